From an optimization exercise on the open Yosys and OpenROAD flow, aimed at small area, a short achievable clock period and few clock cycles per item; shortcuts taken in it are not production practice.
RTL that was checked went through simulation tests only; none was proved equivalent to the original.
The runs stand in the order in which they began. Some may have run side by side, so a run need not build on the results above it, and the first need not be the original design.
Some runs may be left out. An edit can pass the tests and still lose a function that they never use.
Only the layout flow was run in runs 7, 8, 14, 15, 17 and 18; the RTL was not checked for function there.

## flow/run.sh

```bash
#!/bin/bash
# synth_recipe.tcl (not shown) runs the flow's synth.tcl, then flattens the netlist and writes it again
# the make line also repeats each setting of config.mk as NAME=value (left out here)
make -C /OpenROAD-flow-scripts/flow DESIGN_CONFIG=/design/flow/config.mk WORK_HOME=/design/flow/orfs CLKGATE_MAP_FILE= SYNTH_SCRIPT=/design/flow/synth_recipe.tcl finish
```

## flow/config.mk

```make
export PLATFORM = sky130hd
export DESIGN_NAME = sgl_flit_rx
export DESIGN_NICKNAME = sgl_flit_rx
export VERILOG_FILES = /design/flow/design.v
export SDC_FILE = /design/flow/constraint.sdc
export NUM_CORES = 4
export LEC_CHECK = 0
export CAP_MARGIN = 20
export CORE_MARGIN = 2
export CORE_UTILIZATION = 40
export SLEW_MARGIN = 20
```

## flow/constraint.sdc

```tcl
create_clock -name core_clock -period 14.0 [get_ports {clk}]
set_input_delay 2.8000 -clock core_clock [delete_from_list [all_inputs] [get_ports {clk}]]
set_output_delay 2.8000 -clock core_clock [all_outputs]
set_load 0.01 [all_outputs]
```

## flow/design.v

```verilog
module sgl_flit_rx (
  input  wire        clk,
  input  wire        rst,            
  input  wire        in_valid,
  input  wire [63:0] in_data,        
  output wire        in_ready,
  output wire        out_valid,
  output wire [63:0] out_data,       
  output wire        out_last,       
  output wire        out_pass,       
  output wire        out_fec_ok,     
  output wire [2:0]  out_corr,       
  output wire [23:0] out_corr_pos    
);
  localparam [63:0] CRC_POLY = 64'h42F0_E1EB_A9EA_3693;
  localparam [1:0] S_RX  = 2'd0;
  localparam [1:0] S_DEC = 2'd1;
  localparam [1:0] S_OUT = 2'd2;
  function automatic [7:0] gf_mul2(input [7:0] a);
    gf_mul2 = {a[6:0], 1'b0} ^ (a[7] ? 8'h1D : 8'h00);
  endfunction
  function automatic [7:0] gf_log(input [7:0] a);
    case (a)
      8'd1: gf_log = 8'd0;
      8'd2: gf_log = 8'd1;
      8'd3: gf_log = 8'd25;
      8'd4: gf_log = 8'd2;
      8'd5: gf_log = 8'd50;
      8'd6: gf_log = 8'd26;
      8'd7: gf_log = 8'd198;
      8'd8: gf_log = 8'd3;
      8'd9: gf_log = 8'd223;
      8'd10: gf_log = 8'd51;
      8'd11: gf_log = 8'd238;
      8'd12: gf_log = 8'd27;
      8'd13: gf_log = 8'd104;
      8'd14: gf_log = 8'd199;
      8'd15: gf_log = 8'd75;
      8'd16: gf_log = 8'd4;
      8'd17: gf_log = 8'd100;
      8'd18: gf_log = 8'd224;
      8'd19: gf_log = 8'd14;
      8'd20: gf_log = 8'd52;
      8'd21: gf_log = 8'd141;
      8'd22: gf_log = 8'd239;
      8'd23: gf_log = 8'd129;
      8'd24: gf_log = 8'd28;
      8'd25: gf_log = 8'd193;
      8'd26: gf_log = 8'd105;
      8'd27: gf_log = 8'd248;
      8'd28: gf_log = 8'd200;
      8'd29: gf_log = 8'd8;
      8'd30: gf_log = 8'd76;
      8'd31: gf_log = 8'd113;
      8'd32: gf_log = 8'd5;
      8'd33: gf_log = 8'd138;
      8'd34: gf_log = 8'd101;
      8'd35: gf_log = 8'd47;
      8'd36: gf_log = 8'd225;
      8'd37: gf_log = 8'd36;
      8'd38: gf_log = 8'd15;
      8'd39: gf_log = 8'd33;
      8'd40: gf_log = 8'd53;
      8'd41: gf_log = 8'd147;
      8'd42: gf_log = 8'd142;
      8'd43: gf_log = 8'd218;
      8'd44: gf_log = 8'd240;
      8'd45: gf_log = 8'd18;
      8'd46: gf_log = 8'd130;
      8'd47: gf_log = 8'd69;
      8'd48: gf_log = 8'd29;
      8'd49: gf_log = 8'd181;
      8'd50: gf_log = 8'd194;
      8'd51: gf_log = 8'd125;
      8'd52: gf_log = 8'd106;
      8'd53: gf_log = 8'd39;
      8'd54: gf_log = 8'd249;
      8'd55: gf_log = 8'd185;
      8'd56: gf_log = 8'd201;
      8'd57: gf_log = 8'd154;
      8'd58: gf_log = 8'd9;
      8'd59: gf_log = 8'd120;
      8'd60: gf_log = 8'd77;
      8'd61: gf_log = 8'd228;
      8'd62: gf_log = 8'd114;
      8'd63: gf_log = 8'd166;
      8'd64: gf_log = 8'd6;
      8'd65: gf_log = 8'd191;
      8'd66: gf_log = 8'd139;
      8'd67: gf_log = 8'd98;
      8'd68: gf_log = 8'd102;
      8'd69: gf_log = 8'd221;
      8'd70: gf_log = 8'd48;
      8'd71: gf_log = 8'd253;
      8'd72: gf_log = 8'd226;
      8'd73: gf_log = 8'd152;
      8'd74: gf_log = 8'd37;
      8'd75: gf_log = 8'd179;
      8'd76: gf_log = 8'd16;
      8'd77: gf_log = 8'd145;
      8'd78: gf_log = 8'd34;
      8'd79: gf_log = 8'd136;
      8'd80: gf_log = 8'd54;
      8'd81: gf_log = 8'd208;
      8'd82: gf_log = 8'd148;
      8'd83: gf_log = 8'd206;
      8'd84: gf_log = 8'd143;
      8'd85: gf_log = 8'd150;
      8'd86: gf_log = 8'd219;
      8'd87: gf_log = 8'd189;
      8'd88: gf_log = 8'd241;
      8'd89: gf_log = 8'd210;
      8'd90: gf_log = 8'd19;
      8'd91: gf_log = 8'd92;
      8'd92: gf_log = 8'd131;
      8'd93: gf_log = 8'd56;
      8'd94: gf_log = 8'd70;
      8'd95: gf_log = 8'd64;
      8'd96: gf_log = 8'd30;
      8'd97: gf_log = 8'd66;
      8'd98: gf_log = 8'd182;
      8'd99: gf_log = 8'd163;
      8'd100: gf_log = 8'd195;
      8'd101: gf_log = 8'd72;
      8'd102: gf_log = 8'd126;
      8'd103: gf_log = 8'd110;
      8'd104: gf_log = 8'd107;
      8'd105: gf_log = 8'd58;
      8'd106: gf_log = 8'd40;
      8'd107: gf_log = 8'd84;
      8'd108: gf_log = 8'd250;
      8'd109: gf_log = 8'd133;
      8'd110: gf_log = 8'd186;
      8'd111: gf_log = 8'd61;
      8'd112: gf_log = 8'd202;
      8'd113: gf_log = 8'd94;
      8'd114: gf_log = 8'd155;
      8'd115: gf_log = 8'd159;
      8'd116: gf_log = 8'd10;
      8'd117: gf_log = 8'd21;
      8'd118: gf_log = 8'd121;
      8'd119: gf_log = 8'd43;
      8'd120: gf_log = 8'd78;
      8'd121: gf_log = 8'd212;
      8'd122: gf_log = 8'd229;
      8'd123: gf_log = 8'd172;
      8'd124: gf_log = 8'd115;
      8'd125: gf_log = 8'd243;
      8'd126: gf_log = 8'd167;
      8'd127: gf_log = 8'd87;
      8'd128: gf_log = 8'd7;
      8'd129: gf_log = 8'd112;
      8'd130: gf_log = 8'd192;
      8'd131: gf_log = 8'd247;
      8'd132: gf_log = 8'd140;
      8'd133: gf_log = 8'd128;
      8'd134: gf_log = 8'd99;
      8'd135: gf_log = 8'd13;
      8'd136: gf_log = 8'd103;
      8'd137: gf_log = 8'd74;
      8'd138: gf_log = 8'd222;
      8'd139: gf_log = 8'd237;
      8'd140: gf_log = 8'd49;
      8'd141: gf_log = 8'd197;
      8'd142: gf_log = 8'd254;
      8'd143: gf_log = 8'd24;
      8'd144: gf_log = 8'd227;
      8'd145: gf_log = 8'd165;
      8'd146: gf_log = 8'd153;
      8'd147: gf_log = 8'd119;
      8'd148: gf_log = 8'd38;
      8'd149: gf_log = 8'd184;
      8'd150: gf_log = 8'd180;
      8'd151: gf_log = 8'd124;
      8'd152: gf_log = 8'd17;
      8'd153: gf_log = 8'd68;
      8'd154: gf_log = 8'd146;
      8'd155: gf_log = 8'd217;
      8'd156: gf_log = 8'd35;
      8'd157: gf_log = 8'd32;
      8'd158: gf_log = 8'd137;
      8'd159: gf_log = 8'd46;
      8'd160: gf_log = 8'd55;
      8'd161: gf_log = 8'd63;
      8'd162: gf_log = 8'd209;
      8'd163: gf_log = 8'd91;
      8'd164: gf_log = 8'd149;
      8'd165: gf_log = 8'd188;
      8'd166: gf_log = 8'd207;
      8'd167: gf_log = 8'd205;
      8'd168: gf_log = 8'd144;
      8'd169: gf_log = 8'd135;
      8'd170: gf_log = 8'd151;
      8'd171: gf_log = 8'd178;
      8'd172: gf_log = 8'd220;
      8'd173: gf_log = 8'd252;
      8'd174: gf_log = 8'd190;
      8'd175: gf_log = 8'd97;
      8'd176: gf_log = 8'd242;
      8'd177: gf_log = 8'd86;
      8'd178: gf_log = 8'd211;
      8'd179: gf_log = 8'd171;
      8'd180: gf_log = 8'd20;
      8'd181: gf_log = 8'd42;
      8'd182: gf_log = 8'd93;
      8'd183: gf_log = 8'd158;
      8'd184: gf_log = 8'd132;
      8'd185: gf_log = 8'd60;
      8'd186: gf_log = 8'd57;
      8'd187: gf_log = 8'd83;
      8'd188: gf_log = 8'd71;
      8'd189: gf_log = 8'd109;
      8'd190: gf_log = 8'd65;
      8'd191: gf_log = 8'd162;
      8'd192: gf_log = 8'd31;
      8'd193: gf_log = 8'd45;
      8'd194: gf_log = 8'd67;
      8'd195: gf_log = 8'd216;
      8'd196: gf_log = 8'd183;
      8'd197: gf_log = 8'd123;
      8'd198: gf_log = 8'd164;
      8'd199: gf_log = 8'd118;
      8'd200: gf_log = 8'd196;
      8'd201: gf_log = 8'd23;
      8'd202: gf_log = 8'd73;
      8'd203: gf_log = 8'd236;
      8'd204: gf_log = 8'd127;
      8'd205: gf_log = 8'd12;
      8'd206: gf_log = 8'd111;
      8'd207: gf_log = 8'd246;
      8'd208: gf_log = 8'd108;
      8'd209: gf_log = 8'd161;
      8'd210: gf_log = 8'd59;
      8'd211: gf_log = 8'd82;
      8'd212: gf_log = 8'd41;
      8'd213: gf_log = 8'd157;
      8'd214: gf_log = 8'd85;
      8'd215: gf_log = 8'd170;
      8'd216: gf_log = 8'd251;
      8'd217: gf_log = 8'd96;
      8'd218: gf_log = 8'd134;
      8'd219: gf_log = 8'd177;
      8'd220: gf_log = 8'd187;
      8'd221: gf_log = 8'd204;
      8'd222: gf_log = 8'd62;
      8'd223: gf_log = 8'd90;
      8'd224: gf_log = 8'd203;
      8'd225: gf_log = 8'd89;
      8'd226: gf_log = 8'd95;
      8'd227: gf_log = 8'd176;
      8'd228: gf_log = 8'd156;
      8'd229: gf_log = 8'd169;
      8'd230: gf_log = 8'd160;
      8'd231: gf_log = 8'd81;
      8'd232: gf_log = 8'd11;
      8'd233: gf_log = 8'd245;
      8'd234: gf_log = 8'd22;
      8'd235: gf_log = 8'd235;
      8'd236: gf_log = 8'd122;
      8'd237: gf_log = 8'd117;
      8'd238: gf_log = 8'd44;
      8'd239: gf_log = 8'd215;
      8'd240: gf_log = 8'd79;
      8'd241: gf_log = 8'd174;
      8'd242: gf_log = 8'd213;
      8'd243: gf_log = 8'd233;
      8'd244: gf_log = 8'd230;
      8'd245: gf_log = 8'd231;
      8'd246: gf_log = 8'd173;
      8'd247: gf_log = 8'd232;
      8'd248: gf_log = 8'd116;
      8'd249: gf_log = 8'd214;
      8'd250: gf_log = 8'd244;
      8'd251: gf_log = 8'd234;
      8'd252: gf_log = 8'd168;
      8'd253: gf_log = 8'd80;
      8'd254: gf_log = 8'd88;
      8'd255: gf_log = 8'd175;
      default: gf_log = 8'd0;
    endcase
  endfunction
  function automatic [63:0] crc64_word(input [63:0] crc_in, input [63:0] d);
    integer i;
    reg [63:0] c;
    reg        fb;
    begin
      c = crc_in;
      for (i = 63; i >= 0; i = i - 1) begin
        fb = c[63] ^ d[i];
        c  = {c[62:0], 1'b0} ^ (fb ? CRC_POLY : 64'd0);
      end
      crc64_word = c;
    end
  endfunction
  function automatic [7:0] log_sub(input [7:0] a, input [7:0] b);
    log_sub = (a >= b) ? (a - b) : (a + 8'd255 - b);
  endfunction
  reg [1:0]  state;
  reg [4:0]  wcnt;           
  reg [1:0]  ph;             
  reg [63:0] flit_buf [0:30];
  reg [7:0]  syn0 [0:2];     
  reg [7:0]  syn1 [0:2];     
  reg [7:0]  syn2 [0:2];     
  reg [63:0] crc;
  reg [2:0]  corr_vld;
  reg [7:0]  corr_pos [0:2];
  reg [7:0]  corr_val [0:2];
  reg [2:0]  cw_ok;
  wire accept = in_valid && (state == S_RX);
  reg [7:0] n_syn0 [0:2];
  reg [7:0] n_syn1 [0:2];
  reg [7:0] n_syn2 [0:2];
  always @* begin : syn_next
    integer b, c;
    reg [7:0] byte_v;
    for (c = 0; c < 3; c = c + 1) begin
      n_syn0[c] = syn0[c];
      n_syn1[c] = syn1[c];
      n_syn2[c] = syn2[c];
    end
    for (b = 0; b < 8; b = b + 1) begin
      byte_v = in_data[63 - 8*b -: 8];
      c = ({30'd0, ph} + b) % 3;
      n_syn0[c] = n_syn0[c] ^ byte_v;
      n_syn1[c] = gf_mul2(n_syn1[c]) ^ byte_v;
      n_syn2[c] = gf_mul2(gf_mul2(n_syn2[c])) ^ byte_v;
    end
  end
  reg [2:0] d_ok, d_vld;
  reg [7:0] d_pos [0:2];
  always @* begin : decode
    integer c;
    reg [7:0] l0, l1, l2, p, q, n;
    reg       zero, single;
    for (c = 0; c < 3; c = c + 1) begin
      n  = (c == 0) ? 8'd86 : 8'd85;
      l0 = gf_log(syn0[c]);
      l1 = gf_log(syn1[c]);
      l2 = gf_log(syn2[c]);
      p  = log_sub(l1, l0);           
      q  = log_sub(l2, l1);
      if (c == 1) begin               
        zero   = (syn0[c] == 8'd0) && (syn1[c] == 8'd0);
        single = (syn0[c] != 8'd0) && (syn1[c] != 8'd0) && (p < n);
      end else begin                  
        zero   = (syn0[c] == 8'd0) && (syn1[c] == 8'd0) && (syn2[c] == 8'd0);
        single = (syn0[c] != 8'd0) && (syn1[c] != 8'd0) && (syn2[c] != 8'd0)
                 && (q == p) && (p < n);
      end
      d_ok[c]  = zero || single;
      d_vld[c] = single;
      d_pos[c] = 8'd3 * (n - 8'd1 - p) + c[7:0];
    end
  end
  function automatic [63:0] corr_mask(input [4:0] w);
    integer b, c;
    reg [7:0] idx;
    reg [63:0] m;
    begin
      m = 64'd0;
      for (b = 0; b < 8; b = b + 1) begin
        idx = {w, 3'd0} + b[7:0];
        for (c = 0; c < 3; c = c + 1)
          if (corr_vld[c] && corr_pos[c] == idx)
            m[63 - 8*b -: 8] = m[63 - 8*b -: 8] ^ corr_val[c];
      end
      corr_mask = m;
    end
  endfunction
  wire [63:0] word_out = ((wcnt == 5'd31) ? 64'd0 : flit_buf[wcnt]) ^ corr_mask(wcnt);
  wire [63:0] crc_next = crc64_word(crc, word_out);
  wire [63:0] crc_rx   = flit_buf[30] ^ corr_mask(5'd30);
  wire        fec_ok   = &cw_ok;
  reg         out_valid_q;
  reg  [63:0] out_data_q;
  reg         out_last_q;
  reg         out_pass_q;
  always @(posedge clk) begin
    if (rst) begin
      out_valid_q <= 1'b0;
      out_last_q  <= 1'b0;
      out_pass_q  <= 1'b0;
    end else begin
      out_valid_q <= (state == S_OUT);
      out_last_q  <= (state == S_OUT) && (wcnt == 5'd29);
      out_pass_q  <= fec_ok && (~crc_next == crc_rx);
    end
  end
  always @(posedge clk) begin
    out_data_q <= word_out;
  end
  assign in_ready     = (state == S_RX);
  assign out_valid    = out_valid_q;
  assign out_data     = out_data_q;
  assign out_last     = out_last_q;
  assign out_pass     = out_pass_q;
  assign out_fec_ok   = fec_ok;
  assign out_corr     = corr_vld;
  assign out_corr_pos = {corr_pos[2], corr_pos[1], corr_pos[0]};
  integer k;
  always @(posedge clk) begin
    if (accept && wcnt <= 5'd30)
      flit_buf[wcnt] <= in_data;
  end
  always @(posedge clk) begin
    if (rst) begin
      state <= S_RX;
      wcnt  <= 5'd0;
      ph    <= 2'd0;
      crc   <= {64{1'b1}};
      for (k = 0; k < 3; k = k + 1) begin
        syn0[k] <= 8'd0;
        syn1[k] <= 8'd0;
        syn2[k] <= 8'd0;
        corr_pos[k] <= 8'd0;
        corr_val[k] <= 8'd0;
      end
      corr_vld <= 3'd0;
      cw_ok    <= 3'd0;
    end else begin
      case (state)
        S_RX: if (accept) begin
          for (k = 0; k < 3; k = k + 1) begin
            syn0[k] <= n_syn0[k];
            syn1[k] <= n_syn1[k];
            syn2[k] <= n_syn2[k];
          end
          ph <= (ph == 2'd0) ? 2'd2 : ph - 2'd1;
          if (wcnt == 5'd31) begin
            wcnt  <= 5'd0;
            state <= S_DEC;
          end else begin
            wcnt <= wcnt + 5'd1;
          end
        end
        S_DEC: begin
          corr_vld <= d_vld;
          cw_ok    <= d_ok;
          for (k = 0; k < 3; k = k + 1) begin
            corr_pos[k] <= d_pos[k];
            corr_val[k] <= syn0[k];
            syn0[k] <= 8'd0;
            syn1[k] <= 8'd0;
            syn2[k] <= 8'd0;
          end
          ph    <= 2'd0;
          crc   <= {64{1'b1}};
          state <= S_OUT;
        end
        S_OUT: begin
          crc <= crc_next;
          if (wcnt == 5'd29) begin
            wcnt  <= 5'd0;
            state <= S_RX;
          end else begin
            wcnt <= wcnt + 5'd1;
          end
        end
        default: state <= S_RX;
      endcase
    end
  end
endmodule
```

==> results.json, run 1 <==
{
  "first_global_vias": 118929,
  "period_minus_slack_ps": 13380,
  "vias": 129198,
  "rsz0062_at_grt": "false",
  "r2r-end": "out_pass_q",
  "grt_pass1_wl_mm": 944,
  "clock.fmax_mhz": 74.7,
  "place.gp.congestion": 1.09,
  "start_kind": "flop",
  "routedWlPerCell_um": 34.5,
  "synth-seq-cells": 2319,
  "drc_errors": 0,
  "die_area_um2": 391000,
  "overflow": 0,
  "core_area_um2": 385000,
  "arrival_ps": 14270,
  "min_from": "cw_ok[0]",
  "drt_iter0_drc": 21819,
  "yosys_warnings": 10,
  "whs_path_depth": 2,
  "cts_resized": 0,
  "path_clk_slew_ps": 70,
  "status": "no timing/DRC/antenna violations",
  "r2r_start": "wcnt[1]",
  "synth_nets": 14683,
  "fp.dieH_um": 625,
  "setup_tns_ps": 0,
  "drv_slew": 0,
  "synth.area.top_cells": "edfxtp_1 (39%), mux4_2 (7.9%), xnor2_1 (7.3%)",
  "maxSlewHeadroom": 0.108,
  "post_cts_buffers": 0,
  "drt-vias-per-instance": 6.57,
  "pin_count": 163,
  "endpoint_kind": "flop",
  "cts_made_buffers": 240,
  "postCtsHoldBufs": 0,
  "wirelength_mm": 679,
  "yosys.area.top_type_share": 0.386,
  "slowest_stage": "xnor2_1",
  "crit_fanout": 18,
  "hold_path_class": "reg -> reg",
  "grt_use_total": 0.336,
  "nets": 14630,
  "yosys-top-cells-count": "edfxtp_1 (1984), nand2_1 (1437), xnor2_1 (1290)",
  "r2r_cells": 32,
  "cts_buffer_depth": 4,
  "drive_gt1_frac": 0.140,
  "antenna_left": 0,
  "ys_types": 104,
  "async_reset_ff_frac": 0,
  "cp_top_family": "XOR/XNOR gates",
  "maxCapViolations": 0,
  "crit_type": "reg -> reg",
  "yosysTopAreaCell": "edfxtp_1",
  "worst_slew_pin_slew_ps": 1300,
  "synth_edf_count": 1984,
  "synth_area_um2": 154000,
  "htree_levels": 4,
  "num_rows": 228,
  "cts_tree": "built",
  "worst_path_most_repeated_cell": "xnor3_1",
  "synth_ff_type": "edfxtp_1",
  "firstDrtPassIters": 8,
  "dp_hpwl_mm": 473,
  "synth_most_common_cell": "edfxtp_1",
  "buffer_ports.inserted": 162,
  "antenna_found_initial": 52,
  "setup_viol": 0,
  "finalHoldViolCount": 0,
  "clkLatencyLatePin_ps": 980,
  "finClkSkew_ps": 138,
  "avgSynthCellArea_um2": 10.7,
  "critPathRequiredTime_ps": 14890,
  "fin_crit_sh": 0.956,
  "path_buf_inv": 1,
  "syn_inst": 14418,
  "clkSinkCount": 2319,
  "max_stage_delay_ps": 780,
  "cts_root_buf": "clkbuf_16",
  "grt_start_max_net_pins": 156,
  "area_growth_pct": 11.0,
  "r2r_slack_ps": 620,
  "whs_endpoint": "cw_ok[0]",
  "die_w_um": 625,
  "start_util": 0.401,
  "seq_area_frac_synth": 0.429
}
-- final cells by class --
type / instances / area (um2)
Clock inverter: 146 / 1510
Antenna cell: 35 / 87.6
Multi-Input combinational cell: 10613 / 82600
Inverter: 278 / 1060
Tap cell: 5060 / 6330
Fill cell: 35901 / 214000
Clock buffer: 295 / 6310
Sequential cell: 2319 / 66300
Timing Repair Buffer: 913 / 7270
-- stage by stage --
step	setup slack [ps]	hold slack [ps]	cell area, um2	utilization	instances
floorplan	2510	446	154000	-	14418
global placement	173	463	163000	0.424	19181
detailed placement	381	469	163000	0.424	19182
CTS	834	485	171000	0.445	19623
global route	234	512	171000	0.445	19632
finish	621	483	171000	0.445	19659
-- sequential cells by signal, summed over array words and instances, names as in the netlist, 3 cells and up, named ones only --
name        cells
syn1           24
corr_vld        3
decode.l2       8
corr_pos       24
syn2           24
flit_buf     1984
cw_ok           3
crc            64
decode.l1       8
decode.l0       8
syn0           24
wcnt            5
corr_val       24
out_data_q     64
-- layer usage --
metal,vias to the layer above,track usage,wire length (um)
met2,9453,0.494,287000
met4,28,0.183,46800
li1,53947,-,-
met3,1875,0.0793,83600
met5,-,0,166
met1,63895,0.458,261000
-- worst max-delay path by stage --
stage          depth (start not counted)      endpoint  slack, ps        start
2_1_floorplan                         33  decode.l2[3]       2510  in_data[60]
3_5_place_dp                          33          flop        380  in_data[62]
4_1_cts                               33    out_pass_q        830      wcnt[1]
5_1_grt                               32    out_pass_q        230      wcnt[1]
6_report                              32    out_pass_q        620      wcnt[1]
3_3_place_gp                          30          flop        170  in_data[62]
-- cell usage in the layout, fill, tap and decap left out, types with 284 or more instances in the layout --
master    netlist  layout
a21oi_1       871     865
buf_4          44     727
dfxtp_1       335     330
edfxtp_1     1984    1984
mux2i_1       284     284
mux4_2        545     545
nand2_1      1437    1435
nand3_1       297     297
nor2_1       1034    1000
o21ai_0       893     886
xnor2_1      1290    1284
xor2_1        482     480
-- worst reg2reg max path: cells and delay by family (launching register included) --
kind                       cells  cell delay (ps)
adders and majority gates      2              710
DFF                            1              620
AOI/OAI and AO/OA              1              250
buffers and inverters          1              220
and+or+nand+nor                9             2570
xor gates and xnor gates      19             9070
-- logic make-up after synthesis --
kind of cell	share of synthesized area
multiplexers	0.101
adder cells (fa/ha/maj)	0.0168
AND/OR/NAND/NOR	0.104
AO/OA/AOI/OAI	0.162
flip-flops	0.429
buffers and inverters	0.0399
XOR/XNOR	0.147
Testbench counts, summed over its fixed seeds: cycles 32,264, flits 512.
Power of run 1 is left out: the tool's default activity adds up to more than one toggle a clock period on the data nets, which glitch-free logic cannot reach.
==> run 2: changes to the inputs <==
==> flow/design.v (replaced) <==
module sgl_flit_rx (
  input  wire        clk,
  input  wire        rst,            
  input  wire        in_valid,
  input  wire [63:0] in_data,        
  output wire        in_ready,
  output wire        out_valid,
  output wire [63:0] out_data,       
  output wire        out_last,       
  output wire        out_pass,       
  output wire        out_fec_ok,     
  output wire [2:0]  out_corr,       
  output wire [23:0] out_corr_pos    
);
  localparam [63:0] CRC_POLY = 64'h42F0_E1EB_A9EA_3693;
  function automatic [7:0] gf_mul2(input [7:0] a);
    gf_mul2 = {a[6:0], 1'b0} ^ (a[7] ? 8'h1D : 8'h00);
  endfunction
  function automatic [7:0] gf_mul(input [7:0] a, input [7:0] b);
    integer i;
    reg [7:0] r, x;
    begin
      r = 8'd0;
      x = a;
      for (i = 0; i < 8; i = i + 1) begin
        if (b[i]) r = r ^ x;
        x = gf_mul2(x);
      end
      gf_mul = r;
    end
  endfunction
  function automatic [7:0] gf_mulp(input [7:0] a, input integer k);
    gf_mulp = gf_mul(a, 8'd1 << k);
  endfunction
  localparam [7:0] ALPHA_M85 = 8'hD7;    
  localparam [7:0] ALPHA_M84 = 8'hB3;    
  function automatic [63:0] crc64_word(input [63:0] crc_in, input [63:0] d);
    integer i;
    reg [63:0] c;
    reg        fb;
    begin
      c = crc_in;
      for (i = 63; i >= 0; i = i - 1) begin
        fb = c[63] ^ d[i];
        c  = {c[62:0], 1'b0} ^ (fb ? CRC_POLY : 64'd0);
      end
      crc64_word = c;
    end
  endfunction
  reg  [4:0] phi;         
  reg  [4:0] wcnt;        
  reg        in_rdy_q;
  reg        acc_q;       
  reg  [4:0] wq;          
  reg        tx_act;      
  wire accept  = in_valid && in_rdy_q;
  wire load    = acc_q && (wq == 5'd31);    
  wire [4:0] phi_n    = (accept && wcnt == 5'd0) ? 5'd1 : phi + 5'd1;
  wire [4:0] wcnt_n   = accept ? wcnt + 5'd1 : wcnt;
  wire       tx_act_n = (phi == 5'd0) ? load : tx_act;
  wire       load_n   = accept && (wcnt == 5'd31);
  wire       idle_n   = !tx_act_n && !load_n;
  wire       rdy_n    = (phi_n == wcnt_n) || (wcnt_n == 5'd0 && idle_n);
  always @(posedge clk) begin
    if (rst) begin
      phi      <= 5'd0;
      wcnt     <= 5'd0;
      in_rdy_q <= 1'b1;
      acc_q    <= 1'b0;
      tx_act   <= 1'b0;
    end else begin
      phi      <= phi_n;
      wcnt     <= wcnt_n;
      in_rdy_q <= rdy_n;
      acc_q    <= accept;
      tx_act   <= tx_act_n;
    end
  end
  always @(posedge clk) begin
    wq <= wcnt;
  end
  reg [2047:0] ring;
  reg [63:0]   rd_q;       
  always @(posedge clk) begin
    ring <= {ring[1983:0], in_rdy_q ? in_data : ring[2047:1984]};
    rd_q <= ring[2047:1984];
  end
  wire [63:0] wr_w = ring[63:0];
  function automatic [7:0] lane(input [63:0] w, input integer b);
    lane = w[63 - 8*b -: 8];
  endfunction
  reg  [7:0] a0 [0:2];
  reg  [7:0] a1 [0:2];
  reg  [7:0] a2 [0:2];
  reg  [7:0] ns0 [0:2];
  reg  [7:0] ns1 [0:2];
  reg  [7:0] ns2 [0:2];
  always @* begin : syn_next
    integer g, i, cnt, m;
    reg [7:0] t0, t1, t2, b, p0, p1, p2;
    for (g = 0; g < 3; g = g + 1) begin
      cnt = (g == 2) ? 2 : 3;
      t0 = 8'd0; t1 = 8'd0; t2 = 8'd0;
      for (i = 0; i < 3; i = i + 1) if (g + 3*i < 8) begin
        b  = lane(wr_w, g + 3*i);
        t0 = t0 ^ b;
        t1 = t1 ^ gf_mulp(b, cnt - 1 - i);
        t2 = t2 ^ gf_mulp(b, 2*(cnt - 1 - i));
      end
      p0 = (wq == 5'd0) ? 8'd0 : a0[g];
      p1 = (wq == 5'd0) ? 8'd0 : gf_mulp(a1[g], cnt);
      p2 = (wq == 5'd0) ? 8'd0 : gf_mulp(a2[g], 2*cnt);
      m = (g + 1) % 3;
      ns0[m] = p0 ^ t0;
      ns1[m] = p1 ^ t1;
      ns2[m] = p2 ^ t2;
    end
  end
  integer k;
  always @(posedge clk) begin
    if (acc_q) begin
      for (k = 0; k < 3; k = k + 1) begin
        a0[k] <= ns0[k];
        a1[k] <= ns1[k];
        a2[k] <= ns2[k];
      end
    end
  end
  reg [2:0] zc_q;
  reg [2:0] cons_q;
  always @(posedge clk) begin : chk
    integer c, m;
    if (phi == 5'd1) begin
      for (c = 0; c < 3; c = c + 1) begin
        m = (c + 2) % 3;
        zc_q[c]   <= (a0[m] == 8'd0) && (a1[m] == 8'd0) && ((c == 1) || (a2[m] == 8'd0));
        cons_q[c] <= (c == 1) || (gf_mul(a0[m], a2[m]) == gf_mul(a1[m], a1[m]));
      end
    end
  end
  reg  [7:0] se [0:2];
  reg  [7:0] sr [0:2];
  reg        fnd [0:2];
  reg  [7:0] fps [0:2];
  wire [4:0] s = phi - 5'd1;
  reg  [63:0] mask;
  reg  [2:0]  hit;
  reg  [7:0]  hpos [0:2];
  always @* begin : search
    integer g, i, cnt, b;
    reg m;
    mask = 64'd0;
    for (g = 0; g < 3; g = g + 1) begin
      cnt = (g == 2) ? 2 : 3;
      hit[g]  = 1'b0;
      hpos[g] = {s, 3'd0};
      for (i = 0; i < 3; i = i + 1) if (g + 3*i < 8) begin
        b = g + 3*i;
        m = (se[g] != 8'd0) && (gf_mulp(sr[g], i) == se[g]);
        if (m) begin
          mask[63 - 8*b -: 8] = se[g];
          hit[g]  = 1'b1;
          hpos[g] = {s, b[2:0]};
        end
      end
    end
  end
  always @(posedge clk) begin : srch
    integer g, m, cnt;
    for (g = 0; g < 3; g = g + 1) begin
      m   = (g + 1) % 3;
      cnt = (g == 2) ? 2 : 3;
      if (load) begin
        se[g] <= ns0[(g + 2) % 3];
        sr[g] <= gf_mul(ns1[(g + 2) % 3], (g == 0) ? ALPHA_M85 : ALPHA_M84);
      end else begin
        se[m] <= se[g];
        sr[m] <= gf_mulp(sr[g], cnt);
      end
      fnd[m] <= ((s == 5'd0) ? 1'b0 : fnd[g]) | hit[g];
      fps[m] <= hit[g] ? hpos[g] : fps[g];
    end
  end
  reg  [63:0] out_data_q;
  reg         out_valid_q, out_last_q, out_pass_q, out_fec_q;
  reg  [2:0]  out_corr_q;
  reg  [63:0] crc;
  reg         crc_ok;
  wire [63:0] word_c   = rd_q ^ mask;           
  wire [63:0] crc_next = crc64_word(crc, out_data_q);
  reg [2:0] corr_f;
  reg       fec_f;
  always @* begin : fin
    integer c, g;
    fec_f = 1'b1;
    for (c = 0; c < 3; c = c + 1) begin
      g = (c + 1) % 3;
      corr_f[c] = (fnd[g] | hit[g]) && cons_q[c];
      fec_f = fec_f && (zc_q[c] || corr_f[c]);
    end
  end
  always @(posedge clk) begin
    if (phi != 5'd0 && phi != 5'd31)
      out_data_q <= word_c;
    crc <= (phi == 5'd1) ? {64{1'b1}} : crc_next;
    if (phi == 5'd31)
      crc_ok <= ((crc_next ^ word_c) == {64{1'b1}});
    if (phi == 5'd0) begin
      out_fec_q  <= fec_f;
      out_corr_q <= corr_f;
    end
  end
  always @(posedge clk) begin
    if (rst) begin
      out_valid_q <= 1'b0;
      out_last_q  <= 1'b0;
      out_pass_q  <= 1'b0;
    end else begin
      out_valid_q <= tx_act && (phi <= 5'd29);
      out_last_q  <= tx_act && (phi == 5'd0);
      out_pass_q  <= fec_f && crc_ok;
    end
  end
  assign in_ready     = in_rdy_q;
  assign out_valid    = out_valid_q;
  assign out_data     = out_data_q;
  assign out_last     = out_last_q;
  assign out_pass     = out_pass_q;
  assign out_fec_ok   = out_fec_q;
  assign out_corr     = out_corr_q;
  assign out_corr_pos = {fps[1], fps[0], fps[2]};
endmodule
==> results.json, run 2 <==
{
  "regArea_um2": 49900,
  "clkSinkCount": 2418,
  "synth-seq-cells": 2418,
  "period_minus_slack_ps": 11780,
  "wirelength_mm": 206,
  "drc_errors": 0,
  "yosysTopAreaCell": "dfxtp_1",
  "clock.fmax_mhz": 84.9,
  "drt-vias-per-instance": 4.46,
  "cts_tree": "built",
  "yosys-top-cells-count": "dfxtp_1 (2272), xnor2_1 (1146), xor2_1 (451)",
  "nFillCells": 16946,
  "vias": 37858,
  "fp.dieH_um": 445,
  "crit_type": "reg -> reg",
  "cts_resized": 0,
  "cts_buffer_depth": 3,
  "status": "no timing/DRC/antenna violations",
  "cp_top_family": "XOR/XNOR gates",
  "first_global_vias": 37965,
  "cts_root_buf": "clkbuf_16",
  "yosys_warnings": 8,
  "htree_levels": 4,
  "drive_gt1_frac": 0.0985,
  "setup_tns_ps": 0,
  "finClkSkew_ps": 84.2,
  "start_util": 0.403,
  "synth_edf_count": 146,
  "die_w_um": 445,
  "grt_use_total": 0.206,
  "crit_chain": "xnor2_2, xnor2_1, buf_4, xnor3_1, xnor3_1, xnor3_1, xnor3_1, xnor3_2, xnor2_1, xnor3_1, xor2_1, xnor3_1, xnor3_1, xnor2_2, xor3_1, xnor3_1, xor2_2, xnor2_1, o31ai_1, or4_1, nand4b_1, nor4_1",
  "path_buf_inv": 1,
  "mostFrequentLayoutCells": "dfxtp_1 (2270), xnor2_1 (1143), xor2_1 (451), nand2_1 (364), xnor3_1 (257)",
  "buffer_ports.inserted": 162,
  "antenna_left": 0,
  "post_cts_buffers": 0,
  "max_stage_delay_ps": 970,
  "arrival_ps": 12430,
  "synth_nets": 5584,
  "endpoint_kind": "flop",
  "clkLatencyLatePin_ps": 870,
  "layout_commonest_cell": "dfxtp_1",
  "fin_crit_sh": 0.841,
  "ys_types": 70,
  "routedWlPerCell_um": 24.2,
  "fin_hold_ws_ps": 263,
  "place.gp.congestion": 0.948,
  "critPathRequiredTime_ps": 14660,
  "slowest_stage": "xnor3_1",
  "area_growth_pct": 15.9,
  "maxCapViolations": 0,
  "multiInputGateArea_um2": 27200,
  "pin_count": 163,
  "overflow": 0,
  "seq_area_frac_synth": 0.641,
  "dp_hpwl_mm": 159,
  "num_rows": 161,
  "setup_viol": 0,
  "cts_made_buffers": 213,
  "path_clk_slew_ps": 70,
  "nets": 5850,
  "worst_slew_pin_slew_ps": 1060,
  "synth.area.top_cells": "dfxtp_1 (58%), xnor2_1 (13%), xnor3_1 (7.4%)",
  "grt_start_max_net_pins": 67,
  "drt_iter0_drc": 2317,
  "start_kind": "flop",
  "crit_fanout": 13,
  "rsz0062_at_grt": "false",
  "worst_path_most_repeated_cell": "xnor3_1",
  "hold_path_class": "reg -> reg",
  "avgSynthCellArea_um2": 14.1,
  "firstDrtPassIters": 5,
  "async_reset_ff_frac": 0,
  "max_flop_register": "ring",
  "finalHoldViolCount": 0,
  "largest_reg_flops": 2048,
  "core_area_um2": 193000,
  "postCtsHoldBufs": 0,
  "yosys.area.top_type_share": 0.585,
  "synth_most_common_cell": "dfxtp_1",
  "grt_pass1_wl_mm": 286,
  "drv_slew": 0,
  "maxSlewHeadroom": 0.286,
  "die_area_um2": 198000,
  "synth_area_um2": 77800,
  "antenna_found_initial": 11,
  "synth_ff_type": "dfxtp_1",
  "syn_inst": 5506
}
## run 2: changes by cell type after synthesis, sizes merged, moves of 216 or more
cell    before   now
a21oi      872    58
inv        251    35
nand3      297    21
clkbuf     830   124
buf        378    39
mux4       547     0
nor2      1034   122
a211oi     284     5
nand2     1437   366
dfxtp      335  2272
edfxtp    1984   146
mux2i      284    25
o211ai     233     0
o21ai      916    42
## run 2: logic make-up after synthesis
| group | count (synthesis) | synth area share |
|---|---|---|
| AOI/OAI and AO/OA | 149 | 0.0114 |
| and+or+nand+nor | 664 | 0.0376 |
| DFF | 2418 | 0.641 |
| muxes | 102 | 0.0144 |
| adders and majority gates | 11 | 0.00177 |
| buffers and inverters | 198 | 0.0101 |
| xor gates and xnor gates | 1964 | 0.284 |
## run 2: layer usage
layer	track usage	up-vias	part of all wire
met1	0.250	18630	0.42
met4	0.0892	0	0.044
met3	0.0263	295	0.034
li1	-	18105	-
met2	0.365	828	0.51
met5	0	-	0
## run 2: worst paths after layout
| kind | end | slack (ps) | cells after the start | startpoint |
|---|---|---|---|---|
| worst min register to register | ring[687] | 260 | 0 | ring[623] |
| worst max register to register | crc_ok | 2220 | 22 | out_data_q[62] |
| worst min-delay path | ring[687] | 260 | 0 | ring[623] |
| worst max-delay path | crc_ok | 2220 | 22 | out_data_q[62] |
## run 2: cell type report
class / count / area share
flip-flops and latches: 2418 / 0.553
inverters: 35 / 0.00146
clock inverters: 96 / 0.0174
clock buffers: 304 / 0.0692
well taps: 2526 / 0.0350
diodes: 4 / 0.000111
repair buffers: 214 / 0.0223
multi-input cells: 2890 / 0.301
## run 2: metrics by stage
stage / cells / util / cell area, um2 / worst slack (ps)
floorplan: 5506 / - / 77800 / 4850
global route: 8483 / 0.467 / 90200 / 1810
global placement: 8083 / 0.427 / 82300 / 2380
CTS: 8483 / 0.467 / 90200 / 2320
detailed placement: 8083 / 0.427 / 82400 / 2410
finish: 8487 / 0.467 / 90200 / 2220
Testbench counts for the RTL of run 2, summed over its fixed seeds: cycles 16,656, flits 512.
Power of run 2 is left out for the same reason.
==> run 3: changes to the inputs <==
--- a/flow/design.v
+++ b/flow/design.v
@@ -12,7 +12,6 @@
   output wire [2:0]  out_corr,       
   output wire [23:0] out_corr_pos    
 );
-  localparam [63:0] CRC_POLY = 64'h42F0_E1EB_A9EA_3693;
   function automatic [7:0] gf_mul2(input [7:0] a);
     gf_mul2 = {a[6:0], 1'b0} ^ (a[7] ? 8'h1D : 8'h00);
   endfunction
@@ -34,19 +33,6 @@
   endfunction
   localparam [7:0] ALPHA_M85 = 8'hD7;    
   localparam [7:0] ALPHA_M84 = 8'hB3;    
-  function automatic [63:0] crc64_word(input [63:0] crc_in, input [63:0] d);
-    integer i;
-    reg [63:0] c;
-    reg        fb;
-    begin
-      c = crc_in;
-      for (i = 63; i >= 0; i = i - 1) begin
-        fb = c[63] ^ d[i];
-        c  = {c[62:0], 1'b0} ^ (fb ? CRC_POLY : 64'd0);
-      end
-      crc64_word = c;
-    end
-  endfunction
   reg  [4:0] phi;         
   reg  [4:0] wcnt;        
   reg        in_rdy_q;
@@ -187,7 +173,8 @@
   reg  [63:0] crc;
   reg         crc_ok;
   wire [63:0] word_c   = rd_q ^ mask;           
-  wire [63:0] crc_next = crc64_word(crc, out_data_q);
+  wire [63:0] crc_next;
+  sgl_crc64_upd u_crc (.crc(crc), .d(out_data_q), .q(crc_next));
   reg [2:0] corr_f;
   reg       fec_f;
   always @* begin : fin
@@ -230,3 +217,333 @@
   assign out_corr     = out_corr_q;
   assign out_corr_pos = {fps[1], fps[0], fps[2]};
 endmodule
+module sgl_crc64_upd (
+  input  wire [63:0] crc,
+  input  wire [63:0] d,
+  output wire [63:0] q
+);
+  wire [63:0] x = crc ^ d;
+  wire t64 = x[0] ^ x[63];
+  wire t65 = x[4] ^ x[24];
+  wire t66 = x[9] ^ x[16];
+  wire t67 = x[10] ^ x[17];
+  wire t68 = x[11] ^ x[18];
+  wire t69 = x[37] ^ x[42];
+  wire t70 = x[19] ^ x[54];
+  wire t71 = x[5] ^ x[59];
+  wire t72 = x[20] ^ x[55];
+  wire t73 = x[36] ^ x[41];
+  wire t74 = x[7] ^ x[12];
+  wire t75 = x[2] ^ x[22];
+  wire t76 = x[29] ^ x[43];
+  wire t77 = x[3] ^ x[23];
+  wire t78 = x[30] ^ x[44];
+  wire t79 = x[31] ^ x[45];
+  wire t80 = x[8] ^ x[13];
+  wire t81 = x[51] ^ x[58];
+  wire t82 = x[14] ^ x[50];
+  wire t83 = x[28] ^ x[53];
+  wire t84 = x[1] ^ x[48];
+  wire t85 = x[35] ^ x[47];
+  wire t86 = x[32] ^ x[57];
+  wire t87 = x[33] ^ x[56];
+  wire t88 = x[21] ^ x[46];
+  wire t89 = x[15] ^ t67;
+  wire t90 = x[34] ^ x[49];
+  wire t91 = x[6] ^ x[39];
+  wire t92 = x[38] ^ x[40];
+  wire t93 = x[52] ^ t74;
+  wire t94 = t66 ^ t68;
+  wire t95 = x[26] ^ t64;
+  wire t96 = x[27] ^ t73;
+  wire t97 = t70 ^ t79;
+  wire t98 = t65 ^ t71;
+  wire t99 = x[62] ^ t72;
+  wire t100 = t69 ^ t75;
+  wire t101 = t76 ^ t77;
+  wire t102 = t78 ^ t81;
+  wire t103 = x[25] ^ t80;
+  wire t104 = t82 ^ t87;
+  wire t105 = x[41] ^ t83;
+  wire t106 = t84 ^ t92;
+  wire t107 = x[12] ^ t89;
+  wire t108 = x[17] ^ x[21];
+  wire t109 = x[1] ^ x[60];
+  wire t110 = x[22] ^ x[25];
+  wire t111 = x[37] ^ t88;
+  wire t112 = t65 ^ t91;
+  wire t113 = x[16] ^ t85;
+  wire t114 = x[39] ^ t86;
+  wire t115 = x[34] ^ t102;
+  wire t116 = x[57] ^ t94;
+  wire t117 = x[13] ^ x[61];
+  wire t118 = x[8] ^ x[60];
+  wire t119 = x[19] ^ x[48];
+  wire t120 = x[38] ^ x[51];
+  wire t121 = x[27] ^ x[35];
+  wire t122 = x[15] ^ x[59];
+  wire t123 = x[7] ^ x[40];
+  wire t124 = t69 ^ t88;
+  wire t125 = x[58] ^ t76;
+  wire t126 = x[18] ^ t75;
+  wire t127 = x[63] ^ t86;
+  wire t128 = x[14] ^ t95;
+  wire t129 = x[46] ^ t100;
+  wire t130 = x[47] ^ x[52];
+  wire t131 = x[34] ^ x[54];
+  wire t132 = x[32] ^ x[48];
+  wire t133 = x[5] ^ x[53];
+  wire t134 = x[7] ^ t82;
+  wire t135 = x[20] ^ t90;
+  wire t136 = x[4] ^ t71;
+  wire t137 = t68 ^ t78;
+  wire t138 = x[6] ^ t84;
+  wire t139 = x[56] ^ t85;
+  wire t140 = x[45] ^ t80;
+  wire t141 = x[44] ^ t66;
+  wire t142 = x[28] ^ t96;
+  wire t143 = x[49] ^ t101;
+  wire t144 = x[50] ^ t93;
+  wire t145 = x[15] ^ x[30];
+  wire t146 = x[21] ^ x[31];
+  wire t147 = x[0] ^ x[26];
+  wire t148 = x[24] ^ x[33];
+  wire t149 = x[32] ^ x[59];
+  wire t150 = x[9] ^ x[35];
+  wire t151 = x[19] ^ t90;
+  wire t152 = x[3] ^ t70;
+  wire t153 = t73 ^ t74;
+  wire t154 = x[61] ^ t77;
+  wire t155 = x[2] ^ t83;
+  wire t156 = x[57] ^ t64;
+  wire t157 = t69 ^ t87;
+  wire t158 = x[11] ^ t74;
+  wire t159 = x[47] ^ t110;
+  wire t160 = x[17] ^ t81;
+  wire t161 = t81 ^ t103;
+  wire t162 = x[5] ^ t112;
+  wire t163 = t97 ^ t122;
+  wire t164 = t76 ^ t98;
+  wire t165 = t79 ^ t99;
+  wire t166 = t72 ^ t101;
+  wire t167 = x[43] ^ t114;
+  wire t168 = x[33] ^ t93;
+  wire t169 = x[35] ^ x[52];
+  wire t170 = x[56] ^ x[63];
+  wire t171 = x[29] ^ x[42];
+  wire t172 = x[40] ^ x[62];
+  wire t173 = x[16] ^ x[30];
+  wire t174 = x[23] ^ x[61];
+  wire t175 = x[18] ^ x[51];
+  wire t176 = x[29] ^ x[53];
+  wire t177 = x[1] ^ x[55];
+  wire t178 = x[42] ^ x[44];
+  wire t179 = x[34] ^ x[42];
+  wire t180 = x[23] ^ x[38];
+  wire t181 = x[36] ^ x[49];
+  wire t182 = x[37] ^ x[45];
+  wire t183 = x[10] ^ x[50];
+  wire t184 = t65 ^ t66;
+  wire t185 = t73 ^ t123;
+  wire t186 = x[31] ^ t70;
+  wire t187 = x[46] ^ t117;
+  wire t188 = x[3] ^ t78;
+  wire t189 = t68 ^ t79;
+  wire t190 = t65 ^ t87;
+  wire t191 = x[14] ^ t87;
+  wire t192 = x[54] ^ t83;
+  wire t193 = x[10] ^ t92;
+  wire t194 = x[25] ^ t67;
+  wire t195 = t80 ^ t109;
+  wire t196 = x[51] ^ t70;
+  wire t197 = x[36] ^ t150;
+  wire t198 = t75 ^ t85;
+  wire t199 = x[43] ^ t72;
+  wire t200 = x[2] ^ t95;
+  wire t201 = x[1] ^ t89;
+  wire t202 = t99 ^ t100;
+  wire t203 = t105 ^ t121;
+  wire t204 = x[62] ^ t104;
+  wire t205 = t97 ^ t103;
+  wire t206 = t105 ^ t139;
+  wire t207 = t90 ^ t106;
+  wire t208 = x[4] ^ t111;
+  wire t209 = t68 ^ t113;
+  wire t210 = x[7] ^ t143;
+  wire t211 = x[8] ^ t107;
+  wire t212 = x[40] ^ t107;
+  wire t213 = t97 ^ t116;
+  wire t214 = t67 ^ t129;
+  wire t215 = x[6] ^ x[60];
+  wire t216 = x[21] ^ x[58];
+  wire t217 = x[22] ^ x[32];
+  wire t218 = x[24] ^ x[55];
+  wire t219 = x[28] ^ x[41];
+  wire t220 = x[38] ^ x[61];
+  wire t221 = x[39] ^ x[53];
+  wire t222 = x[13] ^ x[49];
+  wire t223 = x[52] ^ x[58];
+  wire t224 = x[20] ^ x[46];
+  wire t225 = x[28] ^ x[46];
+  wire t226 = x[29] ^ x[39];
+  wire t227 = x[8] ^ x[31];
+  wire t228 = x[18] ^ x[55];
+  wire t229 = x[39] ^ x[43];
+  wire t230 = x[25] ^ x[26];
+  wire t231 = x[52] ^ x[56];
+  wire t232 = x[16] ^ t64;
+  wire t233 = t120 ^ t145;
+  wire t234 = t71 ^ t92;
+  wire t235 = x[33] ^ t109;
+  wire t236 = x[0] ^ t130;
+  wire t237 = t82 ^ t176;
+  wire t238 = t131 ^ t175;
+  wire t239 = t69 ^ t132;
+  wire t240 = t145 ^ t147;
+  wire t241 = x[27] ^ t177;
+  wire t242 = x[27] ^ t66;
+  wire t243 = x[50] ^ t120;
+  wire t244 = t64 ^ t91;
+  wire t245 = t108 ^ t123;
+  wire t246 = x[61] ^ t118;
+  wire t247 = x[9] ^ t88;
+  wire t248 = x[20] ^ t79;
+  wire t249 = x[57] ^ t77;
+  wire t250 = t119 ^ t180;
+  wire t251 = x[44] ^ t182;
+  wire t252 = t85 ^ t91;
+  wire t253 = t82 ^ t132;
+  wire t254 = t84 ^ t149;
+  wire t255 = t86 ^ t119;
+  wire t256 = x[2] ^ t64;
+  wire t257 = x[58] ^ t78;
+  wire t258 = t73 ^ t133;
+  wire t259 = x[14] ^ t84;
+  wire t260 = x[38] ^ t91;
+  wire t261 = x[5] ^ t77;
+  wire t262 = x[16] ^ t77;
+  wire t263 = t72 ^ t91;
+  wire t264 = x[30] ^ t72;
+  wire t265 = t83 ^ t108;
+  wire t266 = x[13] ^ t110;
+  wire t267 = t124 ^ t134;
+  wire t268 = t111 ^ t125;
+  wire t269 = t117 ^ t152;
+  wire t270 = x[28] ^ t134;
+  wire t271 = t126 ^ t153;
+  wire t272 = x[60] ^ t126;
+  wire t273 = t114 ^ t146;
+  wire t274 = x[17] ^ t155;
+  wire t275 = t89 ^ t138;
+  wire t276 = t98 ^ t127;
+  wire t277 = x[37] ^ t125;
+  wire t278 = t122 ^ t190;
+  wire t279 = t140 ^ t247;
+  wire t280 = t141 ^ t248;
+  wire t281 = x[53] ^ t94;
+  wire t282 = x[45] ^ t192;
+  wire t283 = t76 ^ t96;
+  wire t284 = t94 ^ t187;
+  wire t285 = t95 ^ t139;
+  wire t286 = t99 ^ t112;
+  wire t287 = x[10] ^ t104;
+  wire t288 = x[22] ^ t196;
+  wire t289 = t121 ^ t137;
+  wire t290 = x[24] ^ t93;
+  wire t291 = t96 ^ t113;
+  wire t292 = x[6] ^ t159;
+  wire t293 = t153 ^ t189;
+  wire t294 = x[18] ^ t135;
+  wire t295 = x[23] ^ t138;
+  wire t296 = x[47] ^ t94;
+  wire t297 = t98 ^ t120;
+  wire t298 = t71 ^ t188;
+  wire t299 = t93 ^ t157;
+  wire t300 = t86 ^ t197;
+  wire t301 = x[11] ^ t193;
+  wire t302 = t105 ^ t200;
+  wire t303 = t161 ^ t184;
+  wire t304 = t142 ^ t162;
+  wire t305 = t137 ^ t202;
+  wire t306 = t115 ^ t154;
+  wire t307 = x[60] ^ t164;
+  wire t308 = t186 ^ t274;
+  wire t309 = t118 ^ t165;
+  wire t310 = x[21] ^ t166;
+  wire t311 = t128 ^ t282;
+  wire t312 = t115 ^ t194;
+  wire t313 = t128 ^ t133;
+  wire t314 = t71 ^ t144;
+  wire t315 = t166 ^ t227;
+  wire t316 = x[26] ^ t163;
+  wire t317 = x[4] ^ t142;
+  wire t318 = t140 ^ t201;
+  wire t319 = t136 ^ t296;
+  wire t320 = t116 ^ t230;
+  wire t321 = t124 ^ t210;
+  wire t322 = t81 ^ t211;
+  assign q[0] = ((t267 ^ (t151 ^ (t215 ^ ((x[38] ^ x[59]) ^ t169)))) ^ (t302 ^ t303));
+  assign q[1] = (((t232 ^ ((x[47] ^ t75) ^ t135)) ^ t304) ^ (t269 ^ (t201 ^ t268)));
+  assign q[2] = (t305 ^ (((t106 ^ t113) ^ t270) ^ (t136 ^ ((t108 ^ t77) ^ (x[6] ^ (x[25] ^ x[29]))))));
+  assign q[3] = ((t143 ^ t162) ^ (t271 ^ (((t118 ^ t119) ^ (t170 ^ t79)) ^ ((x[26] ^ t108) ^ t233))));
+  assign q[4] = (((t203 ^ t272) ^ t306) ^ (t273 ^ ((x[20] ^ t234) ^ t128)));
+  assign q[5] = (((t217 ^ (t169 ^ t171)) ^ t142) ^ (t163 ^ (((t172 ^ t216) ^ t112) ^ (t154 ^ t235))));
+  assign q[6] = (t307 ^ ((((x[63] ^ (x[25] ^ x[32])) ^ t185) ^ t129) ^ (t99 ^ (((x[33] ^ x[34]) ^ t173) ^ (t174 ^ t83)))));
+  assign q[7] = ((((t66 ^ t102) ^ t204) ^ (t236 ^ (t136 ^ t187))) ^ (t210 ^ t308));
+  assign q[8] = (t309 ^ (((t130 ^ t188) ^ (t237 ^ t238)) ^ (t275 ^ t276)));
+  assign q[9] = ((((t71 ^ t80) ^ t104) ^ (t189 ^ t239)) ^ (t240 ^ ((t131 ^ t218) ^ (t219 ^ t220))));
+  assign q[10] = (((t273 ^ t277) ^ t302) ^ (t278 ^ (((x[62] ^ t80) ^ t241) ^ t144)));
+  assign q[11] = (((t191 ^ t192) ^ (t234 ^ t242)) ^ (t115 ^ (((t171 ^ t75) ^ (x[3] ^ t109)) ^ (t103 ^ t127))));
+  assign q[12] = ((((t156 ^ t243) ^ t205) ^ (t89 ^ (((x[55] ^ x[61]) ^ t148) ^ (t173 ^ t221)))) ^ t321);
+  assign q[13] = (t305 ^ (((t186 ^ t244) ^ t206) ^ (t245 ^ ((t149 ^ t222) ^ (x[43] ^ t109)))));
+  assign q[14] = (t310 ^ (((t106 ^ t127) ^ (t178 ^ t104)) ^ ((t246 ^ t97) ^ t271)));
+  assign q[15] = ((t202 ^ t279) ^ (((t151 ^ t154) ^ t167) ^ (t190 ^ ((x[15] ^ x[41]) ^ t102))));
+  assign q[16] = (((t249 ^ t98) ^ t204) ^ (t280 ^ ((((x[43] ^ x[63]) ^ t110) ^ (t179 ^ t223)) ^ ((t85 ^ t88) ^ t193))));
+  assign q[17] = ((t89 ^ (((x[11] ^ x[5]) ^ t181) ^ t100)) ^ (((t140 ^ t141) ^ (t236 ^ t250)) ^ (t167 ^ t270)));
+  assign q[18] = (((((t148 ^ t224) ^ (t82 ^ t91)) ^ (t106 ^ t251)) ^ (t143 ^ t281)) ^ t322);
+  assign q[19] = (t311 ^ (((t137 ^ t252) ^ (t69 ^ (x[58] ^ t118))) ^ t212));
+  assign q[20] = ((((x[55] ^ t74) ^ t106) ^ t163) ^ (t283 ^ t284));
+  assign q[21] = (t312 ^ (((t149 ^ ((x[21] ^ x[38]) ^ (x[53] ^ x[9]))) ^ t144) ^ (t285 ^ t286)));
+  assign q[22] = ((((x[0] ^ x[58]) ^ t129) ^ (t207 ^ t287)) ^ (t213 ^ t304));
+  assign q[23] = (((((x[11] ^ t130) ^ t114) ^ (t184 ^ t195)) ^ t212) ^ (t310 ^ t313));
+  assign q[24] = ((((t246 ^ t89) ^ t207) ^ (t288 ^ t289)) ^ ((t95 ^ (t225 ^ t157)) ^ t314));
+  assign q[25] = ((t165 ^ t283) ^ (((((x[12] ^ x[52]) ^ t174) ^ t151) ^ (t155 ^ t195)) ^ ((t243 ^ t252) ^ t116)));
+  assign q[26] = ((t269 ^ t290) ^ ((((x[20] ^ t170) ^ t102) ^ (t124 ^ t155)) ^ ((t197 ^ t253) ^ (t67 ^ (t172 ^ t226)))));
+  assign q[27] = (t213 ^ ((((t148 ^ t179) ^ (t183 ^ t215)) ^ (t125 ^ t198)) ^ ((t225 ^ ((x[36] ^ x[3]) ^ t123)) ^ (t240 ^ t99))));
+  assign q[28] = (((t208 ^ t291) ^ (t254 ^ (((x[19] ^ x[61]) ^ t170) ^ t158))) ^ (t312 ^ t315));
+  assign q[29] = ((t292 ^ t293) ^ (((t224 ^ (x[17] ^ t133)) ^ (t232 ^ t255)) ^ (t115 ^ t204)));
+  assign q[30] = (((t168 ^ t294) ^ t316) ^ (t295 ^ (((t80 ^ t85) ^ t124) ^ (t127 ^ t160))));
+  assign q[31] = (t317 ^ (t292 ^ (((x[33] ^ t175) ^ t199) ^ (t239 ^ t95))));
+  assign q[32] = (((t256 ^ (t104 ^ t141)) ^ t307) ^ (t295 ^ ((t121 ^ (x[53] ^ (x[41] ^ x[46]))) ^ t161)));
+  assign q[33] = (t318 ^ ((((x[50] ^ t220) ^ t113) ^ (t152 ^ t156)) ^ ((t257 ^ t258) ^ t208)));
+  assign q[34] = (t319 ^ ((((x[36] ^ x[54]) ^ t160) ^ (t259 ^ t260)) ^ (t129 ^ t165)));
+  assign q[35] = ((t206 ^ (((t147 ^ t179) ^ (t228 ^ t229)) ^ (t253 ^ t261))) ^ (t212 ^ t303));
+  assign q[36] = (((t96 ^ ((t178 ^ t222) ^ (x[40] ^ t169))) ^ t320) ^ (t275 ^ ((t191 ^ t196) ^ t164)));
+  assign q[37] = ((t289 ^ t297) ^ ((t107 ^ t279) ^ (t199 ^ (x[36] ^ t156))));
+  assign q[38] = ((t285 ^ t293) ^ (t297 ^ ((t75 ^ t90) ^ (((x[1] ^ x[8]) ^ t178) ^ (t183 ^ t221)))));
+  assign q[39] = (((t98 ^ (t216 ^ t158)) ^ t311) ^ (t207 ^ ((t262 ^ t96) ^ t167)));
+  assign q[40] = (t313 ^ (((((x[15] ^ x[34]) ^ t108) ^ (t226 ^ t92)) ^ (t141 ^ t241)) ^ (t168 ^ t288)));
+  assign q[41] = (t318 ^ (t203 ^ ((((x[23] ^ x[40]) ^ t131) ^ (t173 ^ t231)) ^ (t126 ^ t263))));
+  assign q[42] = (t308 ^ (t116 ^ (((t171 ^ t218) ^ (t77 ^ t88)) ^ ((x[56] ^ (x[14] ^ x[35])) ^ t185))));
+  assign q[43] = (t211 ^ (((t152 ^ t159) ^ (t86 ^ ((x[18] ^ x[56]) ^ t65))) ^ (t264 ^ ((t69 ^ t73) ^ t125))));
+  assign q[44] = (t320 ^ ((t250 ^ t257) ^ (((x[13] ^ t146) ^ t136) ^ (t157 ^ t199))));
+  assign q[45] = (((t103 ^ (t64 ^ ((x[4] ^ x[51]) ^ (x[56] ^ x[5])))) ^ (t144 ^ t167)) ^ ((t203 ^ t280) ^ t214));
+  assign q[46] = ((t98 ^ ((t86 ^ t90) ^ (x[50] ^ t70))) ^ (((t101 ^ t185) ^ (t194 ^ t235)) ^ ((t251 ^ t256) ^ t209)));
+  assign q[47] = (((t72 ^ (t181 ^ t64)) ^ t168) ^ (t298 ^ (((x[45] ^ t117) ^ t259) ^ (t265 ^ t94))));
+  assign q[48] = (((t90 ^ (x[6] ^ (x[56] ^ x[62]))) ^ t107) ^ (t208 ^ ((t126 ^ t195) ^ (t237 ^ t97))));
+  assign q[49] = ((((t70 ^ t72) ^ t127) ^ (t134 ^ t198)) ^ ((t233 ^ t261) ^ t284));
+  assign q[50] = ((t286 ^ (((t130 ^ t146) ^ (x[36] ^ t119)) ^ (t191 ^ t262))) ^ t322);
+  assign q[51] = ((t266 ^ (t135 ^ t245)) ^ (t281 ^ ((t231 ^ (x[48] ^ (x[15] ^ x[37]))) ^ t276)));
+  assign q[52] = (t214 ^ (t168 ^ ((((x[13] ^ x[23]) ^ (x[28] ^ x[9])) ^ t156) ^ (t238 ^ t98))));
+  assign q[53] = (((((t183 ^ t219) ^ (x[51] ^ t177)) ^ t200) ^ t319) ^ t321);
+  assign q[54] = (((t206 ^ t268) ^ (t266 ^ (t158 ^ t242))) ^ (t298 ^ ((t90 ^ (t67 ^ t84)) ^ t128)));
+  assign q[55] = ((((t89 ^ t96) ^ t115) ^ t213) ^ (t290 ^ (((t64 ^ t84) ^ (x[23] ^ t176)) ^ (t111 ^ t159))));
+  assign q[56] = (((t264 ^ ((t180 ^ t223) ^ t254)) ^ t214) ^ (t209 ^ ((t83 ^ ((x[12] ^ x[24]) ^ (x[26] ^ x[49]))) ^ t205)));
+  assign q[57] = (((t209 ^ t299) ^ (t244 ^ ((t131 ^ t132) ^ t160))) ^ (t315 ^ t317));
+  assign q[58] = ((t299 ^ t300) ^ (((t80 ^ (t228 ^ t78)) ^ t164) ^ (t265 ^ (t106 ^ t151))));
+  assign q[59] = (((t260 ^ (t135 ^ t258)) ^ (t272 ^ t277)) ^ (t287 ^ ((t78 ^ (x[57] ^ t150)) ^ t205)));
+  assign q[60] = (((t263 ^ t267) ^ (t300 ^ t301)) ^ (t306 ^ t316));
+  assign q[61] = (((t278 ^ t291) ^ t309) ^ (t301 ^ ((t111 ^ t93) ^ (t81 ^ (t217 ^ t229)))));
+  assign q[62] = ((t255 ^ (((x[40] ^ x[44]) ^ t147) ^ (t174 ^ t181))) ^ (t162 ^ ((t104 ^ t158) ^ (t160 ^ t198))));
+  assign q[63] = (((t96 ^ ((t172 ^ t182) ^ (x[15] ^ t148))) ^ t314) ^ (t294 ^ ((t138 ^ t249) ^ t161)));
+endmodule
==> results.json, run 3 <==
{
  "status": "no timing/DRC/antenna violations",
  "max_stage_delay_ps": 850,
  "dp_hpwl_mm": 151,
  "async_reset_ff_frac": 0,
  "yosysTopAreaCell": "dfxtp_1",
  "yosys_warnings": 8,
  "clock.fmax_mhz": 189,
  "clkLatencyLatePin_ps": 890,
  "core_area_um2": 181000,
  "worst_slew_pin_slew_ps": 1190,
  "dpl.cell_count": 7577,
  "antenna_found_initial": 16,
  "worst_path_most_repeated_cell": "xnor2_1",
  "synth_area_um2": 72800,
  "vias": 35775,
  "overflow": 0,
  "firstDrtPassIters": 5,
  "crit_chain": "xnor2_2, xor2_1, xnor2_1, xnor2_1, xor2_1, xnor2_1, mux2i_1, nor4_1, nand4_1, nor4_2",
  "routedWlPerCell_um": 25.0,
  "crit_fanout": 7,
  "synth_ff_type": "dfxtp_1",
  "finClkSkew_ps": 74.6,
  "maxSlewHeadroom": 0.200,
  "avgSynthCellArea_um2": 14.2,
  "maxCapViolations": 0,
  "max_flop_register": "ring",
  "setup_viol": 0,
  "nets": 5508,
  "drt-vias-per-instance": 4.48,
  "grt_start_max_net_pins": 74,
  "post_cts_buffers": 0,
  "ys_types": 66,
  "finalHoldViolCount": 0,
  "largest_reg_flops": 2048,
  "place.gp.congestion": 1.02,
  "synth-seq-cells": 2418,
  "synth_most_common_cell": "dfxtp_1",
  "synth_edf_count": 146,
  "path_clk_slew_ps": 70,
  "rsz0062_at_grt": "false",
  "postCtsHoldBufs": 0,
  "cp_top_family": "XOR/XNOR gates",
  "fin_crit_sh": 0.378,
  "grt_pass1_wl_mm": 274,
  "cts_buffer_depth": 3,
  "hold_path_class": "reg -> reg",
  "mostFrequentLayoutCells": "dfxtp_1 (2270), xnor2_1 (945), nand2_1 (412), xor2_1 (340), clkbuf_16 (228)",
  "cts_tree": "built",
  "setup_tns_ps": 0,
  "fp.dieH_um": 431,
  "die_w_um": 431,
  "syn_inst": 5117,
  "yosys.area.top_type_share": 0.625,
  "cts_root_buf": "clkbuf_16",
  "start_util": 0.403,
  "drv_slew": 0,
  "drc_errors": 0,
  "drive_gt1_frac": 0.114,
  "first_global_vias": 35315,
  "area_growth_pct": 16.9,
  "yosys-top-cells-count": "dfxtp_1 (2272), xnor2_1 (952), nand2_1 (412)",
  "cts_made_buffers": 220,
  "critPathRequiredTime_ps": 14660,
  "endpoint_kind": "flop",
  "htree_levels": 4,
  "antenna_left": 0,
  "stdcell_area_um2": 85100,
  "placed_area_um2": 77500,
  "synth_nets": 5196,
  "instances_no_fill": 7992,
  "nFillCells": 15879,
  "drt_iter0_drc": 2612,
  "seq_area_frac_synth": 0.685,
  "pin_count": 163,
  "buffer_ports.inserted": 162,
  "wirelength_mm": 200,
  "start_kind": "flop",
  "layout_commonest_cell": "dfxtp_1",
  "grt_use_total": 0.214,
  "arrival_ps": 5950,
  "clkSinkCount": 2418,
  "die_area_um2": 185000,
  "path_buf_inv": 0,
  "cts_resized": 0,
  "synth.area.top_cells": "dfxtp_1 (62%), xnor2_1 (11%), edfxtp_1 (6.0%)",
  "num_rows": 156,
  "crit_type": "reg -> reg",
  "slowest_stage": "xnor2_2",
  "period_minus_slack_ps": 5290
}
## run 3: changes by cell type after synthesis, moves of 18 or more
cell,change
nand2_1,+46
xnor2_4,+18
xnor2_2,+21
xnor2_1,-194
xor2_1,-111
xnor3_1,-120
nor2_1,-22
## run 3: cell families after synthesis
| group | synth area share |
|---|---|
| simple gates | 0.0415 |
| buf+inv | 0.0101 |
| fa+ha+maj | 0.00206 |
| flops | 0.685 |
| compound gates | 0.0148 |
| mux | 0.0138 |
| xor+xnor | 0.233 |
## run 3: per-stage QoR
stage | worst slack (ps) | hold WS [ps] | util
after global routing | 8720 | 265 | 0.471
final | 8710 | 272 | 0.471
after floorplan | 9660 | 310 | -
after CTS | 8710 | 260 | 0.471
after global placement | 8600 | 310 | 0.428
after detailed placement | 8760 | 312 | 0.429
## run 3: cell type report
cell class | instances | area [um2] | share of cell area
timing repair buffer | 234 | 2160 | 0.0254
clock buffer | 326 | 6510 | 0.0765
multi-input combinational | 2506 | 22300 | 0.262
clock inverter | 87 | 1150 | 0.0135
inverter | 49 | 184 | 0.00216
tap | 2370 | 2970 | 0.0348
antenna | 2 | 5.00 | 0.0000588
sequential | 2418 | 49900 | 0.586
## run 3: worst paths after layout
path                  from         to  slack (ps)  cells after the start
min reg2reg       ring[97]  ring[161]         270                      0
min               ring[97]  ring[161]         270                      0
max reg2reg  out_data_q[1]     crc_ok        8710                     10
max          out_data_q[1]     crc_ok        8710                     10
## run 3: per-layer routing
| layer | wire length, um | track usage | vias to the layer above |
|---|---|---|---|
| met5 | 13 | 0 | - |
| met4 | 8910 | 0.0930 | 2 |
| met3 | 9240 | 0.0368 | 286 |
| met2 | 97100 | 0.364 | 922 |
| met1 | 84400 | 0.267 | 17585 |
| li1 | - | - | 16980 |
## run 3: worst register-to-register path: cells and delay by family (launching register included)
kind	cells	cell delay, ps
XOR/XNOR	6	3400
AND/OR/NAND/NOR	3	1070
flip-flops	1	420
multiplexers	1	230
Testbench counts for the RTL of run 3, summed over its fixed seeds: cycles 16,656, flits 512.
Power of run 3 is left out for the same reason.
==> run 4: changes to the inputs <==
--- a/flow/design.v
+++ b/flow/design.v
@@ -36,42 +36,31 @@
   reg  [4:0] phi;         
   reg  [4:0] wcnt;        
   reg        in_rdy_q;
-  reg        acc_q;       
-  reg  [4:0] wq;          
   reg        tx_act;      
   wire accept  = in_valid && in_rdy_q;
-  wire load    = acc_q && (wq == 5'd31);    
+  wire load    = accept && (wcnt == 5'd31);    
   wire [4:0] phi_n    = (accept && wcnt == 5'd0) ? 5'd1 : phi + 5'd1;
   wire [4:0] wcnt_n   = accept ? wcnt + 5'd1 : wcnt;
-  wire       tx_act_n = (phi == 5'd0) ? load : tx_act;
-  wire       load_n   = accept && (wcnt == 5'd31);
-  wire       idle_n   = !tx_act_n && !load_n;
-  wire       rdy_n    = (phi_n == wcnt_n) || (wcnt_n == 5'd0 && idle_n);
+  wire       tx_act_n = (phi == 5'd31) ? load : tx_act;
+  wire       rdy_n    = (phi_n == wcnt_n) || (wcnt_n == 5'd0 && !tx_act_n);
   always @(posedge clk) begin
     if (rst) begin
       phi      <= 5'd0;
       wcnt     <= 5'd0;
       in_rdy_q <= 1'b1;
-      acc_q    <= 1'b0;
       tx_act   <= 1'b0;
     end else begin
       phi      <= phi_n;
       wcnt     <= wcnt_n;
       in_rdy_q <= rdy_n;
-      acc_q    <= accept;
       tx_act   <= tx_act_n;
     end
   end
-  always @(posedge clk) begin
-    wq <= wcnt;
-  end
   reg [2047:0] ring;
-  reg [63:0]   rd_q;       
   always @(posedge clk) begin
     ring <= {ring[1983:0], in_rdy_q ? in_data : ring[2047:1984]};
-    rd_q <= ring[2047:1984];
   end
-  wire [63:0] wr_w = ring[63:0];
+  wire [63:0] rd_w = ring[2047:1984];    
   function automatic [7:0] lane(input [63:0] w, input integer b);
     lane = w[63 - 8*b -: 8];
   endfunction
@@ -88,14 +77,14 @@
       cnt = (g == 2) ? 2 : 3;
       t0 = 8'd0; t1 = 8'd0; t2 = 8'd0;
       for (i = 0; i < 3; i = i + 1) if (g + 3*i < 8) begin
-        b  = lane(wr_w, g + 3*i);
+        b  = lane(in_data, g + 3*i);
         t0 = t0 ^ b;
         t1 = t1 ^ gf_mulp(b, cnt - 1 - i);
         t2 = t2 ^ gf_mulp(b, 2*(cnt - 1 - i));
       end
-      p0 = (wq == 5'd0) ? 8'd0 : a0[g];
-      p1 = (wq == 5'd0) ? 8'd0 : gf_mulp(a1[g], cnt);
-      p2 = (wq == 5'd0) ? 8'd0 : gf_mulp(a2[g], 2*cnt);
+      p0 = (wcnt == 5'd0) ? 8'd0 : a0[g];
+      p1 = (wcnt == 5'd0) ? 8'd0 : gf_mulp(a1[g], cnt);
+      p2 = (wcnt == 5'd0) ? 8'd0 : gf_mulp(a2[g], 2*cnt);
       m = (g + 1) % 3;
       ns0[m] = p0 ^ t0;
       ns1[m] = p1 ^ t1;
@@ -104,7 +93,7 @@
   end
   integer k;
   always @(posedge clk) begin
-    if (acc_q) begin
+    if (accept) begin
       for (k = 0; k < 3; k = k + 1) begin
         a0[k] <= ns0[k];
         a1[k] <= ns1[k];
@@ -116,7 +105,7 @@
   reg [2:0] cons_q;
   always @(posedge clk) begin : chk
     integer c, m;
-    if (phi == 5'd1) begin
+    if (phi == 5'd0) begin
       for (c = 0; c < 3; c = c + 1) begin
         m = (c + 2) % 3;
         zc_q[c]   <= (a0[m] == 8'd0) && (a1[m] == 8'd0) && ((c == 1) || (a2[m] == 8'd0));
@@ -128,7 +117,7 @@
   reg  [7:0] sr [0:2];
   reg        fnd [0:2];
   reg  [7:0] fps [0:2];
-  wire [4:0] s = phi - 5'd1;
+  wire [4:0] s = phi;
   reg  [63:0] mask;
   reg  [2:0]  hit;
   reg  [7:0]  hpos [0:2];
@@ -172,7 +161,7 @@
   reg  [2:0]  out_corr_q;
   reg  [63:0] crc;
   reg         crc_ok;
-  wire [63:0] word_c   = rd_q ^ mask;           
+  wire [63:0] word_c   = rd_w ^ mask;           
   wire [63:0] crc_next;
   sgl_crc64_upd u_crc (.crc(crc), .d(out_data_q), .q(crc_next));
   reg [2:0] corr_f;
@@ -187,12 +176,12 @@
     end
   end
   always @(posedge clk) begin
-    if (phi != 5'd0 && phi != 5'd31)
+    if (phi <= 5'd29)
       out_data_q <= word_c;
-    crc <= (phi == 5'd1) ? {64{1'b1}} : crc_next;
-    if (phi == 5'd31)
+    crc <= (phi == 5'd0) ? {64{1'b1}} : crc_next;
+    if (phi == 5'd30)
       crc_ok <= ((crc_next ^ word_c) == {64{1'b1}});
-    if (phi == 5'd0) begin
+    if (phi == 5'd31) begin
       out_fec_q  <= fec_f;
       out_corr_q <= corr_f;
     end
@@ -203,8 +192,8 @@
       out_last_q  <= 1'b0;
       out_pass_q  <= 1'b0;
     end else begin
-      out_valid_q <= tx_act && (phi <= 5'd29);
-      out_last_q  <= tx_act && (phi == 5'd0);
+      out_valid_q <= tx_act && (phi <= 5'd28 || phi == 5'd31);
+      out_last_q  <= tx_act && (phi == 5'd31);
       out_pass_q  <= fec_f && crc_ok;
     end
   end
==> results.json, run 4 <==
{
  "status": "no timing/DRC/antenna violations",
  "synth_edf_count": 146,
  "vias": 34440,
  "drt-vias-per-instance": 4.46,
  "clock.fmax_mhz": 196,
  "maxSlewHeadroom": 0.209,
  "fin_hold_ws_ps": 277,
  "place.gp.congestion": 0.978,
  "grt_start_max_net_pins": 73,
  "period_minus_slack_ps": 5110,
  "seq_area_frac_synth": 0.684,
  "max_flop_register": "ring",
  "max_stage_delay_ps": 590,
  "synth_area_um2": 70900,
  "antenna_found_initial": 14,
  "layout_commonest_cell": "dfxtp_1",
  "r2r_cells": 10,
  "largest_reg_flops": 2048,
  "synth_most_common_cell": "dfxtp_1",
  "yosysTopAreaCell": "dfxtp_1",
  "top_usage_layer": "met2",
  "endpoint": "sr[2][0]",
  "buffer_ports.inserted": 162,
  "cts_root_buf": "clkbuf_16",
  "finalHoldViolCount": 0,
  "drt_iter0_drc": 2368,
  "rsz0062_at_grt": "false",
  "met3_usage": 0.0349,
  "antenna_left": 0,
  "multiInputGateArea_um2": 21800,
  "dp_hpwl_mm": 140,
  "maxCapViolations": 0,
  "min_from": "ring[1038]",
  "clkSinkCount": 2348,
  "r2r_start": "out_data_q[3]",
  "worst_slew_pin_slew_ps": 1180,
  "drive_gt1_frac": 0.120,
  "area_growth_pct": 17.2,
  "die_area_um2": 181000,
  "postCtsHoldBufs": 0,
  "start_kind": "primary input",
  "synth_nets": 4957,
  "regArea_um2": 48500,
  "syn_inst": 4878,
  "htree_levels": 4,
  "fin_crit_sh": 0.365,
  "clkLatencyLatePin_ps": 880,
  "yosys-top-cells-count": "dfxtp_1 (2202), xnor2_1 (906), nand2_1 (333), xor2_1 (333), xnor3_1 (183)",
  "drv_slew": 0,
  "crit_type": "in -> reg",
  "top_regs": "ring x2048, crc x64, out_data_q x64",
  "setup_tns_ps": 0,
  "wirelength_mm": 185,
  "path_buf_inv": 1,
  "met1_usage": 0.254,
  "finClkSkew_ps": 84.9,
  "core_area_um2": 176000,
  "grt_pass1_wl_mm": 256,
  "endpoint_kind": "flop",
  "overflow": 0,
  "slowest_stage": "clkdlybuf4s50_1",
  "crit_chain": "clkdlybuf4s50_1, xnor2_1, xor2_1, xnor2_1, xnor2_1, xnor2_1, xnor2_1, xnor2_1, xnor2_1, o21ai_0",
  "worst_path_most_repeated_cell": "xnor2_1",
  "fp.dieH_um": 425,
  "async_reset_ff_frac": 0,
  "die_w_um": 425,
  "pin_count": 163,
  "synth.area.top_cells": "dfxtp_1 (62%), xnor2_1 (11%), edfxtp_1 (6.2%)",
  "ys_types": 60,
  "first_global_vias": 33971,
  "hold_path_class": "reg -> reg",
  "mostFrequentLayoutCells": "dfxtp_1 (2201), xnor2_1 (904), xor2_1 (333), nand2_1 (332), clkbuf_16 (223)",
  "cp-startpoint": "in_data[39]",
  "nets": 5275,
  "gr-usage-met2": 0.342,
  "synth_ff_type": "dfxtp_1",
  "r2r_slack_ps": 9020,
  "grt_use_total": 0.204,
  "r2r-end": "crc_ok",
  "nFillCells": 15348,
  "routedWlPerCell_um": 24.0,
  "yosys_warnings": 8,
  "post_cts_buffers": 0,
  "crit_fanout": 5,
  "cts_made_buffers": 213,
  "avgSynthCellArea_um2": 14.5,
  "cp_num_cells": 10,
  "arrival_ps": 5840,
  "cts_tree": "built",
  "critPathRequiredTime_ps": 14730,
  "num_rows": 154,
  "cp_top_family": "XOR/XNOR gates",
  "cts_resized": 0,
  "drc_errors": 0,
  "synth-seq-cells": 2348,
  "yosys.area.top_type_share": 0.622,
  "firstDrtPassIters": 5,
  "start_util": 0.402,
  "path_clk_slew_ps": 60,
  "setup_viol": 0,
  "cts_buffer_depth": 3
}
## run 4: changes by cell type after synthesis, moves of 15 or more
cell	delta
xnor2_1	-46
o21ai_0	-15
nand2_1	-79
dfxtp_1	-70
xnor3_1	+46
xnor2_4	-19
mux2_2	+31
clkbuf_1	-15
## run 4: cell type report
type	instances	area share
antenna	6	0.000181
clock buffer	299	0.0754
clock inverter	96	0.0153
inverter	39	0.00176
multi-input combinational	2359	0.263
sequential	2348	0.583
tap	2340	0.0352
timing repair buffer	235	0.0261
## run 4: through the flow
| stage | util | cell area (um2) | setup WS, ps | std cells |
|---|---|---|---|---|
| floorplan | - | 70900 | 8600 | 4878 |
| global placement | 0.429 | 75500 | 7970 | 7321 |
| detailed placement | 0.429 | 75500 | 8010 | 7321 |
| CTS | 0.472 | 83100 | 8970 | 7716 |
| global route | 0.472 | 83100 | 8750 | 7716 |
| finish | 0.472 | 83100 | 8890 | 7722 |
## run 4: worst min-delay path by stage
| stage | to | slack, ps | cells past startpoint |
|---|---|---|---|
| floorplan | ring[1000] | 310 | 0 |
| global placement | ring[1586] | 310 | 0 |
| detailed placement | ring[1511] | 310 | 0 |
| CTS | ring[1102] | 270 | 0 |
| global route | ring[1116] | 280 | 0 |
| finish | ring[1102] | 280 | 0 |
## run 4: per-layer routing
layer  share of wire  wire (um)
met2            0.48      89600
met5         0.00019         35
met4           0.053       9750
met3           0.048       8920
met1            0.42      77200
## run 4: kinds of logic after synthesis
| group | synth area share |
|---|---|
| fa+ha+maj | 0.00212 |
| mux | 0.0195 |
| simple gates | 0.0364 |
| compound gates | 0.0100 |
| xor+xnor | 0.239 |
| flops | 0.684 |
| buf+inv | 0.00909 |
Testbench counts for the RTL of run 4, summed over its fixed seeds: cycles 16,648, flits 512.
Power of run 4 is left out for the same reason.
==> run 5: changes to the inputs <==
--- a/flow/config.mk
+++ b/flow/config.mk
@@ -5,7 +5,7 @@
 export SDC_FILE = /design/flow/constraint.sdc
 export NUM_CORES = 4
 export LEC_CHECK = 0
-export CAP_MARGIN = 20
+export CAP_MARGIN = 80
 export CORE_MARGIN = 2
 export CORE_UTILIZATION = 40
-export SLEW_MARGIN = 20
+export SLEW_MARGIN = 80
==> results.json, run 5 <==
{
  "nets": 5782,
  "fin_hold_ws_ps": 270,
  "max_stage_delay_ps": 560,
  "cts_resized": 0,
  "path_buf_inv": 2,
  "place.gp.congestion": 0.978,
  "finClkSkew_ps": 81.6,
  "drc_errors": 0,
  "setup_viol": 0,
  "drt_iter0_drc": 2454,
  "clock.fmax_mhz": 203,
  "avgSynthCellArea_um2": 14.5,
  "endpoint_kind": "output port",
  "synth_edf_count": 146,
  "core_area_um2": 176000,
  "ys_types": 60,
  "die_area_um2": 181000,
  "yosys.area.top_type_share": 0.622,
  "area_growth_pct": 29.7,
  "vias": 36629,
  "syn_inst": 4878,
  "synth_ff_type": "dfxtp_1",
  "synth_area_um2": 70900,
  "stdcell_area_um2": 91900,
  "slowest_stage": "clkdlybuf4s50_1",
  "num_rows": 154,
  "yosys-top-cells-count": "dfxtp_1 (2202), xnor2_1 (906), nand2_1 (333), xor2_1 (333), xnor3_1 (183)",
  "fin_crit_sh": 0.351,
  "drt-vias-per-instance": 4.45,
  "synth_most_common_cell": "dfxtp_1",
  "arrival_ps": 2120,
  "top_regs": "ring x2048, crc x64, out_data_q x64",
  "overflow": 0,
  "seq_area_frac_synth": 0.684,
  "post_cts_buffers": 0,
  "firstDrtPassIters": 5,
  "synth.area.top_cells": "dfxtp_1 (62%), xnor2_1 (11%), edfxtp_1 (6.2%)",
  "grt_pass1_wl_mm": 266,
  "first_global_vias": 36502,
  "finalHoldViolCount": 0,
  "period_minus_slack_ps": 4920,
  "drv_slew": 0,
  "max_flop_register": "ring",
  "final_util": 0.522,
  "critPathRequiredTime_ps": 11200,
  "path_clk_slew_ps": 60,
  "antenna_left": 0,
  "synth-seq-cells": 2348,
  "grt_start_max_net_pins": 37,
  "yosys_warnings": 8,
  "cts_root_buf": "clkbuf_16",
  "dp_hpwl_mm": 149,
  "multiInputGateArea_um2": 27400,
  "htree_levels": 4,
  "antenna_found_initial": 17,
  "die_w_um": 425,
  "worst_slew_pin_slew_ps": 334,
  "crit_type": "reg -> out",
  "crit_chain": "clkdlybuf4s18_2, clkdlybuf4s50_1",
  "hold_path_class": "reg -> reg",
  "setup_tns_ps": 0,
  "rsz0062_at_grt": "false",
  "crit_fanout": 3,
  "buffer_ports.inserted": 162,
  "yosysTopAreaCell": "dfxtp_1",
  "routedWlPerCell_um": 23.1,
  "placed_area_um2": 83100,
  "postCtsHoldBufs": 0,
  "async_reset_ff_frac": 0,
  "grt_use_total": 0.210,
  "maxSlewHeadroom": 0.777,
  "regArea_um2": 48600,
  "cts_made_buffers": 213,
  "cts_buffer_depth": 3,
  "synth_nets": 4957,
  "mostFrequentLayoutCells": "dfxtp_1 (2097), xnor2_1 (542), xnor2_2 (372), nand2_1 (332), buf_2 (320)",
  "largest_reg_flops": 2048,
  "nFillCells": 14660,
  "pin_count": 163,
  "clkSinkCount": 2348,
  "layout_commonest_cell": "dfxtp_1",
  "wirelength_mm": 190,
  "cts_tree": "built",
  "status": "no timing/DRC/antenna violations",
  "fp.dieH_um": 425,
  "clkLatencyLatePin_ps": 870,
  "start_kind": "flop",
  "start_util": 0.402,
  "cp_top_family": "buffers and inverters",
  "maxCapViolations": 0,
  "drive_gt1_frac": 0.309
}
==> run 5: cell counts after synthesis <==
No cell type changed its count.
==> run 5: stage by stage <==
stage	worst slack (ps)	instances
after floorplan	8600	4878
after global placement	7970	7321
after detailed placement	8660	7813
after CTS	8990	8213
after global routing	9040	8228
final	9080	8232
==> run 5: path summary, 6_finish.rpt <==
path / start / slack (ps) / to / cells after the start
max reg2reg: out_data_q[30] / 9270 / crc_ok / 17
min reg2reg: ring[423] / 270 / ring[487] / 0
max: out_data_q[8] / 9080 / out_data[8] / 2
min: ring[423] / 270 / ring[487] / 0
==> run 5: cells by family after synthesis <==
| family | after synthesis | synth area share |
|---|---|---|
| flops | 2348 | 0.684 |
| fa+ha+maj | 12 | 0.00212 |
| compound gates | 116 | 0.0100 |
| xor+xnor | 1522 | 0.239 |
| mux | 125 | 0.0195 |
| buf+inv | 171 | 0.00909 |
| simple gates | 584 | 0.0364 |
==> run 5: cell type report <==
cell class / count / area share
clock buffers: 298 / 0.0669
repair buffers: 742 / 0.0572
well taps: 2340 / 0.0319
clock inverters: 102 / 0.0146
inverters: 39 / 0.00162
multi-input cells: 2359 / 0.298
flip-flops and latches: 2348 / 0.529
diodes: 4 / 0.000109
==> run 5: worst reg2reg max path, cell delays in order (launching register included) <==
cell	delay, ps
edfxtp_1	490
xnor2_2	180
buf_4	170
buf_6	170
xnor2_4	250
buf_2	210
buf_4	160
buf_2	180
xnor3_1	400
xnor2_2	230
buf_2	210
xnor3_1	470
xor2_1	180
nor4_2	260
clkdlybuf4s25_1	330
and4_1	300
and4_1	220
and4_1	180
==> run 5: routing by layer <==
metal  vias to the layer above  part of all wire  GRT usage
met1                     17999              0.40      0.260
li1                      17183                 -          -
met2                      1065              0.49      0.357
met4                         4             0.052     0.0975
met5                         -           0.00014          0
met3                       378             0.053     0.0359
Power of run 5 is left out for the same reason.
==> run 6: changes to the inputs <==
--- a/flow/config.mk
+++ b/flow/config.mk
@@ -5,7 +5,8 @@
 export SDC_FILE = /design/flow/constraint.sdc
 export NUM_CORES = 4
 export LEC_CHECK = 0
-export CAP_MARGIN = 80
+export ABC_CLOCK_PERIOD_IN_PS = 3000
+export CAP_MARGIN = 20
 export CORE_MARGIN = 2
 export CORE_UTILIZATION = 40
-export SLEW_MARGIN = 80
+export SLEW_MARGIN = 20
==> results.json, run 6 <==
{
  "status": "no timing/DRC/antenna violations",
  "arrival_ps": 5840,
  "mostFrequentLayoutCells": "dfxtp_1 (2201), xnor2_1 (904), xor2_1 (333), nand2_1 (332), clkbuf_16 (223)",
  "post_cts_buffers": 0,
  "endpoint_kind": "flop",
  "top_layer_used": "met5",
  "drt-vias-per-instance": 4.46,
  "synth_most_common_cell": "dfxtp_1",
  "synth_edf_count": 146,
  "drc_errors": 0,
  "period_minus_slack_ps": 5110,
  "pre_cts_ws_ps": 8010,
  "overflow": 0,
  "synth_area_um2": 70900,
  "worst_slew_pin_slew_ps": 1180,
  "ys_types": 60,
  "synth.area.top_cells": "dfxtp_1 (62%), xnor2_1 (11%), edfxtp_1 (6.2%)",
  "cts_tree": "built",
  "finalHoldViolCount": 0,
  "setup_tns_ps": 0,
  "synth_nets": 4957,
  "synth-seq-cells": 2348,
  "cts_resized": 0,
  "yosys_warnings": 8,
  "nets": 5275,
  "pin_count": 163,
  "path_clk_slew_ps": 60,
  "routedWlPerCell_um": 24.0,
  "crit_type": "in -> reg",
  "yosys-top-cells-count": "dfxtp_1 (2202), xnor2_1 (906), nand2_1 (333), xor2_1 (333), xnor3_1 (183)",
  "vias": 34440,
  "async_reset_ff_frac": 0,
  "area_growth_pct": 17.2,
  "start_util": 0.402,
  "wirelength_mm": 185,
  "drive_gt1_frac": 0.120,
  "clkLatencyLatePin_ps": 880,
  "postCtsHoldBufs": 0,
  "max_flop_register": "ring",
  "hold_path_class": "reg -> reg",
  "place.gp.congestion": 0.978,
  "avgSynthCellArea_um2": 14.5,
  "finClkSkew_ps": 84.9,
  "grt_use_total": 0.204,
  "setup_viol": 0,
  "cts_made_buffers": 213,
  "yosys.area.top_type_share": 0.622,
  "die_area_um2": 181000,
  "crit_fanout": 5,
  "grt_start_max_net_pins": 73,
  "cts_buffer_depth": 3,
  "layout_commonest_cell": "dfxtp_1",
  "core_area_um2": 176000,
  "min_from": "ring[1038]",
  "top_regs": "ring x2048, crc x64, out_data_q x64",
  "antenna_left": 0,
  "maxCapViolations": 0,
  "drv_slew": 0,
  "num_rows": 154,
  "met2WireLength_mm": 89.6,
  "seq_area_frac_synth": 0.684,
  "htree_levels": 4,
  "maxSlewHeadroom": 0.209,
  "fin_ws_ps": 8890,
  "critPathRequiredTime_ps": 14730,
  "syn_inst": 4878,
  "cp-startpoint": "in_data[39]",
  "fin_crit_sh": 0.365,
  "wl_met1_mm": 77.2,
  "grt_pass1_wl_mm": 256,
  "buffer_ports.inserted": 162,
  "dp_hpwl_mm": 140,
  "antenna_found_initial": 14,
  "start_kind": "primary input",
  "first_global_vias": 33971,
  "wl_met3_mm": 8.92,
  "synth_ff_type": "dfxtp_1",
  "fp.dieH_um": 425,
  "firstDrtPassIters": 5,
  "yosysTopAreaCell": "dfxtp_1",
  "drt_iter0_drc": 2368,
  "cts_root_buf": "clkbuf_16",
  "r2r_start": "out_data_q[3]",
  "largest_reg_flops": 2048,
  "rsz0062_at_grt": "false",
  "clkSinkCount": 2348,
  "clock.fmax_mhz": 196,
  "die_w_um": 425,
  "fin_hold_ws_ps": 277
}
## run 6: final timing paths
path | endpoint | slack [ps] | cells past startpoint
hold reg to reg | ring[1102] | 280 | 0
setup reg to reg | crc_ok | 9020 | 10
hold / removal | ring[1102] | 280 | 0
setup / recovery | sr[2][0] | 8890 | 10
## run 6: layer usage
| metal | global-route usage | vias up |
|---|---|---|
| met3 | 0.0349 | 338 |
| li1 | - | 16235 |
| met2 | 0.342 | 945 |
| met5 | 0 | - |
| met4 | 0.103 | 6 |
| met1 | 0.254 | 16916 |
## run 6: cells by family (layout without fill, tap and decap cells)
| logic type | Yosys count | count (layout) | synth area share |
|---|---|---|---|
| flip-flops | 2348 | 2348 | 0.684 |
| XOR/XNOR | 1522 | 1522 | 0.239 |
| AND/OR/NAND/NOR | 584 | 584 | 0.0364 |
| buffers and inverters | 171 | 669 | 0.00909 |
| multiplexers | 125 | 125 | 0.0195 |
| AO/OA/AOI/OAI | 116 | 116 | 0.0100 |
| adder cells (fa/ha/maj) | 12 | 12 | 0.00212 |
| other | 0 | 6 | 0 |
## run 6: layout make-up
cell class	count	area, um2
Timing Repair Buffer	235	2170
Clock buffer	299	6270
Sequential cell	2348	48500
Fill cell	15348	93000
Inverter	39	146
Tap cell	2340	2930
Clock inverter	96	1270
Multi-Input combinational cell	2359	21800
Antenna cell	6	15.0
## run 6: worst max-delay path, cell delays in order
cell,delay (ps)
clkdlybuf4s50_1,590
xnor2_1,410
xor2_1,280
xnor2_1,140
xnor2_1,520
xnor2_1,220
xnor2_1,400
xnor2_1,220
xnor2_1,160
o21ai_0,80
## run 6: through the flow
step / instances / util / area, um2
floorplan: 4878 / - / 70900
global placement: 7321 / 0.429 / 75500
detailed placement: 7321 / 0.429 / 75500
CTS: 7716 / 0.472 / 83100
global route: 7716 / 0.472 / 83100
finish: 7722 / 0.472 / 83100
Power of run 6 is left out for the same reason.
==> run 7: changes to the inputs <==
--- a/flow/design.v
+++ b/flow/design.v
@@ -121,6 +121,16 @@
   reg  [63:0] mask;
   reg  [2:0]  hit;
   reg  [7:0]  hpos [0:2];
+  reg  [7:0]  se_w [0:2];
+  reg  [7:0]  sr_w [0:2];
+  always @* begin : srch_in
+    integer g;
+    for (g = 0; g < 3; g = g + 1) begin
+      se_w[g] = (phi == 5'd0) ? a0[(g + 2) % 3] : se[g];
+      sr_w[g] = (phi == 5'd0) ? gf_mul(a1[(g + 2) % 3], (g == 0) ? ALPHA_M85 : ALPHA_M84)
+                              : sr[g];
+    end
+  end
   always @* begin : search
     integer g, i, cnt, b;
     reg m;
@@ -131,9 +141,9 @@
       hpos[g] = {s, 3'd0};
       for (i = 0; i < 3; i = i + 1) if (g + 3*i < 8) begin
         b = g + 3*i;
-        m = (se[g] != 8'd0) && (gf_mulp(sr[g], i) == se[g]);
+        m = (se_w[g] != 8'd0) && (gf_mulp(sr_w[g], i) == se_w[g]);
         if (m) begin
-          mask[63 - 8*b -: 8] = se[g];
+          mask[63 - 8*b -: 8] = se_w[g];
           hit[g]  = 1'b1;
           hpos[g] = {s, b[2:0]};
         end
@@ -145,13 +155,8 @@
     for (g = 0; g < 3; g = g + 1) begin
       m   = (g + 1) % 3;
       cnt = (g == 2) ? 2 : 3;
-      if (load) begin
-        se[g] <= ns0[(g + 2) % 3];
-        sr[g] <= gf_mul(ns1[(g + 2) % 3], (g == 0) ? ALPHA_M85 : ALPHA_M84);
-      end else begin
-        se[m] <= se[g];
-        sr[m] <= gf_mulp(sr[g], cnt);
-      end
+      se[m]  <= se_w[g];
+      sr[m]  <= gf_mulp(sr_w[g], cnt);
       fnd[m] <= ((s == 5'd0) ? 1'b0 : fnd[g]) | hit[g];
       fps[m] <= hit[g] ? hpos[g] : fps[g];
     end
@@ -160,10 +165,10 @@
   reg         out_valid_q, out_last_q, out_pass_q, out_fec_q;
   reg  [2:0]  out_corr_q;
   reg  [63:0] crc;
-  reg         crc_ok;
+  reg  [63:0] crc_d_q;                          
   wire [63:0] word_c   = rd_w ^ mask;           
   wire [63:0] crc_next;
-  sgl_crc64_upd u_crc (.crc(crc), .d(out_data_q), .q(crc_next));
+  sgl_crc64_upd u_crc (.crc(crc), .d(crc_d_q), .q(crc_next));
   reg [2:0] corr_f;
   reg       fec_f;
   always @* begin : fin
@@ -178,9 +183,8 @@
   always @(posedge clk) begin
     if (phi <= 5'd29)
       out_data_q <= word_c;
+    crc_d_q <= word_c;
     crc <= (phi == 5'd0) ? {64{1'b1}} : crc_next;
-    if (phi == 5'd30)
-      crc_ok <= ((crc_next ^ word_c) == {64{1'b1}});
     if (phi == 5'd31) begin
       out_fec_q  <= fec_f;
       out_corr_q <= corr_f;
@@ -194,7 +198,7 @@
     end else begin
       out_valid_q <= tx_act && (phi <= 5'd28 || phi == 5'd31);
       out_last_q  <= tx_act && (phi == 5'd31);
-      out_pass_q  <= fec_f && crc_ok;
+      out_pass_q  <= fec_f && ((crc ^ crc_d_q) == {64{1'b1}});
     end
   end
   assign in_ready     = in_rdy_q;
--- a/flow/config.mk
+++ b/flow/config.mk
@@ -5,7 +5,6 @@
 export SDC_FILE = /design/flow/constraint.sdc
 export NUM_CORES = 4
 export LEC_CHECK = 0
-export ABC_CLOCK_PERIOD_IN_PS = 3000
 export CAP_MARGIN = 20
 export CORE_MARGIN = 2
 export CORE_UTILIZATION = 40
==> results.json, run 7 <==
{
  "status": "no timing/DRC/antenna violations",
  "synth-seq-cells": 2411,
  "clock.fmax_mhz": 184,
  "synthXorXnorAreaFrac": 0.217,
  "synth.area.top_cells": "dfxtp_1 (63%), xnor2_1 (15%), edfxtp_1 (6.1%)",
  "slowest_stage": "a211oi_4",
  "max_stage_delay_ps": 960,
  "maxCapViolations": 0,
  "synth-simple-area-share": 0.0400,
  "worst_slew_pin_slew_ps": 1140,
  "grt_start_max_net_pins": 76,
  "r2r_slack_ps": 8570,
  "async_reset_ff_frac": 0,
  "routedWlPerCell_um": 22.8,
  "drc_errors": 0,
  "critPathRequiredTime_ps": 14710,
  "crit_chain": "inv_1, ha_1, or4b_4, inv_2, buf_4, mux2i_1, xor2_1, a2111o_1, a211oi_4, nor3_4, mux2_4",
  "mostFrequentLayoutCells": "dfxtp_1 (2265), xnor2_1 (1167), xor2_1 (317), nand2_1 (308), clkbuf_16 (222)",
  "fin_crit_sh": 0.388,
  "buffer_ports.inserted": 162,
  "endpoint_kind": "flop",
  "synth_edf_count": 145,
  "synth_comb_area_leader": "XOR/XNOR gates",
  "r2r_cells": 11,
  "finalHoldViolCount": 0,
  "die_w_um": 427,
  "synth_ff_type": "dfxtp_1",
  "clkSinkCount": 2411,
  "multiInputGateArea_um2": 21300,
  "cp_num_cells": 11,
  "start_util": 0.402,
  "overflow": 0,
  "antenna_found_initial": 19,
  "path_clk_slew_ps": 70,
  "maxSlewHeadroom": 0.234,
  "ys_types": 81,
  "nFillCells": 15492,
  "clkLatencyLatePin_ps": 890,
  "crit_fanout": 63,
  "endpoint": "fps[0][14]",
  "wirelength_mm": 184,
  "cts_root_buf": "clkbuf_16",
  "yosysTopAreaCell": "dfxtp_1",
  "avgSynthCellArea_um2": 13.8,
  "r2r_start": "phi[0]",
  "firstDrtPassIters": 6,
  "hold_path_class": "reg -> reg",
  "grt_use_total": 0.202,
  "cp_top_family": "compound AO/OA/AOI/OAI gates",
  "yosys-top-cells-count": "dfxtp_1 (2266), xnor2_1 (1192), xor2_1 (317)",
  "pin_count": 163,
  "finClkSkew_ps": 76.9,
  "synth_fa_ha_area_frac": 0.00384,
  "syn_inst": 5199,
  "synth_compound_area_frac": 0.0162,
  "layout_commonest_cell": "dfxtp_1",
  "core_area_um2": 178000,
  "setup_viol": 0,
  "drt_iter0_drc": 2585,
  "arrival_ps": 6150,
  "post_cts_buffers": 0,
  "num_rows": 155,
  "regArea_um2": 49700,
  "seq_area_frac_synth": 0.694,
  "muxShareOfSynthArea": 0.0175,
  "synth_area_um2": 71700,
  "yosys_warnings": 10,
  "rsz0062_at_grt": "false",
  "vias": 35860,
  "die_area_um2": 183000,
  "area_growth_pct": 17.6,
  "htree_levels": 4,
  "yosys.area.top_type_share": 0.633,
  "cts_buffer_depth": 3,
  "dp_hpwl_mm": 135,
  "place.gp.congestion": 0.944,
  "start_kind": "flop",
  "period_minus_slack_ps": 5430,
  "cts_resized": 0,
  "drive_gt1_frac": 0.119,
  "nets": 5630,
  "drt-vias-per-instance": 4.43,
  "largest_reg_flops": 2048,
  "drv_slew": 0,
  "synth_most_common_cell": "dfxtp_1",
  "max_flop_register": "ring",
  "first_global_vias": 35536,
  "fp.dieH_um": 427,
  "cts_made_buffers": 217,
  "cp-startpoint": "phi[0]",
  "setup_tns_ps": 0,
  "r2r-end": "fps[0][14]",
  "path_buf_inv": 3,
  "synth_nets": 5288,
  "crit_type": "reg -> reg",
  "cts_tree": "built",
  "antenna_left": 0,
  "grt_pass1_wl_mm": 260,
  "postCtsHoldBufs": 0
}
-- run 7: kinds of logic after synthesis --
| group | Yosys count |
|---|---|
| compound gates | 178 |
| xor+xnor | 1631 |
| fa+ha+maj | 22 |
| buf+inv | 212 |
| flops | 2411 |
| mux | 111 |
| simple gates | 634 |
-- run 7: cell type report --
type / count / share of cell area
diodes: 4 / 0.000119
clock buffers: 299 / 0.0733
clock inverters: 107 / 0.0167
inverters: 63 / 0.00282
multi-input cells: 2576 / 0.253
flip-flops and latches: 2411 / 0.590
well taps: 2355 / 0.0350
repair buffers: 272 / 0.0293
-- run 7: per-layer routing --
metal  GRT usage  up-vias  routed length [um]
met5           0        -                  52
met4      0.0669        8                5850
met3      0.0366      276                9340
met2       0.323      907               84800
met1       0.275    17464               84100
li1            -    17205                   -
-- run 7: how the worst min path moves through the flow --
stage,depth (start not counted),to,slack [ps],start
after floorplan,0,ring[1000],310,ring[936]
after global placement,0,ring[439],310,ring[375]
after detailed placement,0,ring[104],310,ring[40]
after CTS,0,ring[363],280,ring[299]
after global routing,0,ring[1790],280,ring[1726]
final,0,ring[363],280,ring[299]
-- run 7: metrics by stage --
| stage | area (um2) | cells | utilization | setup WS [ps] | hold WS [ps] |
|---|---|---|---|---|---|
| CTS | 84300 | 8082 | 0.473 | 8610 | 282 |
| detailed placement | 76700 | 7676 | 0.430 | 8180 | 312 |
| floorplan | 71700 | 5199 | - | 8910 | 310 |
| global route | 84300 | 8083 | 0.473 | 8330 | 281 |
| global placement | 76600 | 7675 | 0.430 | 8070 | 310 |
| finish | 84300 | 8087 | 0.473 | 8570 | 283 |
Power of run 7 is left out for the same reason.
==> run 8: changes to the inputs <==
--- a/flow/config.mk
+++ b/flow/config.mk
@@ -8,4 +8,6 @@
 export CAP_MARGIN = 20
 export CORE_MARGIN = 2
 export CORE_UTILIZATION = 40
+export CTS_BUF_LIST = sky130_fd_sc_hd__clkbuf_4 sky130_fd_sc_hd__clkbuf_8
+export CTS_CLUSTER_SIZE = 30
 export SLEW_MARGIN = 20
==> results.json, run 8 <==
{
  "grt_pass1_wl_mm": 262,
  "drc_errors": 0,
  "cts_made_buffers": 362,
  "ys_types": 81,
  "dpl.cell_count": 7676,
  "cts_buffer_depth": 4,
  "finalHoldViolCount": 0,
  "clkSinkCount": 2411,
  "synth_area_um2": 71700,
  "synth_ff_type": "dfxtp_1",
  "setup_viol": 0,
  "pin_count": 163,
  "max_flop_register": "ring",
  "worst_slew_pin_slew_ps": 1250,
  "drt-vias-per-instance": 4.44,
  "yosys.area.top_type_share": 0.633,
  "mostFrequentLayoutCells": "dfxtp_1 (2265), xnor2_1 (1167), clkbuf_8 (431), xor2_1 (317), nand2_1 (308)",
  "drive_gt1_frac": 0.156,
  "wirelength_mm": 185,
  "vias": 36786,
  "setup_tns_ps": 0,
  "firstDrtPassIters": 5,
  "postCtsHoldBufs": 0,
  "period_minus_slack_ps": 5340,
  "layout_commonest_cell": "dfxtp_1",
  "place.gp.congestion": 0.944,
  "area_growth_pct": 17.4,
  "async_reset_ff_frac": 0,
  "cts_tree": "built",
  "buffer_ports.inserted": 162,
  "synth_most_common_cell": "dfxtp_1",
  "start_kind": "flop",
  "final_util": 0.472,
  "htree_levels": 5,
  "clkLatencyLatePin_ps": 1050,
  "grt_start_max_net_pins": 76,
  "maxCapViolations": 0,
  "syn_inst": 5199,
  "dp_hpwl_mm": 135,
  "cts_resized": 0,
  "clock.fmax_mhz": 187,
  "r2r-end": "fps[0][20]",
  "num_rows": 155,
  "finClkSkew_ps": 64.4,
  "hold_path_class": "reg -> reg",
  "drt_iter0_drc": 2478,
  "status": "no timing/DRC/antenna violations",
  "min_from": "ring[1612]",
  "arrival_ps": 6230,
  "core_area_um2": 178000,
  "start_util": 0.402,
  "nets": 5775,
  "crit_type": "reg -> reg",
  "drv_slew": 0,
  "routedWlPerCell_um": 22.4,
  "rsz0062_at_grt": "false",
  "endpoint_kind": "flop",
  "r2r_cells": 11,
  "die_w_um": 427,
  "instances_no_fill": 8290,
  "synth_edf_count": 145,
  "overflow": 0,
  "cts_root_buf": "clkbuf_8",
  "grt_use_total": 0.203,
  "yosys_warnings": 10,
  "antenna_found_initial": 26,
  "synth.area.top_cells": "dfxtp_1 (63%), xnor2_1 (15%), edfxtp_1 (6.1%)",
  "avgSynthCellArea_um2": 13.8,
  "r2r_start": "phi[0]",
  "path_clk_slew_ps": 60,
  "synth-seq-cells": 2411,
  "yosys-top-cells-count": "dfxtp_1 (2266), xnor2_1 (1192), xor2_1 (317)",
  "fin_hold_ws_ps": 277,
  "fin_crit_sh": 0.381,
  "critPathRequiredTime_ps": 14890,
  "yosysTopAreaCell": "dfxtp_1",
  "r2r_slack_ps": 8660,
  "crit_fanout": 63,
  "fp.dieH_um": 427,
  "seq_area_frac_synth": 0.694,
  "first_global_vias": 36835,
  "die_area_um2": 183000,
  "whs_endpoint": "ring[1676]",
  "maxSlewHeadroom": 0.164,
  "whs_path_depth": 0,
  "antenna_left": 0,
  "nFillCells": 15596,
  "synth_nets": 5288,
  "post_cts_buffers": 0,
  "largest_reg_flops": 2048
}
[run 8: cell counts after synthesis]
Identical to the previous run, type by type.
[run 8: layout make-up]
| cell class | instances | area [um2] | area share |
|---|---|---|---|
| clock buffers | 548 | 6810 | 0.0809 |
| diodes | 7 | 17.5 | 0.000208 |
| clock inverters | 58 | 633 | 0.00752 |
| inverters | 63 | 238 | 0.00283 |
| multi-input cells | 2576 | 21300 | 0.253 |
| well taps | 2355 | 2950 | 0.0350 |
| flip-flops and latches | 2411 | 49700 | 0.591 |
| repair buffers | 272 | 2450 | 0.0291 |
[run 8: worst max path at each step]
stage                     startpoint         end  slack (ps)  cells after the start
after CTS                     phi[0]  fps[0][12]        8600                     11
final                         phi[0]  fps[0][20]        8660                     11
after floorplan             in_valid    in_rdy_q        8910                      9
after detailed placement    in_valid    in_rdy_q        8180                     11
after global routing          phi[0]  fps[0][12]        8410                     11
after global placement      in_valid    in_rdy_q        8070                     11
[run 8: kinds of logic (layout without fill, tap and decap cells)]
kind of cell               Yosys count  count (layout)  share of synthesized area
DFF                               2411            2411                      0.694
xor gates and xnor gates          1631            1631                      0.217
and+or+nand+nor                    634             634                     0.0400
buffers and inverters              212             941                     0.0119
AOI/OAI and AO/OA                  178             178                     0.0162
muxes                              111             111                     0.0175
adders and majority gates           22              22                    0.00384
other                                0               7                          0
[run 8: per-layer routing]
metal / up-vias / global-route usage / part of all wire
met2: 1069 / 0.324 / 0.46
met1: 17862 / 0.273 / 0.45
met4: 10 / 0.0768 / 0.034
li1: 17528 / - / -
met3: 317 / 0.0409 / 0.053
met5: - / 0 / 0.00035
[run 8: worst max-delay path, stage by stage, from the launching register on]
cell      delay (ps)
dfxtp_1          400
inv_1            190
ha_1             200
or4b_4           750
inv_2            430
buf_4            700
mux2i_1          570
xnor2_1          160
a211oi_2         200
nand3_1          520
and3_1           620
mux2_4           370
[run 8: metrics by stage]
step | setup WS, ps | area (um2)
2_1_floorplan | 8910 | 71700
3_3_place_gp | 8070 | 76600
3_5_place_dp | 8180 | 76700
4_1_cts | 8600 | 84100
5_1_grt | 8410 | 84100
6_report | 8660 | 84100
Power of run 8 is left out for the same reason.
==> run 9: changes to the inputs <==
--- a/flow/design.v
+++ b/flow/design.v
@@ -31,12 +31,23 @@
   function automatic [7:0] gf_mulp(input [7:0] a, input integer k);
     gf_mulp = gf_mul(a, 8'd1 << k);
   endfunction
-  localparam [7:0] ALPHA_M85 = 8'hD7;    
-  localparam [7:0] ALPHA_M84 = 8'hB3;    
+  function automatic [7:0] alpha_m(input integer k);
+    case (k)
+      81: alpha_m = 8'hF1;
+      82: alpha_m = 8'hF6;
+      83: alpha_m = 8'h7B;
+      84: alpha_m = 8'hB3;
+      85: alpha_m = 8'hD7;
+      default: alpha_m = 8'h00;
+    endcase
+  endfunction
   reg  [4:0] phi;         
   reg  [4:0] wcnt;        
   reg        in_rdy_q;
   reg        tx_act;      
+  reg        ph0_q;       
+  reg        ph31_q;      
+  reg        ph_le29_q;   
   wire accept  = in_valid && in_rdy_q;
   wire load    = accept && (wcnt == 5'd31);    
   wire [4:0] phi_n    = (accept && wcnt == 5'd0) ? 5'd1 : phi + 5'd1;
@@ -46,11 +57,17 @@
   always @(posedge clk) begin
     if (rst) begin
       phi      <= 5'd0;
+      ph0_q    <= 1'b1;
+      ph31_q   <= 1'b0;
+      ph_le29_q <= 1'b1;
       wcnt     <= 5'd0;
       in_rdy_q <= 1'b1;
       tx_act   <= 1'b0;
     end else begin
       phi      <= phi_n;
+      ph0_q    <= (phi_n == 5'd0);
+      ph31_q   <= (phi_n == 5'd31);
+      ph_le29_q <= (phi_n <= 5'd29);
       wcnt     <= wcnt_n;
       in_rdy_q <= rdy_n;
       tx_act   <= tx_act_n;
@@ -105,7 +122,7 @@
   reg [2:0] cons_q;
   always @(posedge clk) begin : chk
     integer c, m;
-    if (phi == 5'd0) begin
+    if (ph0_q) begin
       for (c = 0; c < 3; c = c + 1) begin
         m = (c + 2) % 3;
         zc_q[c]   <= (a0[m] == 8'd0) && (a1[m] == 8'd0) && ((c == 1) || (a2[m] == 8'd0));
@@ -122,26 +139,24 @@
   reg  [2:0]  hit;
   reg  [7:0]  hpos [0:2];
   reg  [7:0]  se_w [0:2];
-  reg  [7:0]  sr_w [0:2];
-  always @* begin : srch_in
-    integer g;
-    for (g = 0; g < 3; g = g + 1) begin
-      se_w[g] = (phi == 5'd0) ? a0[(g + 2) % 3] : se[g];
-      sr_w[g] = (phi == 5'd0) ? gf_mul(a1[(g + 2) % 3], (g == 0) ? ALPHA_M85 : ALPHA_M84)
-                              : sr[g];
-    end
-  end
+  reg  [7:0]  sr_n [0:2];
   always @* begin : search
-    integer g, i, cnt, b;
+    integer g, i, cnt, b, n1;
     reg m;
+    reg [7:0] cv;
     mask = 64'd0;
     for (g = 0; g < 3; g = g + 1) begin
       cnt = (g == 2) ? 2 : 3;
+      n1  = (g == 0) ? 85 : 84;           
+      se_w[g] = ph0_q ? a0[(g + 2) % 3] : se[g];
+      sr_n[g] = ph0_q ? gf_mul(a1[(g + 2) % 3], alpha_m(n1 - cnt))
+                      : gf_mulp(sr[g], cnt);
       hit[g]  = 1'b0;
       hpos[g] = {s, 3'd0};
       for (i = 0; i < 3; i = i + 1) if (g + 3*i < 8) begin
-        b = g + 3*i;
-        m = (se_w[g] != 8'd0) && (gf_mulp(sr_w[g], i) == se_w[g]);
+        b  = g + 3*i;
+        cv = ph0_q ? gf_mul(a1[(g + 2) % 3], alpha_m(n1 - i)) : gf_mulp(sr[g], i);
+        m  = (se_w[g] != 8'd0) && (cv == se_w[g]);
         if (m) begin
           mask[63 - 8*b -: 8] = se_w[g];
           hit[g]  = 1'b1;
@@ -156,8 +171,8 @@
       m   = (g + 1) % 3;
       cnt = (g == 2) ? 2 : 3;
       se[m]  <= se_w[g];
-      sr[m]  <= gf_mulp(sr_w[g], cnt);
-      fnd[m] <= ((s == 5'd0) ? 1'b0 : fnd[g]) | hit[g];
+      sr[m]  <= sr_n[g];
+      fnd[m] <= (ph0_q ? 1'b0 : fnd[g]) | hit[g];
       fps[m] <= hit[g] ? hpos[g] : fps[g];
     end
   end
@@ -181,11 +196,11 @@
     end
   end
   always @(posedge clk) begin
-    if (phi <= 5'd29)
+    if (ph_le29_q)
       out_data_q <= word_c;
     crc_d_q <= word_c;
-    crc <= (phi == 5'd0) ? {64{1'b1}} : crc_next;
-    if (phi == 5'd31) begin
+    crc <= ph0_q ? {64{1'b1}} : crc_next;
+    if (ph31_q) begin
       out_fec_q  <= fec_f;
       out_corr_q <= corr_f;
     end
@@ -196,8 +211,8 @@
       out_last_q  <= 1'b0;
       out_pass_q  <= 1'b0;
     end else begin
-      out_valid_q <= tx_act && (phi <= 5'd28 || phi == 5'd31);
-      out_last_q  <= tx_act && (phi == 5'd31);
+      out_valid_q <= tx_act && ((ph_le29_q && phi != 5'd29) || ph31_q);
+      out_last_q  <= tx_act && ph31_q;
       out_pass_q  <= fec_f && ((crc ^ crc_d_q) == {64{1'b1}});
     end
   end
--- a/flow/config.mk
+++ b/flow/config.mk
@@ -8,6 +8,4 @@
 export CAP_MARGIN = 20
 export CORE_MARGIN = 2
 export CORE_UTILIZATION = 40
-export CTS_BUF_LIST = sky130_fd_sc_hd__clkbuf_4 sky130_fd_sc_hd__clkbuf_8
-export CTS_CLUSTER_SIZE = 30
 export SLEW_MARGIN = 20
==> results.json, run 9 <==
{
  "layout_commonest_cell": "dfxtp_1",
  "synth_ff_type": "dfxtp_1",
  "routedWlPerCell_um": 23.7,
  "critPathRequiredTime_ps": 11200,
  "synth.area.top_cells": "dfxtp_1 (63%), xnor2_1 (15%), edfxtp_1 (6.0%)",
  "yosys-top-cells-count": "dfxtp_1 (2269), xnor2_1 (1238), xor2_1 (329)",
  "fin_crit_sh": 0.362,
  "rsz0062_at_grt": "false",
  "core_area_um2": 179000,
  "status": "no timing/DRC/antenna violations",
  "clkLatencyLatePin_ps": 890,
  "overflow": 0,
  "maxCapViolations": 0,
  "drc_errors": 0,
  "die_area_um2": 184000,
  "endpoint_kind": "output port",
  "maxSlewHeadroom": 0.215,
  "drive_gt1_frac": 0.119,
  "setup_viol": 0,
  "syn_inst": 5294,
  "period_minus_slack_ps": 5070,
  "yosysTopAreaCell": "dfxtp_1",
  "drv_slew": 0,
  "grt_start_max_net_pins": 72,
  "vias": 36846,
  "area_growth_pct": 17.6,
  "antenna_left": 0,
  "setup_tns_ps": 0,
  "wirelength_mm": 194,
  "synth_nets": 5384,
  "pin_count": 163,
  "path_clk_slew_ps": 60,
  "finClkSkew_ps": 73.5,
  "cts_made_buffers": 219,
  "htree_levels": 4,
  "mostFrequentLayoutCells": "dfxtp_1 (2266), xnor2_1 (1211), xor2_1 (329), nand2_1 (303), clkbuf_16 (228)",
  "grt_pass1_wl_mm": 273,
  "yosys_warnings": 10,
  "cts_root_buf": "clkbuf_16",
  "nets": 5738,
  "largest_reg_flops": 2048,
  "drt_iter0_drc": 2716,
  "start_kind": "flop",
  "worst_slew_pin_slew_ps": 1170,
  "cts_tree": "built",
  "start_util": 0.404,
  "num_rows": 155,
  "grt_use_total": 0.210,
  "fp.dieH_um": 429,
  "place.gp.congestion": 0.923,
  "synth-seq-cells": 2414,
  "async_reset_ff_frac": 0,
  "avgSynthCellArea_um2": 13.6,
  "dp_hpwl_mm": 143,
  "finalHoldViolCount": 0,
  "ys_types": 86,
  "slowest_stage": "dfxtp_4",
  "yosys.area.top_type_share": 0.630,
  "max_stage_delay_ps": 750,
  "first_global_vias": 36838,
  "postCtsHoldBufs": 0,
  "crit_chain": "clkdlybuf4s50_1",
  "clock.fmax_mhz": 197,
  "cp_top_family": "flip-flops",
  "cts_resized": 0,
  "crit_type": "reg -> out",
  "cts_buffer_depth": 3,
  "arrival_ps": 2270,
  "seq_area_frac_synth": 0.690,
  "path_buf_inv": 1,
  "hold_path_class": "reg -> reg",
  "drt-vias-per-instance": 4.50,
  "antenna_found_initial": 31,
  "post_cts_buffers": 0,
  "synth_area_um2": 72200,
  "synth_edf_count": 145,
  "max_flop_register": "ring",
  "crit_fanout": 33,
  "synth_most_common_cell": "dfxtp_1",
  "die_w_um": 429,
  "buffer_ports.inserted": 162,
  "clkSinkCount": 2414,
  "firstDrtPassIters": 5
}
## run 9: cell types whose count changed in the layout (fill, tap and decap cells not counted), sizes merged, moves of 13 or more
| cell | delta |
|---|---|
| clkbuf | -243 |
| clkinv | +38 |
| buf | +15 |
| inv | +14 |
| xnor2 | +22 |
| mux2i | +13 |
## run 9: layout make-up
cell class / count / area, um2
tap: 2355 / 2950
fill: 15748 / 93900
clock buffer: 305 / 6390
inverter: 72 / 273
timing repair buffer: 287 / 2560
multi-input combinational: 2654 / 21700
sequential: 2414 / 49800
antenna: 8 / 20.0
clock inverter: 102 / 1210
## run 9: kinds of logic (layout without fill, tap and decap cells)
family,count (synthesis),count (layout),synth area share
and+or+nand+nor,620,620,0.0387
adders and majority gates,23,23,0.00399
AOI/OAI and AO/OA,223,223,0.0207
buffers and inverters,226,766,0.0125
xor gates and xnor gates,1655,1655,0.214
other,0,8,0
DFF,2414,2414,0.690
muxes,133,133,0.0203
## run 9: final timing paths
path | slack [ps] | startpoint | end | depth (start not counted)
setup / recovery | 8930 | in_rdy_q | in_ready | 1
hold / removal | 280 | ring[1097] | ring[1161] | 0
setup reg to reg | 9130 | ph0_q | out_corr_q[1] | 10
hold reg to reg | 280 | ring[1097] | ring[1161] | 0
## run 9: layer usage
metal | global-route usage | wire length (um)
met1 | 0.273 | 86300
met2 | 0.347 | 92100
met3 | 0.0358 | 8650
met4 | 0.0799 | 7100
met5 | 0 | 72
## run 9: stage by stage
step | instances | setup WS [ps] | area (um2) | utilization | hold WS [ps]
6_report | 8197 | 8930 | 84900 | 0.475 | 280
5_1_grt | 8191 | 8820 | 84900 | 0.475 | 284
4_1_cts | 8189 | 8800 | 84900 | 0.475 | 278
3_5_place_dp | 7782 | 8950 | 77300 | 0.432 | 312
3_3_place_gp | 7782 | 8960 | 77300 | 0.432 | 310
2_1_floorplan | 5294 | 8080 | 72200 | - | 310
Testbench counts for the RTL of run 9, summed over its fixed seeds: cycles 16,648, flits 512.
Power of run 9 is left out for the same reason.
==> run 10: changes to the inputs <==
==> flow/flow/run.sh (new file) <==
#!/bin/bash
# Standard ORFS layout with stronger port buffers and no CTS dummy loads.
set -euo pipefail
export BUFFER_PORTS_ARGS="-buffer_cell sky130_fd_sc_hd__buf_4"
export CTS_ARGS="-sink_clustering_enable -repair_clock_nets -dont_use_dummy_load"
export SETUP_SLACK_MARGIN=9.5
bash standard.sh > standard.log 2>&1
==> flow/standard.sh (new file) <==
#!/bin/bash
# synth_recipe.tcl (not shown) runs the flow's synth.tcl, then flattens the netlist and writes it again
# the make line also repeats each setting of config.mk as NAME=value (left out here)
make -C /OpenROAD-flow-scripts/flow DESIGN_CONFIG=/design/flow/config.mk WORK_HOME=/design/flow/orfs CLKGATE_MAP_FILE= SYNTH_SCRIPT=/design/flow/synth_recipe.tcl "${@:-finish}"
removed: flow/run.sh
==> results.json, run 10 <==
{
  "status": "no timing/DRC/antenna violations",
  "dp_hpwl_mm": 141,
  "setup_viol": 0,
  "buffer_ports.inserted": 162,
  "routedWlPerCell_um": 23.8,
  "arrival_ps": 1570,
  "cts_root_buf": "clkbuf_16",
  "grt_start_max_net_pins": 79,
  "async_reset_ff_frac": 0,
  "stdcell_area_um2": 82300,
  "r2r_slack_ps": 9680,
  "finalHoldViolCount": 0,
  "yosysTopAreaCell": "dfxtp_1",
  "area_growth_pct": 14.0,
  "yosys-top-cells-count": "dfxtp_1 (2269), xnor2_1 (1238), xor2_1 (329)",
  "first_global_vias": 36549,
  "yosys.area.top_type_share": 0.630,
  "r2r-end": "out_data_q[46]",
  "place.gp.congestion": 0.964,
  "cp_num_cells": 1,
  "worst_slew_pin_slew_ps": 1210,
  "clkSinkCount": 2414,
  "fin_hold_ws_ps": 257,
  "synth_ff_type": "dfxtp_1",
  "crit_chain": "buf_4",
  "cp_top_family": "flip-flops",
  "mostFrequentLayoutCells": "dfxtp_1 (2266), xnor2_1 (1207), xor2_1 (329), nand2_1 (302), buf_4 (265)",
  "die_area_um2": 184000,
  "start_kind": "flop",
  "start_util": 0.404,
  "yosys_warnings": 10,
  "htree_levels": 4,
  "avgSynthCellArea_um2": 13.6,
  "largest_reg_flops": 2048,
  "cts_made_buffers": 219,
  "critPathRequiredTime_ps": 11200,
  "rsz0062_at_grt": "false",
  "r2r_start": "a1[1][6]",
  "drt-vias-per-instance": 4.57,
  "synth_nets": 5384,
  "crit_fanout": 16,
  "fin_crit_sh": 0.312,
  "path_clk_slew_ps": 60,
  "hold_path_class": "reg -> reg",
  "period_minus_slack_ps": 4370,
  "drt_iter0_drc": 2424,
  "cts_tree": "built",
  "synth_most_common_cell": "dfxtp_1",
  "endpoint_kind": "output port",
  "firstDrtPassIters": 7,
  "drc_errors": 0,
  "cts_buffer_depth": 3,
  "clock.fmax_mhz": 229,
  "slowest_stage": "dfxtp_4",
  "clkLatencyLatePin_ps": 840,
  "max_flop_register": "ring",
  "placed_area_um2": 76700,
  "crit_type": "reg -> out",
  "nFillCells": 15950,
  "antenna_found_initial": 22,
  "path_buf_inv": 1,
  "grt_use_total": 0.205,
  "maxSlewHeadroom": 0.185,
  "seq_area_frac_synth": 0.690,
  "pre_cts_ws_ps": 9180,
  "num_rows": 155,
  "die_w_um": 429,
  "multiInputGateArea_um2": 21700,
  "r2r_cells": 9,
  "drv_slew": 0,
  "fp.dieH_um": 429,
  "max_stage_delay_ps": 560,
  "regArea_um2": 49800,
  "setup_tns_ps": 0,
  "ys_types": 86,
  "synth_area_um2": 72200,
  "maxCapViolations": 0,
  "fin_ws_ps": 9630,
  "wirelength_mm": 190,
  "core_area_um2": 179000,
  "synth_edf_count": 145,
  "synth.area.top_cells": "dfxtp_1 (63%), xnor2_1 (15%), edfxtp_1 (6.0%)",
  "syn_inst": 5294,
  "grt_pass1_wl_mm": 268,
  "cp-startpoint": "in_rdy_q",
  "finClkSkew_ps": 85.3,
  "layout_commonest_cell": "dfxtp_1",
  "endpoint": "in_ready",
  "antenna_left": 0,
  "overflow": 0,
  "nets": 5718,
  "vias": 36447,
  "pin_count": 163,
  "synth-seq-cells": 2414,
  "drive_gt1_frac": 0.124
}
==> run 10: cell counts after synthesis <==
Identical to the previous run, type by type.
==> run 10: final cells by class <==
type	count	share of cell area
Sequential cell	2414	0.605
Multi-Input combinational cell	2654	0.264
Clock buffer	219	0.0666
Tap cell	2355	0.0358
Timing Repair Buffer	267	0.0247
Inverter	72	0.00345
Antenna cell	2	0.0000608
==> run 10: timing repair <==
item	in CTS	in global routing
hold buffers	0	0
setup endpoints to repair	22	25
endpoints found under the hold margin	0	0
resized for setup	2	2
setup buffers	1	1
==> run 10: worst min path at each step <==
stage,start,to,cells past startpoint
4_1_cts,ring[1968],ring[2032],0
3_3_place_gp,ring[1887],ring[1951],0
5_1_grt,ring[1968],ring[2032],0
2_1_floorplan,ring[936],ring[1000],0
6_report,ring[1968],ring[2032],0
3_5_place_dp,ring[43],ring[107],0
==> run 10: routing by layer <==
layer / GRT usage / vias to the layer above / wire length [um]
li1: - / 17379 / -
met3: 0.0305 / 323 / 8190
met2: 0.333 / 917 / 88100
met5: 0 / - / 29
met1: 0.270 / 17822 / 84800
met4: 0.0931 / 6 / 8710
==> run 10: kinds of logic after synthesis <==
group	Yosys count	synth area share
multiplexers	133	0.0203
AO/OA/AOI/OAI	223	0.0207
buffers and inverters	226	0.0125
XOR/XNOR	1655	0.214
flip-flops	2414	0.690
AND/OR/NAND/NOR	620	0.0387
adder cells (fa/ha/maj)	23	0.00399
==> run 10: metrics by stage <==
step / std cells / utilization
after floorplan: 5294 / -
after global placement: 7760 / 0.429
after detailed placement: 7760 / 0.429
after CTS: 7980 / 0.460
after global routing: 7982 / 0.460
final: 7983 / 0.460
Power of run 10 is left out for the same reason.
==> run 11: changes to the inputs <==
==> flow/flow/run.sh (replaced) <==
#!/bin/bash
# Standard ORFS layout with stronger port buffers and no CTS dummy loads.
set -euo pipefail
export BUFFER_PORTS_ARGS="-buffer_cell sky130_fd_sc_hd__buf_4"
export CTS_ARGS="-sink_clustering_enable -repair_clock_nets -dont_use_dummy_load"
bash standard.sh > standard.log 2>&1
==> results.json, run 11 <==
{
  "largest_reg_flops": 2048,
  "whs_path_depth": 0,
  "crit_fanout": 58,
  "finClkSkew_ps": 103,
  "synth-seq-cells": 2414,
  "hold_path_class": "reg -> reg",
  "path_clk_slew_ps": 70,
  "wirelength_mm": 188,
  "yosysTopAreaCell": "dfxtp_1",
  "synth.area.top_cells": "dfxtp_1 (63%), xnor2_1 (15%), edfxtp_1 (6.0%)",
  "maxSlewHeadroom": 0.254,
  "setup_tns_ps": 0,
  "vias": 36480,
  "setup_viol": 0,
  "area_growth_pct": 14.0,
  "yosys.area.top_type_share": 0.630,
  "htree_levels": 4,
  "arrival_ps": 5470,
  "synth_edf_count": 145,
  "drt_iter0_drc": 2386,
  "start_util": 0.404,
  "postCtsHoldBufs": 0,
  "yosys_warnings": 10,
  "rsz0062_at_grt": "false",
  "synth_ff_type": "dfxtp_1",
  "whs_endpoint": "ring[1512]",
  "buffer_ports.inserted": 162,
  "avgSynthCellArea_um2": 13.6,
  "min_from": "ring[1448]",
  "start_kind": "flop",
  "post_cts_buffers": 0,
  "cts_root_buf": "clkbuf_16",
  "clkSinkCount": 2414,
  "ys_types": 86,
  "syn_inst": 5294,
  "synth_most_common_cell": "dfxtp_1",
  "fp.dieH_um": 429,
  "overflow": 0,
  "synth_nets": 5384,
  "final_util": 0.460,
  "worst_slew_pin_slew_ps": 1110,
  "routedWlPerCell_um": 23.6,
  "dp_hpwl_mm": 139,
  "drc_errors": 0,
  "status": "no timing/DRC/antenna violations",
  "endpoint_kind": "flop",
  "place.gp.congestion": 0.962,
  "async_reset_ff_frac": 0,
  "yosys-top-cells-count": "dfxtp_1 (2269), xnor2_1 (1238), xor2_1 (329)",
  "cts_buffer_depth": 3,
  "clock.fmax_mhz": 208,
  "first_global_vias": 36532,
  "r2r_cells": 10,
  "nets": 5720,
  "mostFrequentLayoutCells": "dfxtp_1 (2266), xnor2_1 (1214), xor2_1 (329), nand2_1 (303), buf_4 (267)",
  "drive_gt1_frac": 0.122,
  "max_flop_register": "ring",
  "period_minus_slack_ps": 4800,
  "die_w_um": 429,
  "maxCapViolations": 0,
  "cts_made_buffers": 220,
  "pin_count": 163,
  "cts_tree": "built",
  "r2r-end": "fps[0][4]",
  "nFillCells": 15924,
  "core_area_um2": 179000,
  "cts_resized": 0,
  "seq_area_frac_synth": 0.690,
  "fin_crit_sh": 0.343,
  "r2r_slack_ps": 9200,
  "clkLatencyLatePin_ps": 860,
  "critPathRequiredTime_ps": 14670,
  "grt_use_total": 0.203,
  "synth_area_um2": 72200,
  "die_area_um2": 184000,
  "num_rows": 155,
  "finalHoldViolCount": 0,
  "layout_commonest_cell": "dfxtp_1",
  "r2r_start": "ph0_q",
  "grt_start_max_net_pins": 66,
  "antenna_left": 0,
  "drv_slew": 0,
  "grt_pass1_wl_mm": 267,
  "drt-vias-per-instance": 4.57,
  "firstDrtPassIters": 5,
  "antenna_found_initial": 17,
  "crit_type": "reg -> reg"
}
==> run 11: cell count changes in the layout (fill, tap and decap cells not counted), moves of 2 or more <==
cell,before,now
xnor2_2,75,68
buf_4,265,267
diode_2,2,6
xnor2_1,1207,1214
==> run 11: worst max path at each step <==
stage	startpoint	cells after the start	slack, ps	end
finish	ph0_q	10	9200	fps[0][4]
global route	ph0_q	10	9020	fps[0][4]
CTS	ph0_q	10	9250	fps[0][4]
detailed placement	in_valid	10	9030	in_rdy_q
global placement	in_valid	10	8990	in_rdy_q
floorplan	in_valid	9	8080	in_rdy_q
==> run 11: per-layer routing <==
layer | global-route usage | vias to the layer above | routed length [um] | part of all wire
li1 | - | 17376 | - | -
met3 | 0.0350 | 335 | 8530 | 0.045
met5 | 0 | - | 55 | 0.00029
met2 | 0.325 | 966 | 86600 | 0.46
met4 | 0.0962 | 8 | 9100 | 0.048
met1 | 0.268 | 17795 | 83900 | 0.45
==> run 11: area by class of cell <==
| type | instances | area (um2) | share of cell area |
|---|---|---|---|
| Antenna cell | 6 | 15.0 | 0.000183 |
| Clock buffer | 220 | 5510 | 0.0670 |
| Inverter | 72 | 273 | 0.00332 |
| Multi-Input combinational cell | 2654 | 21700 | 0.264 |
| Sequential cell | 2414 | 49800 | 0.606 |
| Tap cell | 2355 | 2950 | 0.0358 |
| Timing Repair Buffer | 268 | 2020 | 0.0245 |
==> run 11: worst max-delay path: stages (launching register included) <==
cell and delay [ps]:
dfxtp_4 630, buf_4 660, buf_4 640, mux2i_1 500, inv_1 130, or2_2 310
mux2i_1 130, a41oi_1 120, a2111o_1 670, nand2_1 390, mux2_2 380
==> run 11: stage by stage <==
stage / instances / hold slack [ps] / cell area (um2) / setup slack [ps]
CTS: 7983 / 256 / 82200 / 9250
detailed placement: 7763 / 312 / 76700 / 9030
global placement: 7762 / 309 / 76700 / 8990
finish: 7989 / 248 / 82200 / 9200
floorplan: 5294 / 310 / 72200 / 8080
global route: 7984 / 260 / 82200 / 9020
==> run 11: cell families (layout without fill, tap and decap cells) <==
family | Yosys count | in the layout | synth area share
AOI/OAI and AO/OA | 223 | 223 | 0.0207
xor gates and xnor gates | 1655 | 1655 | 0.214
adders and majority gates | 23 | 23 | 0.00399
buffers and inverters | 226 | 560 | 0.0125
DFF | 2414 | 2414 | 0.690
muxes | 133 | 133 | 0.0203
other | 0 | 6 | 0
and+or+nand+nor | 620 | 620 | 0.0387
Power of run 11 is left out for the same reason.
==> run 12: changes to the inputs <==
==> flow/flow/run.sh (replaced) <==
#!/bin/bash
# The standard ORFS layout (standard.sh), with three changes to how the
# layout is made (the SDC, clock period and all constraints are unchanged):
#  - ports are buffered with buf_4 instead of the buffer ORFS picks,
#  - CTS inserts no dummy loads,
#  - repair_timing works towards a setup slack margin of 9.5 ns.
# The full make output goes to standard.log; ORFS's per-step logs are under
# orfs/logs.
set -euo pipefail
export BUFFER_PORTS_ARGS="-buffer_cell sky130_fd_sc_hd__buf_4"
export CTS_ARGS="-sink_clustering_enable -repair_clock_nets -dont_use_dummy_load"
export SETUP_SLACK_MARGIN=9.5
bash standard.sh > standard.log 2>&1
==> results.json, run 12 <==
{
  "drt-vias-per-instance": 4.57,
  "htree_levels": 4,
  "wirelength_mm": 190,
  "crit_fanout": 16,
  "whs_endpoint": "ring[2032]",
  "start_kind": "flop",
  "drv_slew": 0,
  "fp.dieH_um": 429,
  "die_area_um2": 184000,
  "fin_crit_sh": 0.312,
  "largest_reg_flops": 2048,
  "crit_chain": "buf_4",
  "yosys-top-cells-count": "dfxtp_1 (2269), xnor2_1 (1238), xor2_1 (329)",
  "synth_most_common_cell": "dfxtp_1",
  "die_w_um": 429,
  "max_stage_delay_ps": 560,
  "cts_made_buffers": 219,
  "yosys.area.top_type_share": 0.630,
  "r2r-end": "out_data_q[46]",
  "period_minus_slack_ps": 4370,
  "critPathRequiredTime_ps": 11200,
  "avgSynthCellArea_um2": 13.6,
  "mostFrequentLayoutCells": "dfxtp_1 (2266), xnor2_1 (1207), xor2_1 (329), nand2_1 (302), buf_4 (265)",
  "r2r_start": "a1[1][6]",
  "drt_iter0_drc": 2424,
  "core_area_um2": 179000,
  "setup_viol": 0,
  "routedWlPerCell_um": 23.8,
  "maxSlewHeadroom": 0.185,
  "setup_tns_ps": 0,
  "cts_tree": "built",
  "buffer_ports.inserted": 162,
  "grt_start_max_net_pins": 79,
  "max_flop_register": "ring",
  "place.gp.congestion": 0.964,
  "maxCapViolations": 0,
  "slowest_stage": "dfxtp_4",
  "synth_area_um2": 72200,
  "synth-seq-cells": 2414,
  "arrival_ps": 1570,
  "antenna_found_initial": 22,
  "r2r_cells": 9,
  "placed_area_um2": 76700,
  "pin_count": 163,
  "worst_slew_pin_slew_ps": 1210,
  "drive_gt1_frac": 0.124,
  "start_util": 0.404,
  "firstDrtPassIters": 7,
  "first_global_vias": 36549,
  "cts_root_buf": "clkbuf_16",
  "nets": 5718,
  "finClkSkew_ps": 85.3,
  "cp_top_family": "flip-flops",
  "seq_area_frac_synth": 0.690,
  "yosysTopAreaCell": "dfxtp_1",
  "synth_edf_count": 145,
  "min_from": "ring[1968]",
  "num_rows": 155,
  "async_reset_ff_frac": 0,
  "nFillCells": 15950,
  "path_clk_slew_ps": 60,
  "path_buf_inv": 1,
  "clkLatencyLatePin_ps": 840,
  "synth_ff_type": "dfxtp_1",
  "synth.area.top_cells": "dfxtp_1 (63%), xnor2_1 (15%), edfxtp_1 (6.0%)",
  "synth_nets": 5384,
  "status": "no timing/DRC/antenna violations",
  "yosys_warnings": 10,
  "cts_buffer_depth": 3,
  "layout_commonest_cell": "dfxtp_1",
  "crit_type": "reg -> out",
  "rsz0062_at_grt": "false",
  "antenna_left": 0,
  "whs_path_depth": 0,
  "vias": 36447,
  "ys_types": 86,
  "hold_path_class": "reg -> reg",
  "r2r_slack_ps": 9680,
  "dp_hpwl_mm": 141,
  "clkSinkCount": 2414,
  "fin_hold_ws_ps": 257,
  "overflow": 0,
  "drc_errors": 0,
  "finalHoldViolCount": 0,
  "syn_inst": 5294,
  "grt_use_total": 0.205,
  "endpoint_kind": "output port",
  "grt_pass1_wl_mm": 268,
  "clock.fmax_mhz": 229,
  "area_growth_pct": 14.0,
  "stdcell_area_um2": 82300
}
[run 12: cell count changes in the layout (fill, tap and decap cells not counted), sizes merged]
cell	change
diode	-4
buf	-1
inv	-2
clkinv	+2
clkbuf	-1
[run 12: how the worst max path moves through the flow]
| stage | startpoint | to | slack (ps) | depth (start not counted) |
|---|---|---|---|---|
| final | in_rdy_q | in_ready | 9630 | 1 |
| after global routing | a1[1][6] | out_corr_q[1] | 9490 | 9 |
| after CTS | out_data_q[29] | out_data[29] | 9520 | 1 |
| after detailed placement | in_valid | in_rdy_q | 9180 | 10 |
| after global placement | in_valid | in_rdy_q | 9040 | 10 |
| after floorplan | in_valid | in_rdy_q | 9600 | 9 |
[run 12: per-stage QoR]
| stage | worst slack [ps] | std cells | util |
|---|---|---|---|
| 6_report | 9630 | 7983 | 0.460 |
| 5_1_grt | 9490 | 7982 | 0.460 |
| 4_1_cts | 9520 | 7980 | 0.460 |
| 3_5_place_dp | 9180 | 7760 | 0.429 |
| 3_3_place_gp | 9040 | 7760 | 0.429 |
| 2_1_floorplan | 9600 | 5294 | - |
[run 12: logic make-up (layout without fill, tap and decap cells)]
kind of cell / count (synthesis) / after routing / synth area share
adder cells (fa/ha/maj): 23 / 23 / 0.00399
AND/OR/NAND/NOR: 620 / 620 / 0.0387
multiplexers: 133 / 133 / 0.0203
XOR/XNOR: 1655 / 1655 / 0.214
AO/OA/AOI/OAI: 223 / 223 / 0.0207
buffers and inverters: 226 / 558 / 0.0125
other: 0 / 2 / 0
flip-flops: 2414 / 2414 / 0.690
[run 12: layout make-up]
type                            instances  area, um2  area share
Tap cell                             2355       2950      0.0358
Antenna cell                            2       5.00   0.0000608
Multi-Input combinational cell       2654      21700       0.264
Inverter                               72        284     0.00345
Timing Repair Buffer                  267       2030      0.0247
Clock buffer                          219       5480      0.0666
Sequential cell                      2414      49800       0.605
[run 12: metal layers]
layer	part of all wire	wire [um]	track usage
met5	0.00015	29	0
met4	0.046	8710	0.0931
met3	0.043	8190	0.0305
met2	0.46	88100	0.333
met1	0.45	84800	0.270
[run 12: what timing repair did]
| item | CTS | global route |
|---|---|---|
| endpoints found under the hold margin | 0 | 0 |
| hold buffers | 0 | 0 |
| setup endpoints to repair | 22 | 25 |
| setup buffers | 1 | 1 |
| gates cloned | 0 | 0 |
| gates resized for setup | 2 | 2 |
Power of run 12 is left out for the same reason.
==> run 13: changes to the inputs <==
--- a/flow/flow/run.sh
+++ b/flow/flow/run.sh
@@ -8,6 +8,6 @@
 # orfs/logs.
 set -euo pipefail
 export BUFFER_PORTS_ARGS="-buffer_cell sky130_fd_sc_hd__buf_4"
-export CTS_ARGS="-sink_clustering_enable -repair_clock_nets -dont_use_dummy_load"
-export SETUP_SLACK_MARGIN=9.5
+export CTS_ARGS="-sink_clustering_enable -repair_clock_nets -dont_use_dummy_load -root_buf sky130_fd_sc_hd__clkbuf_16 -buf_list sky130_fd_sc_hd__clkbuf_8 -sink_clustering_size 20"
+export SETUP_SLACK_MARGIN=10.2
 bash standard.sh > standard.log 2>&1
==> results.json, run 13 <==
{
  "arrival_ps": 1560,
  "drc_errors": 0,
  "synth_most_common_cell": "dfxtp_1",
  "setup_viol": 0,
  "mostFrequentLayoutCells": "dfxtp_1 (2240), xnor2_1 (1184), clkbuf_8 (333), xor2_1 (313), nand2_1 (300)",
  "synth.area.top_cells": "dfxtp_1 (63%), xnor2_1 (15%), edfxtp_1 (6.0%)",
  "period_minus_slack_ps": 4360,
  "start_kind": "flop",
  "setup_tns_ps": 0,
  "drt-vias-per-instance": 4.56,
  "antenna_left": 0,
  "slowest_stage": "edfxtp_1",
  "yosys_warnings": 10,
  "critPathRequiredTime_ps": 11200,
  "largest_reg_flops": 2048,
  "drv_slew": 0,
  "htree_levels": 5,
  "hold_path_class": "reg -> reg",
  "start_util": 0.404,
  "synth_ff_type": "dfxtp_1",
  "r2r_start": "crc_d_q[41]",
  "synth_area_um2": 72200,
  "place.gp.congestion": 0.982,
  "worst_slew_pin_slew_ps": 1190,
  "vias": 37478,
  "cts_root_buf": "clkbuf_16",
  "rsz0062_at_grt": "true",
  "first_global_vias": 38109,
  "syn_inst": 5294,
  "pre_cts_ws_ps": 9180,
  "clkSinkCount": 2414,
  "layout_commonest_cell": "dfxtp_1",
  "ys_types": 86,
  "num_rows": 155,
  "drt_iter0_drc": 2492,
  "wirelength_mm": 194,
  "postCtsHoldBufs": 0,
  "cts_tree": "built",
  "crit_chain": "buf_6",
  "cts_buffer_depth": 4,
  "max_stage_delay_ps": 530,
  "max_flop_register": "ring",
  "yosys-top-cells-count": "dfxtp_1 (2269), xnor2_1 (1238), xor2_1 (329)",
  "grt_pass1_wl_mm": 274,
  "finClkSkew_ps": 89.6,
  "async_reset_ff_frac": 0,
  "firstDrtPassIters": 6,
  "avgSynthCellArea_um2": 13.6,
  "drive_gt1_frac": 0.173,
  "cp-startpoint": "out_data_q[52]",
  "cp_top_family": "flip-flops",
  "synth-seq-cells": 2414,
  "finalHoldViolCount": 0,
  "die_w_um": 429,
  "crit_type": "reg -> out",
  "status": "no timing/DRC/antenna violations",
  "dp_hpwl_mm": 142,
  "clock.fmax_mhz": 230,
  "cts_made_buffers": 366,
  "pin_count": 163,
  "maxCapViolations": 0,
  "fp.dieH_um": 429,
  "yosysTopAreaCell": "dfxtp_1",
  "endpoint_kind": "output port",
  "grt_start_max_net_pins": 79,
  "yosys.area.top_type_share": 0.630,
  "path_buf_inv": 1,
  "min_from": "ring[1024]",
  "area_growth_pct": 16.2,
  "nets": 5950,
  "r2r_slack_ps": 10230,
  "routedWlPerCell_um": 23.6,
  "seq_area_frac_synth": 0.690,
  "maxSlewHeadroom": 0.200,
  "crit_fanout": 1,
  "synth_edf_count": 145,
  "path_clk_slew_ps": 50,
  "overflow": 0,
  "clkLatencyLatePin_ps": 870,
  "antenna_found_initial": 20,
  "fin_crit_sh": 0.311,
  "fin_ws_ps": 9640,
  "core_area_um2": 179000,
  "synth_nets": 5384,
  "grt_use_total": 0.209,
  "die_area_um2": 184000,
  "buffer_ports.inserted": 162
}
[run 13: what timing repair did]
action,CTS,global route
gates cloned,0,2
pin swaps,1,7
setup endpoints to repair,222,158
setup buffers,24,49
resized for setup,155,35
[run 13: area by class of cell]
class,count,area [um2]
flip-flops and latches,2414,49800
clock buffers,366,5410
multi-input cells,2656,22200
well taps,2355,2950
fillers,15781,95000
diodes,10,25.0
inverters,72,308
repair buffers,350,3070
[run 13: logic make-up (layout without fill, tap and decap cells)]
group / after synthesis / after routing / share of synthesized area
adder cells (fa/ha/maj): 23 / 23 / 0.00399
flip-flops: 2414 / 2414 / 0.690
AO/OA/AOI/OAI: 223 / 224 / 0.0207
other: 0 / 10 / 0
buffers and inverters: 226 / 788 / 0.0125
AND/OR/NAND/NOR: 620 / 621 / 0.0387
XOR/XNOR: 1655 / 1655 / 0.214
multiplexers: 133 / 133 / 0.0203
[run 13: through the flow]
| stage | instance area, um2 | hold slack, ps | instances | util |
|---|---|---|---|---|
| detailed placement | 77000 | 312 | 7772 | 0.431 |
| finish | 83800 | 251 | 8223 | 0.469 |
| CTS | 83200 | 238 | 8162 | 0.465 |
| global placement | 77000 | 310 | 7771 | 0.430 |
| floorplan | 72300 | 310 | 5294 | - |
| global route | 83800 | 259 | 8218 | 0.469 |
[run 13: path summary, 6_finish.rpt]
| kind | end | cells past startpoint |
|---|---|---|
| hold / removal | ring[1088] | 0 |
| setup reg to reg | crc[35] | 9 |
| hold reg to reg | ring[1088] | 0 |
| setup / recovery | out_data[52] | 1 |
[run 13: metal layers]
metal	up-vias	part of all wire	track usage	wire (um)
li1	17827	-	-	-
met2	1095	0.46	0.337	89800
met4	10	0.053	0.104	10200
met5	-	0.00035	0	68
met3	404	0.050	0.0434	9670
met1	18142	0.43	0.266	84400
Power of run 13 is left out for the same reason.
==> run 14: changes to the inputs <==
--- a/flow/design.v
+++ b/flow/design.v
@@ -139,24 +139,20 @@
   reg  [2:0]  hit;
   reg  [7:0]  hpos [0:2];
   reg  [7:0]  se_w [0:2];
-  reg  [7:0]  sr_n [0:2];
+  reg  [7:0]  sr_w [0:2];
   always @* begin : search
-    integer g, i, cnt, b, n1;
+    integer g, i, cnt, b;
     reg m;
-    reg [7:0] cv;
     mask = 64'd0;
     for (g = 0; g < 3; g = g + 1) begin
       cnt = (g == 2) ? 2 : 3;
-      n1  = (g == 0) ? 85 : 84;           
       se_w[g] = ph0_q ? a0[(g + 2) % 3] : se[g];
-      sr_n[g] = ph0_q ? gf_mul(a1[(g + 2) % 3], alpha_m(n1 - cnt))
-                      : gf_mulp(sr[g], cnt);
+      sr_w[g] = ph0_q ? gf_mul(a1[(g + 2) % 3], alpha_m((g == 0) ? 85 : 84)) : sr[g];
       hit[g]  = 1'b0;
       hpos[g] = {s, 3'd0};
       for (i = 0; i < 3; i = i + 1) if (g + 3*i < 8) begin
         b  = g + 3*i;
-        cv = ph0_q ? gf_mul(a1[(g + 2) % 3], alpha_m(n1 - i)) : gf_mulp(sr[g], i);
-        m  = (se_w[g] != 8'd0) && (cv == se_w[g]);
+        m  = (se_w[g] != 8'd0) && (gf_mulp(sr_w[g], i) == se_w[g]);
         if (m) begin
           mask[63 - 8*b -: 8] = se_w[g];
           hit[g]  = 1'b1;
@@ -171,7 +167,7 @@
       m   = (g + 1) % 3;
       cnt = (g == 2) ? 2 : 3;
       se[m]  <= se_w[g];
-      sr[m]  <= sr_n[g];
+      sr[m]  <= gf_mulp(sr_w[g], cnt);
       fnd[m] <= (ph0_q ? 1'b0 : fnd[g]) | hit[g];
       fps[m] <= hit[g] ? hpos[g] : fps[g];
     end
--- a/flow/flow/run.sh
+++ b/flow/flow/run.sh
@@ -8,6 +8,6 @@
 # orfs/logs.
 set -euo pipefail
 export BUFFER_PORTS_ARGS="-buffer_cell sky130_fd_sc_hd__buf_4"
-export CTS_ARGS="-sink_clustering_enable -repair_clock_nets -dont_use_dummy_load -root_buf sky130_fd_sc_hd__clkbuf_16 -buf_list sky130_fd_sc_hd__clkbuf_8 -sink_clustering_size 20"
-export SETUP_SLACK_MARGIN=10.2
+export CTS_ARGS="-sink_clustering_enable -repair_clock_nets -dont_use_dummy_load"
+export SETUP_SLACK_MARGIN=9.6
 bash standard.sh > standard.log 2>&1
==> results.json, run 14 <==
{
  "arrival_ps": 1660,
  "nets": 5574,
  "grt_use_total": 0.204,
  "hold_path_class": "reg -> reg",
  "buffer_ports.inserted": 162,
  "clkLatencyLatePin_ps": 840,
  "placed_area_um2": 75600,
  "seq_area_frac_synth": 0.703,
  "max_flop_register": "ring",
  "critPathRequiredTime_ps": 11200,
  "cp_top_family": "flip-flops",
  "avgSynthCellArea_um2": 13.9,
  "crit_type": "reg -> out",
  "drc_errors": 0,
  "period_minus_slack_ps": 4460,
  "vias": 35458,
  "stdcell_area_um2": 81200,
  "setup_tns_ps": 0,
  "cts_tree": "built",
  "core_area_um2": 176000,
  "clock.fmax_mhz": 224,
  "mostFrequentLayoutCells": "dfxtp_1 (2265), xnor2_1 (1186), nand2_1 (327), buf_4 (281), xor2_1 (264)",
  "wirelength_mm": 184,
  "firstDrtPassIters": 5,
  "status": "no timing/DRC/antenna violations",
  "layout_commonest_cell": "dfxtp_1",
  "finClkSkew_ps": 69.3,
  "area_growth_pct": 14.7,
  "fin_hold_ws_ps": 279,
  "start_util": 0.402,
  "grt_pass1_wl_mm": 259,
  "synth_nets": 5199,
  "synth_most_common_cell": "dfxtp_1",
  "routedWlPerCell_um": 23.5,
  "pre_cts_ws_ps": 9220,
  "largest_reg_flops": 2048,
  "cts_buffer_depth": 3,
  "antenna_left": 0,
  "cp-startpoint": "out_data_q[1]",
  "synth_ff_type": "dfxtp_1",
  "yosys.area.top_type_share": 0.642,
  "cts_root_buf": "clkbuf_16",
  "num_rows": 154,
  "first_global_vias": 35414,
  "min_from": "ring[1970]",
  "maxSlewHeadroom": 0.242,
  "htree_levels": 4,
  "async_reset_ff_frac": 0,
  "fin_ws_ps": 9540,
  "dp_hpwl_mm": 137,
  "slowest_stage": "edfxtp_1",
  "syn_inst": 5111,
  "pin_count": 163,
  "rsz0062_at_grt": "true",
  "synth-seq-cells": 2414,
  "yosys_warnings": 10,
  "crit_chain": "buf_6",
  "fin_crit_sh": 0.318,
  "yosysTopAreaCell": "dfxtp_1",
  "path_buf_inv": 1,
  "drt_iter0_drc": 2501,
  "finalHoldViolCount": 0,
  "die_w_um": 425,
  "grt_start_max_net_pins": 81,
  "drive_gt1_frac": 0.129,
  "fp.dieH_um": 425,
  "synth.area.top_cells": "dfxtp_1 (64%), xnor2_1 (15%), edfxtp_1 (6.1%)",
  "ys_types": 82,
  "synth_edf_count": 145,
  "cts_made_buffers": 216,
  "antenna_found_initial": 17,
  "endpoint_kind": "output port",
  "die_area_um2": 180000,
  "synth_area_um2": 70800,
  "yosys-top-cells-count": "dfxtp_1 (2269), xnor2_1 (1221), nand2_1 (328)",
  "max_stage_delay_ps": 600,
  "drt-vias-per-instance": 4.53,
  "clkSinkCount": 2414,
  "overflow": 0,
  "drv_slew": 0,
  "worst_slew_pin_slew_ps": 1130,
  "r2r_start": "a1[1][5]",
  "setup_viol": 0,
  "start_kind": "flop",
  "place.gp.congestion": 0.945,
  "maxCapViolations": 0,
  "crit_fanout": 1,
  "path_clk_slew_ps": 60
}
==> run 14: cell count changes in the layout (fill, tap and decap cells not counted), sizes merged, moves of 6 or more <==
cell,previous run,this run
xor2,334,264
a31oi,7,13
clkbuf,366,216
nand2,303,328
nor4,32,39
xnor2,1283,1251
a21o,3,9
nor2b,10,16
nor2,142,92
a21oi,60,52
buf,350,289
inv,67,61
mux2i,41,31
==> run 14: final cells by class <==
cell class | count | area, um2
well taps | 2340 | 2930
fillers | 15498 | 94700
clock buffers | 216 | 5410
repair buffers | 289 | 2220
multi-input cells | 2502 | 20600
inverters | 63 | 253
flip-flops and latches | 2414 | 49800
diodes | 6 | 15.0
==> run 14: logic make-up after synthesis <==
group           after synthesis  synth area share
simple gates                600            0.0383
xor+xnor                   1559             0.205
compound gates              194            0.0184
flops                      2414             0.703
mux                         128            0.0202
fa+ha+maj                    21           0.00371
buf+inv                     195            0.0110
==> run 14: through the flow <==
| stage | utilization | instances |
|---|---|---|
| CTS | 0.461 | 7816 |
| detailed placement | 0.430 | 7594 |
| floorplan | - | 5111 |
| global route | 0.461 | 7825 |
| global placement | 0.430 | 7594 |
| finish | 0.462 | 7830 |
==> run 14: repair_timing <==
| item | 4_1_cts | 5_1_grt |
|---|---|---|
| hold buffers | 0 | 0 |
| endpoints found under the setup margin | 57 | 30 |
| gates resized for setup | 9 | 4 |
| endpoints found under the hold margin | 0 | 0 |
| setup buffers | 6 | 8 |
==> run 14: metal layers <==
layer  track usage  up-vias  routed length, um
li1              -    16879                  -
met1         0.273    17363              82500
met2         0.331      916              85700
met3        0.0299      296               8560
met4        0.0801        4               7250
met5             0        -                 20
==> run 14: worst paths after layout <==
kind,slack [ps],end,cells past startpoint
max,9540,out_data[1],1
min,280,ring[2034],0
max reg2reg,9690,out_data_q[42],9
min reg2reg,280,ring[2034],0
Power of run 14 is left out for the same reason.
==> run 15: changes to the inputs <==
--- a/flow/flow/run.sh
+++ b/flow/flow/run.sh
@@ -7,7 +7,7 @@
 # The full make output goes to standard.log; ORFS's per-step logs are under
 # orfs/logs.
 set -euo pipefail
-export BUFFER_PORTS_ARGS="-buffer_cell sky130_fd_sc_hd__buf_4"
-export CTS_ARGS="-sink_clustering_enable -repair_clock_nets -dont_use_dummy_load"
+export BUFFER_PORTS_ARGS="-buffer_cell sky130_fd_sc_hd__buf_2"
+export CTS_ARGS="-sink_clustering_enable -repair_clock_nets -dont_use_dummy_load -sink_clustering_size 30 -sink_clustering_max_diameter 60"
 export SETUP_SLACK_MARGIN=9.6
 bash standard.sh > standard.log 2>&1
==> results.json, run 15 <==
{
  "status": "no timing/DRC/antenna violations",
  "critPathRequiredTime_ps": 11200,
  "layout_commonest_cell": "dfxtp_1",
  "drt-vias-per-instance": 4.50,
  "path_clk_slew_ps": 100,
  "start_util": 0.402,
  "finClkSkew_ps": 98.7,
  "period_minus_slack_ps": 4440,
  "nets": 5496,
  "r2r_start": "a1[1][5]",
  "max_stage_delay_ps": 640,
  "synth-seq-cells": 2414,
  "multiInputGateArea_um2": 20600,
  "grt_use_total": 0.201,
  "core_area_um2": 176000,
  "fin_crit_sh": 0.317,
  "drt_iter0_drc": 2474,
  "setup_viol": 0,
  "dp_hpwl_mm": 136,
  "die_area_um2": 180000,
  "r2r_cells": 9,
  "vias": 34911,
  "antenna_left": 0,
  "cts_root_buf": "clkbuf_16",
  "cts_tree": "built",
  "clkLatencyLatePin_ps": 830,
  "slowest_stage": "edfxtp_1",
  "buffer_ports.inserted": 162,
  "maxCapViolations": 0,
  "async_reset_ff_frac": 0,
  "r2r-end": "out_data_q[44]",
  "synth.area.top_cells": "dfxtp_1 (64%), xnor2_1 (15%), edfxtp_1 (6.1%)",
  "regArea_um2": 49800,
  "r2r_slack_ps": 9690,
  "synth_nets": 5199,
  "yosys.area.top_type_share": 0.642,
  "grt_pass1_wl_mm": 254,
  "overflow": 0,
  "nFillCells": 15744,
  "setup_tns_ps": 0,
  "arrival_ps": 1640,
  "pin_count": 163,
  "place.gp.congestion": 0.952,
  "htree_levels": 4,
  "ys_types": 82,
  "drc_errors": 0,
  "min_from": "ring[1291]",
  "crit_type": "reg -> out",
  "path_buf_inv": 1,
  "wirelength_mm": 182,
  "synth_most_common_cell": "dfxtp_1",
  "maxSlewHeadroom": 0.228,
  "mostFrequentLayoutCells": "dfxtp_1 (2266), xnor2_1 (1184), nand2_1 (327), xor2_1 (264), buf_2 (162)",
  "whs_endpoint": "ring[1355]",
  "routedWlPerCell_um": 23.5,
  "yosys-top-cells-count": "dfxtp_1 (2269), xnor2_1 (1221), nand2_1 (328)",
  "antenna_found_initial": 41,
  "drv_slew": 0,
  "rsz0062_at_grt": "true",
  "die_w_um": 425,
  "cts_buffer_depth": 3,
  "first_global_vias": 33997,
  "synth_ff_type": "dfxtp_1",
  "yosysTopAreaCell": "dfxtp_1",
  "crit_fanout": 1,
  "start_kind": "flop",
  "grt_start_max_net_pins": 81,
  "hold_path_class": "reg -> reg",
  "num_rows": 154,
  "synth_edf_count": 145,
  "finalHoldViolCount": 0,
  "cp_top_family": "flip-flops",
  "yosys_warnings": 10,
  "clkSinkCount": 2414,
  "synth_area_um2": 70800,
  "crit_chain": "buf_2",
  "endpoint_kind": "output port",
  "largest_reg_flops": 2048,
  "syn_inst": 5111,
  "avgSynthCellArea_um2": 13.9,
  "seq_area_frac_synth": 0.703,
  "whs_path_depth": 0,
  "firstDrtPassIters": 7,
  "max_flop_register": "ring",
  "worst_slew_pin_slew_ps": 1150,
  "cts_made_buffers": 139,
  "area_growth_pct": 11.4,
  "fp.dieH_um": 425,
  "clock.fmax_mhz": 225,
  "drive_gt1_frac": 0.116
}
## run 15: layout make-up
| class | instances | area share |
|---|---|---|
| multi-input cells | 2502 | 0.261 |
| flip-flops and latches | 2414 | 0.631 |
| clock buffers | 139 | 0.0441 |
| repair buffers | 288 | 0.0227 |
| diodes | 7 | 0.000222 |
| well taps | 2340 | 0.0371 |
| inverters | 63 | 0.00321 |
## run 15: worst max-delay path by stage
stage                     depth (start not counted)            end  slack, ps     startpoint
after floorplan                                   9       in_rdy_q       9610       in_valid
after global placement                           10       in_rdy_q       9080       in_valid
after detailed placement                          9  out_data_q[6]       9090          ph0_q
after CTS                                         1    out_data[1]       9480  out_data_q[1]
after global routing                              1    out_data[1]       9530  out_data_q[1]
final                                             1    out_data[1]       9560  out_data_q[1]
## run 15: logic make-up (layout without fill, tap and decap cells)
logic type      Yosys count  count (layout)  synth area share
flops                  2414            2414             0.703
xor+xnor               1559            1559             0.205
simple gates            600             600            0.0383
buf+inv                 195             490            0.0110
compound gates          194             194            0.0184
mux                     128             128            0.0202
fa+ha+maj                21              21           0.00371
other cells               0               7                 0
## run 15: stage by stage
stage           util  std cells  hold slack, ps  cell area [um2]  worst slack, ps
2_1_floorplan      -       5111             310            70800             9610
3_3_place_gp   0.428       7599             310            75200             9080
3_5_place_dp   0.428       7599             312            75200             9090
4_1_cts        0.448       7743             231            78800             9480
5_1_grt        0.448       7748             230            78800             9530
6_report       0.448       7753             224            78900             9560
## run 15: metal layers
| metal | track usage | wire length (um) | vias to the layer above |
|---|---|---|---|
| met5 | 0 | 44 | - |
| met4 | 0.0784 | 7180 | 6 |
| met3 | 0.0348 | 8950 | 282 |
| met2 | 0.326 | 84500 | 865 |
| met1 | 0.267 | 81600 | 17044 |
| li1 | - | - | 16714 |
## run 15: what timing repair did
item	CTS	global route
pin swaps	1	0
hold buffers	0	0
endpoints found under the setup margin	59	23
setup buffers	5	3
resized for setup	4	4
Power of run 15 is left out for the same reason.
==> run 16: changes to the inputs <==
--- a/flow/design.v
+++ b/flow/design.v
@@ -47,6 +47,7 @@
   reg        tx_act;      
   reg        ph0_q;       
   reg        ph31_q;      
+  reg        ph1_q;       
   reg        ph_le29_q;   
   wire accept  = in_valid && in_rdy_q;
   wire load    = accept && (wcnt == 5'd31);    
@@ -59,6 +60,7 @@
       phi      <= 5'd0;
       ph0_q    <= 1'b1;
       ph31_q   <= 1'b0;
+      ph1_q    <= 1'b0;
       ph_le29_q <= 1'b1;
       wcnt     <= 5'd0;
       in_rdy_q <= 1'b1;
@@ -67,6 +69,7 @@
       phi      <= phi_n;
       ph0_q    <= (phi_n == 5'd0);
       ph31_q   <= (phi_n == 5'd31);
+      ph1_q    <= (phi_n == 5'd1);
       ph_le29_q <= (phi_n <= 5'd29);
       wcnt     <= wcnt_n;
       in_rdy_q <= rdy_n;
@@ -118,18 +121,6 @@
       end
     end
   end
-  reg [2:0] zc_q;
-  reg [2:0] cons_q;
-  always @(posedge clk) begin : chk
-    integer c, m;
-    if (ph0_q) begin
-      for (c = 0; c < 3; c = c + 1) begin
-        m = (c + 2) % 3;
-        zc_q[c]   <= (a0[m] == 8'd0) && (a1[m] == 8'd0) && ((c == 1) || (a2[m] == 8'd0));
-        cons_q[c] <= (c == 1) || (gf_mul(a0[m], a2[m]) == gf_mul(a1[m], a1[m]));
-      end
-    end
-  end
   reg  [7:0] se [0:2];
   reg  [7:0] sr [0:2];
   reg        fnd [0:2];
@@ -172,6 +163,27 @@
       fps[m] <= hit[g] ? hpos[g] : fps[g];
     end
   end
+  reg [2:0] zc_q;
+  reg [2:0] cons_q;
+  reg [7:0] s2c;
+  wire [7:0] cx = ph0_q ? a0[2] : se[0];
+  wire [7:0] cy = ph0_q ? a2[2] : s2c;
+  wire [7:0] cz = ph0_q ? a1[2] : sr[0];
+  wire       ceq = (gf_mul(cx, cy) == gf_mul(cz, cz));
+  always @(posedge clk) begin : chk
+    integer c, m;
+    if (ph0_q) begin
+      for (c = 0; c < 3; c = c + 1) begin
+        m = (c + 2) % 3;
+        zc_q[c]   <= (a0[m] == 8'd0) && (a1[m] == 8'd0) && ((c == 1) || (a2[m] == 8'd0));
+      end
+      cons_q[0] <= ceq;
+      cons_q[1] <= 1'b1;
+      s2c       <= gf_mul(a2[1], 8'hA3);    
+    end
+    if (ph1_q)
+      cons_q[2] <= ceq;
+  end
   reg  [63:0] out_data_q;
   reg         out_valid_q, out_last_q, out_pass_q, out_fec_q;
   reg  [2:0]  out_corr_q;
==> results.json, run 16 <==
{
  "status": "no timing/DRC/antenna violations",
  "synth.area.top_cells": "dfxtp_1 (65%), xnor2_1 (15%), edfxtp_1 (6.6%)",
  "synth_most_common_cell": "dfxtp_1",
  "ys_types": 75,
  "dp_hpwl_mm": 135,
  "grt_pass1_wl_mm": 248,
  "htree_levels": 4,
  "antenna_found_initial": 26,
  "finalHoldViolCount": 0,
  "slowest_stage": "edfxtp_1",
  "hold_path_class": "reg -> reg",
  "finClkSkew_ps": 97.4,
  "syn_inst": 4897,
  "drv_slew": 0,
  "max_stage_delay_ps": 700,
  "yosys.area.top_type_share": 0.654,
  "firstDrtPassIters": 5,
  "synth_area_um2": 69400,
  "core_area_um2": 172000,
  "synth_comb_area_leader": "XOR/XNOR gates",
  "synth_fa_ha_area_frac": 0.00360,
  "maxCapViolations": 0,
  "seq_area_frac_synth": 0.721,
  "avgSynthCellArea_um2": 14.2,
  "cts_buffer_depth": 3,
  "max_flop_register": "ring",
  "first_global_vias": 32652,
  "pin_count": 163,
  "area_growth_pct": 11.3,
  "critPathRequiredTime_ps": 11200,
  "synthXorXnorAreaFrac": 0.198,
  "routedWlPerCell_um": 23.7,
  "die_area_um2": 177000,
  "clkSinkCount": 2423,
  "synth_ff_type": "dfxtp_1",
  "start_kind": "flop",
  "drt_iter0_drc": 2489,
  "rsz0062_at_grt": "true",
  "instances_no_fill": 7529,
  "layout_commonest_cell": "dfxtp_1",
  "r2r_cells": 10,
  "antenna_left": 0,
  "synth_edf_count": 153,
  "crit_chain": "buf_2",
  "wirelength_mm": 179,
  "mostFrequentLayoutCells": "dfxtp_1 (2265), xnor2_1 (1125), xor2_1 (269), nor2_1 (208), nand2_1 (171)",
  "place.gp.congestion": 0.974,
  "r2r-end": "fps[0][21]",
  "fp.dieH_um": 421,
  "async_reset_ff_frac": 0,
  "path_clk_slew_ps": 100,
  "r2r_slack_ps": 9740,
  "setup_viol": 0,
  "whs_endpoint": "ring[1372]",
  "clkLatencyLatePin_ps": 800,
  "largest_reg_flops": 2048,
  "clock.fmax_mhz": 220,
  "cts_tree": "built",
  "synth-seq-cells": 2423,
  "drc_errors": 0,
  "crit_type": "reg -> out",
  "synth_compound_area_frac": 0.0127,
  "cts_root_buf": "clkbuf_16",
  "buffer_ports.inserted": 162,
  "period_minus_slack_ps": 4540,
  "dpl.cell_count": 7382,
  "endpoint_kind": "output port",
  "cp_top_family": "flip-flops",
  "cts_made_buffers": 130,
  "crit_fanout": 4,
  "whs_path_depth": 0,
  "num_rows": 152,
  "start_util": 0.403,
  "yosys_warnings": 10,
  "arrival_ps": 1740,
  "yosysTopAreaCell": "dfxtp_1",
  "path_buf_inv": 1,
  "muxShareOfSynthArea": 0.0228,
  "min_from": "ring[1308]",
  "worst_slew_pin_slew_ps": 1160,
  "synth_nets": 4984,
  "fin_ws_ps": 9460,
  "pre_cts_ws_ps": 8660,
  "die_w_um": 421,
  "yosys-top-cells-count": "dfxtp_1 (2270), xnor2_1 (1164), xor2_1 (270)",
  "grt_use_total": 0.202,
  "fin_crit_sh": 0.324,
  "r2r_start": "a1[0][6]",
  "grt_start_max_net_pins": 83,
  "setup_tns_ps": 0,
  "vias": 33335,
  "maxSlewHeadroom": 0.219,
  "synth-simple-area-share": 0.0329,
  "nets": 5296,
  "drive_gt1_frac": 0.113,
  "overflow": 0,
  "drt-vias-per-instance": 4.43
}
[run 16: cell families (layout without fill, tap and decap cells)]
kind of cell | count (synthesis) | after routing
adders and majority gates | 20 | 20
buffers and inverters | 168 | 478
muxes | 143 | 143
AOI/OAI and AO/OA | 133 | 133
DFF | 2423 | 2423
and+or+nand+nor | 518 | 518
xor gates and xnor gates | 1492 | 1492
other | 0 | 12
[run 16: how the worst max path moves through the flow]
stage | startpoint | to | slack, ps | cells after the start
2_1_floorplan | in_valid | in_rdy_q | 9610 | 10
3_3_place_gp | in_valid | in_rdy_q | 8670 | 11
3_5_place_dp | in_valid | in_rdy_q | 8660 | 11
4_1_cts | out_data_q[63] | out_data[63] | 9400 | 1
5_1_grt | out_data_q[31] | out_data[31] | 9440 | 1
6_report | out_data_q[31] | out_data[31] | 9460 | 1
[run 16: area by class of cell]
cell class              count  area (um2)
diodes                     12        30.0
clock buffers             130        3250
fillers                 15388       94800
inverters                  70         264
multi-input cells        2306       19100
flip-flops and latches   2423       50100
well taps                2310        2890
repair buffers            278        1720
[run 16: what timing repair did]
item,CTS,global route
gates resized for setup,9,8
setup buffers,4,1
hold buffers,0,0
hold endpoints to repair,0,0
setup endpoints to repair,43,20
pin swaps,1,0
[run 16: routing by layer]
metal  GRT usage  up-vias  part of all wire
met5           0        -           0.00016
met4      0.0903        4             0.047
met3      0.0287      282             0.041
met2       0.322      776              0.45
met1       0.273    16273              0.46
li1            -    16000                 -
[run 16: metrics by stage]
stage / hold WS [ps] / area, um2 / util
after floorplan: 310 / 69500 / -
after global placement: 309 / 73900 / 0.429
after detailed placement: 312 / 73900 / 0.429
after CTS: 239 / 77200 / 0.449
after global routing: 237 / 77300 / 0.449
final: 240 / 77300 / 0.449
Testbench counts for the RTL of run 16, summed over its fixed seeds: cycles 16,648, flits 512.
Power of run 16 is left out for the same reason.
==> run 17: changes to the inputs <==
--- a/flow/design.v
+++ b/flow/design.v
@@ -48,6 +48,7 @@
   reg        ph0_q;       
   reg        ph31_q;      
   reg        ph1_q;       
+  reg        ph30_q;      
   reg        ph_le29_q;   
   wire accept  = in_valid && in_rdy_q;
   wire load    = accept && (wcnt == 5'd31);    
@@ -61,6 +62,7 @@
       ph0_q    <= 1'b1;
       ph31_q   <= 1'b0;
       ph1_q    <= 1'b0;
+      ph30_q   <= 1'b0;
       ph_le29_q <= 1'b1;
       wcnt     <= 5'd0;
       in_rdy_q <= 1'b1;
@@ -70,6 +72,7 @@
       ph0_q    <= (phi_n == 5'd0);
       ph31_q   <= (phi_n == 5'd31);
       ph1_q    <= (phi_n == 5'd1);
+      ph30_q   <= (phi_n == 5'd30);
       ph_le29_q <= (phi_n <= 5'd29);
       wcnt     <= wcnt_n;
       in_rdy_q <= rdy_n;
@@ -188,10 +191,10 @@
   reg         out_valid_q, out_last_q, out_pass_q, out_fec_q;
   reg  [2:0]  out_corr_q;
   reg  [63:0] crc;
-  reg  [63:0] crc_d_q;                          
+  reg         crc_ok;
   wire [63:0] word_c   = rd_w ^ mask;           
   wire [63:0] crc_next;
-  sgl_crc64_upd u_crc (.crc(crc), .d(crc_d_q), .q(crc_next));
+  sgl_crc64_upd u_crc (.crc(crc), .d(word_c), .q(crc_next));
   reg [2:0] corr_f;
   reg       fec_f;
   always @* begin : fin
@@ -206,8 +209,9 @@
   always @(posedge clk) begin
     if (ph_le29_q)
       out_data_q <= word_c;
-    crc_d_q <= word_c;
-    crc <= ph0_q ? {64{1'b1}} : crc_next;
+    crc <= ph31_q ? {64{1'b1}} : crc_next;
+    if (ph30_q)
+      crc_ok <= ((crc ^ word_c) == {64{1'b1}});
     if (ph31_q) begin
       out_fec_q  <= fec_f;
       out_corr_q <= corr_f;
@@ -221,7 +225,7 @@
     end else begin
       out_valid_q <= tx_act && ((ph_le29_q && phi != 5'd29) || ph31_q);
       out_last_q  <= tx_act && ph31_q;
-      out_pass_q  <= fec_f && ((crc ^ crc_d_q) == {64{1'b1}});
+      out_pass_q  <= fec_f && crc_ok;
     end
   end
   assign in_ready     = in_rdy_q;
--- a/flow/config.mk
+++ b/flow/config.mk
@@ -7,5 +7,5 @@
 export LEC_CHECK = 0
 export CAP_MARGIN = 20
 export CORE_MARGIN = 2
-export CORE_UTILIZATION = 40
+export CORE_UTILIZATION = 50
 export SLEW_MARGIN = 20
==> results.json, run 17 <==
{
  "htree_levels": 4,
  "vias": 37740,
  "antenna_found_initial": 12,
  "endpoint_kind": "flop",
  "mostFrequentLayoutCells": "dfxtp_1 (2203), xnor2_1 (659), buf_4 (468), xor2_1 (216)",
  "setup_tns_ps": 0,
  "synth-seq-cells": 2361,
  "largest_reg_flops": 2048,
  "crit_type": "reg -> reg",
  "synth_most_common_cell": "dfxtp_1",
  "routedWlPerCell_um": 26.2,
  "yosysTopAreaCell": "dfxtp_1",
  "wirelength_mm": 200,
  "maxCapViolations": 0,
  "clkSinkCount": 2361,
  "layout_commonest_cell": "dfxtp_1",
  "slowest_stage": "edfxtp_1",
  "crit_chain": "buf_6, xor2_4, xor3_2, buf_4, xnor2_2, a211o_1, a2111o_2, buf_4, buf_12, nor4_4, buf_6, xnor2_4, xor2_4, buf_12, xor2_1, xnor3_2, xnor3_1, xnor2_1, nand2b_1",
  "synth_edf_count": 154,
  "buffer_ports.inserted": 162,
  "clkLatencyLatePin_ps": 810,
  "max_stage_delay_ps": 510,
  "grt_pass1_wl_mm": 275,
  "core_area_um2": 143000,
  "die_area_um2": 147000,
  "multiInputGateArea_um2": 27600,
  "top_regs": "ring x2048, crc x64, out_data_q x64",
  "period_minus_slack_ps": 5190,
  "dp_hpwl_mm": 140,
  "status": "no timing/DRC/antenna violations",
  "firstDrtPassIters": 5,
  "path_clk_slew_ps": 100,
  "setup_viol": 0,
  "cts_buffer_depth": 3,
  "die_w_um": 383,
  "antenna_left": 0,
  "grt_use_total": 0.270,
  "nets": 5819,
  "worst_slew_pin_slew_ps": 1090,
  "drt-vias-per-instance": 4.94,
  "nFillCells": 10803,
  "overflow": 0,
  "seq_area_frac_synth": 0.679,
  "rsz0062_at_grt": "true",
  "drive_gt1_frac": 0.293,
  "cts_made_buffers": 136,
  "synth_ff_type": "dfxtp_1",
  "critPathRequiredTime_ps": 14590,
  "place.gp.congestion": 1.02,
  "async_reset_ff_frac": 0,
  "cts_tree": "built",
  "num_rows": 139,
  "start_kind": "flop",
  "drt_iter0_drc": 2948,
  "pin_count": 163,
  "drc_errors": 0,
  "synth_nets": 4942,
  "avgSynthCellArea_um2": 14.8,
  "syn_inst": 4855,
  "fp.dieH_um": 383,
  "yosys.area.top_type_share": 0.615,
  "fin_crit_sh": 0.370,
  "arrival_ps": 5770,
  "yosys_warnings": 10,
  "max_flop_register": "ring",
  "start_util": 0.502,
  "first_global_vias": 36285,
  "area_growth_pct": 25.5,
  "cts_root_buf": "clkbuf_16",
  "ys_types": 98,
  "regArea_um2": 48800,
  "finClkSkew_ps": 115,
  "crit_fanout": 5,
  "synth.area.top_cells": "dfxtp_1 (62%), xnor2_1 (11%), edfxtp_1 (6.4%)",
  "grt_start_max_net_pins": 79,
  "hold_path_class": "reg -> reg",
  "clock.fmax_mhz": 193,
  "drv_slew": 0,
  "maxSlewHeadroom": 0.266,
  "finalHoldViolCount": 0,
  "synth_area_um2": 71800,
  "yosys-top-cells-count": "dfxtp_1 (2207), xnor2_1 (874), xor2_1 (292)"
}
run 17: cell types whose count changed after synthesis, sizes merged, moves of 18 or more:
cell and change:
xnor2 -251, xnor3 +145, nand2 -68, dfxtp -63, nand2b +60, nor2 -41
xor2 +35, xor3 +23, a21oi +18
run 17: timing repair:
item | CTS | global route
pin swaps | 233 | 153
gates resized for setup | 506 | 197
hold endpoints to repair | 0 | 0
cloned | 1 | 1
setup endpoints to repair | 78 | 70
setup buffers | 448 | 166
hold buffers | 0 | 0
run 17: logic make-up after synthesis:
kind of cell | share of synthesized area
and+or+nand+nor | 0.0379
DFF | 0.679
adders and majority gates | 0.00348
buffers and inverters | 0.00972
AOI/OAI and AO/OA | 0.0215
xor gates and xnor gates | 0.227
muxes | 0.0213
run 17: final timing paths:
kind / from / endpoint / cells after the start / slack [ps]
worst max-delay path: a1[0][1] / crc[48] / 19 / 8810
worst min-delay path: ring[62] / ring[126] / 0 / 240
worst max register to register: a1[0][1] / crc[48] / 19 / 8810
worst min register to register: ring[62] / ring[126] / 0 / 240
run 17: stage by stage:
step	hold WS, ps	instances	util	setup WS, ps	instance area (um2)
after floorplan	310	4855	-	9400	73000
after global placement	310	6880	0.532	7100	76200
after detailed placement	312	6881	0.533	7420	76200
after CTS	237	7466	0.610	8890	87400
after global routing	248	7633	0.630	8760	90100
final	244	7638	0.630	8810	90200
run 17: cell type report:
cell class	instances	share of cell area
sequential	2361	0.542
multi-input combinational	2326	0.306
timing repair buffer	837	0.0850
clock buffer	136	0.0377
tap	1903	0.0264
inverter	70	0.00329
antenna	5	0.000139
run 17: routing by layer:
layer  vias to the layer above  GRT usage  share of wire
met1                     18572      0.381           0.44
met3                       443     0.0584          0.077
met2                      1384      0.387           0.42
met4                         6      0.148          0.065
li1                      17335          -              -
met5                         -          0        0.00020
run 17: critical path, delay by kind of cell, from the launching register on:
family / cells / cell delay (ps)
flip-flops: 1 / 510
buffers and inverters: 6 / 1010
XOR/XNOR: 9 / 2410
AO/OA/AOI/OAI: 2 / 780
AND/OR/NAND/NOR: 2 / 370
Power of run 17 is left out for the same reason.
==> run 18: changes to the inputs <==
--- a/flow/flow/run.sh
+++ b/flow/flow/run.sh
@@ -8,6 +8,6 @@
 # orfs/logs.
 set -euo pipefail
 export BUFFER_PORTS_ARGS="-buffer_cell sky130_fd_sc_hd__buf_2"
-export CTS_ARGS="-sink_clustering_enable -repair_clock_nets -dont_use_dummy_load -sink_clustering_size 30 -sink_clustering_max_diameter 60"
+export CTS_ARGS="-sink_clustering_enable -repair_clock_nets -dont_use_dummy_load -sink_clustering_size 35 -sink_clustering_max_diameter 60"
 export SETUP_SLACK_MARGIN=9.6
 bash standard.sh > standard.log 2>&1
--- a/flow/config.mk
+++ b/flow/config.mk
@@ -7,5 +7,5 @@
 export LEC_CHECK = 0
 export CAP_MARGIN = 20
 export CORE_MARGIN = 2
-export CORE_UTILIZATION = 50
+export CORE_UTILIZATION = 40
 export SLEW_MARGIN = 20
==> results.json, run 18 <==
{
  "fp.dieH_um": 428,
  "yosys-top-cells-count": "dfxtp_1 (2207), xnor2_1 (874), xor2_1 (292)",
  "core_area_um2": 178000,
  "pin_count": 163,
  "start_util": 0.403,
  "die_w_um": 428,
  "crit_type": "reg -> reg",
  "avgSynthCellArea_um2": 14.8,
  "yosysTopAreaCell": "dfxtp_1",
  "mostFrequentLayoutCells": "dfxtp_1 (2201), xnor2_1 (644), buf_4 (495), xor2_1 (209)",
  "drt-vias-per-instance": 4.66,
  "layout_commonest_cell": "dfxtp_1",
  "yosys_warnings": 10,
  "synth_area_um2": 71800,
  "top_usage_layer": "met2",
  "synth_nets": 4942,
  "arrival_ps": 5820,
  "cts_root_buf": "clkbuf_16",
  "synth_edf_count": 154,
  "rsz0062_at_grt": "true",
  "clock.fmax_mhz": 194,
  "endpoint_kind": "flop",
  "drt_iter0_drc": 3334,
  "drive_gt1_frac": 0.307,
  "area_growth_pct": 27.3,
  "largest_reg_flops": 2048,
  "synth.area.top_cells": "dfxtp_1 (62%), xnor2_1 (11%), edfxtp_1 (6.4%)",
  "nFillCells": 15048,
  "async_reset_ff_frac": 0,
  "overflow": 0,
  "maxCapViolations": 0,
  "num_rows": 155,
  "yosys.area.top_type_share": 0.615,
  "antenna_found_initial": 20,
  "met1_usage": 0.312,
  "critPathRequiredTime_ps": 14660,
  "first_global_vias": 36715,
  "synth_ff_type": "dfxtp_1",
  "drc_errors": 0,
  "clkLatencyLatePin_ps": 850,
  "crit_fanout": 6,
  "hold_path_class": "reg -> reg",
  "finalHoldViolCount": 0,
  "seq_area_frac_synth": 0.679,
  "maxSlewHeadroom": 0.264,
  "vias": 37957,
  "ys_types": 98,
  "dp_hpwl_mm": 152,
  "firstDrtPassIters": 5,
  "fin_crit_sh": 0.368,
  "gr-usage-met2": 0.348,
  "place.gp.congestion": 0.998,
  "grt_pass1_wl_mm": 289,
  "antenna_left": 0,
  "die_area_um2": 183000,
  "top_regs": "ring x2048, crc x64, out_data_q x64",
  "r2r_cells": 19,
  "clkSinkCount": 2361,
  "cts_tree": "built",
  "worst_slew_pin_slew_ps": 1070,
  "instances_no_fill": 8139,
  "grt_use_total": 0.231,
  "dpl.cell_count": 7345,
  "synth-seq-cells": 2361,
  "met3_usage": 0.0431,
  "buffer_ports.inserted": 162,
  "cts_made_buffers": 136,
  "drv_slew": 0,
  "routedWlPerCell_um": 26.1,
  "setup_tns_ps": 0,
  "path_clk_slew_ps": 110,
  "syn_inst": 4855,
  "setup_viol": 0,
  "grt_start_max_net_pins": 79,
  "max_flop_register": "ring",
  "period_minus_slack_ps": 5160,
  "nets": 5868,
  "start_kind": "flop",
  "whs_path_depth": 0,
  "wirelength_mm": 213,
  "finClkSkew_ps": 136,
  "synth_most_common_cell": "dfxtp_1",
  "status": "no timing/DRC/antenna violations",
  "cts_buffer_depth": 3,
  "htree_levels": 4
}
run 18: cell counts after synthesis:
Identical to the previous run, type by type.
run 18: final cells by class:
class	instances	area [um2]	area share
multi-input combinational	2329	27900	0.305
timing repair buffer	883	8020	0.0878
antenna	5	12.5	0.000137
tap	2355	2950	0.0322
inverter	70	293	0.00320
sequential	2361	48800	0.534
clock buffer	136	3400	0.0372
run 18: through the flow:
step | hold WS (ps) | cell area, um2 | util | setup slack (ps)
floorplan | 310 | 73000 | - | 9400
global placement | 310 | 76900 | 0.431 | 6690
detailed placement | 312 | 76900 | 0.431 | 6710
CTS | 247 | 88600 | 0.497 | 8940
global route | 239 | 91400 | 0.512 | 8770
finish | 248 | 91400 | 0.512 | 8840
run 18: metal layers:
layer | vias to the layer above | part of all wire
met2 | 1302 | 0.43
li1 | 17440 | -
met5 | - | 0.000061
met3 | 438 | 0.066
met4 | 2 | 0.068
met1 | 18775 | 0.43
run 18: worst paths after layout:
path                                start  slack [ps]         to
worst max-delay path             a1[2][6]        8840    crc[29]
worst min-delay path            ring[375]         250  ring[439]
worst max register to register   a1[2][6]        8840    crc[29]
worst min register to register  ring[375]         250  ring[439]
run 18: kinds of logic (layout without fill, tap and decap cells):
logic type,count (synthesis),in the layout,share of synthesized area
mux,138,139,0.0213
other cells,0,5,0
xor+xnor,1444,1444,0.227
flops,2361,2361,0.679
fa+ha+maj,20,20,0.00348
simple gates,518,520,0.0379
buf+inv,169,1089,0.00972
compound gates,205,206,0.0215
run 18: timing repair:
action / 4_1_cts / 5_1_grt
cloned: 6 / 0
setup buffers: 487 / 160
setup endpoints to repair: 82 / 68
resized for setup: 577 / 223
pin swaps: 276 / 165
hold buffers: 0 / 0
run 18: worst max-delay path, stage by stage (launching register included):
cell and delay [ps]:
edfxtp_1 470, buf_6 160, xor3_2 480, buf_12 170
xnor2_4 270, xor2_4 150, o21ai_2 200, buf_6 140
o2111ai_4 120, buf_6 150, or4_4 460, xnor2_4 250
buf_6 170, xnor2_4 120, buf_12 150, xnor3_2 290
xnor3_2 480, xnor2_4 260, xnor3_2 360, nand2b_1 130
Power of run 18 is left out for the same reason.
==> run 19: changes to the inputs <==
--- a/flow/design.v
+++ b/flow/design.v
@@ -48,7 +48,6 @@
   reg        ph0_q;       
   reg        ph31_q;      
   reg        ph1_q;       
-  reg        ph30_q;      
   reg        ph_le29_q;   
   wire accept  = in_valid && in_rdy_q;
   wire load    = accept && (wcnt == 5'd31);    
@@ -62,7 +61,6 @@
       ph0_q    <= 1'b1;
       ph31_q   <= 1'b0;
       ph1_q    <= 1'b0;
-      ph30_q   <= 1'b0;
       ph_le29_q <= 1'b1;
       wcnt     <= 5'd0;
       in_rdy_q <= 1'b1;
@@ -72,7 +70,6 @@
       ph0_q    <= (phi_n == 5'd0);
       ph31_q   <= (phi_n == 5'd31);
       ph1_q    <= (phi_n == 5'd1);
-      ph30_q   <= (phi_n == 5'd30);
       ph_le29_q <= (phi_n <= 5'd29);
       wcnt     <= wcnt_n;
       in_rdy_q <= rdy_n;
@@ -191,10 +188,10 @@
   reg         out_valid_q, out_last_q, out_pass_q, out_fec_q;
   reg  [2:0]  out_corr_q;
   reg  [63:0] crc;
-  reg         crc_ok;
+  reg  [63:0] crc_d_q;                          
   wire [63:0] word_c   = rd_w ^ mask;           
   wire [63:0] crc_next;
-  sgl_crc64_upd u_crc (.crc(crc), .d(word_c), .q(crc_next));
+  sgl_crc64_upd u_crc (.crc(crc), .d(crc_d_q), .q(crc_next));
   reg [2:0] corr_f;
   reg       fec_f;
   always @* begin : fin
@@ -209,9 +206,8 @@
   always @(posedge clk) begin
     if (ph_le29_q)
       out_data_q <= word_c;
-    crc <= ph31_q ? {64{1'b1}} : crc_next;
-    if (ph30_q)
-      crc_ok <= ((crc ^ word_c) == {64{1'b1}});
+    crc_d_q <= word_c;
+    crc <= ph0_q ? {64{1'b1}} : crc_next;
     if (ph31_q) begin
       out_fec_q  <= fec_f;
       out_corr_q <= corr_f;
@@ -225,7 +221,7 @@
     end else begin
       out_valid_q <= tx_act && ((ph_le29_q && phi != 5'd29) || ph31_q);
       out_last_q  <= tx_act && ph31_q;
-      out_pass_q  <= fec_f && crc_ok;
+      out_pass_q  <= fec_f && ((crc ^ crc_d_q) == {64{1'b1}});
     end
   end
   assign in_ready     = in_rdy_q;
--- a/flow/flow/run.sh
+++ b/flow/flow/run.sh
@@ -8,6 +8,6 @@
 # orfs/logs.
 set -euo pipefail
 export BUFFER_PORTS_ARGS="-buffer_cell sky130_fd_sc_hd__buf_2"
-export CTS_ARGS="-sink_clustering_enable -repair_clock_nets -dont_use_dummy_load -sink_clustering_size 35 -sink_clustering_max_diameter 60"
-export SETUP_SLACK_MARGIN=9.6
+export CTS_ARGS="-sink_clustering_enable -repair_clock_nets -dont_use_dummy_load -sink_clustering_size 30 -sink_clustering_max_diameter 60"
+export SETUP_SLACK_MARGIN=9.3
 bash standard.sh > standard.log 2>&1
==> results.json, run 19 <==
{
  "period_minus_slack_ps": 4470,
  "synth_nets": 4984,
  "antenna_found_initial": 33,
  "endpoint_kind": "output port",
  "worst_slew_pin_slew_ps": 1190,
  "max_stage_delay_ps": 670,
  "setup_tns_ps": 0,
  "yosys_warnings": 10,
  "cp_top_family": "flip-flops",
  "async_reset_ff_frac": 0,
  "cts_buffer_depth": 3,
  "synth_ff_type": "dfxtp_1",
  "drive_gt1_frac": 0.113,
  "clkSinkCount": 2423,
  "drv_slew": 0,
  "met2WireLength_mm": 81.7,
  "dp_hpwl_mm": 135,
  "synth_edf_count": 153,
  "firstDrtPassIters": 5,
  "finalHoldViolCount": 0,
  "wirelength_mm": 177,
  "cts_root_buf": "clkbuf_16",
  "nets": 5307,
  "num_rows": 152,
  "grt_start_max_net_pins": 78,
  "setup_viol": 0,
  "avgSynthCellArea_um2": 14.2,
  "arrival_ps": 1670,
  "die_w_um": 421,
  "start_util": 0.403,
  "cts_made_buffers": 132,
  "htree_levels": 4,
  "crit_chain": "buf_2",
  "syn_inst": 4897,
  "fin_crit_sh": 0.320,
  "buffer_ports.inserted": 162,
  "maxCapViolations": 0,
  "synth_most_common_cell": "dfxtp_1",
  "path_buf_inv": 1,
  "crit_fanout": 27,
  "yosys.area.top_type_share": 0.654,
  "rsz0062_at_grt": "false",
  "synth.area.top_cells": "dfxtp_1 (65%), xnor2_1 (15%), edfxtp_1 (6.6%)",
  "yosys-top-cells-count": "dfxtp_1 (2270), xnor2_1 (1164), xor2_1 (270)",
  "clock.fmax_mhz": 223,
  "core_area_um2": 172000,
  "layout_commonest_cell": "dfxtp_1",
  "synth_area_um2": 69400,
  "path_clk_slew_ps": 100,
  "antenna_left": 0,
  "pin_count": 163,
  "max_flop_register": "ring",
  "overflow": 0,
  "maxSlewHeadroom": 0.201,
  "fp.dieH_um": 421,
  "top_layer_used": "met5",
  "first_global_vias": 33018,
  "finClkSkew_ps": 84.5,
  "routedWlPerCell_um": 23.5,
  "synth-seq-cells": 2423,
  "vias": 33529,
  "critPathRequiredTime_ps": 11200,
  "cts_tree": "built",
  "place.gp.congestion": 0.958,
  "hold_path_class": "reg -> reg",
  "grt_use_total": 0.201,
  "die_area_um2": 177000,
  "postCtsHoldBufs": 0,
  "ys_types": 75,
  "wl_met3_mm": 7.64,
  "start_kind": "flop",
  "crit_type": "reg -> out",
  "area_growth_pct": 11.4,
  "largest_reg_flops": 2048,
  "drc_errors": 0,
  "mostFrequentLayoutCells": "dfxtp_1 (2267), xnor2_1 (1125), xor2_1 (270), nor2_1 (208), nand2_1 (172)",
  "status": "no timing/DRC/antenna violations",
  "drt-vias-per-instance": 4.45,
  "drt_iter0_drc": 2452,
  "yosysTopAreaCell": "dfxtp_1",
  "grt_pass1_wl_mm": 247,
  "slowest_stage": "dfxtp_4",
  "clkLatencyLatePin_ps": 810,
  "seq_area_frac_synth": 0.721,
  "wl_met1_mm": 80.1
}
-- run 19: cell types whose count changed in the layout (fill, tap and decap cells not counted), sizes merged, moves of 23 or more --
cell    change
xnor3     -145
xor3       -23
buf       -594
nor2       +41
dfxtp      +63
xor2       -35
nand2      +68
xnor2     +251
nand2b     -60
-- run 19: area by class of cell --
| cell class | instances | area, um2 |
|---|---|---|
| inverter | 70 | 264 |
| tap | 2310 | 2890 |
| sequential | 2423 | 50000 |
| multi-input combinational | 2306 | 19000 |
| clock buffer | 132 | 3300 |
| timing repair buffer | 287 | 1760 |
| antenna | 8 | 20.0 |
| fill | 15388 | 94800 |
-- run 19: cells by family (layout without fill, tap and decap cells) --
group / count (synthesis) / in the layout / synth area share
flip-flops: 2423 / 2423 / 0.721
adder cells (fa/ha/maj): 20 / 20 / 0.00360
buffers and inverters: 168 / 489 / 0.00993
AND/OR/NAND/NOR: 518 / 518 / 0.0329
AO/OA/AOI/OAI: 133 / 133 / 0.0127
multiplexers: 143 / 143 / 0.0228
XOR/XNOR: 1492 / 1492 / 0.198
other: 0 / 8 / 0
-- run 19: per-stage QoR --
stage,worst slack (ps),hold slack [ps],util,std cells,cell area [um2]
after floorplan,9450,310,-,4897,69500
after global placement,8750,309,0.429,7392,73900
after detailed placement,8790,312,0.430,7393,74000
after CTS,9320,258,0.449,7525,77300
after global routing,9310,255,0.449,7532,77300
final,9530,259,0.449,7536,77300
-- run 19: worst paths after layout --
path | to | start | slack, ps | depth (start not counted)
worst max-delay path | in_ready | in_rdy_q | 9530 | 1
worst min-delay path | ring[1926] | ring[1862] | 260 | 0
worst max register to register | cons_q[0] | ph0_q | 9660 | 14
worst min register to register | ring[1926] | ring[1862] | 260 | 0
-- run 19: layer usage --
| metal | vias to the layer above | track usage |
|---|---|---|
| met4 | 4 | 0.0868 |
| li1 | 16034 | - |
| met5 | - | 0 |
| met3 | 296 | 0.0315 |
| met1 | 16396 | 0.265 |
| met2 | 799 | 0.325 |
-- run 19: repair_timing --
item,in CTS,in global routing
setup buffers,0,2
endpoints found under the setup margin,11,9
gates resized for setup,2,3
Testbench counts for the RTL of run 19, summed over its fixed seeds: cycles 16,648, flits 512.
Power of run 19 is left out for the same reason.
==> run 20: changes to the inputs <==
--- a/flow/flow/run.sh
+++ b/flow/flow/run.sh
@@ -9,5 +9,5 @@
 set -euo pipefail
 export BUFFER_PORTS_ARGS="-buffer_cell sky130_fd_sc_hd__buf_2"
 export CTS_ARGS="-sink_clustering_enable -repair_clock_nets -dont_use_dummy_load -sink_clustering_size 30 -sink_clustering_max_diameter 60"
-export SETUP_SLACK_MARGIN=9.3
+export SETUP_SLACK_MARGIN=9.6
 bash standard.sh > standard.log 2>&1
--- a/flow/config.mk
+++ b/flow/config.mk
@@ -7,5 +7,5 @@
 export LEC_CHECK = 0
 export CAP_MARGIN = 20
 export CORE_MARGIN = 2
-export CORE_UTILIZATION = 40
+export CORE_UTILIZATION = 50
 export SLEW_MARGIN = 20
==> results.json, run 20 <==
{
  "status": "no timing/DRC/antenna violations",
  "routedWlPerCell_um": 25.3,
  "r2r_start": "crc_d_q[2]",
  "instances_no_fill": 7004,
  "period_minus_slack_ps": 4360,
  "crit_type": "reg -> out",
  "drt_iter0_drc": 2321,
  "final_util": 0.555,
  "largest_reg_flops": 2048,
  "seq_area_frac_synth": 0.721,
  "avgSynthCellArea_um2": 14.2,
  "met1_usage": 0.356,
  "crit_fanout": 1,
  "dpl.cell_count": 6874,
  "grt_start_max_net_pins": 83,
  "fp.dieH_um": 377,
  "syn_inst": 4897,
  "slowest_stage": "edfxtp_1",
  "r2r_cells": 8,
  "die_w_um": 377,
  "critPathRequiredTime_ps": 11200,
  "clkSinkCount": 2423,
  "cts_tree": "built",
  "placed_area_um2": 73300,
  "whs_path_depth": 0,
  "antenna_left": 0,
  "fin_crit_sh": 0.311,
  "finalHoldViolCount": 0,
  "min_from": "ring[1615]",
  "synth_area_um2": 69400,
  "core_area_um2": 138000,
  "setup_tns_ps": 0,
  "path_clk_slew_ps": 100,
  "grt_use_total": 0.250,
  "cts_buffer_depth": 3,
  "drv_slew": 0,
  "synth-seq-cells": 2423,
  "setup_viol": 0,
  "area_growth_pct": 10.0,
  "mostFrequentLayoutCells": "dfxtp_1 (2267), xnor2_1 (1129), xor2_1 (268), nor2_1 (208), nand2_1 (171)",
  "max_stage_delay_ps": 570,
  "cts_made_buffers": 116,
  "cts_root_buf": "clkbuf_16",
  "met3_usage": 0.0399,
  "num_rows": 136,
  "dp_hpwl_mm": 132,
  "postCtsHoldBufs": 0,
  "firstDrtPassIters": 5,
  "grt_pass1_wl_mm": 249,
  "cp_top_family": "flip-flops",
  "hold_path_class": "reg -> reg",
  "ys_types": 75,
  "drc_errors": 0,
  "finClkSkew_ps": 165,
  "place.gp.congestion": 0.987,
  "synth_most_common_cell": "dfxtp_1",
  "yosysTopAreaCell": "dfxtp_1",
  "cp_num_cells": 1,
  "rsz0062_at_grt": "false",
  "synth_nets": 4984,
  "layout_commonest_cell": "dfxtp_1",
  "arrival_ps": 1560,
  "endpoint_kind": "output port",
  "synth.area.top_cells": "dfxtp_1 (65%), xnor2_1 (15%), edfxtp_1 (6.6%)",
  "start_util": 0.504,
  "crit_chain": "buf_2",
  "first_global_vias": 32998,
  "nets": 5297,
  "synth_ff_type": "dfxtp_1",
  "maxCapViolations": 0,
  "overflow": 0,
  "async_reset_ff_frac": 0,
  "r2r_slack_ps": 9780,
  "max_flop_register": "ring",
  "clock.fmax_mhz": 229,
  "start_kind": "flop",
  "maxSlewHeadroom": 0.130,
  "path_buf_inv": 1,
  "htree_levels": 3,
  "drive_gt1_frac": 0.112,
  "pin_count": 163,
  "stdcell_area_um2": 76400,
  "synth_edf_count": 153,
  "worst_slew_pin_slew_ps": 1300,
  "clkLatencyLatePin_ps": 810,
  "top_usage_layer": "met2",
  "antenna_found_initial": 17,
  "buffer_ports.inserted": 162,
  "r2r-end": "crc[56]",
  "whs_endpoint": "ring[1679]",
  "die_area_um2": 142000,
  "vias": 33509,
  "gr-usage-met2": 0.383,
  "wirelength_mm": 177,
  "yosys.area.top_type_share": 0.654,
  "yosys-top-cells-count": "dfxtp_1 (2270), xnor2_1 (1164), xor2_1 (270)",
  "drt-vias-per-instance": 4.78,
  "yosys_warnings": 10
}
-- run 20: changes by cell type in the layout (fill, tap and decap cells not counted), moves of 2 or more --
| cell | before | now |
|---|---|---|
| buf_16 | 0 | 2 |
| clkbuf_16 | 132 | 116 |
| diode_2 | 8 | 2 |
| mux2i_1 | 54 | 52 |
| mux2i_4 | 1 | 4 |
| xnor2_1 | 1125 | 1129 |
| xnor2_2 | 62 | 58 |
| xor2_1 | 270 | 268 |
| xor2_2 | 0 | 2 |
-- run 20: cell type report --
cell class | count | area [um2]
inverters | 70 | 264
multi-input cells | 2306 | 19100
diodes | 2 | 5.00
fillers | 11417 | 61300
flip-flops and latches | 2423 | 50000
well taps | 1794 | 2240
repair buffers | 293 | 1860
clock buffers | 116 | 2900
-- run 20: what timing repair did --
action,CTS,global route
endpoints found under the setup margin,133,12
pin swaps,1,1
setup buffers,5,6
gates resized for setup,11,7
-- run 20: how the worst max path moves through the flow --
stage          slack [ps]      endpoint      startpoint
2_1_floorplan        9610      in_rdy_q        in_valid
3_3_place_gp         8410     out_fec_q           ph0_q
3_5_place_dp         8310     out_fec_q           ph0_q
4_1_cts              9550  out_data[63]  out_data_q[63]
5_1_grt              9610  out_data[63]  out_data_q[63]
6_report             9640  out_data[63]  out_data_q[63]
-- run 20: cells by family (layout without fill, tap and decap cells) --
family | count (synthesis) | count (layout) | share of synthesized area
and+or+nand+nor | 518 | 518 | 0.0329
AOI/OAI and AO/OA | 133 | 133 | 0.0127
buffers and inverters | 168 | 479 | 0.00993
adders and majority gates | 20 | 20 | 0.00360
xor gates and xnor gates | 1492 | 1492 | 0.198
other | 0 | 2 | 0
DFF | 2423 | 2423 | 0.721
muxes | 143 | 143 | 0.0228
-- run 20: stage by stage --
stage / setup WS (ps) / hold WS [ps]
2_1_floorplan: 9610 / 310
3_3_place_gp: 8410 / 309
3_5_place_dp: 8310 / 312
4_1_cts: 9550 / 247
5_1_grt: 9610 / 263
6_report: 9640 / 259
-- run 20: layer usage --
| layer | up-vias | share of wire |
|---|---|---|
| met5 | - | 0.00076 |
| met4 | 22 | 0.044 |
| met3 | 289 | 0.049 |
| met2 | 811 | 0.43 |
| met1 | 16381 | 0.47 |
| li1 | 16006 | - |
Power of run 20 is left out for the same reason.
==> run 21: changes to the inputs <==
--- a/flow/flow/run.sh
+++ b/flow/flow/run.sh
@@ -9,5 +9,5 @@
 set -euo pipefail
 export BUFFER_PORTS_ARGS="-buffer_cell sky130_fd_sc_hd__buf_2"
 export CTS_ARGS="-sink_clustering_enable -repair_clock_nets -dont_use_dummy_load -sink_clustering_size 30 -sink_clustering_max_diameter 60"
-export SETUP_SLACK_MARGIN=9.6
+export SETUP_SLACK_MARGIN=9.7
 bash standard.sh > standard.log 2>&1
--- a/flow/config.mk
+++ b/flow/config.mk
@@ -7,5 +7,5 @@
 export LEC_CHECK = 0
 export CAP_MARGIN = 20
 export CORE_MARGIN = 2
-export CORE_UTILIZATION = 50
+export CORE_UTILIZATION = 58
 export SLEW_MARGIN = 20
==> results.json, run 21 <==
{
  "largest_reg_flops": 2048,
  "rsz0062_at_grt": "false",
  "r2r_cells": 8,
  "path_buf_inv": 1,
  "start_kind": "flop",
  "finalHoldViolCount": 0,
  "max_stage_delay_ps": 550,
  "yosys-top-cells-count": "dfxtp_1 (2270), xnor2_1 (1164), xor2_1 (270)",
  "avgSynthCellArea_um2": 14.2,
  "path_clk_slew_ps": 100,
  "routedWlPerCell_um": 26.2,
  "r2r-end": "crc[35]",
  "cts_made_buffers": 111,
  "synth_nets": 4984,
  "drive_gt1_frac": 0.109,
  "firstDrtPassIters": 5,
  "maxCapViolations": 0,
  "crit_fanout": 1,
  "synth.area.top_cells": "dfxtp_1 (65%), xnor2_1 (15%), edfxtp_1 (6.6%)",
  "wirelength_mm": 178,
  "fp.dieH_um": 350,
  "whs_endpoint": "ring[1651]",
  "cp_top_family": "flip-flops",
  "area_growth_pct": 9.31,
  "buffer_ports.inserted": 162,
  "clock.fmax_mhz": 236,
  "first_global_vias": 34780,
  "die_area_um2": 123000,
  "synth_edf_count": 153,
  "gr-usage-met2": 0.472,
  "seq_area_frac_synth": 0.721,
  "die_w_um": 350,
  "synth_ff_type": "dfxtp_1",
  "syn_inst": 4897,
  "setup_viol": 0,
  "clkSinkCount": 2423,
  "whs_path_depth": 0,
  "arrival_ps": 1440,
  "place.gp.congestion": 1.02,
  "drt-vias-per-instance": 4.99,
  "antenna_left": 0,
  "r2r_start": "crc[41]",
  "drc_errors": 0,
  "postCtsHoldBufs": 0,
  "cts_tree": "built",
  "yosysTopAreaCell": "dfxtp_1",
  "critPathRequiredTime_ps": 11200,
  "cp-startpoint": "out_data_q[56]",
  "synth-seq-cells": 2423,
  "status": "no timing/DRC/antenna violations",
  "clkLatencyLatePin_ps": 780,
  "r2r_slack_ps": 9840,
  "slowest_stage": "edfxtp_1",
  "mostFrequentLayoutCells": "dfxtp_1 (2267), xnor2_1 (1134), xor2_1 (269), nor2_1 (208), nand2_1 (169)",
  "grt_pass1_wl_mm": 253,
  "htree_levels": 3,
  "yosys.area.top_type_share": 0.654,
  "drt_iter0_drc": 2603,
  "num_rows": 126,
  "top_usage_layer": "met2",
  "grt_use_total": 0.292,
  "yosys_warnings": 10,
  "maxSlewHeadroom": 0.184,
  "finClkSkew_ps": 133,
  "async_reset_ff_frac": 0,
  "worst_slew_pin_slew_ps": 1210,
  "grt_start_max_net_pins": 83,
  "met1_usage": 0.393,
  "cts_buffer_depth": 3,
  "crit_type": "reg -> out",
  "fin_crit_sh": 0.303,
  "pin_count": 163,
  "dp_hpwl_mm": 128,
  "nets": 5280,
  "setup_tns_ps": 0,
  "min_from": "ring[1587]",
  "start_util": 0.587,
  "cts_root_buf": "clkbuf_16",
  "nFillCells": 8461,
  "ys_types": 75,
  "synth_most_common_cell": "dfxtp_1",
  "period_minus_slack_ps": 4240,
  "crit_chain": "buf_2",
  "synth_area_um2": 69400,
  "max_flop_register": "ring",
  "cp_num_cells": 1,
  "drv_slew": 0,
  "endpoint_kind": "output port",
  "antenna_found_initial": 21,
  "overflow": 0,
  "met3_usage": 0.0420,
  "core_area_um2": 118000,
  "layout_commonest_cell": "dfxtp_1",
  "vias": 33917,
  "hold_path_class": "reg -> reg"
}
[run 21: cell counts after synthesis]
Identical to the previous run, type by type.
[run 21: cells by family after synthesis]
kind of cell	after synthesis	share of synthesized area
buffers and inverters	168	0.00993
AND/OR/NAND/NOR	518	0.0329
flip-flops	2423	0.721
adder cells (fa/ha/maj)	20	0.00360
AO/OA/AOI/OAI	133	0.0127
multiplexers	143	0.0228
XOR/XNOR	1492	0.198
[run 21: routing by layer]
layer	routed length, um	part of all wire
met1	77200	0.43
met2	82200	0.46
met3	9120	0.051
met4	9190	0.052
met5	125	0.00070
[run 21: how the worst max path moves through the flow]
stage                         to  slack (ps)
floorplan               in_rdy_q        9720
finish              out_data[56]        9760
global placement        in_rdy_q        8810
global route           cons_q[2]        9710
detailed placement     cons_q[0]        8730
CTS                 out_data[31]        9690
[run 21: metrics by stage]
stage / setup WS, ps / hold slack [ps] / util / instances / cell area (um2)
global placement: 8810 / 310 / 0.616 / 6670 / 72900
finish: 9760 / 271 / 0.641 / 6795 / 75900
detailed placement: 8730 / 312 / 0.616 / 6670 / 72900
floorplan: 9720 / 310 / - / 4897 / 69500
CTS: 9690 / 248 / 0.640 / 6786 / 75800
global route: 9710 / 257 / 0.641 / 6793 / 75900
[run 21: repair_timing]
| item | 4_1_cts | 5_1_grt |
|---|---|---|
| setup endpoints to repair | 29 | 15 |
| cloned | 0 | 1 |
| setup buffers | 5 | 3 |
| pin swaps | 1 | 1 |
| resized for setup | 11 | 9 |
[run 21: layout make-up]
| cell class | instances | area [um2] | share of cell area |
|---|---|---|---|
| diodes | 4 | 10.0 | 0.000132 |
| clock buffers | 111 | 2780 | 0.0366 |
| flip-flops and latches | 2423 | 50000 | 0.659 |
| well taps | 1600 | 2000 | 0.0264 |
| repair buffers | 281 | 1750 | 0.0231 |
| inverters | 70 | 264 | 0.00348 |
| multi-input cells | 2306 | 19100 | 0.251 |
Power of run 21 is left out for the same reason.
==> run 22: changes to the inputs <==
--- a/flow/flow/run.sh
+++ b/flow/flow/run.sh
@@ -9,5 +9,5 @@
 set -euo pipefail
 export BUFFER_PORTS_ARGS="-buffer_cell sky130_fd_sc_hd__buf_2"
 export CTS_ARGS="-sink_clustering_enable -repair_clock_nets -dont_use_dummy_load -sink_clustering_size 30 -sink_clustering_max_diameter 60"
-export SETUP_SLACK_MARGIN=9.7
+export SETUP_SLACK_MARGIN=9.8
 bash standard.sh > standard.log 2>&1
--- a/flow/config.mk
+++ b/flow/config.mk
@@ -7,5 +7,5 @@
 export LEC_CHECK = 0
 export CAP_MARGIN = 20
 export CORE_MARGIN = 2
-export CORE_UTILIZATION = 58
+export CORE_UTILIZATION = 50
 export SLEW_MARGIN = 20
==> results.json, run 22 <==
{
  "die_w_um": 377,
  "pre_cts_ws_ps": 9060,
  "arrival_ps": 1560,
  "mostFrequentLayoutCells": "dfxtp_1 (2262), xnor2_1 (1119), xor2_1 (269), nor2_1 (208), nand2_1 (169)",
  "met2WireLength_mm": 78.9,
  "crit_type": "reg -> out",
  "hold_path_class": "reg -> reg",
  "cts_buffer_depth": 3,
  "antenna_left": 0,
  "htree_levels": 3,
  "setup_tns_ps": 0,
  "endpoint": "out_data[7]",
  "die_area_um2": 142000,
  "wl_met3_mm": 8.32,
  "cp_top_family": "flip-flops",
  "synth-seq-cells": 2423,
  "yosys_warnings": 10,
  "r2r-end": "fps[0][21]",
  "maxSlewHeadroom": 0.250,
  "crit_chain": "buf_2",
  "drc_errors": 0,
  "num_rows": 136,
  "synth_edf_count": 153,
  "cts_root_buf": "clkbuf_16",
  "wl_met1_mm": 81.3,
  "largest_reg_flops": 2048,
  "max_flop_register": "ring",
  "syn_inst": 4897,
  "drive_gt1_frac": 0.118,
  "clkLatencyLatePin_ps": 780,
  "r2r_slack_ps": 9950,
  "path_clk_slew_ps": 100,
  "maxCapViolations": 0,
  "dp_hpwl_mm": 133,
  "first_global_vias": 32806,
  "start_kind": "flop",
  "instances_no_fill": 7017,
  "ys_types": 75,
  "endpoint_kind": "output port",
  "synth_area_um2": 69400,
  "finalHoldViolCount": 0,
  "cp_num_cells": 1,
  "cp-startpoint": "out_data_q[7]",
  "path_buf_inv": 1,
  "status": "no timing/DRC/antenna violations",
  "cts_tree": "built",
  "routedWlPerCell_um": 25.2,
  "finClkSkew_ps": 135,
  "buffer_ports.inserted": 162,
  "vias": 33324,
  "yosys-top-cells-count": "dfxtp_1 (2270), xnor2_1 (1164), xor2_1 (270)",
  "clock.fmax_mhz": 229,
  "drt-vias-per-instance": 4.75,
  "drv_slew": 0,
  "core_area_um2": 138000,
  "critPathRequiredTime_ps": 11200,
  "area_growth_pct": 10.4,
  "period_minus_slack_ps": 4360,
  "synth_most_common_cell": "dfxtp_1",
  "max_stage_delay_ps": 620,
  "grt_use_total": 0.249,
  "nFillCells": 11336,
  "wirelength_mm": 177,
  "nets": 5310,
  "synth_ff_type": "dfxtp_1",
  "fin_ws_ps": 9640,
  "fp.dieH_um": 377,
  "slowest_stage": "edfxtp_1",
  "drt_iter0_drc": 2420,
  "setup_viol": 0,
  "top_layer_used": "met5",
  "r2r_start": "a1[0][4]",
  "start_util": 0.504,
  "rsz0062_at_grt": "true",
  "pin_count": 163,
  "synth.area.top_cells": "dfxtp_1 (65%), xnor2_1 (15%), edfxtp_1 (6.6%)",
  "worst_slew_pin_slew_ps": 1120,
  "synth_nets": 4984,
  "clkSinkCount": 2423,
  "async_reset_ff_frac": 0,
  "dpl.cell_count": 6879,
  "yosysTopAreaCell": "dfxtp_1",
  "grt_pass1_wl_mm": 247,
  "layout_commonest_cell": "dfxtp_1",
  "avgSynthCellArea_um2": 14.2,
  "crit_fanout": 1,
  "r2r_cells": 11,
  "grt_start_max_net_pins": 77,
  "fin_crit_sh": 0.312,
  "overflow": 0,
  "seq_area_frac_synth": 0.721,
  "yosys.area.top_type_share": 0.654,
  "cts_made_buffers": 118,
  "antenna_found_initial": 23,
  "place.gp.congestion": 0.989,
  "firstDrtPassIters": 5
}
run 22: final cells by class:
class | count | area (um2) | area share
Clock buffer | 118 | 2950 | 0.0385
Antenna cell | 2 | 5.00 | 0.0000653
Inverter | 70 | 265 | 0.00346
Tap cell | 1794 | 2240 | 0.0293
Multi-Input combinational cell | 2306 | 19200 | 0.250
Timing Repair Buffer | 304 | 1970 | 0.0257
Sequential cell | 2423 | 50100 | 0.653
run 22: cell families (layout without fill, tap and decap cells):
group,count (synthesis),count (layout),share of synthesized area
other cells,0,2,0
xor+xnor,1492,1492,0.198
simple gates,518,518,0.0329
compound gates,133,133,0.0127
flops,2423,2423,0.721
mux,143,143,0.0228
fa+ha+maj,20,20,0.00360
buf+inv,168,492,0.00993
run 22: per-layer routing:
layer  up-vias  global-route usage
li1      16030                   -
met4        20               0.101
met2       834               0.391
met5         -                   0
met1     16140               0.346
met3       300              0.0355
run 22: worst min path at each step:
stage | startpoint | end | slack [ps] | depth (start not counted)
2_1_floorplan | ring[936] | ring[1000] | 310 | 0
3_3_place_gp | ring[1408] | ring[1472] | 310 | 0
3_5_place_dp | ring[1123] | ring[1187] | 310 | 0
4_1_cts | ring[53] | ring[117] | 220 | 0
5_1_grt | ring[53] | ring[117] | 220 | 0
6_report | ring[53] | ring[117] | 240 | 0
run 22: worst register-to-register path, delay by kind of cell, from the launching register on:
kind	cells	cell delay, ps
compound gates	3	1230
xor+xnor	3	840
fa+ha+maj	1	330
buf+inv	1	90
flops	1	550
mux	1	350
simple gates	2	600
run 22: through the flow:
step	cell area (um2)	utilization	hold slack (ps)
after CTS	76500	0.555	222
final	76600	0.557	242
after global placement	73400	0.533	309
after global routing	76600	0.557	222
after floorplan	69500	-	310
after detailed placement	73400	0.533	312
run 22: repair_timing:
item                                    CTS  global route
setup buffers                             3            14
endpoints found under the setup margin   67            53
cloned                                    0             0
hold buffers                              0             0
pin swaps                                 0             3
resized for setup                        17             8
Power of run 22 is left out for the same reason.
==> run 23: changes to the inputs <==
--- a/flow/config.mk
+++ b/flow/config.mk
@@ -7,5 +7,5 @@
 export LEC_CHECK = 0
 export CAP_MARGIN = 20
 export CORE_MARGIN = 2
-export CORE_UTILIZATION = 50
+export CORE_UTILIZATION = 65
 export SLEW_MARGIN = 20
==> results.json, run 23 <==
{
  "status": "no timing/DRC/antenna violations",
  "drive_gt1_frac": 0.109,
  "drc_errors": 0,
  "num_rows": 119,
  "crit_fanout": 2,
  "largest_reg_flops": 2048,
  "yosysTopAreaCell": "dfxtp_1",
  "max_flop_register": "ring",
  "synth_most_common_cell": "dfxtp_1",
  "rsz0062_at_grt": "false",
  "grt_pass1_wl_mm": 258,
  "cp_top_family": "flip-flops",
  "clkSinkCount": 2423,
  "r2r-end": "crc[35]",
  "pin_count": 163,
  "async_reset_ff_frac": 0,
  "top_usage_layer": "met2",
  "endpoint_kind": "output port",
  "path_clk_slew_ps": 110,
  "area_growth_pct": 8.87,
  "clock.fmax_mhz": 238,
  "wirelength_mm": 182,
  "hold_path_class": "reg -> reg",
  "multiInputGateArea_um2": 19000,
  "avgSynthCellArea_um2": 14.2,
  "setup_tns_ps": 0,
  "core_area_um2": 106000,
  "synth_nets": 4984,
  "syn_inst": 4897,
  "yosys-top-cells-count": "dfxtp_1 (2270), xnor2_1 (1164), xor2_1 (270)",
  "drt_iter0_drc": 3338,
  "cp-startpoint": "out_data_q[56]",
  "whs_path_depth": 0,
  "r2r_cells": 8,
  "regArea_um2": 50100,
  "met3_usage": 0.0476,
  "r2r_slack_ps": 9800,
  "place.gp.congestion": 1.05,
  "synth-seq-cells": 2423,
  "drv_slew": 0,
  "cts_buffer_depth": 3,
  "crit_chain": "buf_2",
  "period_minus_slack_ps": 4210,
  "fin_crit_sh": 0.301,
  "worst_slew_pin_slew_ps": 1170,
  "grt_start_max_net_pins": 77,
  "final_util": 0.716,
  "routedWlPerCell_um": 27.7,
  "finalHoldViolCount": 0,
  "yosys.area.top_type_share": 0.654,
  "maxSlewHeadroom": 0.216,
  "synth_ff_type": "dfxtp_1",
  "finClkSkew_ps": 98.7,
  "synth_edf_count": 153,
  "start_kind": "flop",
  "first_global_vias": 35965,
  "slowest_stage": "edfxtp_1",
  "whs_endpoint": "ring[1907]",
  "cts_made_buffers": 107,
  "htree_levels": 3,
  "synth_area_um2": 69400,
  "grt_use_total": 0.334,
  "cts_root_buf": "clkbuf_16",
  "yosys_warnings": 10,
  "synth.area.top_cells": "dfxtp_1 (65%), xnor2_1 (15%), edfxtp_1 (6.6%)",
  "crit_type": "reg -> out",
  "antenna_found_initial": 25,
  "cts_tree": "built",
  "seq_area_frac_synth": 0.721,
  "die_w_um": 331,
  "path_buf_inv": 1,
  "start_util": 0.658,
  "fp.dieH_um": 331,
  "setup_viol": 0,
  "critPathRequiredTime_ps": 11200,
  "nFillCells": 6439,
  "r2r_start": "crc_d_q[41]",
  "maxCapViolations": 0,
  "buffer_ports.inserted": 162,
  "mostFrequentLayoutCells": "dfxtp_1 (2266), xnor2_1 (1136), xor2_1 (270), nor2_1 (208), nand2_1 (169)",
  "die_area_um2": 109000,
  "max_stage_delay_ps": 550,
  "vias": 35135,
  "gr-usage-met2": 0.538,
  "min_from": "ring[1843]",
  "nets": 5281,
  "arrival_ps": 1410,
  "firstDrtPassIters": 5,
  "met1_usage": 0.440,
  "layout_commonest_cell": "dfxtp_1",
  "dp_hpwl_mm": 126,
  "clkLatencyLatePin_ps": 760,
  "drt-vias-per-instance": 5.33,
  "ys_types": 75,
  "antenna_left": 0,
  "overflow": 0
}
-- run 23: worst max path at each step --
| stage | end | slack (ps) | cells past startpoint |
|---|---|---|---|
| 2_1_floorplan | in_rdy_q | 9790 | 8 |
| 3_3_place_gp | cons_q[0] | 8730 | 11 |
| 3_5_place_dp | cons_q[2] | 8580 | 11 |
| 4_1_cts | out_data[63] | 9770 | 1 |
| 5_1_grt | out_data_q[54] | 9790 | 8 |
| 6_report | out_data[56] | 9790 | 1 |
-- run 23: logic make-up (layout without fill, tap and decap cells) --
| group | after synthesis | in the layout | synth area share |
|---|---|---|---|
| AND/OR/NAND/NOR | 518 | 518 | 0.0329 |
| adder cells (fa/ha/maj) | 20 | 20 | 0.00360 |
| buffers and inverters | 168 | 463 | 0.00993 |
| XOR/XNOR | 1492 | 1492 | 0.198 |
| other | 0 | 6 | 0 |
| AO/OA/AOI/OAI | 133 | 133 | 0.0127 |
| flip-flops | 2423 | 2423 | 0.721 |
| multiplexers | 143 | 143 | 0.0228 |
-- run 23: stage by stage --
stage                     instances  cell area [um2]  hold WS [ps]  setup slack (ps)
after global placement         6462            72600           310              8730
after CTS                      6575            75500           251              9770
after detailed placement       6463            72600           312              8580
final                          6589            75600           270              9790
after floorplan                4897            69500           310              9790
after global routing           6586            75600           257              9790
-- run 23: routing by layer --
layer	up-vias	routed length (um)
met3	481	11700
met1	17210	74500
met5	-	88
met4	14	11600
li1	15973	-
met2	1457	84500
-- run 23: timing repair --
action	CTS	global route
endpoints found under the setup margin	70	16
gates resized for setup	19	6
setup buffers	5	6
hold buffers	0	0
pin swaps	2	1
gates cloned	0	2
-- run 23: area by class of cell --
type / instances / area share
sequential: 2423 / 0.662
multi-input combinational: 2306 / 0.252
clock buffer: 107 / 0.0354
timing repair buffer: 286 / 0.0242
tap: 1391 / 0.0230
inverter: 70 / 0.00351
antenna: 6 / 0.000199
Power of run 23 is left out for the same reason.
==> run 24: changes to the inputs <==
--- a/flow/flow/run.sh
+++ b/flow/flow/run.sh
@@ -9,5 +9,5 @@
 set -euo pipefail
 export BUFFER_PORTS_ARGS="-buffer_cell sky130_fd_sc_hd__buf_2"
 export CTS_ARGS="-sink_clustering_enable -repair_clock_nets -dont_use_dummy_load -sink_clustering_size 30 -sink_clustering_max_diameter 60"
-export SETUP_SLACK_MARGIN=9.8
+export SETUP_SLACK_MARGIN=9.9
 bash standard.sh > standard.log 2>&1
--- a/flow/config.mk
+++ b/flow/config.mk
@@ -7,5 +7,5 @@
 export LEC_CHECK = 0
 export CAP_MARGIN = 20
 export CORE_MARGIN = 2
-export CORE_UTILIZATION = 65
+export CORE_UTILIZATION = 62
 export SLEW_MARGIN = 20
==> results.json, run 24 <==
{
  "status": "no timing/DRC/antenna violations",
  "async_reset_ff_frac": 0,
  "synthXorXnorAreaFrac": 0.198,
  "overflow": 0,
  "yosys.area.top_type_share": 0.654,
  "rsz0062_at_grt": "true",
  "yosys_warnings": 10,
  "synth_nets": 4984,
  "drv_slew": 0,
  "cts_buffer_depth": 3,
  "avgSynthCellArea_um2": 14.2,
  "antenna_left": 0,
  "clock.fmax_mhz": 236,
  "cts_made_buffers": 111,
  "synth_fa_ha_area_frac": 0.00360,
  "seq_area_frac_synth": 0.721,
  "yosys-top-cells-count": "dfxtp_1 (2270), xnor2_1 (1164), xor2_1 (270)",
  "arrival_ps": 1440,
  "dp_hpwl_mm": 129,
  "synth_edf_count": 153,
  "grt_start_max_net_pins": 79,
  "start_util": 0.627,
  "multiInputGateArea_um2": 19100,
  "maxSlewHeadroom": 0.200,
  "routedWlPerCell_um": 27.4,
  "path_buf_inv": 1,
  "start_kind": "flop",
  "clkLatencyLatePin_ps": 750,
  "hold_path_class": "reg -> reg",
  "place.gp.congestion": 1.00,
  "layout_commonest_cell": "dfxtp_1",
  "postCtsHoldBufs": 0,
  "ys_types": 75,
  "period_minus_slack_ps": 4240,
  "finalHoldViolCount": 0,
  "setup_tns_ps": 0,
  "worst_slew_pin_slew_ps": 1170,
  "cts_tree": "built",
  "synth_comb_area_leader": "XOR/XNOR gates",
  "fin_crit_sh": 0.303,
  "fp.dieH_um": 339,
  "yosysTopAreaCell": "dfxtp_1",
  "synth.area.top_cells": "dfxtp_1 (65%), xnor2_1 (15%), edfxtp_1 (6.6%)",
  "nets": 5286,
  "synth_compound_area_frac": 0.0127,
  "crit_fanout": 1,
  "regArea_um2": 50100,
  "vias": 34719,
  "drt-vias-per-instance": 5.19,
  "drive_gt1_frac": 0.115,
  "synth_area_um2": 69400,
  "core_area_um2": 111000,
  "num_rows": 122,
  "crit_type": "reg -> out",
  "first_global_vias": 35653,
  "buffer_ports.inserted": 162,
  "maxCapViolations": 0,
  "max_stage_delay_ps": 550,
  "mostFrequentLayoutCells": "dfxtp_1 (2258), xnor2_1 (1127), xor2_1 (269), nor2_1 (204), nand2_1 (169)",
  "slowest_stage": "edfxtp_1",
  "firstDrtPassIters": 5,
  "drc_errors": 0,
  "antenna_found_initial": 28,
  "max_flop_register": "ring",
  "finClkSkew_ps": 141,
  "muxShareOfSynthArea": 0.0228,
  "pin_count": 163,
  "clkSinkCount": 2423,
  "htree_levels": 3,
  "cts_root_buf": "clkbuf_16",
  "grt_pass1_wl_mm": 260,
  "synth-seq-cells": 2423,
  "die_w_um": 339,
  "cp_top_family": "flip-flops",
  "setup_viol": 0,
  "nFillCells": 7212,
  "endpoint_kind": "output port",
  "syn_inst": 4897,
  "crit_chain": "buf_2",
  "area_growth_pct": 9.44,
  "die_area_um2": 115000,
  "wirelength_mm": 184,
  "synth-simple-area-share": 0.0329,
  "largest_reg_flops": 2048,
  "synth_ff_type": "dfxtp_1",
  "critPathRequiredTime_ps": 11200,
  "grt_use_total": 0.319,
  "path_clk_slew_ps": 100,
  "drt_iter0_drc": 2936,
  "synth_most_common_cell": "dfxtp_1"
}
run 24: final timing paths:
check | start | end | slack, ps | depth (start not counted)
worst max-delay path | out_data_q[41] | out_data[41] | 9760 | 1
worst min-delay path | ring[1934] | ring[1998] | 250 | 0
worst max register to register | crc[41] | crc[35] | 9870 | 9
worst min register to register | ring[1934] | ring[1998] | 250 | 0
run 24: through the flow:
step	util	cell area (um2)	worst slack, ps	cells	hold slack (ps)
final	0.686	76000	9760	6691	249
after floorplan	-	69500	9790	4897	310
after detailed placement	0.657	72800	8760	6559	312
after CTS	0.685	75900	9740	6685	235
after global routing	0.686	76000	9720	6689	249
after global placement	0.657	72800	8830	6559	309
run 24: logic make-up (layout without fill, tap and decap cells):
| group | after synthesis | count (layout) |
|---|---|---|
| flip-flops | 2423 | 2423 |
| XOR/XNOR | 1492 | 1492 |
| AND/OR/NAND/NOR | 518 | 518 |
| buffers and inverters | 168 | 468 |
| multiplexers | 143 | 143 |
| AO/OA/AOI/OAI | 133 | 133 |
| adder cells (fa/ha/maj) | 20 | 20 |
| other | 0 | 6 |
run 24: area by class of cell:
cell class / instances / share of cell area
multi-input combinational: 2306 / 0.252
sequential: 2423 / 0.659
antenna: 6 / 0.000198
inverter: 70 / 0.00357
tap: 1488 / 0.0245
clock buffer: 111 / 0.0365
timing repair buffer: 287 / 0.0247
run 24: routing by layer:
metal	wire length, um	vias to the layer above	GRT usage
li1	-	15974	-
met1	76900	17046	0.423
met2	85200	1261	0.511
met3	10400	424	0.0474
met4	11000	14	0.165
met5	87	-	0
run 24: repair_timing:
action | in CTS | in global routing
setup endpoints to repair | 127 | 70
setup buffers | 14 | 0
gates cloned | 1 | 0
gates resized for setup | 33 | 23
pin swaps | 2 | 0
Power of run 24 is left out for the same reason.
==> run 25: changes to the inputs <==
--- a/flow/flow/run.sh
+++ b/flow/flow/run.sh
@@ -1,9 +1,9 @@
 #!/bin/bash
 # The standard ORFS layout (standard.sh), with three changes to how the
 # layout is made (the SDC, clock period and all constraints are unchanged):
-#  - ports are buffered with buf_4 instead of the buffer ORFS picks,
-#  - CTS inserts no dummy loads,
-#  - repair_timing works towards a setup slack margin of 9.5 ns.
+#  - ports are buffered with buf_2 instead of the buffer ORFS picks,
+#  - CTS clusters up to 30 sinks within 60 um and inserts no dummy loads,
+#  - repair_timing works towards a setup slack margin of 9.9 ns.
 # The full make output goes to standard.log; ORFS's per-step logs are under
 # orfs/logs.
 set -euo pipefail
==> results.json, run 25 <==
{
  "status": "no timing/DRC/antenna violations",
  "synth_nets": 4984,
  "avgSynthCellArea_um2": 14.2,
  "worst_slew_pin_slew_ps": 1170,
  "postCtsHoldBufs": 0,
  "gr-usage-met2": 0.511,
  "fin_ws_ps": 9760,
  "antenna_found_initial": 28,
  "dpl.cell_count": 6559,
  "grt_pass1_wl_mm": 260,
  "synth_most_common_cell": "dfxtp_1",
  "fin_crit_sh": 0.303,
  "drive_gt1_frac": 0.115,
  "antenna_left": 0,
  "synth-seq-cells": 2423,
  "drt-vias-per-instance": 5.19,
  "arrival_ps": 1440,
  "cts_tree": "built",
  "nets": 5286,
  "overflow": 0,
  "synth.area.top_cells": "dfxtp_1 (65%), xnor2_1 (15%), edfxtp_1 (6.6%)",
  "synth_ff_type": "dfxtp_1",
  "buffer_ports.inserted": 162,
  "synth_edf_count": 153,
  "layout_commonest_cell": "dfxtp_1",
  "slowest_stage": "edfxtp_1",
  "setup_tns_ps": 0,
  "cts_made_buffers": 111,
  "start_kind": "flop",
  "largest_reg_flops": 2048,
  "drv_slew": 0,
  "ys_types": 75,
  "wirelength_mm": 184,
  "seq_area_frac_synth": 0.721,
  "routedWlPerCell_um": 27.4,
  "finClkSkew_ps": 141,
  "met3_usage": 0.0474,
  "met1_usage": 0.423,
  "crit_type": "reg -> out",
  "critPathRequiredTime_ps": 11200,
  "num_rows": 122,
  "rsz0062_at_grt": "true",
  "grt_use_total": 0.319,
  "yosys.area.top_type_share": 0.654,
  "hold_path_class": "reg -> reg",
  "die_w_um": 339,
  "period_minus_slack_ps": 4240,
  "maxSlewHeadroom": 0.200,
  "final_util": 0.686,
  "fp.dieH_um": 339,
  "place.gp.congestion": 1.00,
  "setup_viol": 0,
  "max_stage_delay_ps": 550,
  "top_usage_layer": "met2",
  "maxCapViolations": 0,
  "crit_fanout": 1,
  "clock.fmax_mhz": 236,
  "pin_count": 163,
  "grt_start_max_net_pins": 79,
  "async_reset_ff_frac": 0,
  "crit_chain": "buf_2",
  "path_clk_slew_ps": 100,
  "syn_inst": 4897,
  "area_growth_pct": 9.44,
  "core_area_um2": 111000,
  "finalHoldViolCount": 0,
  "path_buf_inv": 1,
  "start_util": 0.627,
  "yosysTopAreaCell": "dfxtp_1",
  "clkSinkCount": 2423,
  "max_flop_register": "ring",
  "yosys_warnings": 10,
  "mostFrequentLayoutCells": "dfxtp_1 (2258), xnor2_1 (1127), xor2_1 (269), nor2_1 (204), nand2_1 (169)",
  "drc_errors": 0,
  "die_area_um2": 115000,
  "drt_iter0_drc": 2936,
  "cts_root_buf": "clkbuf_16",
  "synth_area_um2": 69400,
  "endpoint_kind": "output port",
  "r2r_slack_ps": 9870,
  "firstDrtPassIters": 5,
  "pre_cts_ws_ps": 8760,
  "first_global_vias": 35653,
  "instances_no_fill": 6691,
  "cts_buffer_depth": 3,
  "dp_hpwl_mm": 129,
  "clkLatencyLatePin_ps": 750,
  "yosys-top-cells-count": "dfxtp_1 (2270), xnor2_1 (1164), xor2_1 (270)",
  "htree_levels": 3,
  "cp_top_family": "flip-flops",
  "vias": 34719
}
-- run 25: cell counts in the layout (fill, tap and decap cells not counted) --
No cell type changed its count.
-- run 25: logic make-up after synthesis --
| kind of cell | after synthesis | synth area share |
|---|---|---|
| buffers and inverters | 168 | 0.00993 |
| AO/OA/AOI/OAI | 133 | 0.0127 |
| XOR/XNOR | 1492 | 0.198 |
| flip-flops | 2423 | 0.721 |
| multiplexers | 143 | 0.0228 |
| adder cells (fa/ha/maj) | 20 | 0.00360 |
| AND/OR/NAND/NOR | 518 | 0.0329 |
-- run 25: final timing paths --
check | startpoint | endpoint | depth (start not counted)
hold / removal | ring[1934] | ring[1998] | 0
setup / recovery | out_data_q[41] | out_data[41] | 1
hold reg to reg | ring[1934] | ring[1998] | 0
setup reg to reg | crc[41] | crc[35] | 9
-- run 25: cell type report --
type                    count  area, um2
diodes                      6       15.0
repair buffers            287       1880
inverters                  70        272
well taps                1488       1860
fillers                  7212      34800
flip-flops and latches   2423      50100
clock buffers             111       2780
multi-input cells        2306      19100
-- run 25: timing repair --
action / 4_1_cts / 5_1_grt
setup buffers: 14 / 0
setup endpoints to repair: 127 / 70
pin swaps: 2 / 0
gates cloned: 1 / 0
resized for setup: 33 / 23
-- run 25: through the flow --
step	instance area (um2)	hold WS (ps)
floorplan	69500	310
global placement	72800	309
detailed placement	72800	312
CTS	75900	235
global route	76000	249
finish	76000	249
-- run 25: layer usage --
layer / routed length [um] / vias to the layer above / share of wire
met4: 11000 / 14 / 0.060
met5: 87 / - / 0.00047
li1: - / 15974 / -
met3: 10400 / 424 / 0.056
met1: 76900 / 17046 / 0.42
met2: 85200 / 1261 / 0.46
Power of run 25 is left out for the same reason.
==> run 26: changes to the inputs <==
--- a/flow/flow/run.sh
+++ b/flow/flow/run.sh
@@ -8,6 +8,6 @@
 # orfs/logs.
 set -euo pipefail
 export BUFFER_PORTS_ARGS="-buffer_cell sky130_fd_sc_hd__buf_2"
-export CTS_ARGS="-sink_clustering_enable -repair_clock_nets -dont_use_dummy_load -sink_clustering_size 30 -sink_clustering_max_diameter 60"
-export SETUP_SLACK_MARGIN=9.9
+export CTS_ARGS="-sink_clustering_enable -repair_clock_nets -dont_use_dummy_load -sink_clustering_size 26 -sink_clustering_max_diameter 50"
+export SETUP_SLACK_MARGIN=10.05
 bash standard.sh > standard.log 2>&1
==> results.json, run 26 <==
{
  "start_util": 0.627,
  "vias": 35405,
  "whs_path_depth": 0,
  "path_clk_slew_ps": 90,
  "slowest_stage": "edfxtp_1",
  "critPathRequiredTime_ps": 11200,
  "antenna_found_initial": 21,
  "postCtsHoldBufs": 0,
  "clkLatencyLatePin_ps": 780,
  "max_flop_register": "ring",
  "avgSynthCellArea_um2": 14.2,
  "fp.dieH_um": 339,
  "status": "no timing/DRC/antenna violations",
  "hold_path_class": "reg -> reg",
  "dpl.cell_count": 6563,
  "core_area_um2": 111000,
  "grt_start_max_net_pins": 66,
  "fin_crit_sh": 0.308,
  "cts_made_buffers": 143,
  "die_area_um2": 115000,
  "clock.fmax_mhz": 232,
  "nets": 5331,
  "synth_nets": 4984,
  "synth_area_um2": 69400,
  "cts_tree": "built",
  "syn_inst": 4897,
  "grt_use_total": 0.329,
  "wirelength_mm": 190,
  "setup_viol": 0,
  "mostFrequentLayoutCells": "dfxtp_1 (2240), xnor2_1 (1131), xor2_1 (263), nor2_1 (208), nand2_1 (169)",
  "period_minus_slack_ps": 4320,
  "layout_commonest_cell": "dfxtp_1",
  "overflow": 0,
  "drive_gt1_frac": 0.127,
  "htree_levels": 4,
  "stdcell_area_um2": 77200,
  "placed_area_um2": 72900,
  "first_global_vias": 36724,
  "drt-vias-per-instance": 5.25,
  "cp_top_family": "flip-flops",
  "start_kind": "flop",
  "max_stage_delay_ps": 590,
  "num_rows": 122,
  "maxSlewHeadroom": 0.236,
  "setup_tns_ps": 0,
  "firstDrtPassIters": 5,
  "endpoint_kind": "output port",
  "r2r_cells": 10,
  "worst_slew_pin_slew_ps": 1140,
  "yosys_warnings": 10,
  "drv_slew": 0,
  "async_reset_ff_frac": 0,
  "antenna_left": 0,
  "synth.area.top_cells": "dfxtp_1 (65%), xnor2_1 (15%), edfxtp_1 (6.6%)",
  "yosysTopAreaCell": "dfxtp_1",
  "yosys.area.top_type_share": 0.654,
  "fin_hold_ws_ps": 277,
  "place.gp.congestion": 1.00,
  "drt_iter0_drc": 2936,
  "maxCapViolations": 0,
  "ys_types": 75,
  "grt_pass1_wl_mm": 268,
  "crit_type": "reg -> out",
  "cts_root_buf": "clkbuf_16",
  "synth_most_common_cell": "dfxtp_1",
  "cp_num_cells": 1,
  "clkSinkCount": 2423,
  "yosys-top-cells-count": "dfxtp_1 (2270), xnor2_1 (1164), xor2_1 (270)",
  "synth-seq-cells": 2423,
  "finalHoldViolCount": 0,
  "dp_hpwl_mm": 131,
  "path_buf_inv": 1,
  "die_w_um": 339,
  "crit_fanout": 1,
  "synth_edf_count": 153,
  "synth_ff_type": "dfxtp_1",
  "routedWlPerCell_um": 28.2,
  "pin_count": 163,
  "instances_no_fill": 6738,
  "arrival_ps": 1520,
  "largest_reg_flops": 2048,
  "crit_chain": "buf_2",
  "drc_errors": 0,
  "area_growth_pct": 11.2,
  "seq_area_frac_synth": 0.721,
  "finClkSkew_ps": 111,
  "buffer_ports.inserted": 162,
  "cts_buffer_depth": 3,
  "rsz0062_at_grt": "true"
}
[run 26: per-layer routing]
layer	part of all wire	GRT usage	wire length, um
met5	0.00030	0	57
met4	0.058	0.170	11100
met3	0.059	0.0497	11300
met2	0.47	0.540	89600
met1	0.41	0.425	77900
[run 26: repair_timing]
| action | in CTS | in global routing |
|---|---|---|
| setup buffers | 15 | 5 |
| gates cloned | 1 | 3 |
| pin swaps | 2 | 0 |
| endpoints found under the setup margin | 246 | 158 |
| resized for setup | 103 | 19 |
[run 26: cell type report]
| type | count | area (um2) |
|---|---|---|
| Sequential cell | 2423 | 50100 |
| Fill cell | 7016 | 33600 |
| Multi-Input combinational cell | 2306 | 19200 |
| Clock buffer | 143 | 3580 |
| Timing Repair Buffer | 298 | 2150 |
| Tap cell | 1488 | 1860 |
| Inverter | 70 | 299 |
| Timing Repair inverter | 2 | 20.0 |
| Antenna cell | 8 | 20.0 |
[run 26: worst paths after layout]
path / start / to / slack (ps)
worst max-delay path: out_data_q[7] / out_data[7] / 9680
worst min-delay path: ring[1217] / ring[1281] / 280
worst max register to register: crc_d_q[5] / crc[58] / 9940
worst min register to register: ring[1217] / ring[1281] / 280
[run 26: cells by family after synthesis]
group | count (synthesis) | synth area share
muxes | 143 | 0.0228
adders and majority gates | 20 | 0.00360
and+or+nand+nor | 518 | 0.0329
xor gates and xnor gates | 1492 | 0.198
buffers and inverters | 168 | 0.00993
AOI/OAI and AO/OA | 133 | 0.0127
DFF | 2423 | 0.721
[run 26: through the flow]
| step | utilization | setup slack, ps |
|---|---|---|
| floorplan | - | 9800 |
| global placement | 0.657 | 8890 |
| detailed placement | 0.658 | 8810 |
| CTS | 0.695 | 9680 |
| global route | 0.697 | 9710 |
| finish | 0.697 | 9680 |
Power of run 26 is left out for the same reason.
==> run 27: changes to the inputs <==
--- a/flow/flow/run.sh
+++ b/flow/flow/run.sh
@@ -8,6 +8,7 @@
 # orfs/logs.
 set -euo pipefail
 export BUFFER_PORTS_ARGS="-buffer_cell sky130_fd_sc_hd__buf_2"
-export CTS_ARGS="-sink_clustering_enable -repair_clock_nets -dont_use_dummy_load -sink_clustering_size 26 -sink_clustering_max_diameter 50"
-export SETUP_SLACK_MARGIN=10.05
+export CTS_ARGS="-sink_clustering_enable -repair_clock_nets -dont_use_dummy_load -sink_clustering_size 30 -sink_clustering_max_diameter 60"
+export SETUP_SLACK_MARGIN=9.9
+export IO_CONSTRAINTS="$PWD/flow/io.tcl"
 bash standard.sh > standard.log 2>&1
==> flow/flow/io.tcl (new file) <==
# Inputs on the left edge, outputs on the right edge.
set_io_pin_constraint -direction input -region left:*
set_io_pin_constraint -direction output -region right:*
==> results.json, run 27 <==
{
  "gr-usage-met2": 0.507,
  "largest_reg_flops": 2048,
  "ys_types": 75,
  "synth_ff_type": "dfxtp_1",
  "r2r-end": "out_data_q[36]",
  "r2r_cells": 11,
  "die_w_um": 339,
  "dp_hpwl_mm": 135,
  "yosys_warnings": 10,
  "routedWlPerCell_um": 28.0,
  "first_global_vias": 35467,
  "grt_use_total": 0.325,
  "firstDrtPassIters": 6,
  "antenna_left": 0,
  "dpl.cell_count": 6570,
  "fin_ws_ps": 9700,
  "r2r_slack_ps": 9910,
  "pin_count": 163,
  "mostFrequentLayoutCells": "dfxtp_1 (2257), xnor2_1 (1124), xor2_1 (265), nor2_1 (208), nand2_1 (169)",
  "yosys.area.top_type_share": 0.654,
  "cts_root_buf": "clkbuf_16",
  "critPathRequiredTime_ps": 11200,
  "hold_path_class": "reg -> reg",
  "fin_crit_sh": 0.307,
  "met1_usage": 0.448,
  "nFillCells": 7307,
  "drv_slew": 0,
  "seq_area_frac_synth": 0.721,
  "synth_most_common_cell": "dfxtp_1",
  "maxSlewHeadroom": 0.227,
  "maxCapViolations": 0,
  "drt-vias-per-instance": 5.29,
  "synth-seq-cells": 2423,
  "setup_viol": 0,
  "die_area_um2": 115000,
  "start_kind": "flop",
  "finalHoldViolCount": 0,
  "syn_inst": 4897,
  "met3_usage": 0.0646,
  "worst_slew_pin_slew_ps": 1150,
  "clock.fmax_mhz": 233,
  "setup_tns_ps": 0,
  "overflow": 0,
  "drive_gt1_frac": 0.118,
  "antenna_found_initial": 44,
  "crit_fanout": 1,
  "path_clk_slew_ps": 110,
  "grt_pass1_wl_mm": 261,
  "period_minus_slack_ps": 4300,
  "htree_levels": 3,
  "r2r_start": "a1[2][6]",
  "max_flop_register": "ring",
  "yosysTopAreaCell": "dfxtp_1",
  "cp_num_cells": 1,
  "async_reset_ff_frac": 0,
  "num_rows": 122,
  "avgSynthCellArea_um2": 14.2,
  "pre_cts_ws_ps": 8660,
  "synth.area.top_cells": "dfxtp_1 (65%), xnor2_1 (15%), edfxtp_1 (6.6%)",
  "nets": 5303,
  "cp-startpoint": "out_data_q[33]",
  "finClkSkew_ps": 127,
  "drt_iter0_drc": 3860,
  "cts_tree": "built",
  "top_usage_layer": "met2",
  "cts_made_buffers": 112,
  "arrival_ps": 1500,
  "start_util": 0.627,
  "wirelength_mm": 188,
  "path_buf_inv": 1,
  "fp.dieH_um": 339,
  "crit_chain": "buf_2",
  "rsz0062_at_grt": "true",
  "max_stage_delay_ps": 570,
  "slowest_stage": "edfxtp_1",
  "drc_errors": 0,
  "layout_commonest_cell": "dfxtp_1",
  "area_growth_pct": 9.77,
  "endpoint_kind": "output port",
  "synth_edf_count": 153,
  "instances_no_fill": 6706,
  "endpoint": "out_data[33]",
  "cp_top_family": "flip-flops",
  "synth_area_um2": 69400,
  "status": "no timing/DRC/antenna violations",
  "vias": 35497,
  "buffer_ports.inserted": 162,
  "grt_start_max_net_pins": 84,
  "clkLatencyLatePin_ps": 770,
  "yosys-top-cells-count": "dfxtp_1 (2270), xnor2_1 (1164), xor2_1 (270)",
  "cts_buffer_depth": 3,
  "synth_nets": 4984,
  "place.gp.congestion": 1.00,
  "crit_type": "reg -> out",
  "core_area_um2": 111000,
  "clkSinkCount": 2423
}
-- run 27: cell type report --
cell class	instances	area, um2	share of cell area
flip-flops and latches	2423	50100	0.657
repair buffers	302	2000	0.0262
diodes	4	10.0	0.000131
inverters	70	289	0.00379
clock buffers	112	2800	0.0368
well taps	1488	1860	0.0244
repair inverters	1	11.3	0.000148
multi-input cells	2306	19200	0.252
-- run 27: repair_timing --
item,in CTS,in global routing
setup buffers,3,14
cloned,0,2
endpoints found under the setup margin,97,51
hold buffers,0,0
gates resized for setup,55,20
-- run 27: cells by family after synthesis --
group | synth area share
muxes | 0.0228
xor gates and xnor gates | 0.198
buffers and inverters | 0.00993
adders and majority gates | 0.00360
and+or+nand+nor | 0.0329
DFF | 0.721
AOI/OAI and AO/OA | 0.0127
-- run 27: per-layer routing --
metal  wire length [um]  share of wire
met1              78300           0.42
met5                 87        0.00046
met3              17200          0.092
met4               8530          0.045
met2              83600           0.45
-- run 27: how the worst min path moves through the flow --
| stage | endpoint | from | cells past startpoint | slack [ps] |
|---|---|---|---|---|
| floorplan | ring[1000] | ring[936] | 0 | 310 |
| global placement | ring[774] | ring[710] | 0 | 310 |
| detailed placement | ring[1337] | ring[1273] | 0 | 310 |
| CTS | ring[1708] | ring[1644] | 0 | 260 |
| global route | ring[1708] | ring[1644] | 0 | 270 |
| finish | ring[601] | ring[537] | 0 | 270 |
-- run 27: per-stage QoR --
step	hold slack, ps	instance area, um2	utilization
final	267	76200	0.688
after global routing	267	76200	0.688
after CTS	257	76000	0.685
after detailed placement	312	72900	0.658
after global placement	309	72900	0.658
after floorplan	310	69500	-
Power of run 27 is left out for the same reason.
==> run 28: changes to the inputs <==
--- a/flow/flow/run.sh
+++ b/flow/flow/run.sh
@@ -8,7 +8,6 @@
 # orfs/logs.
 set -euo pipefail
 export BUFFER_PORTS_ARGS="-buffer_cell sky130_fd_sc_hd__buf_2"
-export CTS_ARGS="-sink_clustering_enable -repair_clock_nets -dont_use_dummy_load -sink_clustering_size 30 -sink_clustering_max_diameter 60"
+export CTS_ARGS="-sink_clustering_enable -repair_clock_nets -dont_use_dummy_load -sink_clustering_size 30 -sink_clustering_max_diameter 60 -balance_levels"
 export SETUP_SLACK_MARGIN=9.9
-export IO_CONSTRAINTS="$PWD/flow/io.tcl"
 bash standard.sh > standard.log 2>&1
removed: flow/flow/io.tcl
==> results.json, run 28 <==
{
  "pin_count": 163,
  "drt-vias-per-instance": 5.19,
  "die_w_um": 339,
  "r2r-end": "crc[35]",
  "setup_tns_ps": 0,
  "drv_slew": 0,
  "crit_type": "reg -> out",
  "hold_path_class": "reg -> reg",
  "fin_crit_sh": 0.303,
  "dp_hpwl_mm": 129,
  "synth_most_common_cell": "dfxtp_1",
  "endpoint_kind": "output port",
  "buffer_ports.inserted": 162,
  "status": "no timing/DRC/antenna violations",
  "syn_inst": 4897,
  "antenna_found_initial": 28,
  "synth_nets": 4984,
  "cts_made_buffers": 111,
  "maxSlewHeadroom": 0.200,
  "overflow": 0,
  "cp_top_family": "flip-flops",
  "max_flop_register": "ring",
  "first_global_vias": 35653,
  "antenna_left": 0,
  "postCtsHoldBufs": 0,
  "slowest_stage": "edfxtp_1",
  "firstDrtPassIters": 5,
  "grt_start_max_net_pins": 79,
  "clock.fmax_mhz": 236,
  "whs_endpoint": "ring[1998]",
  "wirelength_mm": 184,
  "cts_tree": "built",
  "worst_slew_pin_slew_ps": 1170,
  "vias": 34719,
  "drt_iter0_drc": 2936,
  "clkLatencyLatePin_ps": 750,
  "place.gp.congestion": 1.00,
  "htree_levels": 3,
  "path_clk_slew_ps": 100,
  "num_rows": 122,
  "r2r_slack_ps": 9870,
  "grt_use_total": 0.319,
  "yosysTopAreaCell": "dfxtp_1",
  "arrival_ps": 1440,
  "die_area_um2": 115000,
  "yosys-top-cells-count": "dfxtp_1 (2270), xnor2_1 (1164), xor2_1 (270)",
  "mostFrequentLayoutCells": "dfxtp_1 (2258), xnor2_1 (1127), xor2_1 (269), nor2_1 (204), nand2_1 (169)",
  "avgSynthCellArea_um2": 14.2,
  "min_from": "ring[1934]",
  "synth-seq-cells": 2423,
  "cts_root_buf": "clkbuf_16",
  "drc_errors": 0,
  "setup_viol": 0,
  "yosys.area.top_type_share": 0.654,
  "drive_gt1_frac": 0.115,
  "ys_types": 75,
  "period_minus_slack_ps": 4240,
  "yosys_warnings": 10,
  "crit_fanout": 1,
  "synth_edf_count": 153,
  "critPathRequiredTime_ps": 11200,
  "crit_chain": "buf_2",
  "start_kind": "flop",
  "synth_area_um2": 69400,
  "cts_buffer_depth": 3,
  "max_stage_delay_ps": 550,
  "grt_pass1_wl_mm": 260,
  "synth_ff_type": "dfxtp_1",
  "synth.area.top_cells": "dfxtp_1 (65%), xnor2_1 (15%), edfxtp_1 (6.6%)",
  "r2r_cells": 9,
  "r2r_start": "crc[41]",
  "async_reset_ff_frac": 0,
  "finalHoldViolCount": 0,
  "area_growth_pct": 9.44,
  "nets": 5286,
  "start_util": 0.627,
  "layout_commonest_cell": "dfxtp_1",
  "clkSinkCount": 2423,
  "finClkSkew_ps": 141,
  "largest_reg_flops": 2048,
  "path_buf_inv": 1,
  "routedWlPerCell_um": 27.4,
  "rsz0062_at_grt": "true",
  "seq_area_frac_synth": 0.721,
  "whs_path_depth": 0,
  "maxCapViolations": 0,
  "fp.dieH_um": 339,
  "core_area_um2": 111000
}
-- run 28: cell types whose count changed in the layout (fill, tap and decap cells not counted), sizes merged --
cell | previous run | this run
buf | 301 | 286
clkbuf | 113 | 111
diode | 4 | 6
bufbuf | 0 | 1
clkinv | 5 | 4
clkinvlp | 0 | 1
inv | 66 | 65
-- run 28: area by class of cell --
cell class	instances	area [um2]
Antenna cell	6	15.0
Clock buffer	111	2780
Sequential cell	2423	50100
Timing Repair Buffer	287	1880
Fill cell	7212	34800
Multi-Input combinational cell	2306	19100
Inverter	70	272
Tap cell	1488	1860
-- run 28: kinds of logic (layout without fill, tap and decap cells) --
kind of cell             after synthesis  count (layout)  synth area share
adder cells (fa/ha/maj)               20              20           0.00360
AO/OA/AOI/OAI                        133             133            0.0127
multiplexers                         143             143            0.0228
flip-flops                          2423            2423             0.721
XOR/XNOR                            1492            1492             0.198
AND/OR/NAND/NOR                      518             518            0.0329
other                                  0               6                 0
buffers and inverters                168             468           0.00993
-- run 28: timing repair --
action / in CTS / in global routing
gates cloned: 1 / 0
endpoints found under the setup margin: 127 / 70
gates resized for setup: 33 / 23
setup buffers: 14 / 0
pin swaps: 2 / 0
-- run 28: worst max-delay path by stage --
| stage | from | end | slack, ps | cells after the start |
|---|---|---|---|---|
| final | out_data_q[41] | out_data[41] | 9760 | 1 |
| after global routing | out_data_q[41] | out_data[41] | 9720 | 1 |
| after CTS | out_data_q[41] | out_data[41] | 9740 | 1 |
| after detailed placement | ph0_q | out_fec_q | 8760 | 10 |
| after global placement | ph0_q | out_fec_q | 8830 | 10 |
| after floorplan | in_valid | in_rdy_q | 9790 | 8 |
-- run 28: stage by stage --
stage                     worst slack [ps]   util  instance area (um2)  hold slack, ps  cells
after CTS                             9740  0.685                75900             235   6685
final                                 9760  0.686                76000             249   6691
after global placement                8830  0.657                72800             309   6559
after detailed placement              8760  0.657                72800             312   6559
after floorplan                       9790      -                69500             310   4897
after global routing                  9720  0.686                76000             249   6689
-- run 28: routing by layer --
metal / GRT usage / share of wire / up-vias
li1: - / - / 15974
met2: 0.511 / 0.46 / 1261
met5: 0 / 0.00047 / -
met1: 0.423 / 0.42 / 17046
met4: 0.165 / 0.060 / 14
met3: 0.0474 / 0.056 / 424
Power of run 28 is left out for the same reason.
==> run 29: changes to the inputs <==
--- a/flow/flow/run.sh
+++ b/flow/flow/run.sh
@@ -8,6 +8,6 @@
 # orfs/logs.
 set -euo pipefail
 export BUFFER_PORTS_ARGS="-buffer_cell sky130_fd_sc_hd__buf_2"
-export CTS_ARGS="-sink_clustering_enable -repair_clock_nets -dont_use_dummy_load -sink_clustering_size 30 -sink_clustering_max_diameter 60 -balance_levels"
+export CTS_ARGS="-sink_clustering_enable -repair_clock_nets -dont_use_dummy_load -root_buf sky130_fd_sc_hd__clkbuf_16 -buf_list {sky130_fd_sc_hd__clkbuf_4 sky130_fd_sc_hd__clkbuf_8 sky130_fd_sc_hd__clkbuf_16} -sink_clustering_size 16 -sink_clustering_max_diameter 40"
 export SETUP_SLACK_MARGIN=9.9
 bash standard.sh > standard.log 2>&1
==> results.json, run 29 <==
{
  "status": "no timing/DRC/antenna violations",
  "regArea_um2": 50100,
  "fin_crit_sh": 0.309,
  "synth_ff_type": "dfxtp_1",
  "yosys-top-cells-count": "dfxtp_1 (2270), xnor2_1 (1164), xor2_1 (270)",
  "nFillCells": 6831,
  "wl_met3_mm": 13.6,
  "path_clk_slew_ps": 70,
  "postCtsHoldBufs": 0,
  "wl_met1_mm": 79.6,
  "setup_viol": 0,
  "finalHoldViolCount": 0,
  "slowest_stage": "edfxtp_1",
  "r2r-end": "crc[13]",
  "crit_chain": "buf_2",
  "dpl.cell_count": 6559,
  "finClkSkew_ps": 107,
  "crit_fanout": 1,
  "num_rows": 122,
  "fin_hold_ws_ps": 256,
  "yosys.area.top_type_share": 0.654,
  "drive_gt1_frac": 0.133,
  "synth_edf_count": 153,
  "syn_inst": 4897,
  "hold_path_class": "reg -> reg",
  "first_global_vias": 38158,
  "grt_use_total": 0.338,
  "maxCapViolations": 0,
  "crit_type": "reg -> out",
  "setup_tns_ps": 0,
  "synth-seq-cells": 2423,
  "largest_reg_flops": 2048,
  "vias": 36389,
  "grt_pass1_wl_mm": 276,
  "max_flop_register": "ring",
  "cts_root_buf": "clkbuf_16",
  "firstDrtPassIters": 6,
  "start_kind": "flop",
  "worst_slew_pin_slew_ps": 1190,
  "antenna_found_initial": 29,
  "antenna_left": 0,
  "clkSinkCount": 2423,
  "overflow": 0,
  "period_minus_slack_ps": 4320,
  "whs_endpoint": "ring[552]",
  "clock.fmax_mhz": 232,
  "synth.area.top_cells": "dfxtp_1 (65%), xnor2_1 (15%), edfxtp_1 (6.6%)",
  "buffer_ports.inserted": 162,
  "die_w_um": 339,
  "wirelength_mm": 201,
  "nets": 5378,
  "rsz0062_at_grt": "true",
  "core_area_um2": 111000,
  "arrival_ps": 1520,
  "async_reset_ff_frac": 0,
  "min_from": "ring[488]",
  "drc_errors": 0,
  "routedWlPerCell_um": 29.6,
  "maxSlewHeadroom": 0.204,
  "place.gp.congestion": 1.00,
  "path_buf_inv": 1,
  "met2WireLength_mm": 94.3,
  "drt-vias-per-instance": 5.36,
  "pin_count": 163,
  "fp.dieH_um": 339,
  "synth_area_um2": 69400,
  "yosys_warnings": 10,
  "ys_types": 75,
  "mostFrequentLayoutCells": "dfxtp_1 (2246), xnor2_1 (1128), xor2_1 (267), nor2_1 (204), clkbuf_16 (200)",
  "die_area_um2": 115000,
  "r2r_cells": 9,
  "instances_no_fill": 6788,
  "endpoint_kind": "output port",
  "start_util": 0.627,
  "layout_commonest_cell": "dfxtp_1",
  "multiInputGateArea_um2": 19200,
  "yosysTopAreaCell": "dfxtp_1",
  "clkLatencyLatePin_ps": 810,
  "grt_start_max_net_pins": 79,
  "cp_top_family": "flip-flops",
  "drt_iter0_drc": 3547,
  "htree_levels": 4,
  "cts_buffer_depth": 3,
  "critPathRequiredTime_ps": 11200,
  "cts_made_buffers": 200,
  "synth_nets": 4984,
  "whs_path_depth": 0,
  "area_growth_pct": 12.9,
  "r2r_start": "crc_d_q[20]",
  "max_stage_delay_ps": 550,
  "drv_slew": 0,
  "seq_area_frac_synth": 0.721,
  "cts_tree": "built",
  "top_layer_used": "met5",
  "dp_hpwl_mm": 129,
  "cp_num_cells": 1,
  "avgSynthCellArea_um2": 14.2,
  "synth_most_common_cell": "dfxtp_1",
  "r2r_slack_ps": 9800
}
==> run 29: cells by family (layout without fill, tap and decap cells) <==
kind of cell,after synthesis,in the layout,share of synthesized area
buffers and inverters,168,560,0.00993
xor gates and xnor gates,1492,1492,0.198
AOI/OAI and AO/OA,133,133,0.0127
muxes,143,143,0.0228
adders and majority gates,20,20,0.00360
other,0,11,0
DFF,2423,2423,0.721
and+or+nand+nor,518,518,0.0329
==> run 29: layout make-up <==
type | instances | share of cell area
timing repair buffer | 290 | 0.0257
clock buffer | 200 | 0.0638
antenna | 11 | 0.000351
tap | 1488 | 0.0237
multi-input combinational | 2306 | 0.244
inverter | 70 | 0.00346
sequential | 2423 | 0.638
==> run 29: worst max-delay path by stage <==
stage	from	slack [ps]	end
final	out_data_q[35]	9680	out_data[35]
after global routing	out_data_q[56]	9640	out_data[56]
after CTS	out_data_q[35]	9670	out_data[35]
after floorplan	in_valid	9790	in_rdy_q
after detailed placement	ph0_q	8760	out_fec_q
after global placement	ph0_q	8830	out_fec_q
==> run 29: layer usage <==
metal | global-route usage | up-vias
met3 | 0.0525 | 599
met4 | 0.192 | 10
met2 | 0.547 | 1713
met5 | 0 | -
met1 | 0.436 | 17894
li1 | - | 16173
==> run 29: metrics by stage <==
step                      setup WS [ps]  area, um2  utilization
after floorplan                    9790      69500            -
after global placement             8830      72800        0.657
after detailed placement           8760      72800        0.657
after CTS                          9670      78200        0.706
after global routing               9640      78400        0.708
final                              9680      78400        0.708
==> run 29: repair_timing <==
| action | CTS | global route |
|---|---|---|
| pin swaps | 2 | 0 |
| setup endpoints to repair | 175 | 99 |
| setup buffers | 16 | 1 |
| resized for setup | 63 | 33 |
| gates cloned | 1 | 0 |
Power of run 29 is left out for the same reason.
==> run 30: changes to the inputs <==
--- a/flow/flow/run.sh
+++ b/flow/flow/run.sh
@@ -8,6 +8,6 @@
 # orfs/logs.
 set -euo pipefail
 export BUFFER_PORTS_ARGS="-buffer_cell sky130_fd_sc_hd__buf_2"
-export CTS_ARGS="-sink_clustering_enable -repair_clock_nets -dont_use_dummy_load -root_buf sky130_fd_sc_hd__clkbuf_16 -buf_list {sky130_fd_sc_hd__clkbuf_4 sky130_fd_sc_hd__clkbuf_8 sky130_fd_sc_hd__clkbuf_16} -sink_clustering_size 16 -sink_clustering_max_diameter 40"
+export CTS_ARGS="-sink_clustering_enable -repair_clock_nets -dont_use_dummy_load -sink_clustering_size 30 -sink_clustering_max_diameter 60"
 export SETUP_SLACK_MARGIN=9.9
 bash standard.sh > standard.log 2>&1
--- a/flow/config.mk
+++ b/flow/config.mk
@@ -5,7 +5,7 @@
 export SDC_FILE = /design/flow/constraint.sdc
 export NUM_CORES = 4
 export LEC_CHECK = 0
-export CAP_MARGIN = 20
+export CAP_MARGIN = 0
 export CORE_MARGIN = 2
 export CORE_UTILIZATION = 62
-export SLEW_MARGIN = 20
+export SLEW_MARGIN = 0
==> results.json, run 30 <==
{
  "status": "no timing/DRC/antenna violations",
  "arrival_ps": 1460,
  "num_rows": 122,
  "antenna_found_initial": 28,
  "firstDrtPassIters": 5,
  "vias": 34901,
  "met1_usage": 0.429,
  "crit_chain": "buf_2",
  "place.gp.congestion": 1.00,
  "drive_gt1_frac": 0.116,
  "r2r_slack_ps": 9870,
  "synth_nets": 4984,
  "setup_tns_ps": 0,
  "rsz0062_at_grt": "true",
  "drv_slew": 0,
  "cp_num_cells": 1,
  "worst_slew_pin_slew_ps": 1230,
  "drt_iter0_drc": 3079,
  "cts_buffer_depth": 3,
  "r2r_cells": 9,
  "synth_most_common_cell": "dfxtp_1",
  "layout_commonest_cell": "dfxtp_1",
  "postCtsHoldBufs": 0,
  "cp-startpoint": "out_data_q[41]",
  "met3_usage": 0.0427,
  "placed_area_um2": 72800,
  "grt_pass1_wl_mm": 263,
  "max_stage_delay_ps": 560,
  "grt_start_max_net_pins": 79,
  "endpoint_kind": "output port",
  "synth-seq-cells": 2423,
  "gr-usage-met2": 0.522,
  "period_minus_slack_ps": 4260,
  "fin_crit_sh": 0.304,
  "cts_made_buffers": 111,
  "top_usage_layer": "met2",
  "routedWlPerCell_um": 27.7,
  "overflow": 0,
  "syn_inst": 4897,
  "clkLatencyLatePin_ps": 750,
  "crit_fanout": 1,
  "drc_errors": 0,
  "critPathRequiredTime_ps": 11200,
  "largest_reg_flops": 2048,
  "wirelength_mm": 186,
  "die_w_um": 339,
  "r2r_start": "crc_d_q[41]",
  "r2r-end": "crc[35]",
  "async_reset_ff_frac": 0,
  "clkSinkCount": 2423,
  "endpoint": "out_data[41]",
  "area_growth_pct": 9.47,
  "yosysTopAreaCell": "dfxtp_1",
  "mostFrequentLayoutCells": "dfxtp_1 (2255), xnor2_1 (1127), xor2_1 (268), nor2_1 (204), nand2_1 (169)",
  "yosys-top-cells-count": "dfxtp_1 (2270), xnor2_1 (1164), xor2_1 (270)",
  "grt_use_total": 0.322,
  "seq_area_frac_synth": 0.721,
  "start_kind": "flop",
  "synth_ff_type": "dfxtp_1",
  "pin_count": 163,
  "hold_path_class": "reg -> reg",
  "setup_viol": 0,
  "cts_root_buf": "clkbuf_16",
  "ys_types": 75,
  "synth_area_um2": 69400,
  "fp.dieH_um": 339,
  "stdcell_area_um2": 76000,
  "finalHoldViolCount": 0,
  "synth.area.top_cells": "dfxtp_1 (65%), xnor2_1 (15%), edfxtp_1 (6.6%)",
  "yosys.area.top_type_share": 0.654,
  "maxCapViolations": 0,
  "core_area_um2": 111000,
  "antenna_left": 0,
  "start_util": 0.627,
  "finClkSkew_ps": 140,
  "crit_type": "reg -> out",
  "drt-vias-per-instance": 5.21,
  "die_area_um2": 115000,
  "cp_top_family": "flip-flops",
  "path_clk_slew_ps": 110,
  "nets": 5287,
  "avgSynthCellArea_um2": 14.2,
  "clock.fmax_mhz": 235,
  "cts_tree": "built",
  "first_global_vias": 35865,
  "slowest_stage": "edfxtp_1",
  "maxSlewHeadroom": 0.177,
  "path_buf_inv": 1,
  "yosys_warnings": 10,
  "dp_hpwl_mm": 129,
  "htree_levels": 3,
  "buffer_ports.inserted": 162,
  "max_flop_register": "ring",
  "synth_edf_count": 153
}
[run 30: cell counts after synthesis]
Identical to the previous run, type by type.
[run 30: metrics by stage]
step	hold slack, ps	setup WS [ps]	utilization	instances
after global routing	252	9740	0.686	6689
after detailed placement	312	8740	0.657	6559
after global placement	309	8830	0.657	6559
after floorplan	310	9790	-	4897
after CTS	257	9730	0.685	6686
final	247	9740	0.686	6694
[run 30: worst min-delay path by stage]
stage | start | slack, ps | cells past startpoint | end
after global routing | ring[272] | 250 | 0 | ring[336]
after floorplan | ring[936] | 310 | 0 | ring[1000]
final | ring[1165] | 250 | 0 | ring[1229]
after CTS | ring[1165] | 260 | 0 | ring[1229]
after detailed placement | ring[983] | 310 | 0 | ring[1047]
after global placement | ring[657] | 310 | 0 | ring[721]
[run 30: layer usage]
layer  vias up  wire [um]
met1     17153      77500
met2      1340      86400
met4        18      11000
met5         -        106
met3       427      10500
li1      15963          -
[run 30: timing repair]
action                     4_1_cts  5_1_grt
pin swaps                        2        0
setup buffers                   15        0
setup endpoints to repair      148       73
resized for setup               36       25
gates cloned                     1        0
[run 30: cells by family after synthesis]
group	Yosys count	share of synthesized area
fa+ha+maj	20	0.00360
flops	2423	0.721
mux	143	0.0228
buf+inv	168	0.00993
compound gates	133	0.0127
simple gates	518	0.0329
xor+xnor	1492	0.198
[run 30: layout make-up]
type | count | area, um2
antenna | 8 | 20.0
clock buffer | 111 | 2780
fill | 7248 | 34800
inverter | 70 | 272
multi-input combinational | 2306 | 19100
sequential | 2423 | 50100
tap | 1488 | 1860
timing repair buffer | 288 | 1880
Power of run 30 is left out for the same reason.

[re-timing with driven ports]
No port has a modelled driver above. Below, the same layouts with a new extraction and two added sets of constraints. Step 1, drivers: a clkbuf_16 drives clk and a buf_2 each remaining input, both assumed. Step 2 adds t to the input delays and takes it off the output delays; t is the mean of the earliest and latest rising clock arrival at the registers after step 1. Input paths then give back, and output paths get back, about the clock's delay inside the block. Three values: ideal ports, drivers, drivers and shift; two values: the first two.
run	t (ns)	slack for setup (ns)	worst setup path at the end	worst data-port slew with drivers (ns)	cell pins on the clock port's net
run 1	1.042	0.621 / 0.621 / -0.105	input to register	0.31	1
run 2	0.904	2.224 / 2.224 / 2.224	register to register	0.07	1
run 3	0.923	8.713 / 8.713 / 8.713	register to register	0.06	1
run 4	0.923	8.894 / 8.901 / 7.978	input to register	0.12	1
run 5	0.922	9.082 / 9.000 / 8.594	input to register	0.11	1
run 6	0.923	8.894 / 8.901 / 7.978	input to register	0.12	1
run 7	0.936	8.567 / 8.567 / 8.486	input to register	0.14	1
run 8	1.075	8.660 / 8.660 / 8.101	input to register	0.13	1
run 9	0.921	8.931 / 8.856 / 8.884	input to register	0.17	1
run 10	0.877	9.628 / 9.549 / 9.239	input to register	0.12	1
run 11	0.898	9.197 / 9.197 / 8.953	input to register	0.11	1
run 12	0.877	9.628 / 9.549 / 9.239	input to register	0.12	1
run 13	0.904	9.644 / 9.563 / 9.565	input to register	0.21	1
run 14	0.879	9.544 / 9.464 / 9.239	input to register	0.13	1
run 15	0.850	9.564 / 9.488 / 9.250	input to register	0.13	1
run 16	0.840	9.461 / 9.380 / 9.051	input to register	0.11	1
run 17	0.822	8.815 / 8.815 / 8.815	register to register	0.21	1
run 18	0.875	8.844 / 8.844 / 8.844	register to register	0.11	1
run 19	0.841	9.526 / 9.449 / 8.852	input to register	0.17	1
run 20	0.805	9.641 / 9.559 / 9.061	input to register	0.21	1
run 21	0.795	9.762 / 9.686 / 9.090	input to register	0.26	1
run 22	0.787	9.638 / 9.562 / 9.289	input to register	0.22	1
run 23	0.774	9.792 / 9.714 / 9.201	input to register	0.18	1
run 24	0.773	9.759 / 9.684 / 9.409	input to register	0.14	1
run 25	0.773	9.759 / 9.684 / 9.409	input to register	0.14	1
run 26	0.814	9.681 / 9.601 / 9.314	input to register	0.17	1
run 27	0.790	9.699 / 9.623 / 9.192	input to register	0.17	1
run 28	0.773	9.759 / 9.684 / 9.409	input to register	0.14	1
run 29	0.856	9.681 / 9.601 / 9.190	input to register	0.12	1
run 30	0.772	9.744 / 9.666 / 9.359	input to register	0.13	1
Met with ideal ports but missed after step 2: setup timing in run 1.
